What follows belongs to an exercise in optimizing a design on an open flow for small area and a short achievable clock period; a production flow would make more cautious choices.
Only simulation tests tie the RTL to the original design; equivalence was not proved.
The runs stand in the order in which they began. Some may have run side by side, so a run need not build on the results above it, and the first need not be the original design.
Not every run is shown, and edits may drop behaviour that the tests do not exercise.
No activity file was given, so power comes from the tool's default toggle rates.

## design/flow/config.mk

```make
export PLATFORM = sky130hd
export DESIGN_NAME = sincos_unit
export DESIGN_NICKNAME = sincos_unit
export VERILOG_FILES = /design/flow/design.v
export SDC_FILE = /design/flow/constraint.sdc
export NUM_CORES = 4
export LEC_CHECK = 0
export ABC_AREA = 1
export CAP_MARGIN = 40
export CORE_AREA = 5 5 525 525
export DIE_AREA = 0 0 530 530
export PLACE_DENSITY = 0.35
export SLEW_MARGIN = 40
export SYNTH_MEMORY_MAX_BITS = 131072
```

## design/flow/constraint.sdc

```tcl
create_clock -name core_clock -period 13.0 [get_ports {clk}]
set_input_delay 2.6000 -clock core_clock [delete_from_list [all_inputs] [get_ports {clk}]]
set_output_delay 2.6000 -clock core_clock [all_outputs]
set_load 0.01 [all_outputs]
```

## design/flow/design.v

```verilog
module sine_quarter_rom (
    input  wire [10:0] idx,
    output reg  [16:0] val
);
    always @(*) begin
        case (idx)
            11'd0: val = 17'd0;
            11'd1: val = 17'd201;
            11'd2: val = 17'd402;
            11'd3: val = 17'd603;
            11'd4: val = 17'd804;
            11'd5: val = 17'd1005;
            11'd6: val = 17'd1206;
            11'd7: val = 17'd1407;
            11'd8: val = 17'd1608;
            11'd9: val = 17'd1809;
            11'd10: val = 17'd2011;
            11'd11: val = 17'd2212;
            11'd12: val = 17'd2413;
            11'd13: val = 17'd2614;
            11'd14: val = 17'd2815;
            11'd15: val = 17'd3016;
            11'd16: val = 17'd3217;
            11'd17: val = 17'd3418;
            11'd18: val = 17'd3619;
            11'd19: val = 17'd3820;
            11'd20: val = 17'd4021;
            11'd21: val = 17'd4222;
            11'd22: val = 17'd4423;
            11'd23: val = 17'd4623;
            11'd24: val = 17'd4824;
            11'd25: val = 17'd5025;
            11'd26: val = 17'd5226;
            11'd27: val = 17'd5427;
            11'd28: val = 17'd5628;
            11'd29: val = 17'd5829;
            11'd30: val = 17'd6030;
            11'd31: val = 17'd6231;
            11'd32: val = 17'd6431;
            11'd33: val = 17'd6632;
            11'd34: val = 17'd6833;
            11'd35: val = 17'd7034;
            11'd36: val = 17'd7235;
            11'd37: val = 17'd7435;
            11'd38: val = 17'd7636;
            11'd39: val = 17'd7837;
            11'd40: val = 17'd8037;
            11'd41: val = 17'd8238;
            11'd42: val = 17'd8439;
            11'd43: val = 17'd8639;
            11'd44: val = 17'd8840;
            11'd45: val = 17'd9041;
            11'd46: val = 17'd9241;
            11'd47: val = 17'd9442;
            11'd48: val = 17'd9642;
            11'd49: val = 17'd9843;
            11'd50: val = 17'd10043;
            11'd51: val = 17'd10244;
            11'd52: val = 17'd10444;
            11'd53: val = 17'd10645;
            11'd54: val = 17'd10845;
            11'd55: val = 17'd11045;
            11'd56: val = 17'd11246;
            11'd57: val = 17'd11446;
            11'd58: val = 17'd11646;
            11'd59: val = 17'd11846;
            11'd60: val = 17'd12047;
            11'd61: val = 17'd12247;
            11'd62: val = 17'd12447;
            11'd63: val = 17'd12647;
            11'd64: val = 17'd12847;
            11'd65: val = 17'd13047;
            11'd66: val = 17'd13247;
            11'd67: val = 17'd13447;
            11'd68: val = 17'd13647;
            11'd69: val = 17'd13847;
            11'd70: val = 17'd14047;
            11'd71: val = 17'd14247;
            11'd72: val = 17'd14447;
            11'd73: val = 17'd14647;
            11'd74: val = 17'd14847;
            11'd75: val = 17'd15046;
            11'd76: val = 17'd15246;
            11'd77: val = 17'd15446;
            11'd78: val = 17'd15645;
            11'd79: val = 17'd15845;
            11'd80: val = 17'd16045;
            11'd81: val = 17'd16244;
            11'd82: val = 17'd16444;
            11'd83: val = 17'd16643;
            11'd84: val = 17'd16843;
            11'd85: val = 17'd17042;
            11'd86: val = 17'd17241;
            11'd87: val = 17'd17441;
            11'd88: val = 17'd17640;
            11'd89: val = 17'd17839;
            11'd90: val = 17'd18038;
            11'd91: val = 17'd18237;
            11'd92: val = 17'd18436;
            11'd93: val = 17'd18635;
            11'd94: val = 17'd18834;
            11'd95: val = 17'd19033;
            11'd96: val = 17'd19232;
            11'd97: val = 17'd19431;
            11'd98: val = 17'd19630;
            11'd99: val = 17'd19829;
            11'd100: val = 17'd20027;
            11'd101: val = 17'd20226;
            11'd102: val = 17'd20425;
            11'd103: val = 17'd20623;
            11'd104: val = 17'd20822;
            11'd105: val = 17'd21020;
            11'd106: val = 17'd21219;
            11'd107: val = 17'd21417;
            11'd108: val = 17'd21615;
            11'd109: val = 17'd21814;
            11'd110: val = 17'd22012;
            11'd111: val = 17'd22210;
            11'd112: val = 17'd22408;
            11'd113: val = 17'd22606;
            11'd114: val = 17'd22804;
            11'd115: val = 17'd23002;
            11'd116: val = 17'd23200;
            11'd117: val = 17'd23398;
            11'd118: val = 17'd23596;
            11'd119: val = 17'd23794;
            11'd120: val = 17'd23991;
            11'd121: val = 17'd24189;
            11'd122: val = 17'd24387;
            11'd123: val = 17'd24584;
            11'd124: val = 17'd24782;
            11'd125: val = 17'd24979;
            11'd126: val = 17'd25176;
            11'd127: val = 17'd25374;
            11'd128: val = 17'd25571;
            11'd129: val = 17'd25768;
            11'd130: val = 17'd25965;
            11'd131: val = 17'd26162;
            11'd132: val = 17'd26359;
            11'd133: val = 17'd26556;
            11'd134: val = 17'd26753;
            11'd135: val = 17'd26950;
            11'd136: val = 17'd27147;
            11'd137: val = 17'd27343;
            11'd138: val = 17'd27540;
            11'd139: val = 17'd27736;
            11'd140: val = 17'd27933;
            11'd141: val = 17'd28129;
            11'd142: val = 17'd28326;
            11'd143: val = 17'd28522;
            11'd144: val = 17'd28718;
            11'd145: val = 17'd28914;
            11'd146: val = 17'd29110;
            11'd147: val = 17'd29306;
            11'd148: val = 17'd29502;
            11'd149: val = 17'd29698;
            11'd150: val = 17'd29894;
            11'd151: val = 17'd30090;
            11'd152: val = 17'd30285;
            11'd153: val = 17'd30481;
            11'd154: val = 17'd30676;
            11'd155: val = 17'd30872;
            11'd156: val = 17'd31067;
            11'd157: val = 17'd31262;
            11'd158: val = 17'd31458;
            11'd159: val = 17'd31653;
            11'd160: val = 17'd31848;
            11'd161: val = 17'd32043;
            11'd162: val = 17'd32238;
            11'd163: val = 17'd32433;
            11'd164: val = 17'd32627;
            11'd165: val = 17'd32822;
            11'd166: val = 17'd33017;
            11'd167: val = 17'd33211;
            11'd168: val = 17'd33406;
            11'd169: val = 17'd33600;
            11'd170: val = 17'd33794;
            11'd171: val = 17'd33989;
            11'd172: val = 17'd34183;
            11'd173: val = 17'd34377;
            11'd174: val = 17'd34571;
            11'd175: val = 17'd34765;
            11'd176: val = 17'd34959;
            11'd177: val = 17'd35152;
            11'd178: val = 17'd35346;
            11'd179: val = 17'd35540;
            11'd180: val = 17'd35733;
            11'd181: val = 17'd35926;
            11'd182: val = 17'd36120;
            11'd183: val = 17'd36313;
            11'd184: val = 17'd36506;
            11'd185: val = 17'd36699;
            11'd186: val = 17'd36892;
            11'd187: val = 17'd37085;
            11'd188: val = 17'd37278;
            11'd189: val = 17'd37471;
            11'd190: val = 17'd37663;
            11'd191: val = 17'd37856;
            11'd192: val = 17'd38048;
            11'd193: val = 17'd38241;
            11'd194: val = 17'd38433;
            11'd195: val = 17'd38625;
            11'd196: val = 17'd38817;
            11'd197: val = 17'd39009;
            11'd198: val = 17'd39201;
            11'd199: val = 17'd39393;
            11'd200: val = 17'd39585;
            11'd201: val = 17'd39776;
            11'd202: val = 17'd39968;
            11'd203: val = 17'd40159;
            11'd204: val = 17'd40350;
            11'd205: val = 17'd40542;
            11'd206: val = 17'd40733;
            11'd207: val = 17'd40924;
            11'd208: val = 17'd41115;
            11'd209: val = 17'd41306;
            11'd210: val = 17'd41497;
            11'd211: val = 17'd41687;
            11'd212: val = 17'd41878;
            11'd213: val = 17'd42068;
            11'd214: val = 17'd42259;
            11'd215: val = 17'd42449;
            11'd216: val = 17'd42639;
            11'd217: val = 17'd42829;
            11'd218: val = 17'd43019;
            11'd219: val = 17'd43209;
            11'd220: val = 17'd43399;
            11'd221: val = 17'd43588;
            11'd222: val = 17'd43778;
            11'd223: val = 17'd43967;
            11'd224: val = 17'd44157;
            11'd225: val = 17'd44346;
            11'd226: val = 17'd44535;
            11'd227: val = 17'd44724;
            11'd228: val = 17'd44913;
            11'd229: val = 17'd45102;
            11'd230: val = 17'd45291;
            11'd231: val = 17'd45479;
            11'd232: val = 17'd45668;
            11'd233: val = 17'd45856;
            11'd234: val = 17'd46045;
            11'd235: val = 17'd46233;
            11'd236: val = 17'd46421;
            11'd237: val = 17'd46609;
            11'd238: val = 17'd46797;
            11'd239: val = 17'd46985;
            11'd240: val = 17'd47172;
            11'd241: val = 17'd47360;
            11'd242: val = 17'd47547;
            11'd243: val = 17'd47734;
            11'd244: val = 17'd47922;
            11'd245: val = 17'd48109;
            11'd246: val = 17'd48296;
            11'd247: val = 17'd48483;
            11'd248: val = 17'd48669;
            11'd249: val = 17'd48856;
            11'd250: val = 17'd49042;
            11'd251: val = 17'd49229;
            11'd252: val = 17'd49415;
            11'd253: val = 17'd49601;
            11'd254: val = 17'd49787;
            11'd255: val = 17'd49973;
            11'd256: val = 17'd50159;
            11'd257: val = 17'd50345;
            11'd258: val = 17'd50530;
            11'd259: val = 17'd50716;
            11'd260: val = 17'd50901;
            11'd261: val = 17'd51086;
            11'd262: val = 17'd51271;
            11'd263: val = 17'd51456;
            11'd264: val = 17'd51641;
            11'd265: val = 17'd51826;
            11'd266: val = 17'd52011;
            11'd267: val = 17'd52195;
            11'd268: val = 17'd52380;
            11'd269: val = 17'd52564;
            11'd270: val = 17'd52748;
            11'd271: val = 17'd52932;
            11'd272: val = 17'd53116;
            11'd273: val = 17'd53300;
            11'd274: val = 17'd53483;
            11'd275: val = 17'd53667;
            11'd276: val = 17'd53850;
            11'd277: val = 17'd54033;
            11'd278: val = 17'd54216;
            11'd279: val = 17'd54399;
            11'd280: val = 17'd54582;
            11'd281: val = 17'd54765;
            11'd282: val = 17'd54948;
            11'd283: val = 17'd55130;
            11'd284: val = 17'd55312;
            11'd285: val = 17'd55495;
            11'd286: val = 17'd55677;
            11'd287: val = 17'd55859;
            11'd288: val = 17'd56041;
            11'd289: val = 17'd56222;
            11'd290: val = 17'd56404;
            11'd291: val = 17'd56585;
            11'd292: val = 17'd56766;
            11'd293: val = 17'd56948;
            11'd294: val = 17'd57129;
            11'd295: val = 17'd57310;
            11'd296: val = 17'd57490;
            11'd297: val = 17'd57671;
            11'd298: val = 17'd57851;
            11'd299: val = 17'd58032;
            11'd300: val = 17'd58212;
            11'd301: val = 17'd58392;
            11'd302: val = 17'd58572;
            11'd303: val = 17'd58752;
            11'd304: val = 17'd58931;
            11'd305: val = 17'd59111;
            11'd306: val = 17'd59290;
            11'd307: val = 17'd59470;
            11'd308: val = 17'd59649;
            11'd309: val = 17'd59828;
            11'd310: val = 17'd60007;
            11'd311: val = 17'd60185;
            11'd312: val = 17'd60364;
            11'd313: val = 17'd60542;
            11'd314: val = 17'd60720;
            11'd315: val = 17'd60899;
            11'd316: val = 17'd61076;
            11'd317: val = 17'd61254;
            11'd318: val = 17'd61432;
            11'd319: val = 17'd61610;
            11'd320: val = 17'd61787;
            11'd321: val = 17'd61964;
            11'd322: val = 17'd62141;
            11'd323: val = 17'd62318;
            11'd324: val = 17'd62495;
            11'd325: val = 17'd62672;
            11'd326: val = 17'd62848;
            11'd327: val = 17'd63025;
            11'd328: val = 17'd63201;
            11'd329: val = 17'd63377;
            11'd330: val = 17'd63553;
            11'd331: val = 17'd63729;
            11'd332: val = 17'd63904;
            11'd333: val = 17'd64080;
            11'd334: val = 17'd64255;
            11'd335: val = 17'd64430;
            11'd336: val = 17'd64605;
            11'd337: val = 17'd64780;
            11'd338: val = 17'd64955;
            11'd339: val = 17'd65129;
            11'd340: val = 17'd65304;
            11'd341: val = 17'd65478;
            11'd342: val = 17'd65652;
            11'd343: val = 17'd65826;
            11'd344: val = 17'd66000;
            11'd345: val = 17'd66173;
            11'd346: val = 17'd66347;
            11'd347: val = 17'd66520;
            11'd348: val = 17'd66693;
            11'd349: val = 17'd66866;
            11'd350: val = 17'd67039;
            11'd351: val = 17'd67212;
            11'd352: val = 17'd67384;
            11'd353: val = 17'd67557;
            11'd354: val = 17'd67729;
            11'd355: val = 17'd67901;
            11'd356: val = 17'd68073;
            11'd357: val = 17'd68245;
            11'd358: val = 17'd68416;
            11'd359: val = 17'd68588;
            11'd360: val = 17'd68759;
            11'd361: val = 17'd68930;
            11'd362: val = 17'd69101;
            11'd363: val = 17'd69272;
            11'd364: val = 17'd69442;
            11'd365: val = 17'd69613;
            11'd366: val = 17'd69783;
            11'd367: val = 17'd69953;
            11'd368: val = 17'd70123;
            11'd369: val = 17'd70293;
            11'd370: val = 17'd70463;
            11'd371: val = 17'd70632;
            11'd372: val = 17'd70801;
            11'd373: val = 17'd70970;
            11'd374: val = 17'd71139;
            11'd375: val = 17'd71308;
            11'd376: val = 17'd71477;
            11'd377: val = 17'd71645;
            11'd378: val = 17'd71814;
            11'd379: val = 17'd71982;
            11'd380: val = 17'd72150;
            11'd381: val = 17'd72317;
            11'd382: val = 17'd72485;
            11'd383: val = 17'd72652;
            11'd384: val = 17'd72820;
            11'd385: val = 17'd72987;
            11'd386: val = 17'd73154;
            11'd387: val = 17'd73320;
            11'd388: val = 17'd73487;
            11'd389: val = 17'd73653;
            11'd390: val = 17'd73820;
            11'd391: val = 17'd73986;
            11'd392: val = 17'd74152;
            11'd393: val = 17'd74317;
            11'd394: val = 17'd74483;
            11'd395: val = 17'd74648;
            11'd396: val = 17'd74813;
            11'd397: val = 17'd74978;
            11'd398: val = 17'd75143;
            11'd399: val = 17'd75308;
            11'd400: val = 17'd75472;
            11'd401: val = 17'd75637;
            11'd402: val = 17'd75801;
            11'd403: val = 17'd75965;
            11'd404: val = 17'd76128;
            11'd405: val = 17'd76292;
            11'd406: val = 17'd76455;
            11'd407: val = 17'd76619;
            11'd408: val = 17'd76782;
            11'd409: val = 17'd76945;
            11'd410: val = 17'd77107;
            11'd411: val = 17'd77270;
            11'd412: val = 17'd77432;
            11'd413: val = 17'd77594;
            11'd414: val = 17'd77756;
            11'd415: val = 17'd77918;
            11'd416: val = 17'd78079;
            11'd417: val = 17'd78241;
            11'd418: val = 17'd78402;
            11'd419: val = 17'd78563;
            11'd420: val = 17'd78724;
            11'd421: val = 17'd78885;
            11'd422: val = 17'd79045;
            11'd423: val = 17'd79205;
            11'd424: val = 17'd79366;
            11'd425: val = 17'd79525;
            11'd426: val = 17'd79685;
            11'd427: val = 17'd79845;
            11'd428: val = 17'd80004;
            11'd429: val = 17'd80163;
            11'd430: val = 17'd80322;
            11'd431: val = 17'd80481;
            11'd432: val = 17'd80640;
            11'd433: val = 17'd80798;
            11'd434: val = 17'd80956;
            11'd435: val = 17'd81114;
            11'd436: val = 17'd81272;
            11'd437: val = 17'd81430;
            11'd438: val = 17'd81587;
            11'd439: val = 17'd81745;
            11'd440: val = 17'd81902;
            11'd441: val = 17'd82058;
            11'd442: val = 17'd82215;
            11'd443: val = 17'd82372;
            11'd444: val = 17'd82528;
            11'd445: val = 17'd82684;
            11'd446: val = 17'd82840;
            11'd447: val = 17'd82996;
            11'd448: val = 17'd83151;
            11'd449: val = 17'd83307;
            11'd450: val = 17'd83462;
            11'd451: val = 17'd83617;
            11'd452: val = 17'd83771;
            11'd453: val = 17'd83926;
            11'd454: val = 17'd84080;
            11'd455: val = 17'd84234;
            11'd456: val = 17'd84388;
            11'd457: val = 17'd84542;
            11'd458: val = 17'd84696;
            11'd459: val = 17'd84849;
            11'd460: val = 17'd85002;
            11'd461: val = 17'd85155;
            11'd462: val = 17'd85308;
            11'd463: val = 17'd85460;
            11'd464: val = 17'd85613;
            11'd465: val = 17'd85765;
            11'd466: val = 17'd85917;
            11'd467: val = 17'd86069;
            11'd468: val = 17'd86220;
            11'd469: val = 17'd86371;
            11'd470: val = 17'd86523;
            11'd471: val = 17'd86673;
            11'd472: val = 17'd86824;
            11'd473: val = 17'd86975;
            11'd474: val = 17'd87125;
            11'd475: val = 17'd87275;
            11'd476: val = 17'd87425;
            11'd477: val = 17'd87575;
            11'd478: val = 17'd87724;
            11'd479: val = 17'd87873;
            11'd480: val = 17'd88023;
            11'd481: val = 17'd88171;
            11'd482: val = 17'd88320;
            11'd483: val = 17'd88469;
            11'd484: val = 17'd88617;
            11'd485: val = 17'd88765;
            11'd486: val = 17'd88913;
            11'd487: val = 17'd89060;
            11'd488: val = 17'd89208;
            11'd489: val = 17'd89355;
            11'd490: val = 17'd89502;
            11'd491: val = 17'd89649;
            11'd492: val = 17'd89795;
            11'd493: val = 17'd89942;
            11'd494: val = 17'd90088;
            11'd495: val = 17'd90234;
            11'd496: val = 17'd90379;
            11'd497: val = 17'd90525;
            11'd498: val = 17'd90670;
            11'd499: val = 17'd90815;
            11'd500: val = 17'd90960;
            11'd501: val = 17'd91105;
            11'd502: val = 17'd91249;
            11'd503: val = 17'd91394;
            11'd504: val = 17'd91538;
            11'd505: val = 17'd91681;
            11'd506: val = 17'd91825;
            11'd507: val = 17'd91968;
            11'd508: val = 17'd92111;
            11'd509: val = 17'd92254;
            11'd510: val = 17'd92397;
            11'd511: val = 17'd92540;
            11'd512: val = 17'd92682;
            11'd513: val = 17'd92824;
            11'd514: val = 17'd92966;
            11'd515: val = 17'd93107;
            11'd516: val = 17'd93249;
            11'd517: val = 17'd93390;
            11'd518: val = 17'd93531;
            11'd519: val = 17'd93672;
            11'd520: val = 17'd93812;
            11'd521: val = 17'd93953;
            11'd522: val = 17'd94093;
            11'd523: val = 17'd94233;
            11'd524: val = 17'd94372;
            11'd525: val = 17'd94512;
            11'd526: val = 17'd94651;
            11'd527: val = 17'd94790;
            11'd528: val = 17'd94929;
            11'd529: val = 17'd95067;
            11'd530: val = 17'd95205;
            11'd531: val = 17'd95343;
            11'd532: val = 17'd95481;
            11'd533: val = 17'd95619;
            11'd534: val = 17'd95756;
            11'd535: val = 17'd95894;
            11'd536: val = 17'd96030;
            11'd537: val = 17'd96167;
            11'd538: val = 17'd96304;
            11'd539: val = 17'd96440;
            11'd540: val = 17'd96576;
            11'd541: val = 17'd96712;
            11'd542: val = 17'd96847;
            11'd543: val = 17'd96983;
            11'd544: val = 17'd97118;
            11'd545: val = 17'd97253;
            11'd546: val = 17'd97388;
            11'd547: val = 17'd97522;
            11'd548: val = 17'd97656;
            11'd549: val = 17'd97790;
            11'd550: val = 17'd97924;
            11'd551: val = 17'd98058;
            11'd552: val = 17'd98191;
            11'd553: val = 17'd98324;
            11'd554: val = 17'd98457;
            11'd555: val = 17'd98589;
            11'd556: val = 17'd98722;
            11'd557: val = 17'd98854;
            11'd558: val = 17'd98986;
            11'd559: val = 17'd99117;
            11'd560: val = 17'd99249;
            11'd561: val = 17'd99380;
            11'd562: val = 17'd99511;
            11'd563: val = 17'd99642;
            11'd564: val = 17'd99772;
            11'd565: val = 17'd99903;
            11'd566: val = 17'd100033;
            11'd567: val = 17'd100162;
            11'd568: val = 17'd100292;
            11'd569: val = 17'd100421;
            11'd570: val = 17'd100550;
            11'd571: val = 17'd100679;
            11'd572: val = 17'd100808;
            11'd573: val = 17'd100936;
            11'd574: val = 17'd101064;
            11'd575: val = 17'd101192;
            11'd576: val = 17'd101320;
            11'd577: val = 17'd101447;
            11'd578: val = 17'd101575;
            11'd579: val = 17'd101702;
            11'd580: val = 17'd101828;
            11'd581: val = 17'd101955;
            11'd582: val = 17'd102081;
            11'd583: val = 17'd102207;
            11'd584: val = 17'd102333;
            11'd585: val = 17'd102458;
            11'd586: val = 17'd102584;
            11'd587: val = 17'd102709;
            11'd588: val = 17'd102833;
            11'd589: val = 17'd102958;
            11'd590: val = 17'd103082;
            11'd591: val = 17'd103206;
            11'd592: val = 17'd103330;
            11'd593: val = 17'd103454;
            11'd594: val = 17'd103577;
            11'd595: val = 17'd103700;
            11'd596: val = 17'd103823;
            11'd597: val = 17'd103946;
            11'd598: val = 17'd104068;
            11'd599: val = 17'd104190;
            11'd600: val = 17'd104312;
            11'd601: val = 17'd104434;
            11'd602: val = 17'd104555;
            11'd603: val = 17'd104676;
            11'd604: val = 17'd104797;
            11'd605: val = 17'd104918;
            11'd606: val = 17'd105038;
            11'd607: val = 17'd105158;
            11'd608: val = 17'd105278;
            11'd609: val = 17'd105398;
            11'd610: val = 17'd105517;
            11'd611: val = 17'd105636;
            11'd612: val = 17'd105755;
            11'd613: val = 17'd105874;
            11'd614: val = 17'd105992;
            11'd615: val = 17'd106110;
            11'd616: val = 17'd106228;
            11'd617: val = 17'd106346;
            11'd618: val = 17'd106463;
            11'd619: val = 17'd106580;
            11'd620: val = 17'd106697;
            11'd621: val = 17'd106814;
            11'd622: val = 17'd106930;
            11'd623: val = 17'd107047;
            11'd624: val = 17'd107162;
            11'd625: val = 17'd107278;
            11'd626: val = 17'd107394;
            11'd627: val = 17'd107509;
            11'd628: val = 17'd107624;
            11'd629: val = 17'd107738;
            11'd630: val = 17'd107853;
            11'd631: val = 17'd107967;
            11'd632: val = 17'd108081;
            11'd633: val = 17'd108194;
            11'd634: val = 17'd108308;
            11'd635: val = 17'd108421;
            11'd636: val = 17'd108534;
            11'd637: val = 17'd108646;
            11'd638: val = 17'd108758;
            11'd639: val = 17'd108871;
            11'd640: val = 17'd108982;
            11'd641: val = 17'd109094;
            11'd642: val = 17'd109205;
            11'd643: val = 17'd109316;
            11'd644: val = 17'd109427;
            11'd645: val = 17'd109538;
            11'd646: val = 17'd109648;
            11'd647: val = 17'd109758;
            11'd648: val = 17'd109868;
            11'd649: val = 17'd109977;
            11'd650: val = 17'd110087;
            11'd651: val = 17'd110196;
            11'd652: val = 17'd110304;
            11'd653: val = 17'd110413;
            11'd654: val = 17'd110521;
            11'd655: val = 17'd110629;
            11'd656: val = 17'd110737;
            11'd657: val = 17'd110844;
            11'd658: val = 17'd110951;
            11'd659: val = 17'd111058;
            11'd660: val = 17'd111165;
            11'd661: val = 17'd111271;
            11'd662: val = 17'd111377;
            11'd663: val = 17'd111483;
            11'd664: val = 17'd111589;
            11'd665: val = 17'd111694;
            11'd666: val = 17'd111799;
            11'd667: val = 17'd111904;
            11'd668: val = 17'd112009;
            11'd669: val = 17'd112113;
            11'd670: val = 17'd112217;
            11'd671: val = 17'd112321;
            11'd672: val = 17'd112424;
            11'd673: val = 17'd112527;
            11'd674: val = 17'd112630;
            11'd675: val = 17'd112733;
            11'd676: val = 17'd112836;
            11'd677: val = 17'd112938;
            11'd678: val = 17'd113040;
            11'd679: val = 17'd113141;
            11'd680: val = 17'd113243;
            11'd681: val = 17'd113344;
            11'd682: val = 17'd113445;
            11'd683: val = 17'd113545;
            11'd684: val = 17'd113645;
            11'd685: val = 17'd113746;
            11'd686: val = 17'd113845;
            11'd687: val = 17'd113945;
            11'd688: val = 17'd114044;
            11'd689: val = 17'd114143;
            11'd690: val = 17'd114242;
            11'd691: val = 17'd114340;
            11'd692: val = 17'd114438;
            11'd693: val = 17'd114536;
            11'd694: val = 17'd114634;
            11'd695: val = 17'd114731;
            11'd696: val = 17'd114828;
            11'd697: val = 17'd114925;
            11'd698: val = 17'd115022;
            11'd699: val = 17'd115118;
            11'd700: val = 17'd115214;
            11'd701: val = 17'd115310;
            11'd702: val = 17'd115405;
            11'd703: val = 17'd115500;
            11'd704: val = 17'd115595;
            11'd705: val = 17'd115690;
            11'd706: val = 17'd115784;
            11'd707: val = 17'd115878;
            11'd708: val = 17'd115972;
            11'd709: val = 17'd116066;
            11'd710: val = 17'd116159;
            11'd711: val = 17'd116252;
            11'd712: val = 17'd116345;
            11'd713: val = 17'd116437;
            11'd714: val = 17'd116529;
            11'd715: val = 17'd116621;
            11'd716: val = 17'd116713;
            11'd717: val = 17'd116804;
            11'd718: val = 17'd116895;
            11'd719: val = 17'd116986;
            11'd720: val = 17'd117077;
            11'd721: val = 17'd117167;
            11'd722: val = 17'd117257;
            11'd723: val = 17'd117347;
            11'd724: val = 17'd117436;
            11'd725: val = 17'd117525;
            11'd726: val = 17'd117614;
            11'd727: val = 17'd117703;
            11'd728: val = 17'd117791;
            11'd729: val = 17'd117879;
            11'd730: val = 17'd117967;
            11'd731: val = 17'd118054;
            11'd732: val = 17'd118142;
            11'd733: val = 17'd118229;
            11'd734: val = 17'd118315;
            11'd735: val = 17'd118402;
            11'd736: val = 17'd118488;
            11'd737: val = 17'd118574;
            11'd738: val = 17'd118659;
            11'd739: val = 17'd118744;
            11'd740: val = 17'd118829;
            11'd741: val = 17'd118914;
            11'd742: val = 17'd118998;
            11'd743: val = 17'd119083;
            11'd744: val = 17'd119166;
            11'd745: val = 17'd119250;
            11'd746: val = 17'd119333;
            11'd747: val = 17'd119416;
            11'd748: val = 17'd119499;
            11'd749: val = 17'd119582;
            11'd750: val = 17'd119664;
            11'd751: val = 17'd119746;
            11'd752: val = 17'd119827;
            11'd753: val = 17'd119909;
            11'd754: val = 17'd119990;
            11'd755: val = 17'd120070;
            11'd756: val = 17'd120151;
            11'd757: val = 17'd120231;
            11'd758: val = 17'd120311;
            11'd759: val = 17'd120391;
            11'd760: val = 17'd120470;
            11'd761: val = 17'd120549;
            11'd762: val = 17'd120628;
            11'd763: val = 17'd120706;
            11'd764: val = 17'd120785;
            11'd765: val = 17'd120863;
            11'd766: val = 17'd120940;
            11'd767: val = 17'd121018;
            11'd768: val = 17'd121095;
            11'd769: val = 17'd121172;
            11'd770: val = 17'd121248;
            11'd771: val = 17'd121324;
            11'd772: val = 17'd121400;
            11'd773: val = 17'd121476;
            11'd774: val = 17'd121551;
            11'd775: val = 17'd121626;
            11'd776: val = 17'd121701;
            11'd777: val = 17'd121776;
            11'd778: val = 17'd121850;
            11'd779: val = 17'd121924;
            11'd780: val = 17'd121997;
            11'd781: val = 17'd122071;
            11'd782: val = 17'd122144;
            11'd783: val = 17'd122217;
            11'd784: val = 17'd122289;
            11'd785: val = 17'd122361;
            11'd786: val = 17'd122433;
            11'd787: val = 17'd122505;
            11'd788: val = 17'd122576;
            11'd789: val = 17'd122647;
            11'd790: val = 17'd122718;
            11'd791: val = 17'd122789;
            11'd792: val = 17'd122859;
            11'd793: val = 17'd122929;
            11'd794: val = 17'd122998;
            11'd795: val = 17'd123068;
            11'd796: val = 17'd123137;
            11'd797: val = 17'd123206;
            11'd798: val = 17'd123274;
            11'd799: val = 17'd123342;
            11'd800: val = 17'd123410;
            11'd801: val = 17'd123478;
            11'd802: val = 17'd123545;
            11'd803: val = 17'd123612;
            11'd804: val = 17'd123679;
            11'd805: val = 17'd123745;
            11'd806: val = 17'd123811;
            11'd807: val = 17'd123877;
            11'd808: val = 17'd123943;
            11'd809: val = 17'd124008;
            11'd810: val = 17'd124073;
            11'd811: val = 17'd124138;
            11'd812: val = 17'd124202;
            11'd813: val = 17'd124266;
            11'd814: val = 17'd124330;
            11'd815: val = 17'd124393;
            11'd816: val = 17'd124457;
            11'd817: val = 17'd124519;
            11'd818: val = 17'd124582;
            11'd819: val = 17'd124644;
            11'd820: val = 17'd124706;
            11'd821: val = 17'd124768;
            11'd822: val = 17'd124830;
            11'd823: val = 17'd124891;
            11'd824: val = 17'd124952;
            11'd825: val = 17'd125012;
            11'd826: val = 17'd125073;
            11'd827: val = 17'd125133;
            11'd828: val = 17'd125192;
            11'd829: val = 17'd125252;
            11'd830: val = 17'd125311;
            11'd831: val = 17'd125370;
            11'd832: val = 17'd125428;
            11'd833: val = 17'd125486;
            11'd834: val = 17'd125544;
            11'd835: val = 17'd125602;
            11'd836: val = 17'd125659;
            11'd837: val = 17'd125716;
            11'd838: val = 17'd125773;
            11'd839: val = 17'd125829;
            11'd840: val = 17'd125886;
            11'd841: val = 17'd125941;
            11'd842: val = 17'd125997;
            11'd843: val = 17'd126052;
            11'd844: val = 17'd126107;
            11'd845: val = 17'd126162;
            11'd846: val = 17'd126216;
            11'd847: val = 17'd126270;
            11'd848: val = 17'd126324;
            11'd849: val = 17'd126378;
            11'd850: val = 17'd126431;
            11'd851: val = 17'd126484;
            11'd852: val = 17'd126536;
            11'd853: val = 17'd126588;
            11'd854: val = 17'd126640;
            11'd855: val = 17'd126692;
            11'd856: val = 17'd126744;
            11'd857: val = 17'd126795;
            11'd858: val = 17'd126845;
            11'd859: val = 17'd126896;
            11'd860: val = 17'd126946;
            11'd861: val = 17'd126996;
            11'd862: val = 17'd127046;
            11'd863: val = 17'd127095;
            11'd864: val = 17'd127144;
            11'd865: val = 17'd127193;
            11'd866: val = 17'd127241;
            11'd867: val = 17'd127289;
            11'd868: val = 17'd127337;
            11'd869: val = 17'd127384;
            11'd870: val = 17'd127432;
            11'd871: val = 17'd127479;
            11'd872: val = 17'd127525;
            11'd873: val = 17'd127571;
            11'd874: val = 17'd127617;
            11'd875: val = 17'd127663;
            11'd876: val = 17'd127709;
            11'd877: val = 17'd127754;
            11'd878: val = 17'd127799;
            11'd879: val = 17'd127843;
            11'd880: val = 17'd127887;
            11'd881: val = 17'd127931;
            11'd882: val = 17'd127975;
            11'd883: val = 17'd128018;
            11'd884: val = 17'd128061;
            11'd885: val = 17'd128104;
            11'd886: val = 17'd128146;
            11'd887: val = 17'd128188;
            11'd888: val = 17'd128230;
            11'd889: val = 17'd128272;
            11'd890: val = 17'd128313;
            11'd891: val = 17'd128354;
            11'd892: val = 17'd128394;
            11'd893: val = 17'd128434;
            11'd894: val = 17'd128474;
            11'd895: val = 17'd128514;
            11'd896: val = 17'd128553;
            11'd897: val = 17'd128593;
            11'd898: val = 17'd128631;
            11'd899: val = 17'd128670;
            11'd900: val = 17'd128708;
            11'd901: val = 17'd128746;
            11'd902: val = 17'd128783;
            11'd903: val = 17'd128821;
            11'd904: val = 17'd128858;
            11'd905: val = 17'd128894;
            11'd906: val = 17'd128931;
            11'd907: val = 17'd128967;
            11'd908: val = 17'd129002;
            11'd909: val = 17'd129038;
            11'd910: val = 17'd129073;
            11'd911: val = 17'd129108;
            11'd912: val = 17'd129142;
            11'd913: val = 17'd129177;
            11'd914: val = 17'd129210;
            11'd915: val = 17'd129244;
            11'd916: val = 17'd129277;
            11'd917: val = 17'd129310;
            11'd918: val = 17'd129343;
            11'd919: val = 17'd129375;
            11'd920: val = 17'd129408;
            11'd921: val = 17'd129439;
            11'd922: val = 17'd129471;
            11'd923: val = 17'd129502;
            11'd924: val = 17'd129533;
            11'd925: val = 17'd129563;
            11'd926: val = 17'd129594;
            11'd927: val = 17'd129624;
            11'd928: val = 17'd129653;
            11'd929: val = 17'd129683;
            11'd930: val = 17'd129712;
            11'd931: val = 17'd129740;
            11'd932: val = 17'd129769;
            11'd933: val = 17'd129797;
            11'd934: val = 17'd129825;
            11'd935: val = 17'd129852;
            11'd936: val = 17'd129880;
            11'd937: val = 17'd129906;
            11'd938: val = 17'd129933;
            11'd939: val = 17'd129959;
            11'd940: val = 17'd129985;
            11'd941: val = 17'd130011;
            11'd942: val = 17'd130036;
            11'd943: val = 17'd130062;
            11'd944: val = 17'd130086;
            11'd945: val = 17'd130111;
            11'd946: val = 17'd130135;
            11'd947: val = 17'd130159;
            11'd948: val = 17'd130182;
            11'd949: val = 17'd130206;
            11'd950: val = 17'd130228;
            11'd951: val = 17'd130251;
            11'd952: val = 17'd130273;
            11'd953: val = 17'd130295;
            11'd954: val = 17'd130317;
            11'd955: val = 17'd130338;
            11'd956: val = 17'd130360;
            11'd957: val = 17'd130380;
            11'd958: val = 17'd130401;
            11'd959: val = 17'd130421;
            11'd960: val = 17'd130441;
            11'd961: val = 17'd130460;
            11'd962: val = 17'd130480;
            11'd963: val = 17'd130499;
            11'd964: val = 17'd130517;
            11'd965: val = 17'd130536;
            11'd966: val = 17'd130554;
            11'd967: val = 17'd130571;
            11'd968: val = 17'd130589;
            11'd969: val = 17'd130606;
            11'd970: val = 17'd130623;
            11'd971: val = 17'd130639;
            11'd972: val = 17'd130655;
            11'd973: val = 17'd130671;
            11'd974: val = 17'd130687;
            11'd975: val = 17'd130702;
            11'd976: val = 17'd130717;
            11'd977: val = 17'd130731;
            11'd978: val = 17'd130746;
            11'd979: val = 17'd130760;
            11'd980: val = 17'd130774;
            11'd981: val = 17'd130787;
            11'd982: val = 17'd130800;
            11'd983: val = 17'd130813;
            11'd984: val = 17'd130825;
            11'd985: val = 17'd130838;
            11'd986: val = 17'd130849;
            11'd987: val = 17'd130861;
            11'd988: val = 17'd130872;
            11'd989: val = 17'd130883;
            11'd990: val = 17'd130894;
            11'd991: val = 17'd130904;
            11'd992: val = 17'd130914;
            11'd993: val = 17'd130924;
            11'd994: val = 17'd130933;
            11'd995: val = 17'd130942;
            11'd996: val = 17'd130951;
            11'd997: val = 17'd130960;
            11'd998: val = 17'd130968;
            11'd999: val = 17'd130976;
            11'd1000: val = 17'd130983;
            11'd1001: val = 17'd130990;
            11'd1002: val = 17'd130997;
            11'd1003: val = 17'd131004;
            11'd1004: val = 17'd131010;
            11'd1005: val = 17'd131016;
            11'd1006: val = 17'd131022;
            11'd1007: val = 17'd131027;
            11'd1008: val = 17'd131033;
            11'd1009: val = 17'd131037;
            11'd1010: val = 17'd131042;
            11'd1011: val = 17'd131046;
            11'd1012: val = 17'd131050;
            11'd1013: val = 17'd131053;
            11'd1014: val = 17'd131057;
            11'd1015: val = 17'd131060;
            11'd1016: val = 17'd131062;
            11'd1017: val = 17'd131064;
            11'd1018: val = 17'd131066;
            11'd1019: val = 17'd131068;
            11'd1020: val = 17'd131070;
            11'd1021: val = 17'd131071;
            11'd1022: val = 17'd131071;
            11'd1023: val = 17'd131071;
            11'd1024: val = 17'd131071;
            default: val = 17'd0;
        endcase
    end
endmodule
module sine_lookup (
    input  wire        [15:0] angle,
    output wire signed [21:0] val
);
    wire [11:0] i0 = angle[15:4];
    wire [11:0] i1 = angle[15:4] + 12'd1;
    wire [3:0]  w  = angle[3:0];
    wire [10:0] j0 = i0[10] ? (11'd1024 - {1'b0, i0[9:0]}) : {1'b0, i0[9:0]};
    wire [10:0] j1 = i1[10] ? (11'd1024 - {1'b0, i1[9:0]}) : {1'b0, i1[9:0]};
    wire [16:0] t0;
    wire [16:0] t1;
    sine_quarter_rom rom0 (.idx(j0), .val(t0));
    sine_quarter_rom rom1 (.idx(j1), .val(t1));
    wire signed [17:0] e0 = i0[11] ? -$signed({1'b0, t0}) : $signed({1'b0, t0});
    wire signed [17:0] e1 = i1[11] ? -$signed({1'b0, t1}) : $signed({1'b0, t1});
    wire signed [18:0] diff = e1 - e0;
    wire signed [23:0] prod = diff * $signed({1'b0, w});
    assign val = ($signed({e0, 4'b0000}) + prod);
endmodule
module fix_to_f32 (
    input  wire signed [21:0] v,
    output reg         [31:0] f
);
    reg        sign;
    reg [20:0] mag;
    reg [4:0]  msb;
    reg [23:0] frac;
    integer    k;
    always @(*) begin
        sign = v[21];
        mag  = sign ? -v[20:0] : v[20:0];
        msb  = 5'd0;
        for (k = 0; k < 21; k = k + 1)
            if (mag[k])
                msb = k[4:0];
        frac = {3'b000, mag} << (5'd23 - msb);
        if (mag == 21'd0)
            f = 32'd0;
        else
            f = {sign, 8'd106 + {3'b000, msb}, frac[22:0]};
    end
endmodule
module sincos_unit (
    input  wire        clk,
    input  wire        rst,
    input  wire        in_valid,
    input  wire [15:0] in_angle,
    output reg         out_valid,
    output reg  [31:0] out_sin,
    output reg  [31:0] out_cos
);
    reg        s1_valid;
    reg [15:0] s1_angle;
    always @(posedge clk) begin
        if (rst)
            s1_valid <= 1'b0;
        else
            s1_valid <= in_valid;
        s1_angle <= in_angle;
    end
    wire signed [21:0] sin_val;
    wire signed [21:0] cos_val;
    sine_lookup sin_lu (.angle(s1_angle),            .val(sin_val));
    sine_lookup cos_lu (.angle(s1_angle + 16'h4000), .val(cos_val));
    reg               s2_valid;
    reg signed [21:0] s2_sin;
    reg signed [21:0] s2_cos;
    always @(posedge clk) begin
        if (rst)
            s2_valid <= 1'b0;
        else
            s2_valid <= s1_valid;
        s2_sin <= sin_val;
        s2_cos <= cos_val;
    end
    wire [31:0] sin_f;
    wire [31:0] cos_f;
    fix_to_f32 sin_cv (.v(s2_sin), .f(sin_f));
    fix_to_f32 cos_cv (.v(s2_cos), .f(cos_f));
    always @(posedge clk) begin
        if (rst)
            out_valid <= 1'b0;
        else
            out_valid <= s2_valid;
        out_sin <= sin_f;
        out_cos <= cos_f;
    end
endmodule
```

## design/flow/run.sh

```bash
#!/bin/bash
# synth_recipe.tcl (not shown) runs the flow's synth.tcl, then flattens the netlist and writes it again
# the make line also repeats each setting of config.mk as NAME=value (left out here)
make -C /OpenROAD-flow-scripts/flow DESIGN_CONFIG=/design/flow/config.mk WORK_HOME=/design/flow/orfs CLKGATE_MAP_FILE= SYNTH_SCRIPT=/design/flow/synth_recipe.tcl finish
```

==> flow_summary.yaml, run 1 <==
clock_network:
  cts_tree: "built"
  clkLatencyLatePin_ps: 490
  cts_buffers: 17
  cts_buffer_depth: 2
  clock-sinks: 127
  cts_resized: 0
  clk_pin_slew_ps: 90
  cts-root-buf: "clkbuf_16"
  htreeDepth: 4
  postCtsSetupBuffers: 0
  ctsHoldBuffers: 0
pwr:
  total_power_mw: 15.20
  max-vdd-ir-drop_uv: 330.9
  p_leak_nw: 34.01
  p_per_area_nw_per_um2: 233.3
floorplan:
  fp.dieW_um: 530
  num_rows: 191
  initial_core_util_pct: 21.96
  die_area_um2: 280900
  ios: 84
  coreArea_um2: 270000
  die_height_um: 530
finish:
  fill_cells: 32842
  final_common_cell: "nand2_1"
  nNetsFinal: 12047
  final_cell_mix: "nand2_1 (4450), nand3_1 (1965), nor2_1 (1002)"
  area_delta_synth_final_pct: 9.859
  drive_gt1_share_pct: 5.395
global_routing:
  grt_pass1_wl_mm: 695.9
  overflow: 0
  grt_max_degree: 93
  grt.total_usage_pct: 34.23
  antenna_found_initial: 33
  grt_pass1_vias: 85810
sta:
  finalSetupViolCount: 0
  period_share_pct: 94.00
  clock_skew_ps: 21.71
  slew_violations: 0
  final_hold_viol_count: 0
  setup_tns_ps: 0
  fmax_mhz: 81.83
  period_minus_slack_ps: 12220
  slew_headroom_pct: 36.37
  tightest_slew_ps: 944.4
  rsz0062_at_grt: "no"
yosys:
  async_reset_ff_share_pct: 0
  synth.distinct_cells: 58
  seq_area_frac_synth_pct: 4.288
  synthCells: 11915
  avgSynthCellArea_um2: 4.976
  synth_edf_count: 0
  ys_seq_elements: 127
  ys_warn_count: 3
  synth_area_um2: 59290
  ys.flop_type: "dfxtp_1"
setup_path:
  required_ps: 13370
  cp_max_fo: 26
  startpoint: "s1_angle[5]"
  crit_path_frequent_cell: "nand2_1"
  crit_family: "simple AND/OR/NAND/NOR gates"
  r2r-start: "s1_angle[5]"
  critPathKind: "flop to flop"
  start_kind: "flop"
  end_kind: "flop"
  worst_ep_arrival_time_ps: 12590
  slowest_stage: "nand2_2"
  path_buf_inv: 11
  cp_slowest_stage_delay_ps: 670
routing:
  vias: 90447
  remaining_drc_errors: 0
  viasPerCell: 5.921
  firstDrtPassIters: 8
  avgRoutedWirePerCell_um: 33.18
  drt_iter0_drc: 14924
  wl_mm: 506.8
  ant_nets: 0
place:
  port_buffers: 83
  dp_hpwl_mm: 385.8
  gp_congestion: 1.080
flow_run:
  cap_violations: 0
min_path:
  hold_path.class: "flop to flop"
  worstHoldStart: "s1_valid"
outcome:
  run_status: "finished clean"
==> layout make-up <==
cell class	instances	area (µm²)	share of cell area (%)
clock buffer	17	425.4	0.6531
inverter	952	3586	5.505
sequential	127	2547	3.911
clock inverter	15	151.4	0.2324
timing repair buffer	440	3931	6.035
antenna	28	70.07	0.1076
multi-input combinational	10127	49960	76.70
tap	3570	4467	6.857
==> where the power goes <==
group,internal (mW),switching [mW]
Combinational,4.45,9.40
Sequential,0.740,0.112
Clock,0.254,0.244
==> metal layers <==
layer / vias to the layer above / global-route usage, % / share of wire, %
li1: 38726 / - / -
met1: 43176 / 44.61 / 40
met2: 6763 / 50.15 / 41
met3: 1760 / 7.814 / 11
met4: 22 / 22.82 / 8.3
met5: - / 0 / 0.027
==> flip-flops by register name (all words and copies together), names as in the netlist <==
signal	flops
out_sin	32
s2_cos	22
s2_valid	1
out_cos	32
s1_valid	1
s2_sin	22
out_valid	1
s1_angle	16
==> metrics by stage <==
stage	cell area (µm²)	util [%]	hold WS, ps	std cells	worst slack, ps
2_1_floorplan	59290	-	388.3	11915	1997
3_3_place_gp	64410	23.85	397.3	15215	478.3
3_5_place_dp	64450	23.87	399.6	15216	464.5
4_1_cts	65030	24.08	409.1	15248	415.2
5_1_grt	65100	24.11	437.2	15260	46.93
6_report	65140	24.12	404.2	15276	780.2
==> cells in the mapped netlist (all sizes together) (8+ instances only) <==
cell type | n | share of area (%)
buf | 498 | 4.6
nor3 | 53 | 0.46
a31oi | 72 | 0.76
ha | 255 | 5.4
fa | 108 | 3.6
xor2 | 103 | 1.5
o21ai | 764 | 6.5
dfxtp | 127 | 4.3
nand3 | 1993 | 17
o2111ai | 22 | 0.32
o21a | 14 | 0.18
clkinv | 11 | 0.070
o22ai | 33 | 0.35
xnor2 | 38 | 0.56
or2 | 16 | 0.17
clkbuf | 211 | 1.3
nand4 | 169 | 1.8
nand2 | 4535 | 29
o211ai | 180 | 2.3
o31ai | 21 | 0.27
a22oi | 8 | 0.10
o21bai | 14 | 0.18
o221ai | 22 | 0.32
nand3b | 21 | 0.27
a21boi | 14 | 0.18
nor2 | 1043 | 6.8
a21oi | 594 | 5.0
inv | 941 | 6.0
==> tightest hold or removal path, delay by kind of cell, from the launching register on <==
kind	cells	cell delay, ps
DFF	1	300
buffers and inverters	1	40
and+or+nand+nor	1	30
==> cell families after synthesis <==
logic type,after synthesis,share of synthesized area [%]
buffers and inverters,1661,11.96
adders and majority gates,363,9.027
and+or+nand+nor,7841,55.81
AOI/OAI and AO/OA,1782,16.82
xor gates and xnor gates,141,2.083
DFF,127,4.288
==> path summary, 6_finish.rpt <==
check | end | slack (ps) | cells after the start
setup / recovery | s2_cos[21] | 780 | 60
hold / removal | s2_valid | 400 | 2
setup reg to reg | s2_cos[21] | 780 | 60
hold reg to reg | s2_valid | 400 | 2
==> run 2: changes to the inputs <==
==> design/flow/design.v (replaced) <==
module sine_rom_lo (
    input  wire [9:0]  idx,
    output reg  [16:0] t,
    output reg  [7:0]  d
);
    always @(*) begin
        case (idx)
            10'd0: begin t = 17'd0; d = 8'd201; end
            10'd1: begin t = 17'd201; d = 8'd201; end
            10'd2: begin t = 17'd402; d = 8'd201; end
            10'd3: begin t = 17'd603; d = 8'd201; end
            10'd4: begin t = 17'd804; d = 8'd201; end
            10'd5: begin t = 17'd1005; d = 8'd201; end
            10'd6: begin t = 17'd1206; d = 8'd201; end
            10'd7: begin t = 17'd1407; d = 8'd201; end
            10'd8: begin t = 17'd1608; d = 8'd201; end
            10'd9: begin t = 17'd1809; d = 8'd202; end
            10'd10: begin t = 17'd2011; d = 8'd201; end
            10'd11: begin t = 17'd2212; d = 8'd201; end
            10'd12: begin t = 17'd2413; d = 8'd201; end
            10'd13: begin t = 17'd2614; d = 8'd201; end
            10'd14: begin t = 17'd2815; d = 8'd201; end
            10'd15: begin t = 17'd3016; d = 8'd201; end
            10'd16: begin t = 17'd3217; d = 8'd201; end
            10'd17: begin t = 17'd3418; d = 8'd201; end
            10'd18: begin t = 17'd3619; d = 8'd201; end
            10'd19: begin t = 17'd3820; d = 8'd201; end
            10'd20: begin t = 17'd4021; d = 8'd201; end
            10'd21: begin t = 17'd4222; d = 8'd201; end
            10'd22: begin t = 17'd4423; d = 8'd200; end
            10'd23: begin t = 17'd4623; d = 8'd201; end
            10'd24: begin t = 17'd4824; d = 8'd201; end
            10'd25: begin t = 17'd5025; d = 8'd201; end
            10'd26: begin t = 17'd5226; d = 8'd201; end
            10'd27: begin t = 17'd5427; d = 8'd201; end
            10'd28: begin t = 17'd5628; d = 8'd201; end
            10'd29: begin t = 17'd5829; d = 8'd201; end
            10'd30: begin t = 17'd6030; d = 8'd201; end
            10'd31: begin t = 17'd6231; d = 8'd200; end
            10'd32: begin t = 17'd6431; d = 8'd201; end
            10'd33: begin t = 17'd6632; d = 8'd201; end
            10'd34: begin t = 17'd6833; d = 8'd201; end
            10'd35: begin t = 17'd7034; d = 8'd201; end
            10'd36: begin t = 17'd7235; d = 8'd200; end
            10'd37: begin t = 17'd7435; d = 8'd201; end
            10'd38: begin t = 17'd7636; d = 8'd201; end
            10'd39: begin t = 17'd7837; d = 8'd200; end
            10'd40: begin t = 17'd8037; d = 8'd201; end
            10'd41: begin t = 17'd8238; d = 8'd201; end
            10'd42: begin t = 17'd8439; d = 8'd200; end
            10'd43: begin t = 17'd8639; d = 8'd201; end
            10'd44: begin t = 17'd8840; d = 8'd201; end
            10'd45: begin t = 17'd9041; d = 8'd200; end
            10'd46: begin t = 17'd9241; d = 8'd201; end
            10'd47: begin t = 17'd9442; d = 8'd200; end
            10'd48: begin t = 17'd9642; d = 8'd201; end
            10'd49: begin t = 17'd9843; d = 8'd200; end
            10'd50: begin t = 17'd10043; d = 8'd201; end
            10'd51: begin t = 17'd10244; d = 8'd200; end
            10'd52: begin t = 17'd10444; d = 8'd201; end
            10'd53: begin t = 17'd10645; d = 8'd200; end
            10'd54: begin t = 17'd10845; d = 8'd200; end
            10'd55: begin t = 17'd11045; d = 8'd201; end
            10'd56: begin t = 17'd11246; d = 8'd200; end
            10'd57: begin t = 17'd11446; d = 8'd200; end
            10'd58: begin t = 17'd11646; d = 8'd200; end
            10'd59: begin t = 17'd11846; d = 8'd201; end
            10'd60: begin t = 17'd12047; d = 8'd200; end
            10'd61: begin t = 17'd12247; d = 8'd200; end
            10'd62: begin t = 17'd12447; d = 8'd200; end
            10'd63: begin t = 17'd12647; d = 8'd200; end
            10'd64: begin t = 17'd12847; d = 8'd200; end
            10'd65: begin t = 17'd13047; d = 8'd200; end
            10'd66: begin t = 17'd13247; d = 8'd200; end
            10'd67: begin t = 17'd13447; d = 8'd200; end
            10'd68: begin t = 17'd13647; d = 8'd200; end
            10'd69: begin t = 17'd13847; d = 8'd200; end
            10'd70: begin t = 17'd14047; d = 8'd200; end
            10'd71: begin t = 17'd14247; d = 8'd200; end
            10'd72: begin t = 17'd14447; d = 8'd200; end
            10'd73: begin t = 17'd14647; d = 8'd200; end
            10'd74: begin t = 17'd14847; d = 8'd199; end
            10'd75: begin t = 17'd15046; d = 8'd200; end
            10'd76: begin t = 17'd15246; d = 8'd200; end
            10'd77: begin t = 17'd15446; d = 8'd199; end
            10'd78: begin t = 17'd15645; d = 8'd200; end
            10'd79: begin t = 17'd15845; d = 8'd200; end
            10'd80: begin t = 17'd16045; d = 8'd199; end
            10'd81: begin t = 17'd16244; d = 8'd200; end
            10'd82: begin t = 17'd16444; d = 8'd199; end
            10'd83: begin t = 17'd16643; d = 8'd200; end
            10'd84: begin t = 17'd16843; d = 8'd199; end
            10'd85: begin t = 17'd17042; d = 8'd199; end
            10'd86: begin t = 17'd17241; d = 8'd200; end
            10'd87: begin t = 17'd17441; d = 8'd199; end
            10'd88: begin t = 17'd17640; d = 8'd199; end
            10'd89: begin t = 17'd17839; d = 8'd199; end
            10'd90: begin t = 17'd18038; d = 8'd199; end
            10'd91: begin t = 17'd18237; d = 8'd199; end
            10'd92: begin t = 17'd18436; d = 8'd199; end
            10'd93: begin t = 17'd18635; d = 8'd199; end
            10'd94: begin t = 17'd18834; d = 8'd199; end
            10'd95: begin t = 17'd19033; d = 8'd199; end
            10'd96: begin t = 17'd19232; d = 8'd199; end
            10'd97: begin t = 17'd19431; d = 8'd199; end
            10'd98: begin t = 17'd19630; d = 8'd199; end
            10'd99: begin t = 17'd19829; d = 8'd198; end
            10'd100: begin t = 17'd20027; d = 8'd199; end
            10'd101: begin t = 17'd20226; d = 8'd199; end
            10'd102: begin t = 17'd20425; d = 8'd198; end
            10'd103: begin t = 17'd20623; d = 8'd199; end
            10'd104: begin t = 17'd20822; d = 8'd198; end
            10'd105: begin t = 17'd21020; d = 8'd199; end
            10'd106: begin t = 17'd21219; d = 8'd198; end
            10'd107: begin t = 17'd21417; d = 8'd198; end
            10'd108: begin t = 17'd21615; d = 8'd199; end
            10'd109: begin t = 17'd21814; d = 8'd198; end
            10'd110: begin t = 17'd22012; d = 8'd198; end
            10'd111: begin t = 17'd22210; d = 8'd198; end
            10'd112: begin t = 17'd22408; d = 8'd198; end
            10'd113: begin t = 17'd22606; d = 8'd198; end
            10'd114: begin t = 17'd22804; d = 8'd198; end
            10'd115: begin t = 17'd23002; d = 8'd198; end
            10'd116: begin t = 17'd23200; d = 8'd198; end
            10'd117: begin t = 17'd23398; d = 8'd198; end
            10'd118: begin t = 17'd23596; d = 8'd198; end
            10'd119: begin t = 17'd23794; d = 8'd197; end
            10'd120: begin t = 17'd23991; d = 8'd198; end
            10'd121: begin t = 17'd24189; d = 8'd198; end
            10'd122: begin t = 17'd24387; d = 8'd197; end
            10'd123: begin t = 17'd24584; d = 8'd198; end
            10'd124: begin t = 17'd24782; d = 8'd197; end
            10'd125: begin t = 17'd24979; d = 8'd197; end
            10'd126: begin t = 17'd25176; d = 8'd198; end
            10'd127: begin t = 17'd25374; d = 8'd197; end
            10'd128: begin t = 17'd25571; d = 8'd197; end
            10'd129: begin t = 17'd25768; d = 8'd197; end
            10'd130: begin t = 17'd25965; d = 8'd197; end
            10'd131: begin t = 17'd26162; d = 8'd197; end
            10'd132: begin t = 17'd26359; d = 8'd197; end
            10'd133: begin t = 17'd26556; d = 8'd197; end
            10'd134: begin t = 17'd26753; d = 8'd197; end
            10'd135: begin t = 17'd26950; d = 8'd197; end
            10'd136: begin t = 17'd27147; d = 8'd196; end
            10'd137: begin t = 17'd27343; d = 8'd197; end
            10'd138: begin t = 17'd27540; d = 8'd196; end
            10'd139: begin t = 17'd27736; d = 8'd197; end
            10'd140: begin t = 17'd27933; d = 8'd196; end
            10'd141: begin t = 17'd28129; d = 8'd197; end
            10'd142: begin t = 17'd28326; d = 8'd196; end
            10'd143: begin t = 17'd28522; d = 8'd196; end
            10'd144: begin t = 17'd28718; d = 8'd196; end
            10'd145: begin t = 17'd28914; d = 8'd196; end
            10'd146: begin t = 17'd29110; d = 8'd196; end
            10'd147: begin t = 17'd29306; d = 8'd196; end
            10'd148: begin t = 17'd29502; d = 8'd196; end
            10'd149: begin t = 17'd29698; d = 8'd196; end
            10'd150: begin t = 17'd29894; d = 8'd196; end
            10'd151: begin t = 17'd30090; d = 8'd195; end
            10'd152: begin t = 17'd30285; d = 8'd196; end
            10'd153: begin t = 17'd30481; d = 8'd195; end
            10'd154: begin t = 17'd30676; d = 8'd196; end
            10'd155: begin t = 17'd30872; d = 8'd195; end
            10'd156: begin t = 17'd31067; d = 8'd195; end
            10'd157: begin t = 17'd31262; d = 8'd196; end
            10'd158: begin t = 17'd31458; d = 8'd195; end
            10'd159: begin t = 17'd31653; d = 8'd195; end
            10'd160: begin t = 17'd31848; d = 8'd195; end
            10'd161: begin t = 17'd32043; d = 8'd195; end
            10'd162: begin t = 17'd32238; d = 8'd195; end
            10'd163: begin t = 17'd32433; d = 8'd194; end
            10'd164: begin t = 17'd32627; d = 8'd195; end
            10'd165: begin t = 17'd32822; d = 8'd195; end
            10'd166: begin t = 17'd33017; d = 8'd194; end
            10'd167: begin t = 17'd33211; d = 8'd195; end
            10'd168: begin t = 17'd33406; d = 8'd194; end
            10'd169: begin t = 17'd33600; d = 8'd194; end
            10'd170: begin t = 17'd33794; d = 8'd195; end
            10'd171: begin t = 17'd33989; d = 8'd194; end
            10'd172: begin t = 17'd34183; d = 8'd194; end
            10'd173: begin t = 17'd34377; d = 8'd194; end
            10'd174: begin t = 17'd34571; d = 8'd194; end
            10'd175: begin t = 17'd34765; d = 8'd194; end
            10'd176: begin t = 17'd34959; d = 8'd193; end
            10'd177: begin t = 17'd35152; d = 8'd194; end
            10'd178: begin t = 17'd35346; d = 8'd194; end
            10'd179: begin t = 17'd35540; d = 8'd193; end
            10'd180: begin t = 17'd35733; d = 8'd193; end
            10'd181: begin t = 17'd35926; d = 8'd194; end
            10'd182: begin t = 17'd36120; d = 8'd193; end
            10'd183: begin t = 17'd36313; d = 8'd193; end
            10'd184: begin t = 17'd36506; d = 8'd193; end
            10'd185: begin t = 17'd36699; d = 8'd193; end
            10'd186: begin t = 17'd36892; d = 8'd193; end
            10'd187: begin t = 17'd37085; d = 8'd193; end
            10'd188: begin t = 17'd37278; d = 8'd193; end
            10'd189: begin t = 17'd37471; d = 8'd192; end
            10'd190: begin t = 17'd37663; d = 8'd193; end
            10'd191: begin t = 17'd37856; d = 8'd192; end
            10'd192: begin t = 17'd38048; d = 8'd193; end
            10'd193: begin t = 17'd38241; d = 8'd192; end
            10'd194: begin t = 17'd38433; d = 8'd192; end
            10'd195: begin t = 17'd38625; d = 8'd192; end
            10'd196: begin t = 17'd38817; d = 8'd192; end
            10'd197: begin t = 17'd39009; d = 8'd192; end
            10'd198: begin t = 17'd39201; d = 8'd192; end
            10'd199: begin t = 17'd39393; d = 8'd192; end
            10'd200: begin t = 17'd39585; d = 8'd191; end
            10'd201: begin t = 17'd39776; d = 8'd192; end
            10'd202: begin t = 17'd39968; d = 8'd191; end
            10'd203: begin t = 17'd40159; d = 8'd191; end
            10'd204: begin t = 17'd40350; d = 8'd192; end
            10'd205: begin t = 17'd40542; d = 8'd191; end
            10'd206: begin t = 17'd40733; d = 8'd191; end
            10'd207: begin t = 17'd40924; d = 8'd191; end
            10'd208: begin t = 17'd41115; d = 8'd191; end
            10'd209: begin t = 17'd41306; d = 8'd191; end
            10'd210: begin t = 17'd41497; d = 8'd190; end
            10'd211: begin t = 17'd41687; d = 8'd191; end
            10'd212: begin t = 17'd41878; d = 8'd190; end
            10'd213: begin t = 17'd42068; d = 8'd191; end
            10'd214: begin t = 17'd42259; d = 8'd190; end
            10'd215: begin t = 17'd42449; d = 8'd190; end
            10'd216: begin t = 17'd42639; d = 8'd190; end
            10'd217: begin t = 17'd42829; d = 8'd190; end
            10'd218: begin t = 17'd43019; d = 8'd190; end
            10'd219: begin t = 17'd43209; d = 8'd190; end
            10'd220: begin t = 17'd43399; d = 8'd189; end
            10'd221: begin t = 17'd43588; d = 8'd190; end
            10'd222: begin t = 17'd43778; d = 8'd189; end
            10'd223: begin t = 17'd43967; d = 8'd190; end
            10'd224: begin t = 17'd44157; d = 8'd189; end
            10'd225: begin t = 17'd44346; d = 8'd189; end
            10'd226: begin t = 17'd44535; d = 8'd189; end
            10'd227: begin t = 17'd44724; d = 8'd189; end
            10'd228: begin t = 17'd44913; d = 8'd189; end
            10'd229: begin t = 17'd45102; d = 8'd189; end
            10'd230: begin t = 17'd45291; d = 8'd188; end
            10'd231: begin t = 17'd45479; d = 8'd189; end
            10'd232: begin t = 17'd45668; d = 8'd188; end
            10'd233: begin t = 17'd45856; d = 8'd189; end
            10'd234: begin t = 17'd46045; d = 8'd188; end
            10'd235: begin t = 17'd46233; d = 8'd188; end
            10'd236: begin t = 17'd46421; d = 8'd188; end
            10'd237: begin t = 17'd46609; d = 8'd188; end
            10'd238: begin t = 17'd46797; d = 8'd188; end
            10'd239: begin t = 17'd46985; d = 8'd187; end
            10'd240: begin t = 17'd47172; d = 8'd188; end
            10'd241: begin t = 17'd47360; d = 8'd187; end
            10'd242: begin t = 17'd47547; d = 8'd187; end
            10'd243: begin t = 17'd47734; d = 8'd188; end
            10'd244: begin t = 17'd47922; d = 8'd187; end
            10'd245: begin t = 17'd48109; d = 8'd187; end
            10'd246: begin t = 17'd48296; d = 8'd187; end
            10'd247: begin t = 17'd48483; d = 8'd186; end
            10'd248: begin t = 17'd48669; d = 8'd187; end
            10'd249: begin t = 17'd48856; d = 8'd186; end
            10'd250: begin t = 17'd49042; d = 8'd187; end
            10'd251: begin t = 17'd49229; d = 8'd186; end
            10'd252: begin t = 17'd49415; d = 8'd186; end
            10'd253: begin t = 17'd49601; d = 8'd186; end
            10'd254: begin t = 17'd49787; d = 8'd186; end
            10'd255: begin t = 17'd49973; d = 8'd186; end
            10'd256: begin t = 17'd50159; d = 8'd186; end
            10'd257: begin t = 17'd50345; d = 8'd185; end
            10'd258: begin t = 17'd50530; d = 8'd186; end
            10'd259: begin t = 17'd50716; d = 8'd185; end
            10'd260: begin t = 17'd50901; d = 8'd185; end
            10'd261: begin t = 17'd51086; d = 8'd185; end
            10'd262: begin t = 17'd51271; d = 8'd185; end
            10'd263: begin t = 17'd51456; d = 8'd185; end
            10'd264: begin t = 17'd51641; d = 8'd185; end
            10'd265: begin t = 17'd51826; d = 8'd185; end
            10'd266: begin t = 17'd52011; d = 8'd184; end
            10'd267: begin t = 17'd52195; d = 8'd185; end
            10'd268: begin t = 17'd52380; d = 8'd184; end
            10'd269: begin t = 17'd52564; d = 8'd184; end
            10'd270: begin t = 17'd52748; d = 8'd184; end
            10'd271: begin t = 17'd52932; d = 8'd184; end
            10'd272: begin t = 17'd53116; d = 8'd184; end
            10'd273: begin t = 17'd53300; d = 8'd183; end
            10'd274: begin t = 17'd53483; d = 8'd184; end
            10'd275: begin t = 17'd53667; d = 8'd183; end
            10'd276: begin t = 17'd53850; d = 8'd183; end
            10'd277: begin t = 17'd54033; d = 8'd183; end
            10'd278: begin t = 17'd54216; d = 8'd183; end
            10'd279: begin t = 17'd54399; d = 8'd183; end
            10'd280: begin t = 17'd54582; d = 8'd183; end
            10'd281: begin t = 17'd54765; d = 8'd183; end
            10'd282: begin t = 17'd54948; d = 8'd182; end
            10'd283: begin t = 17'd55130; d = 8'd182; end
            10'd284: begin t = 17'd55312; d = 8'd183; end
            10'd285: begin t = 17'd55495; d = 8'd182; end
            10'd286: begin t = 17'd55677; d = 8'd182; end
            10'd287: begin t = 17'd55859; d = 8'd182; end
            10'd288: begin t = 17'd56041; d = 8'd181; end
            10'd289: begin t = 17'd56222; d = 8'd182; end
            10'd290: begin t = 17'd56404; d = 8'd181; end
            10'd291: begin t = 17'd56585; d = 8'd181; end
            10'd292: begin t = 17'd56766; d = 8'd182; end
            10'd293: begin t = 17'd56948; d = 8'd181; end
            10'd294: begin t = 17'd57129; d = 8'd181; end
            10'd295: begin t = 17'd57310; d = 8'd180; end
            10'd296: begin t = 17'd57490; d = 8'd181; end
            10'd297: begin t = 17'd57671; d = 8'd180; end
            10'd298: begin t = 17'd57851; d = 8'd181; end
            10'd299: begin t = 17'd58032; d = 8'd180; end
            10'd300: begin t = 17'd58212; d = 8'd180; end
            10'd301: begin t = 17'd58392; d = 8'd180; end
            10'd302: begin t = 17'd58572; d = 8'd180; end
            10'd303: begin t = 17'd58752; d = 8'd179; end
            10'd304: begin t = 17'd58931; d = 8'd180; end
            10'd305: begin t = 17'd59111; d = 8'd179; end
            10'd306: begin t = 17'd59290; d = 8'd180; end
            10'd307: begin t = 17'd59470; d = 8'd179; end
            10'd308: begin t = 17'd59649; d = 8'd179; end
            10'd309: begin t = 17'd59828; d = 8'd179; end
            10'd310: begin t = 17'd60007; d = 8'd178; end
            10'd311: begin t = 17'd60185; d = 8'd179; end
            10'd312: begin t = 17'd60364; d = 8'd178; end
            10'd313: begin t = 17'd60542; d = 8'd178; end
            10'd314: begin t = 17'd60720; d = 8'd179; end
            10'd315: begin t = 17'd60899; d = 8'd177; end
            10'd316: begin t = 17'd61076; d = 8'd178; end
            10'd317: begin t = 17'd61254; d = 8'd178; end
            10'd318: begin t = 17'd61432; d = 8'd178; end
            10'd319: begin t = 17'd61610; d = 8'd177; end
            10'd320: begin t = 17'd61787; d = 8'd177; end
            10'd321: begin t = 17'd61964; d = 8'd177; end
            10'd322: begin t = 17'd62141; d = 8'd177; end
            10'd323: begin t = 17'd62318; d = 8'd177; end
            10'd324: begin t = 17'd62495; d = 8'd177; end
            10'd325: begin t = 17'd62672; d = 8'd176; end
            10'd326: begin t = 17'd62848; d = 8'd177; end
            10'd327: begin t = 17'd63025; d = 8'd176; end
            10'd328: begin t = 17'd63201; d = 8'd176; end
            10'd329: begin t = 17'd63377; d = 8'd176; end
            10'd330: begin t = 17'd63553; d = 8'd176; end
            10'd331: begin t = 17'd63729; d = 8'd175; end
            10'd332: begin t = 17'd63904; d = 8'd176; end
            10'd333: begin t = 17'd64080; d = 8'd175; end
            10'd334: begin t = 17'd64255; d = 8'd175; end
            10'd335: begin t = 17'd64430; d = 8'd175; end
            10'd336: begin t = 17'd64605; d = 8'd175; end
            10'd337: begin t = 17'd64780; d = 8'd175; end
            10'd338: begin t = 17'd64955; d = 8'd174; end
            10'd339: begin t = 17'd65129; d = 8'd175; end
            10'd340: begin t = 17'd65304; d = 8'd174; end
            10'd341: begin t = 17'd65478; d = 8'd174; end
            10'd342: begin t = 17'd65652; d = 8'd174; end
            10'd343: begin t = 17'd65826; d = 8'd174; end
            10'd344: begin t = 17'd66000; d = 8'd173; end
            10'd345: begin t = 17'd66173; d = 8'd174; end
            10'd346: begin t = 17'd66347; d = 8'd173; end
            10'd347: begin t = 17'd66520; d = 8'd173; end
            10'd348: begin t = 17'd66693; d = 8'd173; end
            10'd349: begin t = 17'd66866; d = 8'd173; end
            10'd350: begin t = 17'd67039; d = 8'd173; end
            10'd351: begin t = 17'd67212; d = 8'd172; end
            10'd352: begin t = 17'd67384; d = 8'd173; end
            10'd353: begin t = 17'd67557; d = 8'd172; end
            10'd354: begin t = 17'd67729; d = 8'd172; end
            10'd355: begin t = 17'd67901; d = 8'd172; end
            10'd356: begin t = 17'd68073; d = 8'd172; end
            10'd357: begin t = 17'd68245; d = 8'd171; end
            10'd358: begin t = 17'd68416; d = 8'd172; end
            10'd359: begin t = 17'd68588; d = 8'd171; end
            10'd360: begin t = 17'd68759; d = 8'd171; end
            10'd361: begin t = 17'd68930; d = 8'd171; end
            10'd362: begin t = 17'd69101; d = 8'd171; end
            10'd363: begin t = 17'd69272; d = 8'd170; end
            10'd364: begin t = 17'd69442; d = 8'd171; end
            10'd365: begin t = 17'd69613; d = 8'd170; end
            10'd366: begin t = 17'd69783; d = 8'd170; end
            10'd367: begin t = 17'd69953; d = 8'd170; end
            10'd368: begin t = 17'd70123; d = 8'd170; end
            10'd369: begin t = 17'd70293; d = 8'd170; end
            10'd370: begin t = 17'd70463; d = 8'd169; end
            10'd371: begin t = 17'd70632; d = 8'd169; end
            10'd372: begin t = 17'd70801; d = 8'd169; end
            10'd373: begin t = 17'd70970; d = 8'd169; end
            10'd374: begin t = 17'd71139; d = 8'd169; end
            10'd375: begin t = 17'd71308; d = 8'd169; end
            10'd376: begin t = 17'd71477; d = 8'd168; end
            10'd377: begin t = 17'd71645; d = 8'd169; end
            10'd378: begin t = 17'd71814; d = 8'd168; end
            10'd379: begin t = 17'd71982; d = 8'd168; end
            10'd380: begin t = 17'd72150; d = 8'd167; end
            10'd381: begin t = 17'd72317; d = 8'd168; end
            10'd382: begin t = 17'd72485; d = 8'd167; end
            10'd383: begin t = 17'd72652; d = 8'd168; end
            10'd384: begin t = 17'd72820; d = 8'd167; end
            10'd385: begin t = 17'd72987; d = 8'd167; end
            10'd386: begin t = 17'd73154; d = 8'd166; end
            10'd387: begin t = 17'd73320; d = 8'd167; end
            10'd388: begin t = 17'd73487; d = 8'd166; end
            10'd389: begin t = 17'd73653; d = 8'd167; end
            10'd390: begin t = 17'd73820; d = 8'd166; end
            10'd391: begin t = 17'd73986; d = 8'd166; end
            10'd392: begin t = 17'd74152; d = 8'd165; end
            10'd393: begin t = 17'd74317; d = 8'd166; end
            10'd394: begin t = 17'd74483; d = 8'd165; end
            10'd395: begin t = 17'd74648; d = 8'd165; end
            10'd396: begin t = 17'd74813; d = 8'd165; end
            10'd397: begin t = 17'd74978; d = 8'd165; end
            10'd398: begin t = 17'd75143; d = 8'd165; end
            10'd399: begin t = 17'd75308; d = 8'd164; end
            10'd400: begin t = 17'd75472; d = 8'd165; end
            10'd401: begin t = 17'd75637; d = 8'd164; end
            10'd402: begin t = 17'd75801; d = 8'd164; end
            10'd403: begin t = 17'd75965; d = 8'd163; end
            10'd404: begin t = 17'd76128; d = 8'd164; end
            10'd405: begin t = 17'd76292; d = 8'd163; end
            10'd406: begin t = 17'd76455; d = 8'd164; end
            10'd407: begin t = 17'd76619; d = 8'd163; end
            10'd408: begin t = 17'd76782; d = 8'd163; end
            10'd409: begin t = 17'd76945; d = 8'd162; end
            10'd410: begin t = 17'd77107; d = 8'd163; end
            10'd411: begin t = 17'd77270; d = 8'd162; end
            10'd412: begin t = 17'd77432; d = 8'd162; end
            10'd413: begin t = 17'd77594; d = 8'd162; end
            10'd414: begin t = 17'd77756; d = 8'd162; end
            10'd415: begin t = 17'd77918; d = 8'd161; end
            10'd416: begin t = 17'd78079; d = 8'd162; end
            10'd417: begin t = 17'd78241; d = 8'd161; end
            10'd418: begin t = 17'd78402; d = 8'd161; end
            10'd419: begin t = 17'd78563; d = 8'd161; end
            10'd420: begin t = 17'd78724; d = 8'd161; end
            10'd421: begin t = 17'd78885; d = 8'd160; end
            10'd422: begin t = 17'd79045; d = 8'd160; end
            10'd423: begin t = 17'd79205; d = 8'd161; end
            10'd424: begin t = 17'd79366; d = 8'd159; end
            10'd425: begin t = 17'd79525; d = 8'd160; end
            10'd426: begin t = 17'd79685; d = 8'd160; end
            10'd427: begin t = 17'd79845; d = 8'd159; end
            10'd428: begin t = 17'd80004; d = 8'd159; end
            10'd429: begin t = 17'd80163; d = 8'd159; end
            10'd430: begin t = 17'd80322; d = 8'd159; end
            10'd431: begin t = 17'd80481; d = 8'd159; end
            10'd432: begin t = 17'd80640; d = 8'd158; end
            10'd433: begin t = 17'd80798; d = 8'd158; end
            10'd434: begin t = 17'd80956; d = 8'd158; end
            10'd435: begin t = 17'd81114; d = 8'd158; end
            10'd436: begin t = 17'd81272; d = 8'd158; end
            10'd437: begin t = 17'd81430; d = 8'd157; end
            10'd438: begin t = 17'd81587; d = 8'd158; end
            10'd439: begin t = 17'd81745; d = 8'd157; end
            10'd440: begin t = 17'd81902; d = 8'd156; end
            10'd441: begin t = 17'd82058; d = 8'd157; end
            10'd442: begin t = 17'd82215; d = 8'd157; end
            10'd443: begin t = 17'd82372; d = 8'd156; end
            10'd444: begin t = 17'd82528; d = 8'd156; end
            10'd445: begin t = 17'd82684; d = 8'd156; end
            10'd446: begin t = 17'd82840; d = 8'd156; end
            10'd447: begin t = 17'd82996; d = 8'd155; end
            10'd448: begin t = 17'd83151; d = 8'd156; end
            10'd449: begin t = 17'd83307; d = 8'd155; end
            10'd450: begin t = 17'd83462; d = 8'd155; end
            10'd451: begin t = 17'd83617; d = 8'd154; end
            10'd452: begin t = 17'd83771; d = 8'd155; end
            10'd453: begin t = 17'd83926; d = 8'd154; end
            10'd454: begin t = 17'd84080; d = 8'd154; end
            10'd455: begin t = 17'd84234; d = 8'd154; end
            10'd456: begin t = 17'd84388; d = 8'd154; end
            10'd457: begin t = 17'd84542; d = 8'd154; end
            10'd458: begin t = 17'd84696; d = 8'd153; end
            10'd459: begin t = 17'd84849; d = 8'd153; end
            10'd460: begin t = 17'd85002; d = 8'd153; end
            10'd461: begin t = 17'd85155; d = 8'd153; end
            10'd462: begin t = 17'd85308; d = 8'd152; end
            10'd463: begin t = 17'd85460; d = 8'd153; end
            10'd464: begin t = 17'd85613; d = 8'd152; end
            10'd465: begin t = 17'd85765; d = 8'd152; end
            10'd466: begin t = 17'd85917; d = 8'd152; end
            10'd467: begin t = 17'd86069; d = 8'd151; end
            10'd468: begin t = 17'd86220; d = 8'd151; end
            10'd469: begin t = 17'd86371; d = 8'd152; end
            10'd470: begin t = 17'd86523; d = 8'd150; end
            10'd471: begin t = 17'd86673; d = 8'd151; end
            10'd472: begin t = 17'd86824; d = 8'd151; end
            10'd473: begin t = 17'd86975; d = 8'd150; end
            10'd474: begin t = 17'd87125; d = 8'd150; end
            10'd475: begin t = 17'd87275; d = 8'd150; end
            10'd476: begin t = 17'd87425; d = 8'd150; end
            10'd477: begin t = 17'd87575; d = 8'd149; end
            10'd478: begin t = 17'd87724; d = 8'd149; end
            10'd479: begin t = 17'd87873; d = 8'd150; end
            10'd480: begin t = 17'd88023; d = 8'd148; end
            10'd481: begin t = 17'd88171; d = 8'd149; end
            10'd482: begin t = 17'd88320; d = 8'd149; end
            10'd483: begin t = 17'd88469; d = 8'd148; end
            10'd484: begin t = 17'd88617; d = 8'd148; end
            10'd485: begin t = 17'd88765; d = 8'd148; end
            10'd486: begin t = 17'd88913; d = 8'd147; end
            10'd487: begin t = 17'd89060; d = 8'd148; end
            10'd488: begin t = 17'd89208; d = 8'd147; end
            10'd489: begin t = 17'd89355; d = 8'd147; end
            10'd490: begin t = 17'd89502; d = 8'd147; end
            10'd491: begin t = 17'd89649; d = 8'd146; end
            10'd492: begin t = 17'd89795; d = 8'd147; end
            10'd493: begin t = 17'd89942; d = 8'd146; end
            10'd494: begin t = 17'd90088; d = 8'd146; end
            10'd495: begin t = 17'd90234; d = 8'd145; end
            10'd496: begin t = 17'd90379; d = 8'd146; end
            10'd497: begin t = 17'd90525; d = 8'd145; end
            10'd498: begin t = 17'd90670; d = 8'd145; end
            10'd499: begin t = 17'd90815; d = 8'd145; end
            10'd500: begin t = 17'd90960; d = 8'd145; end
            10'd501: begin t = 17'd91105; d = 8'd144; end
            10'd502: begin t = 17'd91249; d = 8'd145; end
            10'd503: begin t = 17'd91394; d = 8'd144; end
            10'd504: begin t = 17'd91538; d = 8'd143; end
            10'd505: begin t = 17'd91681; d = 8'd144; end
            10'd506: begin t = 17'd91825; d = 8'd143; end
            10'd507: begin t = 17'd91968; d = 8'd143; end
            10'd508: begin t = 17'd92111; d = 8'd143; end
            10'd509: begin t = 17'd92254; d = 8'd143; end
            10'd510: begin t = 17'd92397; d = 8'd143; end
            10'd511: begin t = 17'd92540; d = 8'd142; end
            10'd512: begin t = 17'd92682; d = 8'd142; end
            default: begin t = 17'bx; d = 8'bx; end
        endcase
    end
endmodule
module sine_rom_hi (
    input  wire [9:0]  idx,
    output reg  [16:0] t,
    output reg  [7:0]  d
);
    always @(*) begin
        case (idx)
            10'd0: begin t = 17'd92682; d = 8'd142; end
            10'd1: begin t = 17'd92824; d = 8'd142; end
            10'd2: begin t = 17'd92966; d = 8'd141; end
            10'd3: begin t = 17'd93107; d = 8'd142; end
            10'd4: begin t = 17'd93249; d = 8'd141; end
            10'd5: begin t = 17'd93390; d = 8'd141; end
            10'd6: begin t = 17'd93531; d = 8'd141; end
            10'd7: begin t = 17'd93672; d = 8'd140; end
            10'd8: begin t = 17'd93812; d = 8'd141; end
            10'd9: begin t = 17'd93953; d = 8'd140; end
            10'd10: begin t = 17'd94093; d = 8'd140; end
            10'd11: begin t = 17'd94233; d = 8'd139; end
            10'd12: begin t = 17'd94372; d = 8'd140; end
            10'd13: begin t = 17'd94512; d = 8'd139; end
            10'd14: begin t = 17'd94651; d = 8'd139; end
            10'd15: begin t = 17'd94790; d = 8'd139; end
            10'd16: begin t = 17'd94929; d = 8'd138; end
            10'd17: begin t = 17'd95067; d = 8'd138; end
            10'd18: begin t = 17'd95205; d = 8'd138; end
            10'd19: begin t = 17'd95343; d = 8'd138; end
            10'd20: begin t = 17'd95481; d = 8'd138; end
            10'd21: begin t = 17'd95619; d = 8'd137; end
            10'd22: begin t = 17'd95756; d = 8'd138; end
            10'd23: begin t = 17'd95894; d = 8'd136; end
            10'd24: begin t = 17'd96030; d = 8'd137; end
            10'd25: begin t = 17'd96167; d = 8'd137; end
            10'd26: begin t = 17'd96304; d = 8'd136; end
            10'd27: begin t = 17'd96440; d = 8'd136; end
            10'd28: begin t = 17'd96576; d = 8'd136; end
            10'd29: begin t = 17'd96712; d = 8'd135; end
            10'd30: begin t = 17'd96847; d = 8'd136; end
            10'd31: begin t = 17'd96983; d = 8'd135; end
            10'd32: begin t = 17'd97118; d = 8'd135; end
            10'd33: begin t = 17'd97253; d = 8'd135; end
            10'd34: begin t = 17'd97388; d = 8'd134; end
            10'd35: begin t = 17'd97522; d = 8'd134; end
            10'd36: begin t = 17'd97656; d = 8'd134; end
            10'd37: begin t = 17'd97790; d = 8'd134; end
            10'd38: begin t = 17'd97924; d = 8'd134; end
            10'd39: begin t = 17'd98058; d = 8'd133; end
            10'd40: begin t = 17'd98191; d = 8'd133; end
            10'd41: begin t = 17'd98324; d = 8'd133; end
            10'd42: begin t = 17'd98457; d = 8'd132; end
            10'd43: begin t = 17'd98589; d = 8'd133; end
            10'd44: begin t = 17'd98722; d = 8'd132; end
            10'd45: begin t = 17'd98854; d = 8'd132; end
            10'd46: begin t = 17'd98986; d = 8'd131; end
            10'd47: begin t = 17'd99117; d = 8'd132; end
            10'd48: begin t = 17'd99249; d = 8'd131; end
            10'd49: begin t = 17'd99380; d = 8'd131; end
            10'd50: begin t = 17'd99511; d = 8'd131; end
            10'd51: begin t = 17'd99642; d = 8'd130; end
            10'd52: begin t = 17'd99772; d = 8'd131; end
            10'd53: begin t = 17'd99903; d = 8'd130; end
            10'd54: begin t = 17'd100033; d = 8'd129; end
            10'd55: begin t = 17'd100162; d = 8'd130; end
            10'd56: begin t = 17'd100292; d = 8'd129; end
            10'd57: begin t = 17'd100421; d = 8'd129; end
            10'd58: begin t = 17'd100550; d = 8'd129; end
            10'd59: begin t = 17'd100679; d = 8'd129; end
            10'd60: begin t = 17'd100808; d = 8'd128; end
            10'd61: begin t = 17'd100936; d = 8'd128; end
            10'd62: begin t = 17'd101064; d = 8'd128; end
            10'd63: begin t = 17'd101192; d = 8'd128; end
            10'd64: begin t = 17'd101320; d = 8'd127; end
            10'd65: begin t = 17'd101447; d = 8'd128; end
            10'd66: begin t = 17'd101575; d = 8'd127; end
            10'd67: begin t = 17'd101702; d = 8'd126; end
            10'd68: begin t = 17'd101828; d = 8'd127; end
            10'd69: begin t = 17'd101955; d = 8'd126; end
            10'd70: begin t = 17'd102081; d = 8'd126; end
            10'd71: begin t = 17'd102207; d = 8'd126; end
            10'd72: begin t = 17'd102333; d = 8'd125; end
            10'd73: begin t = 17'd102458; d = 8'd126; end
            10'd74: begin t = 17'd102584; d = 8'd125; end
            10'd75: begin t = 17'd102709; d = 8'd124; end
            10'd76: begin t = 17'd102833; d = 8'd125; end
            10'd77: begin t = 17'd102958; d = 8'd124; end
            10'd78: begin t = 17'd103082; d = 8'd124; end
            10'd79: begin t = 17'd103206; d = 8'd124; end
            10'd80: begin t = 17'd103330; d = 8'd124; end
            10'd81: begin t = 17'd103454; d = 8'd123; end
            10'd82: begin t = 17'd103577; d = 8'd123; end
            10'd83: begin t = 17'd103700; d = 8'd123; end
            10'd84: begin t = 17'd103823; d = 8'd123; end
            10'd85: begin t = 17'd103946; d = 8'd122; end
            10'd86: begin t = 17'd104068; d = 8'd122; end
            10'd87: begin t = 17'd104190; d = 8'd122; end
            10'd88: begin t = 17'd104312; d = 8'd122; end
            10'd89: begin t = 17'd104434; d = 8'd121; end
            10'd90: begin t = 17'd104555; d = 8'd121; end
            10'd91: begin t = 17'd104676; d = 8'd121; end
            10'd92: begin t = 17'd104797; d = 8'd121; end
            10'd93: begin t = 17'd104918; d = 8'd120; end
            10'd94: begin t = 17'd105038; d = 8'd120; end
            10'd95: begin t = 17'd105158; d = 8'd120; end
            10'd96: begin t = 17'd105278; d = 8'd120; end
            10'd97: begin t = 17'd105398; d = 8'd119; end
            10'd98: begin t = 17'd105517; d = 8'd119; end
            10'd99: begin t = 17'd105636; d = 8'd119; end
            10'd100: begin t = 17'd105755; d = 8'd119; end
            10'd101: begin t = 17'd105874; d = 8'd118; end
            10'd102: begin t = 17'd105992; d = 8'd118; end
            10'd103: begin t = 17'd106110; d = 8'd118; end
            10'd104: begin t = 17'd106228; d = 8'd118; end
            10'd105: begin t = 17'd106346; d = 8'd117; end
            10'd106: begin t = 17'd106463; d = 8'd117; end
            10'd107: begin t = 17'd106580; d = 8'd117; end
            10'd108: begin t = 17'd106697; d = 8'd117; end
            10'd109: begin t = 17'd106814; d = 8'd116; end
            10'd110: begin t = 17'd106930; d = 8'd117; end
            10'd111: begin t = 17'd107047; d = 8'd115; end
            10'd112: begin t = 17'd107162; d = 8'd116; end
            10'd113: begin t = 17'd107278; d = 8'd116; end
            10'd114: begin t = 17'd107394; d = 8'd115; end
            10'd115: begin t = 17'd107509; d = 8'd115; end
            10'd116: begin t = 17'd107624; d = 8'd114; end
            10'd117: begin t = 17'd107738; d = 8'd115; end
            10'd118: begin t = 17'd107853; d = 8'd114; end
            10'd119: begin t = 17'd107967; d = 8'd114; end
            10'd120: begin t = 17'd108081; d = 8'd113; end
            10'd121: begin t = 17'd108194; d = 8'd114; end
            10'd122: begin t = 17'd108308; d = 8'd113; end
            10'd123: begin t = 17'd108421; d = 8'd113; end
            10'd124: begin t = 17'd108534; d = 8'd112; end
            10'd125: begin t = 17'd108646; d = 8'd112; end
            10'd126: begin t = 17'd108758; d = 8'd113; end
            10'd127: begin t = 17'd108871; d = 8'd111; end
            10'd128: begin t = 17'd108982; d = 8'd112; end
            10'd129: begin t = 17'd109094; d = 8'd111; end
            10'd130: begin t = 17'd109205; d = 8'd111; end
            10'd131: begin t = 17'd109316; d = 8'd111; end
            10'd132: begin t = 17'd109427; d = 8'd111; end
            10'd133: begin t = 17'd109538; d = 8'd110; end
            10'd134: begin t = 17'd109648; d = 8'd110; end
            10'd135: begin t = 17'd109758; d = 8'd110; end
            10'd136: begin t = 17'd109868; d = 8'd109; end
            10'd137: begin t = 17'd109977; d = 8'd110; end
            10'd138: begin t = 17'd110087; d = 8'd109; end
            10'd139: begin t = 17'd110196; d = 8'd108; end
            10'd140: begin t = 17'd110304; d = 8'd109; end
            10'd141: begin t = 17'd110413; d = 8'd108; end
            10'd142: begin t = 17'd110521; d = 8'd108; end
            10'd143: begin t = 17'd110629; d = 8'd108; end
            10'd144: begin t = 17'd110737; d = 8'd107; end
            10'd145: begin t = 17'd110844; d = 8'd107; end
            10'd146: begin t = 17'd110951; d = 8'd107; end
            10'd147: begin t = 17'd111058; d = 8'd107; end
            10'd148: begin t = 17'd111165; d = 8'd106; end
            10'd149: begin t = 17'd111271; d = 8'd106; end
            10'd150: begin t = 17'd111377; d = 8'd106; end
            10'd151: begin t = 17'd111483; d = 8'd106; end
            10'd152: begin t = 17'd111589; d = 8'd105; end
            10'd153: begin t = 17'd111694; d = 8'd105; end
            10'd154: begin t = 17'd111799; d = 8'd105; end
            10'd155: begin t = 17'd111904; d = 8'd105; end
            10'd156: begin t = 17'd112009; d = 8'd104; end
            10'd157: begin t = 17'd112113; d = 8'd104; end
            10'd158: begin t = 17'd112217; d = 8'd104; end
            10'd159: begin t = 17'd112321; d = 8'd103; end
            10'd160: begin t = 17'd112424; d = 8'd103; end
            10'd161: begin t = 17'd112527; d = 8'd103; end
            10'd162: begin t = 17'd112630; d = 8'd103; end
            10'd163: begin t = 17'd112733; d = 8'd103; end
            10'd164: begin t = 17'd112836; d = 8'd102; end
            10'd165: begin t = 17'd112938; d = 8'd102; end
            10'd166: begin t = 17'd113040; d = 8'd101; end
            10'd167: begin t = 17'd113141; d = 8'd102; end
            10'd168: begin t = 17'd113243; d = 8'd101; end
            10'd169: begin t = 17'd113344; d = 8'd101; end
            10'd170: begin t = 17'd113445; d = 8'd100; end
            10'd171: begin t = 17'd113545; d = 8'd100; end
            10'd172: begin t = 17'd113645; d = 8'd101; end
            10'd173: begin t = 17'd113746; d = 8'd99; end
            10'd174: begin t = 17'd113845; d = 8'd100; end
            10'd175: begin t = 17'd113945; d = 8'd99; end
            10'd176: begin t = 17'd114044; d = 8'd99; end
            10'd177: begin t = 17'd114143; d = 8'd99; end
            10'd178: begin t = 17'd114242; d = 8'd98; end
            10'd179: begin t = 17'd114340; d = 8'd98; end
            10'd180: begin t = 17'd114438; d = 8'd98; end
            10'd181: begin t = 17'd114536; d = 8'd98; end
            10'd182: begin t = 17'd114634; d = 8'd97; end
            10'd183: begin t = 17'd114731; d = 8'd97; end
            10'd184: begin t = 17'd114828; d = 8'd97; end
            10'd185: begin t = 17'd114925; d = 8'd97; end
            10'd186: begin t = 17'd115022; d = 8'd96; end
            10'd187: begin t = 17'd115118; d = 8'd96; end
            10'd188: begin t = 17'd115214; d = 8'd96; end
            10'd189: begin t = 17'd115310; d = 8'd95; end
            10'd190: begin t = 17'd115405; d = 8'd95; end
            10'd191: begin t = 17'd115500; d = 8'd95; end
            10'd192: begin t = 17'd115595; d = 8'd95; end
            10'd193: begin t = 17'd115690; d = 8'd94; end
            10'd194: begin t = 17'd115784; d = 8'd94; end
            10'd195: begin t = 17'd115878; d = 8'd94; end
            10'd196: begin t = 17'd115972; d = 8'd94; end
            10'd197: begin t = 17'd116066; d = 8'd93; end
            10'd198: begin t = 17'd116159; d = 8'd93; end
            10'd199: begin t = 17'd116252; d = 8'd93; end
            10'd200: begin t = 17'd116345; d = 8'd92; end
            10'd201: begin t = 17'd116437; d = 8'd92; end
            10'd202: begin t = 17'd116529; d = 8'd92; end
            10'd203: begin t = 17'd116621; d = 8'd92; end
            10'd204: begin t = 17'd116713; d = 8'd91; end
            10'd205: begin t = 17'd116804; d = 8'd91; end
            10'd206: begin t = 17'd116895; d = 8'd91; end
            10'd207: begin t = 17'd116986; d = 8'd91; end
            10'd208: begin t = 17'd117077; d = 8'd90; end
            10'd209: begin t = 17'd117167; d = 8'd90; end
            10'd210: begin t = 17'd117257; d = 8'd90; end
            10'd211: begin t = 17'd117347; d = 8'd89; end
            10'd212: begin t = 17'd117436; d = 8'd89; end
            10'd213: begin t = 17'd117525; d = 8'd89; end
            10'd214: begin t = 17'd117614; d = 8'd89; end
            10'd215: begin t = 17'd117703; d = 8'd88; end
            10'd216: begin t = 17'd117791; d = 8'd88; end
            10'd217: begin t = 17'd117879; d = 8'd88; end
            10'd218: begin t = 17'd117967; d = 8'd87; end
            10'd219: begin t = 17'd118054; d = 8'd88; end
            10'd220: begin t = 17'd118142; d = 8'd87; end
            10'd221: begin t = 17'd118229; d = 8'd86; end
            10'd222: begin t = 17'd118315; d = 8'd87; end
            10'd223: begin t = 17'd118402; d = 8'd86; end
            10'd224: begin t = 17'd118488; d = 8'd86; end
            10'd225: begin t = 17'd118574; d = 8'd85; end
            10'd226: begin t = 17'd118659; d = 8'd85; end
            10'd227: begin t = 17'd118744; d = 8'd85; end
            10'd228: begin t = 17'd118829; d = 8'd85; end
            10'd229: begin t = 17'd118914; d = 8'd84; end
            10'd230: begin t = 17'd118998; d = 8'd85; end
            10'd231: begin t = 17'd119083; d = 8'd83; end
            10'd232: begin t = 17'd119166; d = 8'd84; end
            10'd233: begin t = 17'd119250; d = 8'd83; end
            10'd234: begin t = 17'd119333; d = 8'd83; end
            10'd235: begin t = 17'd119416; d = 8'd83; end
            10'd236: begin t = 17'd119499; d = 8'd83; end
            10'd237: begin t = 17'd119582; d = 8'd82; end
            10'd238: begin t = 17'd119664; d = 8'd82; end
            10'd239: begin t = 17'd119746; d = 8'd81; end
            10'd240: begin t = 17'd119827; d = 8'd82; end
            10'd241: begin t = 17'd119909; d = 8'd81; end
            10'd242: begin t = 17'd119990; d = 8'd80; end
            10'd243: begin t = 17'd120070; d = 8'd81; end
            10'd244: begin t = 17'd120151; d = 8'd80; end
            10'd245: begin t = 17'd120231; d = 8'd80; end
            10'd246: begin t = 17'd120311; d = 8'd80; end
            10'd247: begin t = 17'd120391; d = 8'd79; end
            10'd248: begin t = 17'd120470; d = 8'd79; end
            10'd249: begin t = 17'd120549; d = 8'd79; end
            10'd250: begin t = 17'd120628; d = 8'd78; end
            10'd251: begin t = 17'd120706; d = 8'd79; end
            10'd252: begin t = 17'd120785; d = 8'd78; end
            10'd253: begin t = 17'd120863; d = 8'd77; end
            10'd254: begin t = 17'd120940; d = 8'd78; end
            10'd255: begin t = 17'd121018; d = 8'd77; end
            10'd256: begin t = 17'd121095; d = 8'd77; end
            10'd257: begin t = 17'd121172; d = 8'd76; end
            10'd258: begin t = 17'd121248; d = 8'd76; end
            10'd259: begin t = 17'd121324; d = 8'd76; end
            10'd260: begin t = 17'd121400; d = 8'd76; end
            10'd261: begin t = 17'd121476; d = 8'd75; end
            10'd262: begin t = 17'd121551; d = 8'd75; end
            10'd263: begin t = 17'd121626; d = 8'd75; end
            10'd264: begin t = 17'd121701; d = 8'd75; end
            10'd265: begin t = 17'd121776; d = 8'd74; end
            10'd266: begin t = 17'd121850; d = 8'd74; end
            10'd267: begin t = 17'd121924; d = 8'd73; end
            10'd268: begin t = 17'd121997; d = 8'd74; end
            10'd269: begin t = 17'd122071; d = 8'd73; end
            10'd270: begin t = 17'd122144; d = 8'd73; end
            10'd271: begin t = 17'd122217; d = 8'd72; end
            10'd272: begin t = 17'd122289; d = 8'd72; end
            10'd273: begin t = 17'd122361; d = 8'd72; end
            10'd274: begin t = 17'd122433; d = 8'd72; end
            10'd275: begin t = 17'd122505; d = 8'd71; end
            10'd276: begin t = 17'd122576; d = 8'd71; end
            10'd277: begin t = 17'd122647; d = 8'd71; end
            10'd278: begin t = 17'd122718; d = 8'd71; end
            10'd279: begin t = 17'd122789; d = 8'd70; end
            10'd280: begin t = 17'd122859; d = 8'd70; end
            10'd281: begin t = 17'd122929; d = 8'd69; end
            10'd282: begin t = 17'd122998; d = 8'd70; end
            10'd283: begin t = 17'd123068; d = 8'd69; end
            10'd284: begin t = 17'd123137; d = 8'd69; end
            10'd285: begin t = 17'd123206; d = 8'd68; end
            10'd286: begin t = 17'd123274; d = 8'd68; end
            10'd287: begin t = 17'd123342; d = 8'd68; end
            10'd288: begin t = 17'd123410; d = 8'd68; end
            10'd289: begin t = 17'd123478; d = 8'd67; end
            10'd290: begin t = 17'd123545; d = 8'd67; end
            10'd291: begin t = 17'd123612; d = 8'd67; end
            10'd292: begin t = 17'd123679; d = 8'd66; end
            10'd293: begin t = 17'd123745; d = 8'd66; end
            10'd294: begin t = 17'd123811; d = 8'd66; end
            10'd295: begin t = 17'd123877; d = 8'd66; end
            10'd296: begin t = 17'd123943; d = 8'd65; end
            10'd297: begin t = 17'd124008; d = 8'd65; end
            10'd298: begin t = 17'd124073; d = 8'd65; end
            10'd299: begin t = 17'd124138; d = 8'd64; end
            10'd300: begin t = 17'd124202; d = 8'd64; end
            10'd301: begin t = 17'd124266; d = 8'd64; end
            10'd302: begin t = 17'd124330; d = 8'd63; end
            10'd303: begin t = 17'd124393; d = 8'd64; end
            10'd304: begin t = 17'd124457; d = 8'd62; end
            10'd305: begin t = 17'd124519; d = 8'd63; end
            10'd306: begin t = 17'd124582; d = 8'd62; end
            10'd307: begin t = 17'd124644; d = 8'd62; end
            10'd308: begin t = 17'd124706; d = 8'd62; end
            10'd309: begin t = 17'd124768; d = 8'd62; end
            10'd310: begin t = 17'd124830; d = 8'd61; end
            10'd311: begin t = 17'd124891; d = 8'd61; end
            10'd312: begin t = 17'd124952; d = 8'd60; end
            10'd313: begin t = 17'd125012; d = 8'd61; end
            10'd314: begin t = 17'd125073; d = 8'd60; end
            10'd315: begin t = 17'd125133; d = 8'd59; end
            10'd316: begin t = 17'd125192; d = 8'd60; end
            10'd317: begin t = 17'd125252; d = 8'd59; end
            10'd318: begin t = 17'd125311; d = 8'd59; end
            10'd319: begin t = 17'd125370; d = 8'd58; end
            10'd320: begin t = 17'd125428; d = 8'd58; end
            10'd321: begin t = 17'd125486; d = 8'd58; end
            10'd322: begin t = 17'd125544; d = 8'd58; end
            10'd323: begin t = 17'd125602; d = 8'd57; end
            10'd324: begin t = 17'd125659; d = 8'd57; end
            10'd325: begin t = 17'd125716; d = 8'd57; end
            10'd326: begin t = 17'd125773; d = 8'd56; end
            10'd327: begin t = 17'd125829; d = 8'd57; end
            10'd328: begin t = 17'd125886; d = 8'd55; end
            10'd329: begin t = 17'd125941; d = 8'd56; end
            10'd330: begin t = 17'd125997; d = 8'd55; end
            10'd331: begin t = 17'd126052; d = 8'd55; end
            10'd332: begin t = 17'd126107; d = 8'd55; end
            10'd333: begin t = 17'd126162; d = 8'd54; end
            10'd334: begin t = 17'd126216; d = 8'd54; end
            10'd335: begin t = 17'd126270; d = 8'd54; end
            10'd336: begin t = 17'd126324; d = 8'd54; end
            10'd337: begin t = 17'd126378; d = 8'd53; end
            10'd338: begin t = 17'd126431; d = 8'd53; end
            10'd339: begin t = 17'd126484; d = 8'd52; end
            10'd340: begin t = 17'd126536; d = 8'd52; end
            10'd341: begin t = 17'd126588; d = 8'd52; end
            10'd342: begin t = 17'd126640; d = 8'd52; end
            10'd343: begin t = 17'd126692; d = 8'd52; end
            10'd344: begin t = 17'd126744; d = 8'd51; end
            10'd345: begin t = 17'd126795; d = 8'd50; end
            10'd346: begin t = 17'd126845; d = 8'd51; end
            10'd347: begin t = 17'd126896; d = 8'd50; end
            10'd348: begin t = 17'd126946; d = 8'd50; end
            10'd349: begin t = 17'd126996; d = 8'd50; end
            10'd350: begin t = 17'd127046; d = 8'd49; end
            10'd351: begin t = 17'd127095; d = 8'd49; end
            10'd352: begin t = 17'd127144; d = 8'd49; end
            10'd353: begin t = 17'd127193; d = 8'd48; end
            10'd354: begin t = 17'd127241; d = 8'd48; end
            10'd355: begin t = 17'd127289; d = 8'd48; end
            10'd356: begin t = 17'd127337; d = 8'd47; end
            10'd357: begin t = 17'd127384; d = 8'd48; end
            10'd358: begin t = 17'd127432; d = 8'd47; end
            10'd359: begin t = 17'd127479; d = 8'd46; end
            10'd360: begin t = 17'd127525; d = 8'd46; end
            10'd361: begin t = 17'd127571; d = 8'd46; end
            10'd362: begin t = 17'd127617; d = 8'd46; end
            10'd363: begin t = 17'd127663; d = 8'd46; end
            10'd364: begin t = 17'd127709; d = 8'd45; end
            10'd365: begin t = 17'd127754; d = 8'd45; end
            10'd366: begin t = 17'd127799; d = 8'd44; end
            10'd367: begin t = 17'd127843; d = 8'd44; end
            10'd368: begin t = 17'd127887; d = 8'd44; end
            10'd369: begin t = 17'd127931; d = 8'd44; end
            10'd370: begin t = 17'd127975; d = 8'd43; end
            10'd371: begin t = 17'd128018; d = 8'd43; end
            10'd372: begin t = 17'd128061; d = 8'd43; end
            10'd373: begin t = 17'd128104; d = 8'd42; end
            10'd374: begin t = 17'd128146; d = 8'd42; end
            10'd375: begin t = 17'd128188; d = 8'd42; end
            10'd376: begin t = 17'd128230; d = 8'd42; end
            10'd377: begin t = 17'd128272; d = 8'd41; end
            10'd378: begin t = 17'd128313; d = 8'd41; end
            10'd379: begin t = 17'd128354; d = 8'd40; end
            10'd380: begin t = 17'd128394; d = 8'd40; end
            10'd381: begin t = 17'd128434; d = 8'd40; end
            10'd382: begin t = 17'd128474; d = 8'd40; end
            10'd383: begin t = 17'd128514; d = 8'd39; end
            10'd384: begin t = 17'd128553; d = 8'd40; end
            10'd385: begin t = 17'd128593; d = 8'd38; end
            10'd386: begin t = 17'd128631; d = 8'd39; end
            10'd387: begin t = 17'd128670; d = 8'd38; end
            10'd388: begin t = 17'd128708; d = 8'd38; end
            10'd389: begin t = 17'd128746; d = 8'd37; end
            10'd390: begin t = 17'd128783; d = 8'd38; end
            10'd391: begin t = 17'd128821; d = 8'd37; end
            10'd392: begin t = 17'd128858; d = 8'd36; end
            10'd393: begin t = 17'd128894; d = 8'd37; end
            10'd394: begin t = 17'd128931; d = 8'd36; end
            10'd395: begin t = 17'd128967; d = 8'd35; end
            10'd396: begin t = 17'd129002; d = 8'd36; end
            10'd397: begin t = 17'd129038; d = 8'd35; end
            10'd398: begin t = 17'd129073; d = 8'd35; end
            10'd399: begin t = 17'd129108; d = 8'd34; end
            10'd400: begin t = 17'd129142; d = 8'd35; end
            10'd401: begin t = 17'd129177; d = 8'd33; end
            10'd402: begin t = 17'd129210; d = 8'd34; end
            10'd403: begin t = 17'd129244; d = 8'd33; end
            10'd404: begin t = 17'd129277; d = 8'd33; end
            10'd405: begin t = 17'd129310; d = 8'd33; end
            10'd406: begin t = 17'd129343; d = 8'd32; end
            10'd407: begin t = 17'd129375; d = 8'd33; end
            10'd408: begin t = 17'd129408; d = 8'd31; end
            10'd409: begin t = 17'd129439; d = 8'd32; end
            10'd410: begin t = 17'd129471; d = 8'd31; end
            10'd411: begin t = 17'd129502; d = 8'd31; end
            10'd412: begin t = 17'd129533; d = 8'd30; end
            10'd413: begin t = 17'd129563; d = 8'd31; end
            10'd414: begin t = 17'd129594; d = 8'd30; end
            10'd415: begin t = 17'd129624; d = 8'd29; end
            10'd416: begin t = 17'd129653; d = 8'd30; end
            10'd417: begin t = 17'd129683; d = 8'd29; end
            10'd418: begin t = 17'd129712; d = 8'd28; end
            10'd419: begin t = 17'd129740; d = 8'd29; end
            10'd420: begin t = 17'd129769; d = 8'd28; end
            10'd421: begin t = 17'd129797; d = 8'd28; end
            10'd422: begin t = 17'd129825; d = 8'd27; end
            10'd423: begin t = 17'd129852; d = 8'd28; end
            10'd424: begin t = 17'd129880; d = 8'd26; end
            10'd425: begin t = 17'd129906; d = 8'd27; end
            10'd426: begin t = 17'd129933; d = 8'd26; end
            10'd427: begin t = 17'd129959; d = 8'd26; end
            10'd428: begin t = 17'd129985; d = 8'd26; end
            10'd429: begin t = 17'd130011; d = 8'd25; end
            10'd430: begin t = 17'd130036; d = 8'd26; end
            10'd431: begin t = 17'd130062; d = 8'd24; end
            10'd432: begin t = 17'd130086; d = 8'd25; end
            10'd433: begin t = 17'd130111; d = 8'd24; end
            10'd434: begin t = 17'd130135; d = 8'd24; end
            10'd435: begin t = 17'd130159; d = 8'd23; end
            10'd436: begin t = 17'd130182; d = 8'd24; end
            10'd437: begin t = 17'd130206; d = 8'd22; end
            10'd438: begin t = 17'd130228; d = 8'd23; end
            10'd439: begin t = 17'd130251; d = 8'd22; end
            10'd440: begin t = 17'd130273; d = 8'd22; end
            10'd441: begin t = 17'd130295; d = 8'd22; end
            10'd442: begin t = 17'd130317; d = 8'd21; end
            10'd443: begin t = 17'd130338; d = 8'd22; end
            10'd444: begin t = 17'd130360; d = 8'd20; end
            10'd445: begin t = 17'd130380; d = 8'd21; end
            10'd446: begin t = 17'd130401; d = 8'd20; end
            10'd447: begin t = 17'd130421; d = 8'd20; end
            10'd448: begin t = 17'd130441; d = 8'd19; end
            10'd449: begin t = 17'd130460; d = 8'd20; end
            10'd450: begin t = 17'd130480; d = 8'd19; end
            10'd451: begin t = 17'd130499; d = 8'd18; end
            10'd452: begin t = 17'd130517; d = 8'd19; end
            10'd453: begin t = 17'd130536; d = 8'd18; end
            10'd454: begin t = 17'd130554; d = 8'd17; end
            10'd455: begin t = 17'd130571; d = 8'd18; end
            10'd456: begin t = 17'd130589; d = 8'd17; end
            10'd457: begin t = 17'd130606; d = 8'd17; end
            10'd458: begin t = 17'd130623; d = 8'd16; end
            10'd459: begin t = 17'd130639; d = 8'd16; end
            10'd460: begin t = 17'd130655; d = 8'd16; end
            10'd461: begin t = 17'd130671; d = 8'd16; end
            10'd462: begin t = 17'd130687; d = 8'd15; end
            10'd463: begin t = 17'd130702; d = 8'd15; end
            10'd464: begin t = 17'd130717; d = 8'd14; end
            10'd465: begin t = 17'd130731; d = 8'd15; end
            10'd466: begin t = 17'd130746; d = 8'd14; end
            10'd467: begin t = 17'd130760; d = 8'd14; end
            10'd468: begin t = 17'd130774; d = 8'd13; end
            10'd469: begin t = 17'd130787; d = 8'd13; end
            10'd470: begin t = 17'd130800; d = 8'd13; end
            10'd471: begin t = 17'd130813; d = 8'd12; end
            10'd472: begin t = 17'd130825; d = 8'd13; end
            10'd473: begin t = 17'd130838; d = 8'd11; end
            10'd474: begin t = 17'd130849; d = 8'd12; end
            10'd475: begin t = 17'd130861; d = 8'd11; end
            10'd476: begin t = 17'd130872; d = 8'd11; end
            10'd477: begin t = 17'd130883; d = 8'd11; end
            10'd478: begin t = 17'd130894; d = 8'd10; end
            10'd479: begin t = 17'd130904; d = 8'd10; end
            10'd480: begin t = 17'd130914; d = 8'd10; end
            10'd481: begin t = 17'd130924; d = 8'd9; end
            10'd482: begin t = 17'd130933; d = 8'd9; end
            10'd483: begin t = 17'd130942; d = 8'd9; end
            10'd484: begin t = 17'd130951; d = 8'd9; end
            10'd485: begin t = 17'd130960; d = 8'd8; end
            10'd486: begin t = 17'd130968; d = 8'd8; end
            10'd487: begin t = 17'd130976; d = 8'd7; end
            10'd488: begin t = 17'd130983; d = 8'd7; end
            10'd489: begin t = 17'd130990; d = 8'd7; end
            10'd490: begin t = 17'd130997; d = 8'd7; end
            10'd491: begin t = 17'd131004; d = 8'd6; end
            10'd492: begin t = 17'd131010; d = 8'd6; end
            10'd493: begin t = 17'd131016; d = 8'd6; end
            10'd494: begin t = 17'd131022; d = 8'd5; end
            10'd495: begin t = 17'd131027; d = 8'd6; end
            10'd496: begin t = 17'd131033; d = 8'd4; end
            10'd497: begin t = 17'd131037; d = 8'd5; end
            10'd498: begin t = 17'd131042; d = 8'd4; end
            10'd499: begin t = 17'd131046; d = 8'd4; end
            10'd500: begin t = 17'd131050; d = 8'd3; end
            10'd501: begin t = 17'd131053; d = 8'd4; end
            10'd502: begin t = 17'd131057; d = 8'd3; end
            10'd503: begin t = 17'd131060; d = 8'd2; end
            10'd504: begin t = 17'd131062; d = 8'd2; end
            10'd505: begin t = 17'd131064; d = 8'd2; end
            10'd506: begin t = 17'd131066; d = 8'd2; end
            10'd507: begin t = 17'd131068; d = 8'd2; end
            10'd508: begin t = 17'd131070; d = 8'd1; end
            10'd509: begin t = 17'd131071; d = 8'd0; end
            10'd510: begin t = 17'd131071; d = 8'd0; end
            10'd511: begin t = 17'd131071; d = 8'd0; end
            10'd512: begin t = 17'd131071; d = 8'd0; end
            default: begin t = 17'bx; d = 8'bx; end
        endcase
    end
endmodule
module sine_lookup_lo (
    input  wire [13:0] x,
    output wire [20:0] mag
);
    wire [16:0] t;
    wire [7:0]  d;
    sine_rom_lo rom (.idx(x[13:4]), .t(t), .d(d));
    assign mag = {t, 4'b0000} + d * x[3:0];
endmodule
module sine_lookup_hi (
    input  wire [14:0] x,
    output wire [20:0] mag
);
    wire [16:0] t;
    wire [7:0]  d;
    wire [9:0]  k = x[14:4] - 11'd512;
    sine_rom_hi rom (.idx(k), .t(t), .d(d));
    assign mag = {t, 4'b0000} + d * x[3:0];
endmodule
module fix_to_f32 (
    input  wire [20:0] m,
    output reg  [30:0] f
);
    reg [4:0]  msb;
    reg [23:0] frac;
    integer    k;
    always @(*) begin
        msb = 5'd0;
        for (k = 0; k < 21; k = k + 1)
            if (m[k])
                msb = k[4:0];
        frac = {3'b000, m} << (5'd23 - msb);
        if (m == 21'd0)
            f = 31'd0;
        else
            f = {8'd106 + {3'b000, msb}, frac[22:0]};
    end
endmodule
module sincos_unit (
    input  wire        clk,
    input  wire        rst,
    input  wire        in_valid,
    input  wire [15:0] in_angle,
    output reg         out_valid,
    output reg  [31:0] out_sin,
    output reg  [31:0] out_cos
);
    reg        s1_valid;
    reg [15:0] s1_angle;
    always @(posedge clk) begin
        if (rst)
            s1_valid <= 1'b0;
        else
            s1_valid <= in_valid;
        s1_angle <= in_angle;
    end
    wire [13:0] a13 = s1_angle[13:0];
    wire [14:0] y   = 15'd16384 - {1'b0, a13};
    wire [13:0] xl  = s1_angle[13] ? y[13:0] : a13;
    wire [14:0] xh  = s1_angle[13] ? {1'b0, a13} : y;
    wire [20:0] mag_lo;
    wire [20:0] mag_hi;
    sine_lookup_lo lu_lo (.x(xl), .mag(mag_lo));
    sine_lookup_hi lu_hi (.x(xh), .mag(mag_hi));
    reg        s2_valid;
    reg [20:0] s2_lo;
    reg [19:0] s2_hi;
    reg        s2_sin_lo;
    reg        s2_sin_neg;
    reg        s2_cos_neg;
    always @(posedge clk) begin
        if (rst)
            s2_valid <= 1'b0;
        else
            s2_valid <= s1_valid;
        s2_lo      <= mag_lo;
        s2_hi      <= mag_hi[19:0];     
        s2_sin_lo  <= ~(s1_angle[14] ^ s1_angle[13]);
        s2_sin_neg <= s1_angle[15];
        s2_cos_neg <= s1_angle[15] ^ s1_angle[14];
    end
    wire [30:0] f_lo;
    wire [30:0] f_hi = {8'd126, s2_hi, 3'b000};
    fix_to_f32 cv (.m(s2_lo), .f(f_lo));
    wire        lo_zero = (s2_lo == 21'd0);
    always @(posedge clk) begin
        if (rst)
            out_valid <= 1'b0;
        else
            out_valid <= s2_valid;
        out_sin <= s2_sin_lo ? {s2_sin_neg & ~lo_zero, f_lo} : {s2_sin_neg, f_hi};
        out_cos <= s2_sin_lo ? {s2_cos_neg, f_hi} : {s2_cos_neg & ~lo_zero, f_lo};
    end
endmodule
==> run 2 against run 1 <==
Compared with the run above:
- wire length fell by 64%
- die area is the same
- final area decreased by 57%
- synthesized cell count is 66% lower
- fmax up 27%
==> flow_summary.yaml, run 2 <==
outcome:
  run_status: "finished clean"
yosys:
  ys.flop_type: "dfxtp_1"
  synth_edf_count: 0
  async_reset_ff_share_pct: 0
  netlist_top_cells_area: "nand2_1 (20%), dfxtp_1 (11%), nand3_1 (10%)"
  avgSynthCellArea_um2: 5.495
  yosys-top-cells-count: "nand2_1 (1176), nand3_1 (463), inv_1 (360)"
  yosys.area.top_type_share_pct: 19.96
  synth_area_leader_cell: "nand2_1"
  seq_area_frac_synth_pct: 11.50
  synth.distinct_cells: 65
  ys_warn_count: 4
  synth_most_common_cell: "nand2_1"
  synthCells: 4025
  ys_seq_elements: 127
  synth_area_um2: 22120
clock_network:
  ctsHoldBuffers: 0
  clock-sinks: 127
  cts_buffer_depth: 2
  cts_tree: "built"
  cts_resized: 0
  cts-root-buf: "clkbuf_16"
  htreeDepth: 4
  clkLatencyLatePin_ps: 500
  postCtsSetupBuffers: 0
  cts_buffers: 17
  clk_pin_slew_ps: 80
sta:
  final_hold_viol_count: 0
  setup_tns_ps: 0
  fmax_mhz: 104.0
  rsz0062_at_grt: "no"
  slew_violations: 0
  tightest_slew_ps: 930.3
  period_share_pct: 74.00
  period_minus_slack_ps: 9620
  finalSetupViolCount: 0
  clock_skew_ps: 41.76
  slew_headroom_pct: 37.50
finish:
  fill_cells: 32066
  multi_input_area_um2: 17050
  reg_top3: "out_cos x32, out_sin x32, s2_lo x21"
  regArea_um2: 2544
  drive_gt1_share_pct: 6.462
  area_delta_synth_final_pct: 25.53
  final_common_cell: "nand2_1"
  utilization_pct: 10.28
  final_cell_mix: "nand2_1 (1175), nand3_1 (463), inv_1 (360)"
  nNetsFinal: 4137
place:
  gp_congestion: 1.027
  dp_hpwl_mm: 141.5
  port_buffers: 83
pwr:
  combPwrFrac_pct: 68.8
  clkPwrFrac_pct: 14.7
  switching_share_pct: 57.05
  switchingPower_mw: 2.081
  p_leak_nw: 11.70
  seq_power_share_pct: 16.6
  p_per_area_nw_per_um2: 131.4
  power.internal_mw: 1.566
  max-vdd-ir-drop_uv: 77.21
routing:
  avgRoutedWirePerCell_um: 24.32
  drt_iter0_drc: 4464
  vias: 31886
  firstDrtPassIters: 6
  remaining_drc_errors: 0
  viasPerCell: 4.195
  ant_nets: 0
  wl_mm: 184.9
flow_run:
  cap_violations: 0
floorplan:
  ios: 84
  coreArea_um2: 270000
  die_height_um: 530
  die_area_um2: 280900
  fp.dieW_um: 530
  num_rows: 191
  initial_core_util_pct: 8.190
min_path:
  hold_path.class: "flop to flop"
  worst_hold_path.num_cells: 2
  worstHoldStart: "s1_valid"
  whs_endpoint: "s2_valid"
global_routing:
  grt_pass1_vias: 30023
  grt_pass1_wl_mm: 251.5
  overflow: 0
  grt_max_degree: 93
  antenna_found_initial: 19
  grt.total_usage_pct: 12.54
setup_path:
  r2r_setup_slack_ps: 3380
  end_kind: "flop"
  cp_max_fo: 17
  critPathKind: "flop to flop"
  start_kind: "flop"
  r2r-start: "s1_angle[0]"
  reg2reg_depth: 42
  crit_path_frequent_cell: "inv_1"
  worst_ep_arrival_time_ps: 9970
  r2r-end: "s2_hi[16]"
  slowest_stage: "nor2_1"
  required_ps: 13350
  cp_slowest_stage_delay_ps: 610
[run 2: critical path: cells and delay by family, from the launching register on]
| kind | cells | cell delay [ps] |
|---|---|---|
| XOR/XNOR | 2 | 400 |
| AO/OA/AOI/OAI | 8 | 1860 |
| buffers and inverters | 11 | 1730 |
| flip-flops | 1 | 590 |
| AND/OR/NAND/NOR | 15 | 2070 |
| adder cells (fa/ha/maj) | 6 | 2810 |
[run 2: cell families (layout without fill, tap and decap cells)]
logic type / Yosys count / count (layout) / share of synthesized area [%]
AO/OA/AOI/OAI: 963 / 963 / 25.57
XOR/XNOR: 40 / 40 / 1.584
adder cells (fa/ha/maj): 123 / 123 / 7.841
buffers and inverters: 621 / 604 / 11.96
flip-flops: 127 / 127 / 11.50
other: 0 / 23 / 0
AND/OR/NAND/NOR: 2151 / 2151 / 41.55
[run 2: final cells by class]
cell class                 instances  share of cell area (%)
tap                             3570                   16.09
multi-input combinational       3277                   61.43
antenna                           23                  0.2073
clock buffer                      19                   1.595
clock inverter                    13                  0.6310
timing repair buffer             169                   5.408
inverter                         403                   5.480
sequential                       127                   9.163
[run 2: power by group through the flow]
stage	sequential (mW)	clock (mW)	combinational, mW
after floorplan	0.603	0	1.41
after global placement	0.616	0	2.49
after detailed placement	0.615	0	2.44
after CTS	0.606	0.559	2.45
after global routing	0.618	0.570	2.69
final	0.604	0.535	2.51
[run 2: worst max-delay path by stage]
stage | startpoint | to | slack, ps | depth (start not counted)
2_1_floorplan | s1_angle[0] | s2_hi[15] | 5760 | 41
3_3_place_gp | s1_angle[0] | s2_hi[18] | 3340 | 42
3_5_place_dp | s1_angle[0] | s2_hi[16] | 3420 | 42
4_1_cts | s1_angle[0] | s2_hi[16] | 3360 | 42
5_1_grt | s1_angle[0] | s2_hi[16] | 2560 | 42
6_report | s1_angle[0] | s2_hi[16] | 3380 | 42
[run 2: through the flow]
stage	cells	hold slack, ps	total power, mW	cell area [µm²]	worst slack (ps)
after global routing	7601	430.5	3.875	27760	2560
final	7601	416.4	3.647	27760	3380
after CTS	7578	419.4	3.617	27690	3361
after floorplan	4025	348.7	2.013	22120	5756
after detailed placement	7546	413.3	3.057	27070	3424
after global placement	7546	398.0	3.104	27020	3343
[run 2: layer usage]
layer,up-vias,share of wire [%],track usage [%]
met5,-,0.029,0
met4,10,8.6,9.084
met3,602,9.6,2.577
met1,15366,41,16.19
li1,13593,-,-
met2,2315,41,18.41
==> run 3: changes to the inputs <==
==> design/flow/design.v (replaced) <==
module sine_quarter_rom (
    input  wire [6:0]  s,
    output reg  [18:0] kl,
    output reg  [9:0]  sl,
    output reg  [2:0]  rl,
    output reg  [18:0] kh,
    output reg  [9:0]  sh,
    output reg  [2:0]  rh
);
    always @(*) begin
        case (s)
            7'd0: begin kl = 19'd0; sl = 10'd804; rl = 3'b000; kh = 19'd524283; sh = 10'd1; rh = 3'b000; end
            7'd1: begin kl = 19'd3216; sl = 10'd804; rl = 3'b000; kh = 19'd524248; sh = 10'd8; rh = 3'b000; end
            7'd2: begin kl = 19'd6434; sl = 10'd805; rl = 3'b000; kh = 19'd524200; sh = 10'd12; rh = 3'b110; end
            7'd3: begin kl = 19'd9652; sl = 10'd804; rl = 3'b000; kh = 19'd524134; sh = 10'd17; rh = 3'b000; end
            7'd4: begin kl = 19'd12868; sl = 10'd804; rl = 3'b000; kh = 19'd524042; sh = 10'd23; rh = 3'b000; end
            7'd5: begin kl = 19'd16086; sl = 10'd803; rl = 3'b000; kh = 19'd523935; sh = 10'd27; rh = 3'b000; end
            7'd6: begin kl = 19'd19296; sl = 10'd804; rl = 3'b000; kh = 19'd523804; sh = 10'd32; rh = 3'b111; end
            7'd7: begin kl = 19'd22515; sl = 10'd803; rl = 3'b000; kh = 19'd523659; sh = 10'd37; rh = 3'b000; end
            7'd8: begin kl = 19'd25724; sl = 10'd804; rl = 3'b000; kh = 19'd523490; sh = 10'd42; rh = 3'b010; end
            7'd9: begin kl = 19'd28940; sl = 10'd802; rl = 3'b100; kh = 19'd523303; sh = 10'd47; rh = 3'b001; end
            7'd10: begin kl = 19'd32150; sl = 10'd803; rl = 3'b000; kh = 19'd523099; sh = 10'd51; rh = 3'b000; end
            7'd11: begin kl = 19'd35362; sl = 10'd802; rl = 3'b000; kh = 19'd522870; sh = 10'd57; rh = 3'b000; end
            7'd12: begin kl = 19'd38570; sl = 10'd802; rl = 3'b000; kh = 19'd522622; sh = 10'd62; rh = 3'b010; end
            7'd13: begin kl = 19'd41776; sl = 10'd802; rl = 3'b001; kh = 19'd522358; sh = 10'd66; rh = 3'b010; end
            7'd14: begin kl = 19'd44984; sl = 10'd801; rl = 3'b000; kh = 19'd522068; sh = 10'd72; rh = 3'b011; end
            7'd15: begin kl = 19'd48188; sl = 10'd800; rl = 3'b000; kh = 19'd521764; sh = 10'd76; rh = 3'b110; end
            7'd16: begin kl = 19'd51388; sl = 10'd800; rl = 3'b000; kh = 19'd521442; sh = 10'd81; rh = 3'b000; end
            7'd17: begin kl = 19'd54588; sl = 10'd800; rl = 3'b000; kh = 19'd521094; sh = 10'd87; rh = 3'b000; end
            7'd18: begin kl = 19'd57790; sl = 10'd799; rl = 3'b000; kh = 19'd520731; sh = 10'd91; rh = 3'b001; end
            7'd19: begin kl = 19'd60985; sl = 10'd799; rl = 3'b000; kh = 19'd520344; sh = 10'd96; rh = 3'b111; end
            7'd20: begin kl = 19'd64180; sl = 10'd798; rl = 3'b000; kh = 19'd519943; sh = 10'd101; rh = 3'b100; end
            7'd21: begin kl = 19'd67373; sl = 10'd797; rl = 3'b000; kh = 19'd519522; sh = 10'd105; rh = 3'b000; end
            7'd22: begin kl = 19'd70560; sl = 10'd796; rl = 3'b000; kh = 19'd519078; sh = 10'd111; rh = 3'b000; end
            7'd23: begin kl = 19'd73744; sl = 10'd796; rl = 3'b000; kh = 19'd518612; sh = 10'd116; rh = 3'b011; end
            7'd24: begin kl = 19'd76931; sl = 10'd795; rl = 3'b000; kh = 19'd518132; sh = 10'd120; rh = 3'b110; end
            7'd25: begin kl = 19'd80110; sl = 10'd795; rl = 3'b000; kh = 19'd517634; sh = 10'd125; rh = 3'b000; end
            7'd26: begin kl = 19'd83290; sl = 10'd793; rl = 3'b000; kh = 19'd517110; sh = 10'd131; rh = 3'b000; end
            7'd27: begin kl = 19'd86463; sl = 10'd793; rl = 3'b000; kh = 19'd516571; sh = 10'd135; rh = 3'b001; end
            7'd28: begin kl = 19'd89632; sl = 10'd792; rl = 3'b000; kh = 19'd516008; sh = 10'd140; rh = 3'b111; end
            7'd29: begin kl = 19'd92803; sl = 10'd791; rl = 3'b000; kh = 19'd515432; sh = 10'd144; rh = 3'b110; end
            7'd30: begin kl = 19'd95966; sl = 10'd791; rl = 3'b000; kh = 19'd514834; sh = 10'd150; rh = 3'b000; end
            7'd31: begin kl = 19'd99129; sl = 10'd789; rl = 3'b000; kh = 19'd514215; sh = 10'd155; rh = 3'b001; end
            7'd32: begin kl = 19'd102284; sl = 10'd788; rl = 3'b000; kh = 19'd513579; sh = 10'd159; rh = 3'b000; end
            7'd33: begin kl = 19'd105436; sl = 10'd788; rl = 3'b000; kh = 19'd512920; sh = 10'd164; rh = 3'b111; end
            7'd34: begin kl = 19'd108588; sl = 10'd786; rl = 3'b000; kh = 19'd512247; sh = 10'd169; rh = 3'b000; end
            7'd35: begin kl = 19'd111734; sl = 10'd785; rl = 3'b000; kh = 19'd511550; sh = 10'd174; rh = 3'b010; end
            7'd36: begin kl = 19'd114872; sl = 10'd784; rl = 3'b000; kh = 19'd510838; sh = 10'd178; rh = 3'b010; end
            7'd37: begin kl = 19'd118011; sl = 10'd783; rl = 3'b000; kh = 19'd510100; sh = 10'd184; rh = 3'b000; end
            7'd38: begin kl = 19'd121142; sl = 10'd782; rl = 3'b000; kh = 19'd509348; sh = 10'd188; rh = 3'b110; end
            7'd39: begin kl = 19'd124270; sl = 10'd781; rl = 3'b000; kh = 19'd508579; sh = 10'd193; rh = 3'b000; end
            7'd40: begin kl = 19'd127395; sl = 10'd779; rl = 3'b000; kh = 19'd507786; sh = 10'd198; rh = 3'b010; end
            7'd41: begin kl = 19'd130510; sl = 10'd779; rl = 3'b000; kh = 19'd506978; sh = 10'd202; rh = 3'b000; end
            7'd42: begin kl = 19'd133625; sl = 10'd777; rl = 3'b000; kh = 19'd506144; sh = 10'd208; rh = 3'b000; end
            7'd43: begin kl = 19'd136732; sl = 10'd776; rl = 3'b000; kh = 19'd505296; sh = 10'd212; rh = 3'b111; end
            7'd44: begin kl = 19'd139836; sl = 10'd774; rl = 3'b100; kh = 19'd504431; sh = 10'd217; rh = 3'b000; end
            7'd45: begin kl = 19'd142934; sl = 10'd773; rl = 3'b000; kh = 19'd503546; sh = 10'd221; rh = 3'b000; end
            7'd46: begin kl = 19'd146024; sl = 10'd772; rl = 3'b000; kh = 19'd502638; sh = 10'd227; rh = 3'b000; end
            7'd47: begin kl = 19'd149114; sl = 10'd770; rl = 3'b000; kh = 19'd501715; sh = 10'd231; rh = 3'b000; end
            7'd48: begin kl = 19'd152195; sl = 10'd769; rl = 3'b000; kh = 19'd500768; sh = 10'd236; rh = 3'b111; end
            7'd49: begin kl = 19'd155268; sl = 10'd768; rl = 3'b000; kh = 19'd499808; sh = 10'd240; rh = 3'b110; end
            7'd50: begin kl = 19'd158342; sl = 10'd765; rl = 3'b000; kh = 19'd498826; sh = 10'd246; rh = 3'b010; end
            7'd51: begin kl = 19'd161403; sl = 10'd765; rl = 3'b000; kh = 19'd497830; sh = 10'd249; rh = 3'b000; end
            7'd52: begin kl = 19'd164462; sl = 10'd763; rl = 3'b000; kh = 19'd496810; sh = 10'd255; rh = 3'b000; end
            7'd53: begin kl = 19'd167514; sl = 10'd761; rl = 3'b000; kh = 19'd495775; sh = 10'd259; rh = 3'b000; end
            7'd54: begin kl = 19'd170556; sl = 10'd760; rl = 3'b000; kh = 19'd494716; sh = 10'd264; rh = 3'b000; end
            7'd55: begin kl = 19'd173596; sl = 10'd758; rl = 3'b000; kh = 19'd493643; sh = 10'd269; rh = 3'b000; end
            7'd56: begin kl = 19'd176628; sl = 10'd756; rl = 3'b000; kh = 19'd492551; sh = 10'd273; rh = 3'b000; end
            7'd57: begin kl = 19'd179654; sl = 10'd755; rl = 3'b000; kh = 19'd491438; sh = 10'd278; rh = 3'b000; end
            7'd58: begin kl = 19'd182674; sl = 10'd753; rl = 3'b000; kh = 19'd490307; sh = 10'd283; rh = 3'b000; end
            7'd59: begin kl = 19'd185687; sl = 10'd751; rl = 3'b000; kh = 19'd489159; sh = 10'd287; rh = 3'b000; end
            7'd60: begin kl = 19'd188688; sl = 10'd750; rl = 3'b001; kh = 19'd487988; sh = 10'd292; rh = 3'b111; end
            7'd61: begin kl = 19'd191691; sl = 10'd747; rl = 3'b000; kh = 19'd486804; sh = 10'd296; rh = 3'b111; end
            7'd62: begin kl = 19'd194678; sl = 10'd746; rl = 3'b000; kh = 19'd485603; sh = 10'd301; rh = 3'b000; end
            7'd63: begin kl = 19'd197660; sl = 10'd744; rl = 3'b000; kh = 19'd484383; sh = 10'd305; rh = 3'b000; end
            7'd64: begin kl = 19'd200638; sl = 10'd742; rl = 3'b000; kh = 19'd483142; sh = 10'd310; rh = 3'b000; end
            7'd65: begin kl = 19'd203604; sl = 10'd740; rl = 3'b000; kh = 19'd481882; sh = 10'd315; rh = 3'b000; end
            7'd66: begin kl = 19'd206566; sl = 10'd739; rl = 3'b000; kh = 19'd480607; sh = 10'd319; rh = 3'b000; end
            7'd67: begin kl = 19'd209520; sl = 10'd736; rl = 3'b000; kh = 19'd479308; sh = 10'd324; rh = 3'b011; end
            7'd68: begin kl = 19'd212466; sl = 10'd734; rl = 3'b000; kh = 19'd477996; sh = 10'd328; rh = 3'b111; end
            7'd69: begin kl = 19'd215400; sl = 10'd732; rl = 3'b000; kh = 19'd476667; sh = 10'd333; rh = 3'b000; end
            7'd70: begin kl = 19'd218330; sl = 10'd730; rl = 3'b010; kh = 19'd475319; sh = 10'd337; rh = 3'b100; end
            7'd71: begin kl = 19'd221251; sl = 10'd729; rl = 3'b000; kh = 19'd473955; sh = 10'd341; rh = 3'b000; end
            7'd72: begin kl = 19'd224166; sl = 10'd725; rl = 3'b000; kh = 19'd472570; sh = 10'd346; rh = 3'b000; end
            7'd73: begin kl = 19'd227064; sl = 10'd724; rl = 3'b111; kh = 19'd471166; sh = 10'd351; rh = 3'b000; end
            7'd74: begin kl = 19'd229962; sl = 10'd722; rl = 3'b000; kh = 19'd469747; sh = 10'd355; rh = 3'b000; end
            7'd75: begin kl = 19'd232851; sl = 10'd719; rl = 3'b000; kh = 19'd468311; sh = 10'd359; rh = 3'b000; end
            7'd76: begin kl = 19'd235726; sl = 10'd718; rl = 3'b000; kh = 19'd466852; sh = 10'd364; rh = 3'b000; end
            7'd77: begin kl = 19'd238598; sl = 10'd715; rl = 3'b000; kh = 19'd465380; sh = 10'd368; rh = 3'b000; end
            7'd78: begin kl = 19'd241456; sl = 10'd712; rl = 3'b100; kh = 19'd463891; sh = 10'd373; rh = 3'b000; end
            7'd79: begin kl = 19'd244307; sl = 10'd711; rl = 3'b000; kh = 19'd462383; sh = 10'd377; rh = 3'b000; end
            7'd80: begin kl = 19'd247148; sl = 10'd708; rl = 3'b000; kh = 19'd460859; sh = 10'd381; rh = 3'b000; end
            7'd81: begin kl = 19'd249982; sl = 10'd706; rl = 3'b000; kh = 19'd459314; sh = 10'd386; rh = 3'b010; end
            7'd82: begin kl = 19'd252807; sl = 10'd703; rl = 3'b000; kh = 19'd457754; sh = 10'd390; rh = 3'b010; end
            7'd83: begin kl = 19'd255619; sl = 10'd701; rl = 3'b000; kh = 19'd456178; sh = 10'd394; rh = 3'b010; end
            7'd84: begin kl = 19'd258422; sl = 10'd699; rl = 3'b000; kh = 19'd454583; sh = 10'd399; rh = 3'b001; end
            7'd85: begin kl = 19'd261216; sl = 10'd696; rl = 3'b000; kh = 19'd452974; sh = 10'd402; rh = 3'b010; end
            7'd86: begin kl = 19'd264002; sl = 10'd693; rl = 3'b000; kh = 19'd451346; sh = 10'd407; rh = 3'b000; end
            7'd87: begin kl = 19'd266775; sl = 10'd691; rl = 3'b000; kh = 19'd449696; sh = 10'd412; rh = 3'b000; end
            7'd88: begin kl = 19'd269539; sl = 10'd689; rl = 3'b000; kh = 19'd448039; sh = 10'd415; rh = 3'b000; end
            7'd89: begin kl = 19'd272294; sl = 10'd686; rl = 3'b000; kh = 19'd446356; sh = 10'd420; rh = 3'b000; end
            7'd90: begin kl = 19'd275039; sl = 10'd683; rl = 3'b000; kh = 19'd444660; sh = 10'd424; rh = 3'b000; end
            7'd91: begin kl = 19'd277771; sl = 10'd681; rl = 3'b000; kh = 19'd442948; sh = 10'd428; rh = 3'b000; end
            7'd92: begin kl = 19'd280494; sl = 10'd678; rl = 3'b010; kh = 19'd441219; sh = 10'd433; rh = 3'b000; end
            7'd93: begin kl = 19'd283204; sl = 10'd676; rl = 3'b000; kh = 19'd439472; sh = 10'd436; rh = 3'b110; end
            7'd94: begin kl = 19'd285910; sl = 10'd673; rl = 3'b000; kh = 19'd437711; sh = 10'd441; rh = 3'b000; end
            7'd95: begin kl = 19'd288600; sl = 10'd670; rl = 3'b000; kh = 19'd435931; sh = 10'd445; rh = 3'b000; end
            7'd96: begin kl = 19'd291282; sl = 10'd667; rl = 3'b000; kh = 19'd434136; sh = 10'd448; rh = 3'b100; end
            7'd97: begin kl = 19'd293950; sl = 10'd665; rl = 3'b000; kh = 19'd432326; sh = 10'd453; rh = 3'b000; end
            7'd98: begin kl = 19'd296610; sl = 10'd661; rl = 3'b000; kh = 19'd430498; sh = 10'd457; rh = 3'b000; end
            7'd99: begin kl = 19'd299255; sl = 10'd659; rl = 3'b000; kh = 19'd428650; sh = 10'd462; rh = 3'b010; end
            7'd100: begin kl = 19'd301888; sl = 10'd656; rl = 3'b111; kh = 19'd426791; sh = 10'd465; rh = 3'b100; end
            7'd101: begin kl = 19'd304514; sl = 10'd654; rl = 3'b000; kh = 19'd424915; sh = 10'd469; rh = 3'b000; end
            7'd102: begin kl = 19'd307130; sl = 10'd650; rl = 3'b000; kh = 19'd423023; sh = 10'd473; rh = 3'b000; end
            7'd103: begin kl = 19'd309731; sl = 10'd647; rl = 3'b000; kh = 19'd421115; sh = 10'd477; rh = 3'b000; end
            7'd104: begin kl = 19'd312319; sl = 10'd645; rl = 3'b000; kh = 19'd419191; sh = 10'd481; rh = 3'b000; end
            7'd105: begin kl = 19'd314896; sl = 10'd642; rl = 3'b001; kh = 19'd417251; sh = 10'd485; rh = 3'b000; end
            7'd106: begin kl = 19'd317464; sl = 10'd638; rl = 3'b100; kh = 19'd415295; sh = 10'd489; rh = 3'b000; end
            7'd107: begin kl = 19'd320016; sl = 10'd636; rl = 3'b000; kh = 19'd413323; sh = 10'd493; rh = 3'b000; end
            7'd108: begin kl = 19'd322560; sl = 10'd632; rl = 3'b000; kh = 19'd411335; sh = 10'd497; rh = 3'b000; end
            7'd109: begin kl = 19'd325090; sl = 10'd630; rl = 3'b000; kh = 19'd409332; sh = 10'd500; rh = 3'b110; end
            7'd110: begin kl = 19'd327608; sl = 10'd626; rl = 3'b100; kh = 19'd407315; sh = 10'd505; rh = 3'b000; end
            7'd111: begin kl = 19'd330115; sl = 10'd623; rl = 3'b000; kh = 19'd405280; sh = 10'd508; rh = 3'b110; end
            7'd112: begin kl = 19'd332604; sl = 10'd620; rl = 3'b111; kh = 19'd403232; sh = 10'd512; rh = 3'b000; end
            7'd113: begin kl = 19'd335087; sl = 10'd617; rl = 3'b000; kh = 19'd401168; sh = 10'd516; rh = 3'b000; end
            7'd114: begin kl = 19'd337554; sl = 10'd614; rl = 3'b010; kh = 19'd399088; sh = 10'd520; rh = 3'b011; end
            7'd115: begin kl = 19'd340010; sl = 10'd611; rl = 3'b000; kh = 19'd396999; sh = 10'd523; rh = 3'b000; end
            7'd116: begin kl = 19'd342455; sl = 10'd607; rl = 3'b000; kh = 19'd394890; sh = 10'd527; rh = 3'b000; end
            7'd117: begin kl = 19'd344880; sl = 10'd604; rl = 3'b010; kh = 19'd392766; sh = 10'd531; rh = 3'b000; end
            7'd118: begin kl = 19'd347299; sl = 10'd601; rl = 3'b000; kh = 19'd390627; sh = 10'd535; rh = 3'b000; end
            7'd119: begin kl = 19'd349700; sl = 10'd598; rl = 3'b001; kh = 19'd388474; sh = 10'd538; rh = 3'b010; end
            7'd120: begin kl = 19'd352092; sl = 10'd594; rl = 3'b100; kh = 19'd386306; sh = 10'd542; rh = 3'b000; end
            7'd121: begin kl = 19'd354470; sl = 10'd591; rl = 3'b000; kh = 19'd384122; sh = 10'd546; rh = 3'b010; end
            7'd122: begin kl = 19'd356835; sl = 10'd587; rl = 3'b000; kh = 19'd381927; sh = 10'd549; rh = 3'b100; end
            7'd123: begin kl = 19'd359180; sl = 10'd584; rl = 3'b111; kh = 19'd379716; sh = 10'd552; rh = 3'b000; end
            7'd124: begin kl = 19'd361519; sl = 10'd581; rl = 3'b000; kh = 19'd377491; sh = 10'd557; rh = 3'b000; end
            7'd125: begin kl = 19'd363842; sl = 10'd578; rl = 3'b000; kh = 19'd375248; sh = 10'd560; rh = 3'b111; end
            7'd126: begin kl = 19'd366154; sl = 10'd573; rl = 3'b000; kh = 19'd372999; sh = 10'd563; rh = 3'b000; end
            7'd127: begin kl = 19'd368447; sl = 10'd571; rl = 3'b000; kh = 19'd370730; sh = 10'd567; rh = 3'b000; end
        endcase
    end
endmodule
module sine_seg_prep (
    input  wire [1:0]  o,
    input  wire [18:0] k,
    input  wire [9:0]  sl,
    input  wire [2:0]  r,
    output wire [1:0]  c2,
    output wire        cy,
    output wire        r0,
    output wire        r1
);
    assign r0 = (o == 2'd0) ? 1'b0 : r[o - 2'd1];
    assign r1 = (o == 2'd3) ? 1'b0 : r[o];
    wire [3:0] lo = {2'b00, k[1:0]} + (o[0] ? {2'b00, sl[1:0]} : 4'd0) + (o[1] ? {2'b00, sl[0], 1'b0} : 4'd0);
    wire [2:0] ce = {1'b0, lo[1:0]} + {1'b0, sl[1:0]};
    assign c2 = lo[3:2];
    assign cy = ce[2];
endmodule
module sine_seg_interp (
    input  wire [1:0]  o,
    input  wire [4:0]  wt,      
    input  wire [4:0]  wc,      
    input  wire [16:0] ka,      
    input  wire [8:0]  sa,      
    input  wire [1:0]  c2,
    input  wire        cy,
    input  wire        r0,
    input  wire        r1,
    output wire [20:0] mag
);
    wire [7:0]  s4 = sa[8:1];
    wire [16:0] a1 = o[0] ? {9'd0, s4} : 17'd0;
    wire [16:0] a2 = o[1] ? {8'd0, sa} : 17'd0;
    wire [12:0] p0 = wt[0] ? {5'd0, s4}          : 13'd0;
    wire [12:0] p1 = wt[1] ? {4'd0, s4, 1'b0}    : 13'd0;
    wire [12:0] p2 = wt[2] ? {3'd0, s4, 2'b00}   : 13'd0;
    wire [12:0] p3 = wt[3] ? {2'd0, s4, 3'b000}  : (wt[4] ? {1'd0, s4, 4'b0000} : 13'd0);
    wire [4:0]  x1 = cy ? wt : 5'd0;
    wire [4:0]  x2 = r1 ? wt : 5'd0;
    wire [4:0]  x3 = r0 ? wc : 5'd0;
    assign mag = {ka + a1 + a2 + {15'd0, c2}, 4'b0000} + p0 + p1 + p2 + p3 + x1 + x2 + x3;
endmodule
module fix_to_f32 (
    input  wire [20:0] m,
    output reg  [30:0] f
);
    reg [4:0]  msb;
    reg [23:0] frac;
    integer    k;
    always @(*) begin
        msb = 5'd0;
        for (k = 0; k < 21; k = k + 1)
            if (m[k])
                msb = k[4:0];
        frac = {3'b000, m} << (5'd23 - msb);
        if (m == 21'd0)
            f = 31'd0;
        else
            f = {8'd106 + {3'b000, msb}, frac[22:0]};
    end
endmodule
module sincos_unit (
    input  wire        clk,
    input  wire        rst,
    input  wire        in_valid,
    input  wire [15:0] in_angle,
    output reg         out_valid,
    output reg  [31:0] out_sin,
    output reg  [31:0] out_cos
);
    reg        s1_valid;
    reg [15:0] s1_angle;
    always @(posedge clk) begin
        if (rst)
            s1_valid <= 1'b0;
        else
            s1_valid <= in_valid;
        s1_angle <= in_angle;
    end
    wire        odd = s1_angle[13];
    wire [12:0] uf  = s1_angle[12:0] ^ {13{odd}};
    wire [8:0]  q   = uf[12:4];
    wire [4:0]  w   = {1'b0, uf[3:0]} + {4'd0, odd};
    wire [4:0]  wc  = 5'd16 - w;
    wire [1:0]  ol  = q[1:0];
    wire [1:0]  oh  = ~q[1:0];
    wire [18:0] kl, kh;
    wire [9:0]  sl, sh;
    wire [2:0]  rl, rh;
    sine_quarter_rom rom (.s(q[8:2]), .kl(kl), .sl(sl), .rl(rl), .kh(kh), .sh(sh), .rh(rh));
    wire [1:0]  c2l, c2h;
    wire        cyl, cyh, r0l, r0h, r1l, r1h;
    sine_seg_prep prep_lo (.o(ol), .k(kl), .sl(sl), .r(rl), .c2(c2l), .cy(cyl), .r0(r0l), .r1(r1l));
    sine_seg_prep prep_hi (.o(oh), .k(kh), .sl(sh), .r(rh), .c2(c2h), .cy(cyh), .r0(r0h), .r1(r1h));
    reg        s2_valid;
    reg [1:0]  s2_o;
    reg [4:0]  s2_w, s2_wc;
    reg [16:0] s2_kl, s2_kh;
    reg [8:0]  s2_sl, s2_sh;
    reg [1:0]  s2_c2l, s2_c2h;
    reg        s2_cyl, s2_cyh, s2_r0l, s2_r0h, s2_r1l, s2_r1h;
    reg        s2_sin_lo, s2_sin_neg, s2_cos_neg;
    always @(posedge clk) begin
        if (rst)
            s2_valid <= 1'b0;
        else
            s2_valid <= s1_valid;
        s2_o       <= ol;
        s2_w       <= w;
        s2_wc      <= wc;
        s2_kl      <= kl[18:2];
        s2_sl      <= sl[9:1];
        s2_c2l     <= c2l;
        s2_cyl     <= cyl;
        s2_r0l     <= r0l;
        s2_r1l     <= r1l;
        s2_kh      <= kh[18:2];
        s2_sh      <= sh[9:1];
        s2_c2h     <= c2h;
        s2_cyh     <= cyh;
        s2_r0h     <= r0h;
        s2_r1h     <= r1h;
        s2_sin_lo  <= ~(s1_angle[14] ^ s1_angle[13]);
        s2_sin_neg <= s1_angle[15];
        s2_cos_neg <= s1_angle[15] ^ s1_angle[14];
    end
    wire [20:0] mag_lo;
    wire [20:0] mag_hi;
    sine_seg_interp ip_lo (.o(s2_o), .wt(s2_w), .wc(s2_wc), .ka(s2_kl), .sa(s2_sl), .c2(s2_c2l),
                           .cy(s2_cyl), .r0(s2_r0l), .r1(s2_r1l), .mag(mag_lo));
    sine_seg_interp ip_hi (.o(~s2_o), .wt(s2_wc), .wc(s2_w), .ka(s2_kh), .sa(s2_sh), .c2(s2_c2h),
                           .cy(s2_cyh), .r0(s2_r0h), .r1(s2_r1h), .mag(mag_hi));
    reg        s3_valid;
    reg [20:0] s3_lo;
    reg [19:0] s3_hi;
    reg        s3_sin_lo, s3_sin_neg, s3_cos_neg;
    always @(posedge clk) begin
        if (rst)
            s3_valid <= 1'b0;
        else
            s3_valid <= s2_valid;
        s3_lo      <= mag_lo;
        s3_hi      <= mag_hi[19:0];     
        s3_sin_lo  <= s2_sin_lo;
        s3_sin_neg <= s2_sin_neg;
        s3_cos_neg <= s2_cos_neg;
    end
    wire [30:0] f_lo;
    wire [30:0] f_hi = {8'd126, s3_hi, 3'b000};
    fix_to_f32 cv (.m(s3_lo), .f(f_lo));
    wire        lo_zero = (s3_lo == 21'd0);
    always @(posedge clk) begin
        if (rst)
            out_valid <= 1'b0;
        else
            out_valid <= s3_valid;
        out_sin <= s3_sin_lo ? {s3_sin_neg & ~lo_zero, f_lo} : {s3_sin_neg, f_hi};
        out_cos <= s3_sin_lo ? {s3_cos_neg, f_hi} : {s3_cos_neg & ~lo_zero, f_lo};
    end
endmodule
==> run 3 against run 2 <==
Compared with the run above:
- still clean on timing, DRC and antenna
- synthesized cell count shrank 35%
- sequential power grew 74%
- final area shrank 12%
- area after synthesis shrank 17%
==> flow_summary.yaml, run 3 <==
outcome:
  run_status: "finished clean"
setup_path:
  critPathKind: "flop to flop"
  required_ps: 13520
  crit_path_frequent_cell: "inv_1"
  worst_ep_arrival_time_ps: 7310
  cp_slowest_stage_delay_ps: 540
  slowest_stage: "fa_1"
  cp_max_fo: 17
  end_kind: "flop"
  start_kind: "flop"
clock_network:
  cts_buffer_depth: 3
  clock-sinks: 202
  clk_pin_slew_ps: 70
  htreeDepth: 1
  cts_resized: 0
  clkLatencyLatePin_ps: 580
  cts_buffers: 23
  postCtsSetupBuffers: 0
  cts-root-buf: "clkbuf_16"
  ctsHoldBuffers: 0
  cts_tree: "built"
routing:
  drt_iter0_drc: 1824
  viasPerCell: 3.020
  firstDrtPassIters: 6
  remaining_drc_errors: 0
  avgRoutedWirePerCell_um: 16.59
  wl_mm: 104.0
  ant_nets: 0
  vias: 18941
finish:
  area_delta_synth_final_pct: 32.90
  final_common_cell: "nand2_1"
  utilization_pct: 9.019
  final_cell_mix: "nand2_1 (551), inv_1 (384), nor2_1 (238)"
  reg_top3: "out_cos x32, out_sin x32, s3_lo x21"
  nNetsFinal: 2952
  drive_gt1_share_pct: 6.377
sta:
  fmax_mhz: 147.3
  layout_setup_ws_ps: 6210
  period_share_pct: 52.23
  period_minus_slack_ps: 6790
  clock_skew_ps: 14.72
  finalSetupViolCount: 0
  tightest_slew_ps: 945.2
  setup_tns_ps: 0
  slew_violations: 0
  final_hold_viol_count: 0
  rsz0062_at_grt: "no"
  timing.hold.ws_ps: 326.3
  slew_headroom_pct: 36.32
yosys:
  ys_seq_elements: 202
  synth.distinct_cells: 65
  yosys-top-cells-count: "nand2_1 (551), inv_1 (384), nor2_1 (243)"
  seq_area_frac_synth_pct: 22.07
  synth_edf_count: 0
  synthCells: 2634
  netlist_top_cells_area: "dfxtp_1 (22%), nand2_1 (11%), ha_1 (11%)"
  synth_area_um2: 18330
  yosys.area.top_type_share_pct: 22.07
  avgSynthCellArea_um2: 6.957
  ys.flop_type: "dfxtp_1"
  ys_warn_count: 3
  synth_most_common_cell: "nand2_1"
  synth_area_leader_cell: "dfxtp_1"
  async_reset_ff_share_pct: 0
pwr:
  p_per_area_nw_per_um2: 241.1
  total_power_mw: 5.872
  max-vdd-ir-drop_uv: 158.6
  p_leak_nw: 10.23
floorplan:
  die_area_um2: 280900
  num_rows: 191
  fp.dieW_um: 530
  initial_core_util_pct: 6.786
  ios: 84
  coreArea_um2: 270000
  die_height_um: 530
global_routing:
  overflow: 0
  grt_max_degree: 57
  grt.total_usage_pct: 7.161
  antenna_found_initial: 7
  grt_pass1_wl_mm: 147.1
  grt_pass1_vias: 18985
flow_run:
  cap_violations: 0
min_path:
  hold_path.class: "flop to flop"
place:
  port_buffers: 83
  dp_hpwl_mm: 82.61
  pre_cts_slack_ps: 6220
  gp_congestion: 0.9608
run 3: cell count changes after synthesis, sizes merged, moves of 21 or more:
cell    change
nand2     -640
nand3     -273
o21ai     -247
a21oi     -126
buf        -94
nor2       -85
dfxtp      +75
fa         +64
ha         +64
o211ai     -45
nand4      -37
xor2       +22
o221ai     -21
run 3: final cells by class:
cell class	instances	area (µm²)
Clock inverter	11	162.7
Sequential cell	202	4049
Antenna cell	4	10.01
Timing Repair Buffer	135	1219
Multi-Input combinational cell	1918	12320
Tap cell	3570	4467
Inverter	402	1511
Clock buffer	29	618.1
Fill cell	31796	245700
run 3: routing by layer:
layer  track usage (%)  wire [µm]  part of all wire [%]  vias up
met5                 0          0                     0        -
met4             2.568       4463                   4.3        0
met3             1.555       8301                   8.0      183
met2             10.77      42910                    41      862
met1             9.992      48370                    46     9115
li1                  -          -                     -     8781
run 3: cell families (layout without fill, tap and decap cells):
family | count (synthesis) | after routing | synth area share, %
buf+inv | 514 | 577 | 11.09
simple gates | 1085 | 1085 | 25.25
compound gates | 514 | 514 | 17.34
fa+ha+maj | 251 | 251 | 20.82
other cells | 0 | 4 | 0
flops | 202 | 202 | 22.07
xor+xnor | 68 | 68 | 3.434
run 3: power by group:
group          internal, mW  switching (mW)
clock                 0.401           0.299
combinational          1.57            2.55
sequential            0.875           0.177
run 3: worst max-delay path: cells and delay by family, from the launching register on:
kind	cells	cell delay (ps)
fa+ha+maj	9	3870
compound gates	6	940
simple gates	10	920
flops	1	510
buf+inv	7	480
run 3: per-stage QoR:
step           cells  area, µm²
2_1_floorplan   2634      18330
6_report        6271      24350
3_3_place_gp    6226      23520
5_1_grt         6267      24340
4_1_cts         6267      24330
3_5_place_dp    6227      23550
run 3: final timing paths:
kind | from | end | slack, ps | depth (start not counted)
worst max-delay path | s2_o[1] | s3_hi[19] | 6210 | 32
worst min-delay path | s2_sin_neg | s3_sin_neg | 330 | 0
worst max register to register | s2_o[1] | s3_hi[19] | 6210 | 32
worst min register to register | s2_sin_neg | s3_sin_neg | 330 | 0
==> run 4: changes to the inputs <==
--- a/design/flow/design.v
+++ b/design/flow/design.v
@@ -142,8 +142,8 @@
 endmodule
 module sine_seg_prep (
     input  wire [1:0]  o,
-    input  wire [18:0] k,
-    input  wire [9:0]  sl,
+    input  wire [1:0]  k,       
+    input  wire [1:0]  sl,      
     input  wire [2:0]  r,
     output wire [1:0]  c2,
     output wire        cy,
@@ -152,34 +152,84 @@
 );
     assign r0 = (o == 2'd0) ? 1'b0 : r[o - 2'd1];
     assign r1 = (o == 2'd3) ? 1'b0 : r[o];
-    wire [3:0] lo = {2'b00, k[1:0]} + (o[0] ? {2'b00, sl[1:0]} : 4'd0) + (o[1] ? {2'b00, sl[0], 1'b0} : 4'd0);
-    wire [2:0] ce = {1'b0, lo[1:0]} + {1'b0, sl[1:0]};
+    wire [3:0] lo = {2'b00, k} + (o[0] ? {2'b00, sl} : 4'd0) + (o[1] ? {2'b00, sl[0], 1'b0} : 4'd0);
+    wire [2:0] ce = {1'b0, lo[1:0]} + {1'b0, sl};
     assign c2 = lo[3:2];
     assign cy = ce[2];
 endmodule
-module sine_seg_interp (
+module sine_seg_parts (
     input  wire [1:0]  o,
-    input  wire [4:0]  wt,      
-    input  wire [4:0]  wc,      
     input  wire [16:0] ka,      
     input  wire [8:0]  sa,      
     input  wire [1:0]  c2,
     input  wire        cy,
     input  wire        r0,
     input  wire        r1,
+    input  wire [4:0]  wt,
+    input  wire [4:0]  wc,
+    output wire [16:0] a,
+    output wire [12:0] b
+);
+    wire [7:0] s4 = sa[8:1];
+    wire [16:0] x0 = ka;
+    wire [16:0] x1 = o[0] ? {9'd0, s4} : 17'd0;
+    wire [16:0] x2 = o[1] ? {8'd0, sa} : 17'd0;
+    wire [16:0] xs = x0 ^ x1 ^ x2;
+    wire [16:0] xc = {((x0[15:0] & x1[15:0]) | (x0[15:0] & x2[15:0]) | (x1[15:0] & x2[15:0])), 1'b0};
+    add_ks #(.W(17), .L(5)) add_a (.a(xs), .b(xc), .c({15'd0, c2}), .y(a));
+    wire [12:0] p0 = wt[0] ? {5'd0, s4}         : 13'd0;
+    wire [12:0] p1 = wt[1] ? {4'd0, s4, 1'b0}   : 13'd0;
+    wire [12:0] p2 = wt[2] ? {3'd0, s4, 2'b00}  : 13'd0;
+    wire [12:0] p3 = wt[3] ? {2'd0, s4, 3'b000} : (wt[4] ? {1'd0, s4, 4'b0000} : 13'd0);
+    wire [12:0] q0 = cy ? {8'd0, wt} : 13'd0;
+    wire [12:0] q1 = r1 ? {8'd0, wt} : 13'd0;
+    wire [12:0] q2 = r0 ? {8'd0, wc} : 13'd0;
+    wire [12:0] ys1 = p0 ^ p1 ^ p2;
+    wire [12:0] yc1 = {((p0[11:0] & p1[11:0]) | (p0[11:0] & p2[11:0]) | (p1[11:0] & p2[11:0])), 1'b0};
+    wire [12:0] ys2 = p3 ^ q0 ^ q1;
+    wire [12:0] yc2 = {((p3[11:0] & q0[11:0]) | (p3[11:0] & q1[11:0]) | (q0[11:0] & q1[11:0])), 1'b0};
+    wire [12:0] ys3 = ys1 ^ yc1 ^ ys2;
+    wire [12:0] yc3 = {((ys1[11:0] & yc1[11:0]) | (ys1[11:0] & ys2[11:0]) | (yc1[11:0] & ys2[11:0])), 1'b0};
+    wire [12:0] ys4 = ys3 ^ yc3 ^ yc2;
+    wire [12:0] yc4 = {((ys3[11:0] & yc3[11:0]) | (ys3[11:0] & yc2[11:0]) | (yc3[11:0] & yc2[11:0])), 1'b0};
+    add_ks #(.W(13), .L(4)) add_b (.a(ys4), .b(yc4), .c(q2), .y(b));
+endmodule
+module sine_seg_sum (
+    input  wire [16:0] a,
+    input  wire [12:0] b,
     output wire [20:0] mag
 );
-    wire [7:0]  s4 = sa[8:1];
-    wire [16:0] a1 = o[0] ? {9'd0, s4} : 17'd0;
-    wire [16:0] a2 = o[1] ? {8'd0, sa} : 17'd0;
-    wire [12:0] p0 = wt[0] ? {5'd0, s4}          : 13'd0;
-    wire [12:0] p1 = wt[1] ? {4'd0, s4, 1'b0}    : 13'd0;
-    wire [12:0] p2 = wt[2] ? {3'd0, s4, 2'b00}   : 13'd0;
-    wire [12:0] p3 = wt[3] ? {2'd0, s4, 3'b000}  : (wt[4] ? {1'd0, s4, 4'b0000} : 13'd0);
-    wire [4:0]  x1 = cy ? wt : 5'd0;
-    wire [4:0]  x2 = r1 ? wt : 5'd0;
-    wire [4:0]  x3 = r0 ? wc : 5'd0;
-    assign mag = {ka + a1 + a2 + {15'd0, c2}, 4'b0000} + p0 + p1 + p2 + p3 + x1 + x2 + x3;
+    wire [16:0] hi;
+    add_ks #(.W(17), .L(5)) add_m (.a(a), .b({8'd0, b[12:4]}), .c(17'd0), .y(hi));
+    assign mag = {hi, b[3:0]};
+endmodule
+module add_ks #(parameter W = 16, parameter L = 4) (
+    input  wire [W-1:0] a,
+    input  wire [W-1:0] b,
+    input  wire [W-1:0] c,
+    output wire [W-1:0] y
+);
+    wire [W-1:0] u = a ^ b ^ c;
+    wire [W-1:0] v = {((a[W-2:0] & b[W-2:0]) | (a[W-2:0] & c[W-2:0]) | (b[W-2:0] & c[W-2:0])), 1'b0};
+    wire [W-1:0] g [0:L];
+    wire [W-1:0] p [0:L];
+    assign g[0] = u & v;
+    assign p[0] = u ^ v;
+    genvar i, j;
+    generate
+        for (i = 0; i < L; i = i + 1) begin : g_lvl
+            for (j = 0; j < W; j = j + 1) begin : g_bit
+                if (j >= (1 << i)) begin : g_op
+                    assign g[i+1][j] = g[i][j] | (p[i][j] & g[i][j - (1 << i)]);
+                    assign p[i+1][j] = p[i][j] & p[i][j - (1 << i)];
+                end else begin : g_pass
+                    assign g[i+1][j] = g[i][j];
+                    assign p[i+1][j] = p[i][j];
+                end
+            end
+        end
+    endgenerate
+    assign y = p[0] ^ {g[L][W-2:0], 1'b0};
 endmodule
 module fix_to_f32 (
     input  wire [20:0] m,
@@ -220,22 +270,21 @@
     end
     wire        odd = s1_angle[13];
     wire [12:0] uf  = s1_angle[12:0] ^ {13{odd}};
-    wire [8:0]  q   = uf[12:4];
-    wire [4:0]  w   = {1'b0, uf[3:0]} + {4'd0, odd};
-    wire [4:0]  wc  = 5'd16 - w;
-    wire [1:0]  ol  = q[1:0];
-    wire [1:0]  oh  = ~q[1:0];
+    wire [1:0]  ol  = uf[5:4];
+    wire [1:0]  oh  = ~uf[5:4];
+    wire [4:0]  wl  = {1'b0, uf[3:0]} + {4'd0, odd};       
+    wire [4:0]  wh  = {1'b0, ~uf[3:0]} + {4'd0, ~odd};     
     wire [18:0] kl, kh;
     wire [9:0]  sl, sh;
     wire [2:0]  rl, rh;
-    sine_quarter_rom rom (.s(q[8:2]), .kl(kl), .sl(sl), .rl(rl), .kh(kh), .sh(sh), .rh(rh));
+    sine_quarter_rom rom (.s(uf[12:6]), .kl(kl), .sl(sl), .rl(rl), .kh(kh), .sh(sh), .rh(rh));
     wire [1:0]  c2l, c2h;
     wire        cyl, cyh, r0l, r0h, r1l, r1h;
-    sine_seg_prep prep_lo (.o(ol), .k(kl), .sl(sl), .r(rl), .c2(c2l), .cy(cyl), .r0(r0l), .r1(r1l));
-    sine_seg_prep prep_hi (.o(oh), .k(kh), .sl(sh), .r(rh), .c2(c2h), .cy(cyh), .r0(r0h), .r1(r1h));
+    sine_seg_prep prep_lo (.o(ol), .k(kl[1:0]), .sl(sl[1:0]), .r(rl), .c2(c2l), .cy(cyl), .r0(r0l), .r1(r1l));
+    sine_seg_prep prep_hi (.o(oh), .k(kh[1:0]), .sl(sh[1:0]), .r(rh), .c2(c2h), .cy(cyh), .r0(r0h), .r1(r1h));
     reg        s2_valid;
     reg [1:0]  s2_o;
-    reg [4:0]  s2_w, s2_wc;
+    reg [4:0]  s2_wl, s2_wh;
     reg [16:0] s2_kl, s2_kh;
     reg [8:0]  s2_sl, s2_sh;
     reg [1:0]  s2_c2l, s2_c2h;
@@ -247,8 +296,8 @@
         else
             s2_valid <= s1_valid;
         s2_o       <= ol;
-        s2_w       <= w;
-        s2_wc      <= wc;
+        s2_wl      <= wl;
+        s2_wh      <= wh;
         s2_kl      <= kl[18:2];
         s2_sl      <= sl[9:1];
         s2_c2l     <= c2l;
@@ -265,37 +314,58 @@
         s2_sin_neg <= s1_angle[15];
         s2_cos_neg <= s1_angle[15] ^ s1_angle[14];
     end
-    wire [20:0] mag_lo;
-    wire [20:0] mag_hi;
-    sine_seg_interp ip_lo (.o(s2_o), .wt(s2_w), .wc(s2_wc), .ka(s2_kl), .sa(s2_sl), .c2(s2_c2l),
-                           .cy(s2_cyl), .r0(s2_r0l), .r1(s2_r1l), .mag(mag_lo));
-    sine_seg_interp ip_hi (.o(~s2_o), .wt(s2_wc), .wc(s2_w), .ka(s2_kh), .sa(s2_sh), .c2(s2_c2h),
-                           .cy(s2_cyh), .r0(s2_r0h), .r1(s2_r1h), .mag(mag_hi));
+    wire [16:0] al, ah;
+    wire [12:0] bl, bh;
+    sine_seg_parts pt_lo (.o(s2_o), .ka(s2_kl), .sa(s2_sl), .c2(s2_c2l), .cy(s2_cyl), .r0(s2_r0l),
+                          .r1(s2_r1l), .wt(s2_wl), .wc(s2_wh), .a(al), .b(bl));
+    sine_seg_parts pt_hi (.o(~s2_o), .ka(s2_kh), .sa(s2_sh), .c2(s2_c2h), .cy(s2_cyh), .r0(s2_r0h),
+                          .r1(s2_r1h), .wt(s2_wh), .wc(s2_wl), .a(ah), .b(bh));
     reg        s3_valid;
-    reg [20:0] s3_lo;
-    reg [19:0] s3_hi;
+    reg [16:0] s3_al, s3_ah;
+    reg [12:0] s3_bl, s3_bh;
     reg        s3_sin_lo, s3_sin_neg, s3_cos_neg;
     always @(posedge clk) begin
         if (rst)
             s3_valid <= 1'b0;
         else
             s3_valid <= s2_valid;
-        s3_lo      <= mag_lo;
-        s3_hi      <= mag_hi[19:0];     
+        s3_al      <= al;
+        s3_bl      <= bl;
+        s3_ah      <= ah;
+        s3_bh      <= bh;
         s3_sin_lo  <= s2_sin_lo;
         s3_sin_neg <= s2_sin_neg;
         s3_cos_neg <= s2_cos_neg;
     end
+    wire [20:0] mag_lo;
+    wire [20:0] mag_hi;
+    sine_seg_sum sm_lo (.a(s3_al), .b(s3_bl), .mag(mag_lo));
+    sine_seg_sum sm_hi (.a(s3_ah), .b(s3_bh), .mag(mag_hi));
+    reg        s4_valid;
+    reg [20:0] s4_lo;
+    reg [19:0] s4_hi;
+    reg        s4_sin_lo, s4_sin_neg, s4_cos_neg;
+    always @(posedge clk) begin
+        if (rst)
+            s4_valid <= 1'b0;
+        else
+            s4_valid <= s3_valid;
+        s4_lo      <= mag_lo;
+        s4_hi      <= mag_hi[19:0];     
+        s4_sin_lo  <= s3_sin_lo;
+        s4_sin_neg <= s3_sin_neg;
+        s4_cos_neg <= s3_cos_neg;
+    end
     wire [30:0] f_lo;
-    wire [30:0] f_hi = {8'd126, s3_hi, 3'b000};
-    fix_to_f32 cv (.m(s3_lo), .f(f_lo));
-    wire        lo_zero = (s3_lo == 21'd0);
+    wire [30:0] f_hi = {8'd126, s4_hi, 3'b000};
+    fix_to_f32 cv (.m(s4_lo), .f(f_lo));
+    wire        lo_zero = (s4_lo == 21'd0);
     always @(posedge clk) begin
         if (rst)
             out_valid <= 1'b0;
         else
-            out_valid <= s3_valid;
-        out_sin <= s3_sin_lo ? {s3_sin_neg & ~lo_zero, f_lo} : {s3_sin_neg, f_hi};
-        out_cos <= s3_sin_lo ? {s3_cos_neg, f_hi} : {s3_cos_neg & ~lo_zero, f_lo};
+            out_valid <= s4_valid;
+        out_sin <= s4_sin_lo ? {s4_sin_neg & ~lo_zero, f_lo} : {s4_sin_neg, f_hi};
+        out_cos <= s4_sin_lo ? {s4_cos_neg, f_hi} : {s4_cos_neg & ~lo_zero, f_lo};
     end
 endmodule
--- a/design/flow/config.mk
+++ b/design/flow/config.mk
@@ -7,8 +7,8 @@
 export LEC_CHECK = 0
 export ABC_AREA = 1
 export CAP_MARGIN = 40
-export CORE_AREA = 5 5 525 525
-export DIE_AREA = 0 0 530 530
-export PLACE_DENSITY = 0.35
+export CORE_AREA = 5 5 215 215
+export DIE_AREA = 0 0 220 220
+export PLACE_DENSITY = 0.6
 export SLEW_MARGIN = 40
 export SYNTH_MEMORY_MAX_BITS = 131072
==> run 4 against run 3 <==
Compared with the run above:
- first-iteration DRC count grew 58%
- setup slack gained 1500 ps
- fmax grew 28%
- wire length shrank 10%
- sequential share of layout area grew 7.3 points
- combinational power shrank 33%
- area after synthesis grew 7.9%
- final area shrank 8.7%
- die area shrank 83%
- critical endpoint is now s2_cyh
- largest cell class unchanged
- largest power group unchanged
==> flow_summary.yaml, run 4 <==
yosys:
  netlist_top_cells_area: "dfxtp_1 (27%), ha_1 (11%), nand2_1 (10%)"
  synth_area_um2: 19770
  ys_seq_elements: 265
  synth_most_common_cell: "nand2_1"
  avgSynthCellArea_um2: 7.241
  seq_area_frac_synth_pct: 26.84
  yosys.area.top_type_share_pct: 26.84
  synth_area_leader_cell: "dfxtp_1"
  synthCells: 2730
  ys_warn_count: 5
  async_reset_ff_share_pct: 0
  ys.flop_type: "dfxtp_1"
  synth_edf_count: 0
  yosys-top-cells-count: "nand2_1 (536), inv_1 (362), dfxtp_1 (265)"
  synth.distinct_cells: 66
setup_path:
  end_kind: "flop"
  start_kind: "flop"
  slowest_stage: "nor2_1"
  worst_ep_arrival_time_ps: 5770
  cp_slowest_stage_delay_ps: 490
  r2r_setup_slack_ps: 7690
  required_ps: 13470
  cp_max_fo: 38
  crit_chain: "buf_4 -> or2_4 -> nand2_4 -> inv_2 -> buf_4 -> ha_1 -> inv_1 -> nor2_1 -> inv_1 -> nand2_1 -> nor2_1 -> nand2_1 -> a21oi_1 -> a2111o_1 -> nand2_1 -> inv_1 -> nor2_1 -> fa_1 -> ha_1 -> ha_1 -> a31o_1"
  r2r-end: "s2_cyh"
  critPathKind: "flop to flop"
  reg2reg_depth: 21
  crit_family: "simple AND/OR/NAND/NOR gates"
  path_buf_inv: 6
  r2r-start: "s1_angle[13]"
place:
  port_buffers: 83
  place_area_um2: 21120
  dp_hpwl_mm: 72.46
  dp_cells: 3328
  pre_cts_slack_ps: 7827
  gp_congestion: 1.125
floorplan:
  fp.dieW_um: 220
  die_height_um: 220
  num_rows: 77
  ios: 84
  initial_core_util_pct: 45.00
  coreArea_um2: 43930
  die_area_um2: 48400
clock_network:
  cts_buffer_depth: 3
  clk_pin_slew_ps: 60
  htreeDepth: 1
  clock-sinks: 265
  ctsHoldBuffers: 0
  cts_resized: 0
  postCtsSetupBuffers: 0
  clkLatencyLatePin_ps: 580
  cts-root-buf: "clkbuf_16"
  cts_tree: "built"
  cts_buffers: 29
pwr:
  combPwrFrac_pct: 55.1
  power.internal_mw: 2.724
  seq_power_share_pct: 26.8
  p_leak_nw: 10.99
  switching_share_pct: 45.99
  max-vdd-ir-drop_uv: 165.5
  p_per_area_nw_per_um2: 226.9
  clkPwrFrac_pct: 18.1
  total_power_mw: 5.043
  switchingPower_mw: 2.319
finish:
  final_cell_mix: "nand2_1 (536), inv_1 (362), dfxtp_1 (263)"
  utilization_pct: 50.60
  reg_top3: "out_cos x32, out_sin x32, s4_lo x21"
  final_common_cell: "nand2_1"
  fill_cells: 4253
  final_area_um2: 22230
  area_delta_synth_final_pct: 12.46
  fin_cells: 3389
  drive_gt1_share_pct: 6.093
  nNetsFinal: 3042
routing:
  ant_nets: 0
  vias: 20773
  viasPerCell: 6.130
  remaining_drc_errors: 0
  firstDrtPassIters: 9
  avgRoutedWirePerCell_um: 27.51
  drt_iter0_drc: 2883
  wl_mm: 93.22
sta:
  fmax_mhz: 188.5
  timing.hold.ws_ps: 324.2
  slew_violations: 0
  layout_setup_ws_ps: 7694
  period_minus_slack_ps: 5306
  clock_skew_ps: 19.79
  final_hold_viol_count: 0
  setup_tns_ps: 0
  slew_headroom_pct: 30.02
  finalSetupViolCount: 0
  tightest_slew_ps: 1036
  rsz0062_at_grt: "no"
  period_share_pct: 40.81
global_routing:
  antenna_found_initial: 3
  grt.total_usage_pct: 37.64
  grt_pass1_wl_mm: 134.2
  overflow: 0
  grt_pass1_vias: 20352
  grt_max_degree: 56
flow_run:
  cap_violations: 0
min_path:
  worst_hold_path.num_cells: 0
  worstHoldStart: "s3_bh[2]"
  whs_endpoint: "s4_hi[2]"
  hold_path.class: "flop to flop"
outcome:
  run_status: "finished clean"
==> run 4: cell count changes after synthesis, moves of 9 or more <==
cell and change:
a21oi_1 +10, xnor2_1 +11, a22oi_1 -9, o21ai_0 +36
nor3_1 +13, o22ai_1 -9, fa_1 -13, ha_1 +18
inv_1 -22, dfxtp_1 +63, nand2_1 -15
==> run 4: worst register-to-register path: cells and delay by family (launching register included) <==
kind / cells / cell delay [ps]
buf+inv: 6 / 1510
flops: 1 / 300
compound gates: 3 / 600
simple gates: 8 / 1490
fa+ha+maj: 4 / 1290
==> run 4: layout make-up <==
class	count	area (µm²)	share of cell area [%]
tap	592	740.7	3.332
sequential	265	5310	23.89
clock buffer	37	837.1	3.765
timing repair buffer	120	1109	4.986
multi-input combinational	1963	12500	56.23
antenna	7	17.52	0.07879
inverter	388	1456	6.551
clock inverter	17	260.3	1.171
==> run 4: cell families after synthesis <==
group | count (synthesis) | synth area share [%]
simple gates | 1091 | 23.78
compound gates | 529 | 16.15
buf+inv | 502 | 10.13
flops | 265 | 26.84
fa+ha+maj | 256 | 19.13
xor+xnor | 87 | 3.968
==> run 4: power by group through the flow <==
stage	Combinational (mW)	Clock [mW]	Sequential [mW]
floorplan	1.81	0	1.28
global placement	2.63	0	1.35
detailed placement	2.69	0	1.36
CTS	2.74	0.926	1.34
global route	3.07	0.963	1.37
finish	2.78	0.912	1.35
==> run 4: worst max-delay path by stage <==
stage	slack (ps)	cells after the start	end	startpoint
floorplan	8340	24	s3_bh[12]	s2_wh[0]
global placement	7920	21	s2_cyh	s1_angle[13]
detailed placement	7830	21	s2_cyh	s1_angle[13]
CTS	7820	21	s2_cyh	s1_angle[13]
global route	7480	21	s3_bl[12]	s2_wl[3]
finish	7690	21	s2_cyh	s1_angle[13]
==> run 4: routing by layer <==
| layer | track usage (%) | up-vias | share of wire, % |
|---|---|---|---|
| met2 | 56.47 | 1471 | 42 |
| met3 | 9.768 | 395 | 11 |
| met5 | 0.4167 | - | 0.013 |
| met1 | 47.69 | 9777 | 38 |
| li1 | - | 9128 | - |
| met4 | 24.82 | 2 | 8.4 |
==> run 5: changes to the inputs <==
==> design/flow/flow/run.sh (new file) <==
#!/bin/bash
# Layout: the standard flow, with timing repair asked to leave 9 ns of setup slack
# (aiming at a 4 ns path) instead of none. The clock and constraints are unchanged.
set -euo pipefail
bash standard.sh SETUP_SLACK_MARGIN=9 finish > standard_flow.log 2>&1
==> design/flow/standard.sh (new file) <==
#!/bin/bash
# synth_recipe.tcl (not shown) runs the flow's synth.tcl, then flattens the netlist and writes it again
# the make line also repeats each setting of config.mk as NAME=value (left out here)
make -C /OpenROAD-flow-scripts/flow DESIGN_CONFIG=/design/flow/config.mk WORK_HOME=/design/flow/orfs CLKGATE_MAP_FILE= SYNTH_SCRIPT=/design/flow/synth_recipe.tcl "${@:-finish}"
removed: design/flow/run.sh
==> run 5 against run 4 <==
Compared with the run above:
- still clean on timing, DRC and antenna
- power increased by 11%
- synthesized cell count is the same
- cell count is 4.4% higher
- utilization rose by 5.7 points
- sequential power barely moved
- sequential share of layout area decreased by 2.2 points
- clock power shrank 5.4%
- worst hold slack worse by 3.4 ps
- first-iteration DRC count grew 9.2%
- via count up 6.6%
- count of clock-buffer cells in the layout is 2 higher
- clock skew fell by 10 ps
- critical path type unchanged
- largest power group unchanged
==> flow_summary.yaml, run 5 <==
yosys:
  async_reset_ff_share_pct: 0
  synth_edf_count: 0
  synth_area_leader_cell: "dfxtp_1"
  yosys-top-cells-count: "nand2_1 (536), inv_1 (362), dfxtp_1 (265)"
  seq_area_frac_synth_pct: 26.84
  yosys.area.top_type_share_pct: 26.84
  avgSynthCellArea_um2: 7.241
  synth_area_um2: 19770
  synth.distinct_cells: 66
  ys_warn_count: 5
  netlist_top_cells_area: "dfxtp_1 (27%), ha_1 (11%), nand2_1 (10%)"
  synth_most_common_cell: "nand2_1"
  synthCells: 2730
  ys_seq_elements: 265
  ys.flop_type: "dfxtp_1"
finish:
  area_delta_synth_final_pct: 25.10
  nNetsFinal: 3193
  drive_gt1_share_pct: 17.17
  reg_top3: "out_cos x32, out_sin x32, s4_lo x21"
  fin_cells: 3539
  final_cell_mix: "nand2_1 (506), inv_1 (325), dfxtp_1 (244)"
  final_common_cell: "nand2_1"
  fill_cells: 4019
  final_area_um2: 24730
sta:
  slew_headroom_pct: 37.22
  clock_skew_ps: 9.663
  setup_tns_ps: 0
  period_share_pct: 35.54
  finalSetupViolCount: 0
  slew_violations: 0
  tightest_slew_ps: 938.2
  fmax_mhz: 216.4
  final_hold_viol_count: 0
  period_minus_slack_ps: 4620
  rsz0062_at_grt: "yes"
routing:
  vias: 22151
  remaining_drc_errors: 0
  ant_nets: 0
  wl_mm: 104.0
  avgRoutedWirePerCell_um: 29.39
  firstDrtPassIters: 7
  drt_iter0_drc: 3148
  viasPerCell: 6.259
place:
  dp_hpwl_mm: 73.41
  place_area_um2: 21230
  port_buffers: 83
  gp_congestion: 1.126
  dp_cells: 3323
pwr:
  p_leak_nw: 12.09
  max-vdd-ir-drop_uv: 151.6
  p_per_area_nw_per_um2: 225.8
  total_power_mw: 5.585
global_routing:
  grt.total_usage_pct: 40.22
  overflow: 0
  grt_pass1_wl_mm: 142.3
  grt_pass1_vias: 21135
  grt_max_degree: 54
  antenna_found_initial: 7
setup_path:
  slowest_stage: "fa_1"
  worst_ep_arrival_time_ps: 5130
  cp_max_fo: 6
  crit_path_frequent_cell: "inv_1"
  crit_chain: "nand2_1 -> inv_1 -> fa_1 -> inv_1 -> fa_1 -> fa_1 -> inv_1 -> fa_1 -> ha_4 -> a21oi_2 -> inv_2 -> a31oi_4 -> o21ai_2 -> a21oi_2 -> o21bai_1 -> a21oi_1 -> inv_1 -> a21oi_2 -> inv_1 -> a21oi_2 -> nor2_1 -> nor2_1 -> xnor2_1"
  cp_slowest_stage_delay_ps: 540
  critPathKind: "flop to flop"
  start_kind: "flop"
  end_kind: "flop"
  required_ps: 13510
floorplan:
  num_rows: 77
  coreArea_um2: 43930
  ios: 84
  die_area_um2: 48400
  die_height_um: 220
  fp.dieW_um: 220
  initial_core_util_pct: 45.00
clock_network:
  clk_pin_slew_ps: 60
  cts-root-buf: "clkbuf_16"
  cts_buffer_depth: 3
  clkLatencyLatePin_ps: 580
  cts_tree: "built"
  htreeDepth: 1
  clock-sinks: 265
  ctsHoldBuffers: 0
  cts_buffers: 29
flow_run:
  cap_violations: 0
outcome:
  run_status: "finished clean"
min_path:
  hold_path.class: "flop to flop"
[run 5: changes by cell type in the layout (fill, tap and decap cells not counted), moves of 21 or more]
cell,change
clkdlybuf4s50_1,-65
nor2_1,-32
buf_4,+91
inv_1,-37
nand2_2,+23
nor2_4,+21
dlygate4sd2_1,+65
nand2_1,-30
buf_6,+26
[run 5: cells by family after synthesis]
kind of cell	after synthesis	share of synthesized area, %
buf+inv	502	10.13
compound gates	529	16.15
flops	265	26.84
xor+xnor	87	3.968
fa+ha+maj	256	19.13
simple gates	1091	23.78
[run 5: timing repair]
action	4_1_cts	5_1_grt
gates cloned	5	7
hold endpoints to repair	0	0
resized for setup	233	162
setup buffers	56	88
pin swaps	42	60
endpoints found under the setup margin	102	30
[run 5: cell type report]
class	instances	area, µm²	area share, %
well taps	592	740.7	2.995
diodes	6	15.01	0.06071
repair buffers	268	2696	10.90
multi-input cells	1966	13360	54.00
clock inverters	15	202.7	0.8196
flip-flops and latches	265	5366	21.70
inverters	388	1550	6.269
clock buffers	39	803.3	3.248
[run 5: final timing paths]
check                start         to  slack, ps  depth (start not counted)
hold reg to reg   s3_bl[2]   s4_lo[2]        320                          0
setup reg to reg  s2_wh[3]  s3_bh[12]       8380                         23
hold / removal    s3_bl[2]   s4_lo[2]        320                          0
setup / recovery  s2_wh[3]  s3_bh[12]       8380                         23
[run 5: power by group]
group	switching [mW]	internal [mW]	total (mW)
Sequential	0.223	1.13	1.35
Combinational	2.03	1.34	3.37
Clock	0.347	0.516	0.863
[run 5: stage by stage]
| stage | hold slack (ps) | utilization [%] | worst slack (ps) |
|---|---|---|---|
| 2_1_floorplan | 309.6 | - | 8661 |
| 3_3_place_gp | 314.5 | 48.25 | 7897 |
| 3_5_place_dp | 313.8 | 48.33 | 7842 |
| 4_1_cts | 326.2 | 53.01 | 8580 |
| 5_1_grt | 333.1 | 56.26 | 8208 |
| 6_report | 320.8 | 56.29 | 8380 |
[run 5: worst max-delay path: cells and delay by family, from the launching register on]
| family | cells | cell delay, ps |
|---|---|---|
| adders and majority gates | 5 | 2260 |
| AOI/OAI and AO/OA | 8 | 1110 |
| buffers and inverters | 6 | 400 |
| DFF | 1 | 390 |
| and+or+nand+nor | 3 | 280 |
| xor gates and xnor gates | 1 | 120 |
[run 5: routing by layer]
| layer | global-route usage, % | share of wire (%) | vias to the layer above |
|---|---|---|---|
| met2 | 60.44 | 41 | 1767 |
| met1 | 48.31 | 36 | 10379 |
| met5 | 0 | 0.018 | - |
| li1 | - | - | 9429 |
| met3 | 13.01 | 13 | 572 |
| met4 | 28.94 | 9.7 | 4 |
==> run 6: changes to the inputs <==
--- a/design/flow/design.v
+++ b/design/flow/design.v
@@ -152,10 +152,12 @@
 );
     assign r0 = (o == 2'd0) ? 1'b0 : r[o - 2'd1];
     assign r1 = (o == 2'd3) ? 1'b0 : r[o];
-    wire [3:0] lo = {2'b00, k} + (o[0] ? {2'b00, sl} : 4'd0) + (o[1] ? {2'b00, sl[0], 1'b0} : 4'd0);
-    wire [2:0] ce = {1'b0, lo[1:0]} + {1'b0, sl};
-    assign c2 = lo[3:2];
-    assign cy = ce[2];
+    wire [5:0]  i = {o, k, sl};
+    localparam [63:0] C2_0 = 64'h6ea8aa00ec800000;
+    localparam [63:0] C2_1 = 64'h8000000000000000;
+    localparam [63:0] CY   = 64'h08cec4a88a4cec80;
+    assign c2 = {C2_1[i], C2_0[i]};
+    assign cy = CY[i];
 endmodule
 module sine_seg_parts (
     input  wire [1:0]  o,
@@ -168,9 +170,10 @@
     input  wire [4:0]  wt,
     input  wire [4:0]  wc,
     output wire [16:0] a,
-    output wire [12:0] b
+    output wire [12:0] p,
+    output wire [5:0]  x
 );
-    wire [7:0] s4 = sa[8:1];
+    wire [7:0]  s4 = sa[8:1];
     wire [16:0] x0 = ka;
     wire [16:0] x1 = o[0] ? {9'd0, s4} : 17'd0;
     wire [16:0] x2 = o[1] ? {8'd0, sa} : 17'd0;
@@ -181,27 +184,21 @@
     wire [12:0] p1 = wt[1] ? {4'd0, s4, 1'b0}   : 13'd0;
     wire [12:0] p2 = wt[2] ? {3'd0, s4, 2'b00}  : 13'd0;
     wire [12:0] p3 = wt[3] ? {2'd0, s4, 3'b000} : (wt[4] ? {1'd0, s4, 4'b0000} : 13'd0);
-    wire [12:0] q0 = cy ? {8'd0, wt} : 13'd0;
-    wire [12:0] q1 = r1 ? {8'd0, wt} : 13'd0;
-    wire [12:0] q2 = r0 ? {8'd0, wc} : 13'd0;
-    wire [12:0] ys1 = p0 ^ p1 ^ p2;
-    wire [12:0] yc1 = {((p0[11:0] & p1[11:0]) | (p0[11:0] & p2[11:0]) | (p1[11:0] & p2[11:0])), 1'b0};
-    wire [12:0] ys2 = p3 ^ q0 ^ q1;
-    wire [12:0] yc2 = {((p3[11:0] & q0[11:0]) | (p3[11:0] & q1[11:0]) | (q0[11:0] & q1[11:0])), 1'b0};
-    wire [12:0] ys3 = ys1 ^ yc1 ^ ys2;
-    wire [12:0] yc3 = {((ys1[11:0] & yc1[11:0]) | (ys1[11:0] & ys2[11:0]) | (yc1[11:0] & ys2[11:0])), 1'b0};
-    wire [12:0] ys4 = ys3 ^ yc3 ^ yc2;
-    wire [12:0] yc4 = {((ys3[11:0] & yc3[11:0]) | (ys3[11:0] & yc2[11:0]) | (yc3[11:0] & yc2[11:0])), 1'b0};
-    add_ks #(.W(13), .L(4)) add_b (.a(ys4), .b(yc4), .c(q2), .y(b));
+    wire [12:0] ys = p0 ^ p1 ^ p2;
+    wire [12:0] yc = {((p0[11:0] & p1[11:0]) | (p0[11:0] & p2[11:0]) | (p1[11:0] & p2[11:0])), 1'b0};
+    add_ks #(.W(13), .L(4)) add_p (.a(ys), .b(yc), .c(p3), .y(p));
+    wire [5:0]  q0 = cy ? {1'b0, wt} : 6'd0;
+    wire [5:0]  q1 = r1 ? {1'b0, wt} : 6'd0;
+    wire [5:0]  q2 = r0 ? {1'b0, wc} : 6'd0;
+    assign x = q0 + q1 + q2;
 endmodule
 module sine_seg_sum (
     input  wire [16:0] a,
-    input  wire [12:0] b,
+    input  wire [12:0] p,
+    input  wire [5:0]  x,
     output wire [20:0] mag
 );
-    wire [16:0] hi;
-    add_ks #(.W(17), .L(5)) add_m (.a(a), .b({8'd0, b[12:4]}), .c(17'd0), .y(hi));
-    assign mag = {hi, b[3:0]};
+    add_ks #(.W(21), .L(5)) add_m (.a({a, 4'b0000}), .b({8'd0, p}), .c({15'd0, x}), .y(mag));
 endmodule
 module add_ks #(parameter W = 16, parameter L = 4) (
     input  wire [W-1:0] a,
@@ -212,24 +209,24 @@
     wire [W-1:0] u = a ^ b ^ c;
     wire [W-1:0] v = {((a[W-2:0] & b[W-2:0]) | (a[W-2:0] & c[W-2:0]) | (b[W-2:0] & c[W-2:0])), 1'b0};
     wire [W-1:0] g [0:L];
-    wire [W-1:0] p [0:L];
+    wire [W-1:0] t [0:L];
     assign g[0] = u & v;
-    assign p[0] = u ^ v;
+    assign t[0] = u ^ v;
     genvar i, j;
     generate
         for (i = 0; i < L; i = i + 1) begin : g_lvl
             for (j = 0; j < W; j = j + 1) begin : g_bit
                 if (j >= (1 << i)) begin : g_op
-                    assign g[i+1][j] = g[i][j] | (p[i][j] & g[i][j - (1 << i)]);
-                    assign p[i+1][j] = p[i][j] & p[i][j - (1 << i)];
+                    assign g[i+1][j] = g[i][j] | (t[i][j] & g[i][j - (1 << i)]);
+                    assign t[i+1][j] = t[i][j] & t[i][j - (1 << i)];
                 end else begin : g_pass
                     assign g[i+1][j] = g[i][j];
-                    assign p[i+1][j] = p[i][j];
+                    assign t[i+1][j] = t[i][j];
                 end
             end
         end
     endgenerate
-    assign y = p[0] ^ {g[L][W-2:0], 1'b0};
+    assign y = t[0] ^ {g[L][W-2:0], 1'b0};
 endmodule
 module fix_to_f32 (
     input  wire [20:0] m,
@@ -256,8 +253,8 @@
     input  wire        in_valid,
     input  wire [15:0] in_angle,
     output reg         out_valid,
-    output reg  [31:0] out_sin,
-    output reg  [31:0] out_cos
+    output wire [31:0] out_sin,
+    output wire [31:0] out_cos
 );
     reg        s1_valid;
     reg [15:0] s1_angle;
@@ -270,20 +267,20 @@
     end
     wire        odd = s1_angle[13];
     wire [12:0] uf  = s1_angle[12:0] ^ {13{odd}};
-    wire [1:0]  ol  = uf[5:4];
-    wire [1:0]  oh  = ~uf[5:4];
     wire [4:0]  wl  = {1'b0, uf[3:0]} + {4'd0, odd};       
     wire [4:0]  wh  = {1'b0, ~uf[3:0]} + {4'd0, ~odd};     
     wire [18:0] kl, kh;
     wire [9:0]  sl, sh;
     wire [2:0]  rl, rh;
     sine_quarter_rom rom (.s(uf[12:6]), .kl(kl), .sl(sl), .rl(rl), .kh(kh), .sh(sh), .rh(rh));
+    wire [1:0]  ol = uf[5:4];
+    wire [1:0]  oh = ~uf[5:4];
     wire [1:0]  c2l, c2h;
     wire        cyl, cyh, r0l, r0h, r1l, r1h;
     sine_seg_prep prep_lo (.o(ol), .k(kl[1:0]), .sl(sl[1:0]), .r(rl), .c2(c2l), .cy(cyl), .r0(r0l), .r1(r1l));
     sine_seg_prep prep_hi (.o(oh), .k(kh[1:0]), .sl(sh[1:0]), .r(rh), .c2(c2h), .cy(cyh), .r0(r0h), .r1(r1h));
     reg        s2_valid;
-    reg [1:0]  s2_o;
+    reg [1:0]  s2_ol, s2_oh;
     reg [4:0]  s2_wl, s2_wh;
     reg [16:0] s2_kl, s2_kh;
     reg [8:0]  s2_sl, s2_sh;
@@ -295,7 +292,8 @@
             s2_valid <= 1'b0;
         else
             s2_valid <= s1_valid;
-        s2_o       <= ol;
+        s2_ol      <= ol;
+        s2_oh      <= oh;
         s2_wl      <= wl;
         s2_wh      <= wh;
         s2_kl      <= kl[18:2];
@@ -315,14 +313,16 @@
         s2_cos_neg <= s1_angle[15] ^ s1_angle[14];
     end
     wire [16:0] al, ah;
-    wire [12:0] bl, bh;
-    sine_seg_parts pt_lo (.o(s2_o), .ka(s2_kl), .sa(s2_sl), .c2(s2_c2l), .cy(s2_cyl), .r0(s2_r0l),
-                          .r1(s2_r1l), .wt(s2_wl), .wc(s2_wh), .a(al), .b(bl));
-    sine_seg_parts pt_hi (.o(~s2_o), .ka(s2_kh), .sa(s2_sh), .c2(s2_c2h), .cy(s2_cyh), .r0(s2_r0h),
-                          .r1(s2_r1h), .wt(s2_wh), .wc(s2_wl), .a(ah), .b(bh));
+    wire [12:0] pl, ph;
+    wire [5:0]  xl, xh;
+    sine_seg_parts pt_lo (.o(s2_ol), .ka(s2_kl), .sa(s2_sl), .c2(s2_c2l), .cy(s2_cyl), .r0(s2_r0l),
+                          .r1(s2_r1l), .wt(s2_wl), .wc(s2_wh), .a(al), .p(pl), .x(xl));
+    sine_seg_parts pt_hi (.o(s2_oh), .ka(s2_kh), .sa(s2_sh), .c2(s2_c2h), .cy(s2_cyh), .r0(s2_r0h),
+                          .r1(s2_r1h), .wt(s2_wh), .wc(s2_wl), .a(ah), .p(ph), .x(xh));
     reg        s3_valid;
     reg [16:0] s3_al, s3_ah;
-    reg [12:0] s3_bl, s3_bh;
+    reg [12:0] s3_pl, s3_ph;
+    reg [5:0]  s3_xl, s3_xh;
     reg        s3_sin_lo, s3_sin_neg, s3_cos_neg;
     always @(posedge clk) begin
         if (rst)
@@ -330,17 +330,19 @@
         else
             s3_valid <= s2_valid;
         s3_al      <= al;
-        s3_bl      <= bl;
+        s3_pl      <= pl;
+        s3_xl      <= xl;
         s3_ah      <= ah;
-        s3_bh      <= bh;
+        s3_ph      <= ph;
+        s3_xh      <= xh;
         s3_sin_lo  <= s2_sin_lo;
         s3_sin_neg <= s2_sin_neg;
         s3_cos_neg <= s2_cos_neg;
     end
     wire [20:0] mag_lo;
     wire [20:0] mag_hi;
-    sine_seg_sum sm_lo (.a(s3_al), .b(s3_bl), .mag(mag_lo));
-    sine_seg_sum sm_hi (.a(s3_ah), .b(s3_bh), .mag(mag_hi));
+    sine_seg_sum sm_lo (.a(s3_al), .p(s3_pl), .x(s3_xl), .mag(mag_lo));
+    sine_seg_sum sm_hi (.a(s3_ah), .p(s3_ph), .x(s3_xh), .mag(mag_hi));
     reg        s4_valid;
     reg [20:0] s4_lo;
     reg [19:0] s4_hi;
@@ -360,12 +362,15 @@
     wire [30:0] f_hi = {8'd126, s4_hi, 3'b000};
     fix_to_f32 cv (.m(s4_lo), .f(f_lo));
     wire        lo_zero = (s4_lo == 21'd0);
+    reg  [28:0] o_sin, o_cos;
     always @(posedge clk) begin
         if (rst)
             out_valid <= 1'b0;
         else
             out_valid <= s4_valid;
-        out_sin <= s4_sin_lo ? {s4_sin_neg & ~lo_zero, f_lo} : {s4_sin_neg, f_hi};
-        out_cos <= s4_sin_lo ? {s4_cos_neg, f_hi} : {s4_cos_neg & ~lo_zero, f_lo};
+        o_sin <= s4_sin_lo ? {s4_sin_neg & ~lo_zero, f_lo[30:3]} : {s4_sin_neg, f_hi[30:3]};
+        o_cos <= s4_sin_lo ? {s4_cos_neg, f_hi[30:3]} : {s4_cos_neg & ~lo_zero, f_lo[30:3]};
     end
+    assign out_sin = {o_sin, 3'b000};
+    assign out_cos = {o_cos, 3'b000};
 endmodule
==> design/flow/run.sh (new file) <==
#!/bin/bash
# synth_recipe.tcl (not shown) runs the flow's synth.tcl, then flattens the netlist and writes it again
# the make line also repeats each setting of config.mk as NAME=value (left out here)
make -C /OpenROAD-flow-scripts/flow DESIGN_CONFIG=/design/flow/config.mk WORK_HOME=/design/flow/orfs CLKGATE_MAP_FILE= SYNTH_SCRIPT=/design/flow/synth_recipe.tcl finish
--- a/design/flow/config.mk
+++ b/design/flow/config.mk
@@ -7,8 +7,8 @@
 export LEC_CHECK = 0
 export ABC_AREA = 1
 export CAP_MARGIN = 40
-export CORE_AREA = 5 5 215 215
-export DIE_AREA = 0 0 220 220
-export PLACE_DENSITY = 0.6
+export CORE_AREA = 5 5 525 525
+export DIE_AREA = 0 0 530 530
+export PLACE_DENSITY = 0.35
 export SLEW_MARGIN = 40
 export SYNTH_MEMORY_MAX_BITS = 131072
removed: design/flow/flow/run.sh
removed: design/flow/standard.sh
==> run 6 against run 5 <==
Compared with the run above:
- still clean
- count of clock-buffer cells in the layout is 1 lower
- utilization is 47 points lower
- sequential power is 3% higher
- power is 11% lower
- global-route usage is 33 points lower
- critical path type unchanged
- critical endpoint is now s2_c2h[0]
==> flow_summary.yaml, run 6 <==
yosys:
  synth_area_um2: 19850
  synth_area_leader_cell: "dfxtp_1"
  avgSynthCellArea_um2: 7.097
  synthCells: 2797
  yosys.area.top_type_share_pct: 27.53
  synth_most_common_cell: "nand2_1"
  ys_seq_elements: 273
  synth_edf_count: 0
  yosys-top-cells-count: "nand2_1 (605), inv_1 (356), dfxtp_1 (273)"
  seq_area_frac_synth_pct: 27.53
  synth.distinct_cells: 66
  netlist_top_cells_area: "dfxtp_1 (28%), nand2_1 (11%), ha_1 (9.7%)"
  ys.flop_type: "dfxtp_1"
  ys_warn_count: 6
  async_reset_ff_share_pct: 0
sta:
  finalSetupViolCount: 0
  final_hold_viol_count: 0
  setup_tns_ps: 0
  tightest_slew_ps: 933.1
  clock_skew_ps: 69.88
  fmax_mhz: 185.5
  slew_headroom_pct: 37.72
  slew_violations: 0
  timing.hold.ws_ps: 326.5
  period_minus_slack_ps: 5391
  layout_setup_ws_ps: 7609
  period_share_pct: 41.47
  rsz0062_at_grt: "no"
finish:
  drive_gt1_share_pct: 5.812
  reg_top3: "o_cos x29, o_sin x29, s4_lo x21"
  utilization_pct: 9.621
  nNetsFinal: 3076
  fill_cells: 31647
  multi_input_area_um2: 12480
  final_cell_mix: "nand2_1 (605), inv_1 (353), dfxtp_1 (272)"
  area_delta_synth_final_pct: 30.89
  final_area_um2: 25980
  final_common_cell: "nand2_1"
  regArea_um2: 5466
clock_network:
  cts_tree: "built"
  cts_resized: 0
  cts_buffers: 31
  cts-root-buf: "clkbuf_16"
  postCtsSetupBuffers: 0
  cts_buffer_depth: 3
  clk_pin_slew_ps: 70
  ctsHoldBuffers: 0
  clkLatencyLatePin_ps: 680
  clock-sinks: 273
  htreeDepth: 1
routing:
  ant_nets: 0
  drt_iter0_drc: 2197
  remaining_drc_errors: 0
  viasPerCell: 3.199
  firstDrtPassIters: 6
  vias: 20561
  avgRoutedWirePerCell_um: 17.28
  wl_mm: 111.0
setup_path:
  worst_ep_arrival_time_ps: 5920
  start_kind: "flop"
  crit_family: "buffers and inverters"
  end_kind: "flop"
  required_ps: 13530
  slowest_stage: "buf_4"
  crit_chain: "buf_4 -> inv_2 -> nand2_1 -> nand2_4 -> inv_4 -> buf_4 -> nor2_1 -> nor2_1 -> nor2_1 -> o21ai_1 -> o311ai_1 -> nor2_1 -> inv_1 -> o21ai_1 -> inv_2 -> ha_1 -> inv_1 -> nor2_1 -> o21bai_1 -> nand2_1 -> nand2_1 -> nand2_1 -> o311ai_1"
  cp_max_fo: 59
  cp_slowest_stage_delay_ps: 720
  critPathKind: "flop to flop"
  path_buf_inv: 7
  crit_path_frequent_cell: "nor2_1"
place:
  place_area_um2: 24950
  dp_hpwl_mm: 86.26
  pre_cts_slack_ps: 7703
  port_buffers: 77
  gp_congestion: 0.9872
global_routing:
  overflow: 0
  grt_pass1_wl_mm: 155.3
  grt.total_usage_pct: 7.576
  grt_max_degree: 60
  antenna_found_initial: 10
  grt_pass1_vias: 19941
floorplan:
  die_area_um2: 280900
  ios: 84
  coreArea_um2: 270000
  die_height_um: 530
  fp.dieW_um: 530
  initial_core_util_pct: 7.351
  num_rows: 191
min_path:
  hold_path.class: "flop to flop"
outcome:
  run_status: "finished clean"
flow_run:
  cap_violations: 0
pwr:
  max-vdd-ir-drop_uv: 115.4
  p_leak_nw: 11.00
  p_per_area_nw_per_um2: 191.6
run 6: report_power, final:
part,leakage [nW],internal (mW),switching [mW],total (mW)
Combinational,8.20,0.955,1.72,2.67
Clock,0.509,0.509,0.411,0.920
Sequential,2.29,1.15,0.233,1.39
Total,11.0,2.62,2.36,4.98
run 6: per-stage QoR:
step	cells	power [mW]
3_5_place_dp	6373	4.064
6_report	6427	4.978
2_1_floorplan	2802	3.006
5_1_grt	6426	5.397
3_3_place_gp	6372	4.093
4_1_cts	6426	5.039
run 6: layout make-up:
cell class | instances | area share (%)
Clock buffer | 38 | 3.280
Antenna cell | 1 | 0.009632
Inverter | 378 | 5.471
Clock inverter | 15 | 0.6646
Timing Repair Buffer | 124 | 4.315
Sequential cell | 273 | 21.04
Tap cell | 3570 | 17.19
Multi-Input combinational cell | 2028 | 48.03
run 6: logic make-up after synthesis:
kind of cell / count (synthesis) / synth area share (%)
AOI/OAI and AO/OA: 591 / 17.77
other: 1 / 0.01889
DFF: 273 / 27.53
adders and majority gates: 221 / 16.46
buffers and inverters: 501 / 9.991
xor gates and xnor gates: 96 / 4.595
and+or+nand+nor: 1114 / 23.62
run 6: metal layers:
| layer | track usage [%] | up-vias | part of all wire (%) |
|---|---|---|---|
| li1 | - | 9378 | - |
| met1 | 11.16 | 10002 | 48 |
| met2 | 10.63 | 945 | 39 |
| met3 | 1.425 | 232 | 7.6 |
| met4 | 3.127 | 4 | 4.9 |
| met5 | 0 | - | 0.021 |
run 6: worst paths after layout:
path,start,end,slack [ps],cells past startpoint
max,s1_angle[13],s2_c2h[0],7610,23
min,s2_cos_neg,s3_cos_neg,330,0
max reg2reg,s1_angle[13],s2_c2h[0],7610,23
min reg2reg,s2_cos_neg,s3_cos_neg,330,0
==> run 7: changes to the inputs <==
==> design/flow/flow/run.sh (new file) <==
#!/bin/bash
# Layout: the standard flow, with timing repair asked to leave 9 ns of setup slack
# (aiming at a 4 ns path) instead of none. The clock and constraints are unchanged.
set -euo pipefail
bash standard.sh SETUP_SLACK_MARGIN=9 finish > standard_flow.log 2>&1
==> design/flow/standard.sh (new file) <==
#!/bin/bash
# synth_recipe.tcl (not shown) runs the flow's synth.tcl, then flattens the netlist and writes it again
# the make line also repeats each setting of config.mk as NAME=value (left out here)
make -C /OpenROAD-flow-scripts/flow DESIGN_CONFIG=/design/flow/config.mk WORK_HOME=/design/flow/orfs CLKGATE_MAP_FILE= SYNTH_SCRIPT=/design/flow/synth_recipe.tcl "${@:-finish}"
--- a/design/flow/config.mk
+++ b/design/flow/config.mk
@@ -7,8 +7,8 @@
 export LEC_CHECK = 0
 export ABC_AREA = 1
 export CAP_MARGIN = 40
-export CORE_AREA = 5 5 525 525
-export DIE_AREA = 0 0 530 530
-export PLACE_DENSITY = 0.35
+export CORE_AREA = 5 5 215 215
+export DIE_AREA = 0 0 220 220
+export PLACE_DENSITY = 0.6
 export SLEW_MARGIN = 40
 export SYNTH_MEMORY_MAX_BITS = 131072
removed: design/flow/run.sh
==> run 7 against run 6 <==
Compared with the run above:
- clock skew decreased by 60 ps
- largest power group unchanged
- largest cell class unchanged
- cell count fell by 46%
- utilization grew 42 points
- clock power grew 1%
- worst hold slack better by 1.3 ps
- synthesized cell count did not move
- combinational power decreased by 2%
- setup slack better by 1400 ps
- global-route usage grew 29 points
- final area fell by 12%
==> flow_summary.yaml, run 7 <==
place:
  port_buffers: 77
  gp_congestion: 1.179
  dp_hpwl_mm: 68.89
yosys:
  avgSynthCellArea_um2: 7.097
  synth.distinct_cells: 66
  ys.flop_type: "dfxtp_1"
  ys_warn_count: 6
  netlist_top_cells_area: "dfxtp_1 (28%), nand2_1 (11%), ha_1 (9.7%)"
  synthCells: 2797
  synth_area_leader_cell: "dfxtp_1"
  seq_area_frac_synth_pct: 27.53
  ys_seq_elements: 273
  synth_edf_count: 0
  yosys.area.top_type_share_pct: 27.53
  async_reset_ff_share_pct: 0
  synth_most_common_cell: "nand2_1"
  synth_area_um2: 19850
  yosys-top-cells-count: "nand2_1 (605), inv_1 (356), dfxtp_1 (273)"
pwr:
  seq_power_share_pct: 27.7
  clkPwrFrac_pct: 19.0
  power.internal_mw: 2.646
  switchingPower_mw: 2.259
  p_per_area_nw_per_um2: 215.7
  p_leak_nw: 11.23
  max-vdd-ir-drop_uv: 119.1
  switching_share_pct: 46.05
  combPwrFrac_pct: 53.3
clock_network:
  cts_tree: "built"
  clk_pin_slew_ps: 60
  clock-sinks: 273
  cts_buffers: 31
  ctsHoldBuffers: 0
  cts_buffer_depth: 3
  cts-root-buf: "clkbuf_16"
  clkLatencyLatePin_ps: 590
  htreeDepth: 1
floorplan:
  num_rows: 77
  ios: 84
  fp.dieW_um: 220
  coreArea_um2: 43930
  die_height_um: 220
  initial_core_util_pct: 45.18
  die_area_um2: 48400
sta:
  final_hold_viol_count: 0
  rsz0062_at_grt: "no"
  slew_violations: 0
  setup_tns_ps: 0
  clock_skew_ps: 9.761
  period_minus_slack_ps: 3958
  slew_headroom_pct: 38.14
  fmax_mhz: 252.6
  tightest_slew_ps: 927.9
  period_share_pct: 30.45
  finalSetupViolCount: 0
setup_path:
  cp_slowest_stage_delay_ps: 500
  cp_max_fo: 16
  crit_chain: "buf_12 -> xnor2_4 -> buf_6 -> inv_4 -> ha_2 -> nor2_2 -> inv_1 -> nand2_1 -> o32ai_1 -> o21ai_0 -> o2111ai_1 -> nand2_1 -> inv_2 -> o21ai_1 -> o21ai_0 -> o21ai_1 -> nand3_1"
  crit_family: "compound AO/OA/AOI/OAI gates"
  worst_ep_arrival_time_ps: 4440
  slowest_stage: "nor2_2"
  path_buf_inv: 5
  required_ps: 13480
  end_kind: "flop"
  critPathKind: "flop to flop"
  start_kind: "flop"
finish:
  reg_top3: "o_cos x29, o_sin x29, s4_lo x21"
  utilization_pct: 51.78
  nNetsFinal: 3085
  final_cell_mix: "nand2_1 (597), inv_1 (347), dfxtp_1 (264)"
  area_delta_synth_final_pct: 14.59
  final_common_cell: "nand2_1"
  drive_gt1_share_pct: 7.668
routing:
  avgRoutedWirePerCell_um: 26.85
  wl_mm: 92.97
  vias: 21644
  firstDrtPassIters: 9
  ant_nets: 0
  drt_iter0_drc: 3338
  remaining_drc_errors: 0
  viasPerCell: 6.252
flow_run:
  cap_violations: 0
global_routing:
  grt.total_usage_pct: 36.92
  overflow: 0
  grt_pass1_vias: 20723
  grt_pass1_wl_mm: 133.1
  grt_max_degree: 55
  antenna_found_initial: 1
min_path:
  hold_path.class: "flop to flop"
outcome:
  run_status: "finished clean"
==> run 7: cell counts after synthesis <==
No cell type changed its count.
==> run 7: final timing paths <==
kind	cells after the start	start	to	slack, ps
setup reg to reg	17	s1_angle[13]	s2_cyl	9040
hold / removal	0	s2_cos_neg	s3_cos_neg	330
setup / recovery	17	s1_angle[13]	s2_cyl	9040
hold reg to reg	0	s2_cos_neg	s3_cos_neg	330
==> run 7: cells by family (layout without fill, tap and decap cells) <==
| kind of cell | after synthesis | after routing | synth area share (%) |
|---|---|---|---|
| flops | 273 | 273 | 27.53 |
| simple gates | 1114 | 1114 | 23.62 |
| other cells | 1 | 7 | 0.01889 |
| fa+ha+maj | 221 | 221 | 16.46 |
| xor+xnor | 96 | 96 | 4.595 |
| buf+inv | 501 | 568 | 9.991 |
| compound gates | 591 | 591 | 17.77 |
==> run 7: worst reg2reg max path, stage by stage (launching register included) <==
cell	delay (ps)
dfxtp_1	350
buf_12	190
xnor2_4	130
buf_6	210
inv_4	140
ha_2	260
nor2_2	500
inv_1	270
nand2_1	250
o32ai_1	160
o21ai_0	380
o2111ai_1	220
nand2_1	260
inv_2	90
o21ai_1	100
o21ai_0	100
o21ai_1	140
nand3_1	80
==> run 7: metal layers <==
metal | vias to the layer above | share of wire, % | global-route usage (%) | wire (µm)
li1 | 9398 | - | - | -
met1 | 10113 | 37 | 46.06 | 34530
met2 | 1635 | 42 | 56.84 | 39370
met3 | 496 | 13 | 11.65 | 11810
met4 | 2 | 7.8 | 20.05 | 7254
met5 | - | 0.0075 | 0 | 7
==> run 7: power groups by stage <==
stage,Clock [mW],Combinational [mW],Sequential [mW]
floorplan,0,1.69,1.32
global placement,0,2.49,1.37
detailed placement,0,2.53,1.38
CTS,0.949,2.51,1.36
global route,0.986,2.88,1.39
finish,0.933,2.61,1.36
==> run 7: repair_timing <==
action,in CTS,in global routing
resized for setup,94,67
setup endpoints to repair,68,16
pin swaps,0,6
setup buffers,0,11
gates cloned,0,4
hold endpoints to repair,0,0
==> run 7: metrics by stage <==
stage,instances,setup slack (ps),power [mW],instance area [µm²],hold WS [ps]
final,3462,9042,4.905,22750,327.8
after global routing,3461,8999,5.252,22740,345.5
after CTS,3446,9017,4.818,22320,327.0
after detailed placement,3389,8461,3.908,21170,312.8
after global placement,3389,8486,3.867,21170,310.2
after floorplan,2802,9178,3.006,19870,309.6
==> run 7: area by class of cell <==
type	instances	area, µm²
timing repair buffer	133	1305
clock buffer	41	853.3
clock inverter	16	246.5
tap	592	740.7
multi-input combinational	2028	12640
inverter	378	1475
antenna	1	2.502
fill	4375	21190
sequential	273	5484
==> run 8: changes to the inputs <==
==> design/flow/flow/run.sh (replaced) <==
#!/bin/bash
# Layout: the standard flow, with timing repair asked to leave 8 ns of setup slack
# (aiming at a 5 ns path) instead of none. The clock and constraints are unchanged.
set -euo pipefail
bash standard.sh SETUP_SLACK_MARGIN=8 finish > standard_flow.log 2>&1
==> run 8 against run 7 <==
Compared with the run above:
- fmax shrank 18%
- area after synthesis stayed put
- power rose by 0.23%
- synthesized cell count did not move
- combinational power hardly changed
- clock power barely moved
- critical path type unchanged
- critical endpoint is now s2_c2h[0]
- highest routed layer unchanged
==> flow_summary.yaml, run 8 <==
yosys:
  netlist_top_cells_area: "dfxtp_1 (28%), nand2_1 (11%), ha_1 (9.7%)"
  avgSynthCellArea_um2: 7.097
  synth_comb_area_leader: "simple AND/OR/NAND/NOR gates"
  synth_most_common_cell: "nand2_1"
  synth_area_um2: 19850
  async_reset_ff_share_pct: 0
  seq_area_frac_synth_pct: 27.53
  synth.distinct_cells: 66
  synth-compound-area-share_pct: 17.77
  yosys.area.top_type_share_pct: 27.53
  synth-xor-area-share_pct: 4.595
  muxShareOfSynthArea_pct: 0
  synth_area_leader_cell: "dfxtp_1"
  ys_warn_count: 6
  synth_fa_ha_area_share_pct: 16.46
  yosys-top-cells-count: "nand2_1 (605), inv_1 (356), dfxtp_1 (273)"
  ys_seq_elements: 273
  synthCells: 2797
  synthSimpleGateAreaFrac_pct: 23.62
  synth_edf_count: 0
  ys.flop_type: "dfxtp_1"
global_routing:
  antenna_found_initial: 3
  grt_max_degree: 55
  grt_pass1_wl_mm: 132.6
  grt.total_usage_pct: 36.78
  grt_pass1_vias: 20689
  overflow: 0
sta:
  timing.hold.ws_ps: 327.8
  slew_headroom_pct: 38.56
  tightest_slew_ps: 921.6
  setup_tns_ps: 0
  period_share_pct: 37.30
  finalSetupViolCount: 0
  final_hold_viol_count: 0
  rsz0062_at_grt: "no"
  period_minus_slack_ps: 4848
  slew_violations: 0
  clock_skew_ps: 11.37
  fmax_mhz: 206.3
routing:
  viasPerCell: 6.221
  avgRoutedWirePerCell_um: 26.58
  ant_nets: 0
  drt_iter0_drc: 3387
  wl_mm: 91.64
  remaining_drc_errors: 0
  vias: 21451
  firstDrtPassIters: 7
floorplan:
  coreArea_um2: 43930
  die_area_um2: 48400
  die_height_um: 220
  num_rows: 77
  initial_core_util_pct: 45.18
  fp.dieW_um: 220
  ios: 84
pwr:
  switchingPower_mw: 2.245
  p_per_area_nw_per_um2: 220.6
  p_leak_nw: 11.01
  switching_share_pct: 45.65
  max-vdd-ir-drop_uv: 120.4
  power.internal_mw: 2.672
  total_power_mw: 4.917
  seq_power_share_pct: 27.7
  combPwrFrac_pct: 53.3
  clkPwrFrac_pct: 19.0
place:
  gp_congestion: 1.179
  dp_cells: 3389
  dp_hpwl_mm: 68.89
  port_buffers: 77
clock_network:
  clk_pin_slew_ps: 60
  clock-sinks: 273
  clkLatencyLatePin_ps: 590
  cts_buffers: 31
  postCtsSetupBuffers: 0
  cts_tree: "built"
  cts-root-buf: "clkbuf_16"
  cts_buffer_depth: 3
  htreeDepth: 1
min_path:
  hold_path.class: "flop to flop"
  whs_endpoint: "s3_cos_neg"
  worst_hold_path.num_cells: 0
  worstHoldStart: "s2_cos_neg"
setup_path:
  start_kind: "flop"
  r2r-end: "s2_c2h[0]"
  cp_max_fo: 38
  required_ps: 13440
  worst_ep_arrival_time_ps: 5280
  end_kind: "flop"
  crit_chain: "buf_4 -> inv_2 -> nand2_1 -> nand2_4 -> inv_4 -> buf_4 -> nor2_1 -> nor2_1 -> nor2_1 -> o21ai_1 -> o311ai_1 -> nor2_1 -> inv_1 -> o21ai_1 -> inv_2 -> ha_1 -> inv_1 -> nor2_1 -> o21bai_1 -> nand2_1 -> nand2_1 -> nand2_1 -> o311ai_1"
  critPathKind: "flop to flop"
  slowest_stage: "buf_4"
  cp_slowest_stage_delay_ps: 540
  reg2reg_depth: 23
  crit_family: "simple AND/OR/NAND/NOR gates"
  path_buf_inv: 7
  crit_path_frequent_cell: "nor2_1"
  r2r-start: "s1_angle[13]"
  r2r_setup_slack_ps: 8150
flow_run:
  cap_violations: 0
finish:
  nNetsFinal: 3070
  final_common_cell: "nand2_1"
  reg_top3: "o_cos x29, o_sin x29, s4_lo x21"
  utilization_pct: 50.72
  final_cell_mix: "nand2_1 (605), inv_1 (355), dfxtp_1 (272)"
  drive_gt1_share_pct: 5.466
  fin_cells: 3448
  area_delta_synth_final_pct: 12.26
  fill_cells: 4396
outcome:
  run_status: "finished clean"
[run 8: logic make-up (layout without fill, tap and decap cells)]
kind of cell | after synthesis | in the layout
XOR/XNOR | 96 | 96
flip-flops | 273 | 273
AND/OR/NAND/NOR | 1114 | 1114
buffers and inverters | 501 | 553
AO/OA/AOI/OAI | 591 | 591
other | 1 | 8
adder cells (fa/ha/maj) | 221 | 221
[run 8: power by group through the flow]
stage	logic, mW	registers, mW	clock network [mW]
after floorplan	1.69	1.32	0
after global placement	2.49	1.37	0
after detailed placement	2.53	1.38	0
after CTS	2.55	1.36	0.949
after global routing	2.88	1.39	0.986
final	2.62	1.36	0.935
[run 8: layer usage]
metal	GRT usage [%]	routed length (µm)
met1	45.39	34280
met2	56.59	38970
met5	0	8
met4	20.76	6965
met3	11.97	11420
[run 8: how the worst max path moves through the flow]
stage | startpoint | endpoint | slack [ps] | depth (start not counted)
floorplan | s2_oh[1] | s3_ah[15] | 9180 | 20
global placement | s1_angle[13] | s2_cyl | 8490 | 23
detailed placement | s1_angle[13] | s2_c2h[0] | 8460 | 23
CTS | s1_angle[13] | s2_c2h[0] | 8440 | 23
global route | s1_angle[13] | s2_c2h[0] | 8010 | 23
finish | s1_angle[13] | s2_c2h[0] | 8150 | 23
[run 8: worst register-to-register path: cells and delay by family (launching register included)]
| kind | cells | cell delay (ps) |
|---|---|---|
| adder cells (fa/ha/maj) | 1 | 220 |
| flip-flops | 1 | 300 |
| buffers and inverters | 7 | 1670 |
| AO/OA/AOI/OAI | 5 | 810 |
| AND/OR/NAND/NOR | 10 | 1690 |
[run 8: cell type report]
type                    instances  area (µm²)  area share (%)
multi-input cells            2028       12470           55.97
flip-flops and latches        273        5466           24.53
inverters                     378        1421           6.378
repair buffers                118        1079           4.840
clock buffers                  41       853.3           3.829
well taps                     592       740.7           3.324
clock inverters                16       246.5           1.106
diodes                          2       5.005         0.02246
[run 8: repair_timing]
action,4_1_cts,5_1_grt
endpoints found under the setup margin,0,2
gates resized for setup,0,1
endpoints found under the hold margin,0,0
hold buffers,0,0
[run 8: stage by stage]
stage	setup WS [ps]	cell area, µm²
after floorplan	9178	19870
after global placement	8486	21170
after detailed placement	8461	21170
after CTS	8442	22270
after global routing	8011	22280
final	8152	22280
==> run 9: changes to the inputs <==
--- a/design/flow/design.v
+++ b/design/flow/design.v
@@ -275,17 +275,12 @@
     sine_quarter_rom rom (.s(uf[12:6]), .kl(kl), .sl(sl), .rl(rl), .kh(kh), .sh(sh), .rh(rh));
     wire [1:0]  ol = uf[5:4];
     wire [1:0]  oh = ~uf[5:4];
-    wire [1:0]  c2l, c2h;
-    wire        cyl, cyh, r0l, r0h, r1l, r1h;
-    sine_seg_prep prep_lo (.o(ol), .k(kl[1:0]), .sl(sl[1:0]), .r(rl), .c2(c2l), .cy(cyl), .r0(r0l), .r1(r1l));
-    sine_seg_prep prep_hi (.o(oh), .k(kh[1:0]), .sl(sh[1:0]), .r(rh), .c2(c2h), .cy(cyh), .r0(r0h), .r1(r1h));
     reg        s2_valid;
     reg [1:0]  s2_ol, s2_oh;
     reg [4:0]  s2_wl, s2_wh;
-    reg [16:0] s2_kl, s2_kh;
-    reg [8:0]  s2_sl, s2_sh;
-    reg [1:0]  s2_c2l, s2_c2h;
-    reg        s2_cyl, s2_cyh, s2_r0l, s2_r0h, s2_r1l, s2_r1h;
+    reg [18:0] s2_kl, s2_kh;
+    reg [9:0]  s2_sl, s2_sh;
+    reg [2:0]  s2_rl, s2_rh;
     reg        s2_sin_lo, s2_sin_neg, s2_cos_neg;
     always @(posedge clk) begin
         if (rst)
@@ -296,29 +291,27 @@
         s2_oh      <= oh;
         s2_wl      <= wl;
         s2_wh      <= wh;
-        s2_kl      <= kl[18:2];
-        s2_sl      <= sl[9:1];
-        s2_c2l     <= c2l;
-        s2_cyl     <= cyl;
-        s2_r0l     <= r0l;
-        s2_r1l     <= r1l;
-        s2_kh      <= kh[18:2];
-        s2_sh      <= sh[9:1];
-        s2_c2h     <= c2h;
-        s2_cyh     <= cyh;
-        s2_r0h     <= r0h;
-        s2_r1h     <= r1h;
+        s2_kl      <= kl;
+        s2_sl      <= sl;
+        s2_rl      <= rl;
+        s2_kh      <= kh;
+        s2_sh      <= sh;
+        s2_rh      <= rh;
         s2_sin_lo  <= ~(s1_angle[14] ^ s1_angle[13]);
         s2_sin_neg <= s1_angle[15];
         s2_cos_neg <= s1_angle[15] ^ s1_angle[14];
     end
+    wire [1:0]  c2l, c2h;
+    wire        cyl, cyh, r0l, r0h, r1l, r1h;
+    sine_seg_prep prep_lo (.o(s2_ol), .k(s2_kl[1:0]), .sl(s2_sl[1:0]), .r(s2_rl), .c2(c2l), .cy(cyl), .r0(r0l), .r1(r1l));
+    sine_seg_prep prep_hi (.o(s2_oh), .k(s2_kh[1:0]), .sl(s2_sh[1:0]), .r(s2_rh), .c2(c2h), .cy(cyh), .r0(r0h), .r1(r1h));
     wire [16:0] al, ah;
     wire [12:0] pl, ph;
     wire [5:0]  xl, xh;
-    sine_seg_parts pt_lo (.o(s2_ol), .ka(s2_kl), .sa(s2_sl), .c2(s2_c2l), .cy(s2_cyl), .r0(s2_r0l),
-                          .r1(s2_r1l), .wt(s2_wl), .wc(s2_wh), .a(al), .p(pl), .x(xl));
-    sine_seg_parts pt_hi (.o(s2_oh), .ka(s2_kh), .sa(s2_sh), .c2(s2_c2h), .cy(s2_cyh), .r0(s2_r0h),
-                          .r1(s2_r1h), .wt(s2_wh), .wc(s2_wl), .a(ah), .p(ph), .x(xh));
+    sine_seg_parts pt_lo (.o(s2_ol), .ka(s2_kl[18:2]), .sa(s2_sl[9:1]), .c2(c2l), .cy(cyl), .r0(r0l),
+                          .r1(r1l), .wt(s2_wl), .wc(s2_wh), .a(al), .p(pl), .x(xl));
+    sine_seg_parts pt_hi (.o(s2_oh), .ka(s2_kh[18:2]), .sa(s2_sh[9:1]), .c2(c2h), .cy(cyh), .r0(r0h),
+                          .r1(r1h), .wt(s2_wh), .wc(s2_wl), .a(ah), .p(ph), .x(xh));
     reg        s3_valid;
     reg [16:0] s3_al, s3_ah;
     reg [12:0] s3_pl, s3_ph;
==> design/flow/flow/run.sh (replaced) <==
#!/bin/bash
# Layout: the standard flow, with timing repair asked to leave 9 ns of setup slack
# (aiming at a 4 ns path) instead of none. The clock and constraints are unchanged.
set -euo pipefail
bash standard.sh SETUP_SLACK_MARGIN=9 finish > standard_flow.log 2>&1
==> run 9 against run 8 <==
Compared with the run above:
- still clean
- clock power decreased by 5.2%
- power up 2.8%
- die area is the same
- fmax increased by 19%
- count of clock-buffer cells in the layout fell by 5
- register-to-register slack better by 770 ps
- combinational power up 5%
- non-clock buffer count increased by 3
- critical path type unchanged
- largest cell class unchanged
==> flow_summary.yaml, run 9 <==
global_routing:
  use_met3_pct: 10.73
  overflow: 0
  grt.total_usage_pct: 40.81
  grt_max_degree: 53
  grt_pass1_vias: 21101
  grtUsageMet2_pct: 62.78
  antenna_found_initial: 3
  grt_pass1_wl_mm: 144.3
  grt-busiest-layer: "met2"
  grt_util_met1_pct: 49.85
place:
  pre_cts_slack_ps: 8779
  gp_congestion: 1.116
  place_area_um2: 21200
  dp_cells: 3394
  dp_hpwl_mm: 76.32
  port_buffers: 77
clock_network:
  clk_pin_slew_ps: 70
  htreeDepth: 1
  cts_buffers: 30
  cts-root-buf: "clkbuf_16"
  clock-sinks: 275
  clkLatencyLatePin_ps: 630
  ctsHoldBuffers: 0
  cts_buffer_depth: 3
  cts_tree: "built"
pwr:
  p_per_area_nw_per_um2: 226.9
  clkPwrFrac_pct: 17.5
  max-vdd-ir-drop_uv: 179.4
  p_leak_nw: 10.98
  power.internal_mw: 2.597
  switching_share_pct: 48.63
  total_power_mw: 5.055
  switchingPower_mw: 2.458
  combPwrFrac_pct: 54.4
  seq_power_share_pct: 28.1
yosys:
  async_reset_ff_share_pct: 0
  synthCells: 2800
  synth_area_um2: 19850
  yosys-top-cells-count: "nand2_1 (533), inv_1 (380), dfxtp_1 (275)"
  synth_edf_count: 0
  ys.flop_type: "dfxtp_1"
  synth.distinct_cells: 64
  synth_most_common_cell: "nand2_1"
  seq_area_frac_synth_pct: 27.73
  netlist_top_cells_area: "dfxtp_1 (28%), ha_1 (10%), nand2_1 (10%)"
  ys_seq_elements: 275
  avgSynthCellArea_um2: 7.089
  synth_area_leader_cell: "dfxtp_1"
  ys_warn_count: 6
  yosys.area.top_type_share_pct: 27.73
flow_run:
  cap_violations: 0
setup_path:
  worst_ep_arrival_time_ps: 4530
  cp_slowest_stage_delay_ps: 760
  required_ps: 13450
  crit_chain: "buf_4 -> or2_1 -> nand2_2 -> buf_4 -> clkinv_2 -> buf_4 -> nor2_1 -> inv_1 -> nor2_1 -> inv_1 -> o21ai_0 -> a2111oi_1 -> a31oi_1"
  start_kind: "flop"
  slowest_stage: "a2111oi_1"
  end_kind: "flop"
  critPathKind: "flop to flop"
  path_buf_inv: 6
  crit_family: "buffers and inverters"
  crit_path_frequent_cell: "buf_4"
  cp_max_fo: 33
routing:
  vias: 21595
  avgRoutedWirePerCell_um: 29.40
  viasPerCell: 6.250
  remaining_drc_errors: 0
  wl_mm: 101.6
  firstDrtPassIters: 8
  ant_nets: 0
  drt_iter0_drc: 3098
floorplan:
  ios: 84
  initial_core_util_pct: 45.18
  die_area_um2: 48400
  num_rows: 77
  die_height_um: 220
  coreArea_um2: 43930
  fp.dieW_um: 220
sta:
  slew_violations: 0
  clock_skew_ps: 32.33
  tightest_slew_ps: 839.5
  period_minus_slack_ps: 4080
  timing.hold.ws_ps: 328.4
  layout_setup_ws_ps: 8920
  rsz0062_at_grt: "yes"
  setup_tns_ps: 0
  fmax_mhz: 245.1
  slew_headroom_pct: 43.89
  period_share_pct: 31.39
  finalSetupViolCount: 0
  final_hold_viol_count: 0
finish:
  reg_top3: "o_cos x29, o_sin x29, s4_lo x21"
  drive_gt1_share_pct: 6.121
  fin_cells: 3455
  final_common_cell: "nand2_1"
  area_delta_synth_final_pct: 12.22
  nNetsFinal: 3080
  final_area_um2: 22280
  final_cell_mix: "nand2_1 (530), inv_1 (376), dfxtp_1 (264)"
  utilization_pct: 50.71
outcome:
  run_status: "finished clean"
min_path:
  hold_path.class: "flop to flop"
run 9: cell types whose count changed in the layout (fill, tap and decap cells not counted), moves of 15 or more:
cell / change
nand3_1: -23
inv_1: +21
dlygate4sd2_1: +59
o21ai_0: +15
clkdlybuf4s50_1: -59
nand2_1: -75
nor2_1: +53
run 9: cells by family after synthesis:
logic type	synth area share (%)
AO/OA/AOI/OAI	17.81
XOR/XNOR	4.406
adder cells (fa/ha/maj)	16.74
buffers and inverters	10.26
flip-flops	27.73
other	0.01889
AND/OR/NAND/NOR	23.03
run 9: worst register-to-register path: cells and delay by family, from the launching register on:
family | cells | cell delay (ps)
AO/OA/AOI/OAI | 3 | 1130
buffers and inverters | 6 | 2000
flip-flops | 1 | 310
AND/OR/NAND/NOR | 4 | 500
run 9: timing repair:
item,in CTS,in global routing
hold endpoints to repair,0,0
pin swaps,0,0
setup endpoints to repair,66,30
setup buffers,0,1
gates resized for setup,65,33
run 9: cell type report:
type / count / area (µm²)
fill: 4272 / 21660
inverter: 394 / 1484
clock inverter: 20 / 201.4
timing repair buffer: 121 / 1047
multi-input combinational: 2013 / 12460
tap: 592 / 740.7
clock buffer: 36 / 813.3
antenna: 4 / 10.01
sequential: 275 / 5524
run 9: final timing paths:
check                           slack, ps         end          from  cells after the start
worst max-delay path                 8920   s2_kl[10]  s1_angle[13]                     13
worst min-delay path                  330  s3_cos_neg    s2_cos_neg                      0
worst max register to register       8920   s2_kl[10]  s1_angle[13]                     13
worst min register to register        330  s3_cos_neg    s2_cos_neg                      0
run 9: per-layer routing:
| metal | wire length (µm) | up-vias | part of all wire (%) |
|---|---|---|---|
| li1 | - | 9367 | - |
| met5 | 13 | - | 0.013 |
| met1 | 37100 | 10190 | 37 |
| met3 | 11500 | 448 | 11 |
| met4 | 9303 | 2 | 9.2 |
| met2 | 43660 | 1588 | 43 |
run 9: power groups by stage:
stage	Clock, mW	Combinational [mW]	Sequential, mW
2_1_floorplan	0	1.75	1.33
3_3_place_gp	0	2.55	1.42
3_5_place_dp	0	2.66	1.42
4_1_cts	0.892	2.64	1.41
5_1_grt	0.932	3.00	1.44
6_report	0.886	2.75	1.42
==> run 10: changes to the inputs <==
==> design/flow/flow/run.sh (replaced) <==
#!/bin/bash
# Layout: the standard flow, with timing repair asked to leave 9.25 ns of setup slack
# (aiming at a 3.75 ns path) instead of none. The clock and constraints are unchanged.
set -euo pipefail
bash standard.sh SETUP_SLACK_MARGIN=9.25 finish > standard_flow.log 2>&1
==> run 10 against run 9 <==
Compared with the run above:
- still clean on timing, DRC and antenna
- register-to-register slack better by 300 ps
- clock power about the same
- worst hold slack improved by 1.5 ps
- global-route usage hardly changed
- critical path depth shrank 1
- critical endpoint is now s2_kl[7]
==> flow_summary.yaml, run 10 <==
outcome:
  run_status: "finished clean"
yosys:
  yosys-top-cells-count: "nand2_1 (533), inv_1 (380), dfxtp_1 (275)"
  ys.flop_type: "dfxtp_1"
  async_reset_ff_share_pct: 0
  synthCells: 2800
  avgSynthCellArea_um2: 7.089
  ys_seq_elements: 275
  synth_edf_count: 0
  ys_warn_count: 6
  synth_most_common_cell: "nand2_1"
  yosys.area.top_type_share_pct: 27.73
  synth_area_leader_cell: "dfxtp_1"
  seq_area_frac_synth_pct: 27.73
  synth_area_um2: 19850
  synth.distinct_cells: 64
  netlist_top_cells_area: "dfxtp_1 (28%), ha_1 (10%), nand2_1 (10%)"
finish:
  utilization_pct: 50.73
  area_delta_synth_final_pct: 12.28
  drive_gt1_share_pct: 9.585
  final_area_um2: 22290
  final_cell_mix: "nand2_1 (529), inv_1 (372), dfxtp_1 (259)"
  nNetsFinal: 3090
  final_common_cell: "nand2_1"
  reg_top3: "o_cos x29, o_sin x29, s4_lo x21"
  fin_cells: 3463
sta:
  finalSetupViolCount: 0
  setup_tns_ps: 0
  period_share_pct: 29.05
  clock_skew_ps: 27.94
  rsz0062_at_grt: "yes"
  period_minus_slack_ps: 3776
  slew_headroom_pct: 43.27
  final_hold_viol_count: 0
  tightest_slew_ps: 843.7
  fmax_mhz: 264.8
  slew_violations: 0
global_routing:
  grt_pass1_wl_mm: 144.3
  grt.total_usage_pct: 40.82
  grt_pass1_vias: 21122
  overflow: 0
  antenna_found_initial: 2
  grt_max_degree: 53
place:
  port_buffers: 77
  dp_cells: 3394
  place_area_um2: 21200
  dp_hpwl_mm: 76.32
  gp_congestion: 1.116
setup_path:
  critPathKind: "flop to flop"
  start_kind: "flop"
  r2r_setup_slack_ps: 9220
  worst_ep_arrival_time_ps: 4330
  r2r-end: "s2_kl[7]"
  required_ps: 13550
  cp_max_fo: 19
  reg2reg_depth: 12
  r2r-start: "s1_angle[13]"
  end_kind: "flop"
routing:
  vias: 21515
  wl_mm: 101.8
  avgRoutedWirePerCell_um: 29.40
  firstDrtPassIters: 8
  viasPerCell: 6.213
  drt_iter0_drc: 3137
  ant_nets: 0
  top_layer: "met4"
  met2WireLength_mm: 44.03
  remaining_drc_errors: 0
  wl_met3_mm: 11.23
  m1WireLength_mm: 37.44
floorplan:
  num_rows: 77
  ios: 84
  initial_core_util_pct: 45.18
  coreArea_um2: 43930
  die_area_um2: 48400
  die_height_um: 220
  fp.dieW_um: 220
pwr:
  max-vdd-ir-drop_uv: 177.4
  total_power_mw: 5.080
  p_per_area_nw_per_um2: 227.9
  p_leak_nw: 10.96
min_path:
  worst_hold_path.num_cells: 0
  worstHoldStart: "s3_cos_neg"
  hold_path.class: "flop to flop"
  whs_endpoint: "s4_cos_neg"
clock_network:
  htreeDepth: 1
  clkLatencyLatePin_ps: 620
  cts_buffer_depth: 3
  cts-root-buf: "clkbuf_16"
  cts_tree: "built"
  clock-sinks: 275
  cts_buffers: 30
  clk_pin_slew_ps: 70
  ctsHoldBuffers: 0
flow_run:
  cap_violations: 0
[run 10: changes by cell type in the layout (fill, tap and decap cells not counted), moves of 7 or more]
cell,previous run,this run
nor2_1,245,237
buf_2,0,52
o21ai_0,188,181
clkdlybuf4s15_2,0,7
dlygate4sd2_1,59,0
nor2_2,18,25
[run 10: final cells by class]
class | instances | area, µm²
flip-flops and latches | 275 | 5543
inverters | 394 | 1489
clock buffers | 36 | 813.3
diodes | 2 | 5.005
fillers | 4265 | 21640
repair buffers | 131 | 953.4
clock inverters | 20 | 201.4
multi-input cells | 2013 | 12540
well taps | 592 | 740.7
[run 10: metal layers]
| metal | vias to the layer above | GRT usage, % |
|---|---|---|
| met5 | - | 0 |
| met4 | 0 | 28.29 |
| met3 | 433 | 10.47 |
| met2 | 1539 | 62.77 |
| met1 | 10156 | 50.00 |
| li1 | 9387 | - |
[run 10: worst max path at each step]
stage                       startpoint         to  cells past startpoint  slack (ps)
after CTS                     s2_oh[0]  s3_ah[15]                     19        9160
after global routing          s2_oh[0]  s3_ah[15]                     19        9210
after detailed placement      s2_oh[0]  s3_ah[15]                     19        8780
after global placement    s1_angle[13]   s2_sh[0]                     12        8660
final                     s1_angle[13]   s2_kl[7]                     12        9220
after floorplan               s2_oh[0]  s3_ah[15]                     20        9310
[run 10: what timing repair did]
item                                   4_1_cts  5_1_grt
setup buffers                                1       10
setup endpoints to repair                   96       69
endpoints found under the hold margin        0        0
resized for setup                          246       74
pin swaps                                    2        6
[run 10: report_power, final]
group / total (mW) / internal [mW] / switching, mW / leakage, nW
clock network: 0.885 / 0.477 / 0.408 / 0.480
registers: 1.42 / 1.17 / 0.255 / 2.31
logic: 2.77 / 0.958 / 1.81 / 8.17
[run 10: critical path, cell delays in order, from the launching register on]
cell	delay, ps
dfxtp_1	320
buf_6	280
xnor2_1	180
buf_4	330
inv_1	140
buf_4	230
nor2_1	580
inv_1	360
nand2_1	410
o21ai_0	310
a221oi_1	330
o22ai_1	160
inv_1	80
[run 10: kinds of logic after synthesis]
logic type      after synthesis  synth area share [%]
compound gates              599                 17.81
buf+inv                     517                 10.26
simple gates               1086                 23.03
fa+ha+maj                   226                 16.74
flops                       275                 27.73
other cells                   1               0.01889
xor+xnor                     96                 4.406
[run 10: metrics by stage]
stage / hold slack [ps] / setup WS (ps)
2_1_floorplan: 309.6 / 9308
3_3_place_gp: 310.9 / 8659
3_5_place_dp: 313.9 / 8779
4_1_cts: 329.9 / 9158
5_1_grt: 334.9 / 9215
6_report: 329.9 / 9224
==> run 11: changes to the inputs <==
--- a/design/flow/design.v
+++ b/design/flow/design.v
@@ -233,18 +233,18 @@
     output reg  [30:0] f
 );
     reg [4:0]  msb;
-    reg [23:0] frac;
+    reg [20:0] n;
     integer    k;
     always @(*) begin
         msb = 5'd0;
         for (k = 0; k < 21; k = k + 1)
             if (m[k])
                 msb = k[4:0];
-        frac = {3'b000, m} << (5'd23 - msb);
+        n = m << (5'd20 - msb);
         if (m == 21'd0)
             f = 31'd0;
         else
-            f = {8'd106 + {3'b000, msb}, frac[22:0]};
+            f = {8'd106 + {3'b000, msb}, n[19:0], 3'b000};
     end
 endmodule
 module sincos_unit (
==> run 11 against run 10 <==
Compared with the run above:
- flip-flop and latch count stayed put
- power is 2.4% higher
- sequential share of layout area is 0.23 points lower
- wire length is 8.6% lower
- utilization is 0.42 points higher
- critical endpoint is now s2_kh[0]
- worst hold slack worse by 3.6 ps
==> flow_summary.yaml, run 11 <==
outcome:
  run_status: "finished clean"
routing:
  drt_iter0_drc: 2912
  ant_nets: 0
  remaining_drc_errors: 0
  avgRoutedWirePerCell_um: 27.08
  viasPerCell: 6.195
  vias: 21287
  firstDrtPassIters: 8
  wl_mm: 93.06
sta:
  fmax_mhz: 259.1
  tightest_slew_ps: 899.1
  slew_violations: 0
  period_share_pct: 29.69
  clock_skew_ps: 24.97
  final_hold_viol_count: 0
  layout_setup_ws_ps: 9141
  slew_headroom_pct: 40.06
  rsz0062_at_grt: "yes"
  finalSetupViolCount: 0
  setup_tns_ps: 0
  period_minus_slack_ps: 3859
min_path:
  whs_endpoint: "s3_cos_neg"
  worstHoldStart: "s2_cos_neg"
  worst_hold_path.num_cells: 0
  hold_path.class: "flop to flop"
setup_path:
  required_ps: 13410
  reg2reg_depth: 13
  crit_path_frequent_cell: "buf_4"
  r2r-start: "s1_angle[13]"
  slowest_stage: "a2111oi_1"
  critPathKind: "flop to flop"
  crit_chain: "buf_6 -> or2_1 -> nand2_2 -> buf_8 -> inv_2 -> buf_4 -> nor2_2 -> buf_4 -> inv_1 -> nand2_1 -> o21ai_0 -> a2111oi_1 -> a31oi_1"
  r2r-end: "s2_kh[0]"
  start_kind: "flop"
  r2r_setup_slack_ps: 9140
  worst_ep_arrival_time_ps: 4270
  end_kind: "flop"
  startpoint: "s1_angle[13]"
  cp_slowest_stage_delay_ps: 500
  cp_max_fo: 39
finish:
  final_common_cell: "nand2_1"
  fin_cells: 3436
  drive_gt1_share_pct: 10.25
  area_delta_synth_final_pct: 14.05
  multi_input_area_um2: 12520
  final_area_um2: 22470
  nNetsFinal: 3060
  reg_top3: "o_cos x29, o_sin x29, s4_lo x21"
  fill_cells: 4378
  regArea_um2: 5537
  final_cell_mix: "nand2_1 (524), inv_1 (359), dfxtp_1 (260)"
yosys:
  yosys-top-cells-count: "nand2_1 (530), inv_1 (366), dfxtp_1 (275)"
  synth-compound-area-share_pct: 18.69
  synth_area_leader_cell: "dfxtp_1"
  synthCells: 2761
  muxShareOfSynthArea_pct: 0
  synth_edf_count: 0
  netlist_top_cells_area: "dfxtp_1 (28%), ha_1 (10%), nand2_1 (10%)"
  seq_area_frac_synth_pct: 27.94
  synth_most_common_cell: "nand2_1"
  async_reset_ff_share_pct: 0
  ys.flop_type: "dfxtp_1"
  synth_fa_ha_area_share_pct: 16.87
  synth_comb_area_leader: "simple AND/OR/NAND/NOR gates"
  ys_warn_count: 6
  synth.distinct_cells: 67
  ys_seq_elements: 275
  avgSynthCellArea_um2: 7.137
  synth_area_um2: 19700
  synth-xor-area-share_pct: 4.401
  yosys.area.top_type_share_pct: 27.94
  synthSimpleGateAreaFrac_pct: 22.02
flow_run:
  cap_violations: 0
pwr:
  max-vdd-ir-drop_uv: 128.1
  total_power_mw: 5.202
  clkPwrFrac_pct: 19.1
  p_leak_nw: 10.92
  combPwrFrac_pct: 54.7
  power.internal_mw: 2.779
  seq_power_share_pct: 26.2
  switching_share_pct: 46.58
  p_per_area_nw_per_um2: 231.5
  switchingPower_mw: 2.423
floorplan:
  initial_core_util_pct: 44.85
  ios: 84
  fp.dieW_um: 220
  die_area_um2: 48400
  coreArea_um2: 43930
  die_height_um: 220
  num_rows: 77
clock_network:
  cts_buffers: 31
  cts_tree: "built"
  htreeDepth: 1
  clk_pin_slew_ps: 60
  clock-sinks: 275
  cts-root-buf: "clkbuf_16"
  clkLatencyLatePin_ps: 600
  cts_buffer_depth: 3
global_routing:
  grt_pass1_vias: 20160
  grt_max_degree: 61
  overflow: 0
  grt_pass1_wl_mm: 133.8
  grt.total_usage_pct: 37.36
  antenna_found_initial: 4
place:
  pre_cts_slack_ps: 8810
  dp_hpwl_mm: 67.99
  port_buffers: 77
  gp_congestion: 1.178
  place_area_um2: 21000
  dp_cells: 3349
[run 11: layout make-up]
type	count	area share [%]
Multi-Input combinational cell	1989	55.69
Clock inverter	18	1.347
Timing Repair inverter	1	0.03341
Clock buffer	40	3.780
Timing Repair Buffer	134	4.660
Antenna cell	4	0.04454
Tap cell	592	3.296
Inverter	383	6.509
Sequential cell	275	24.64
[run 11: through the flow]
stage / util (%) / hold slack, ps
floorplan: - / 309.6
global placement: 47.76 / 310.7
detailed placement: 47.79 / 312.1
CTS: 50.61 / 326.9
global route: 51.13 / 333.4
finish: 51.15 / 326.3
[run 11: metal layers]
metal  vias up  routed length [µm]  global-route usage [%]
met5         -                   7                       0
met4         2                8955                   25.36
met3       479               10960                   10.74
met2      1637               39200                   57.41
met1      9875               33940                   45.28
li1       9294                   -                       -
[run 11: critical path, delay by kind of cell, from the launching register on]
kind / cells / cell delay, ps
AO/OA/AOI/OAI: 3 / 930
buffers and inverters: 6 / 1310
AND/OR/NAND/NOR: 4 / 1070
flip-flops: 1 / 300
[run 11: cells by family (layout without fill, tap and decap cells)]
logic type / count (synthesis) / in the layout
compound gates: 623 / 623
flops: 275 / 275
buf+inv: 502 / 576
simple gates: 1038 / 1038
fa+ha+maj: 226 / 226
xor+xnor: 96 / 96
other cells: 1 / 10
[run 11: power groups by stage]
| stage | registers (mW) | logic [mW] | clock network [mW] |
|---|---|---|---|
| 6_report | 1.36 | 2.85 | 0.992 |
| 5_1_grt | 1.39 | 3.13 | 1.04 |
| 4_1_cts | 1.36 | 2.73 | 1.00 |
| 3_5_place_dp | 1.38 | 2.72 | 0 |
| 3_3_place_gp | 1.37 | 2.68 | 0 |
| 2_1_floorplan | 1.32 | 1.85 | 0 |
[run 11: worst max path at each step]
stage,endpoint
after global placement,s2_kl[4]
after floorplan,s3_al[15]
after detailed placement,s3_ah[15]
final,s2_kh[0]
after CTS,s3_ah[15]
after global routing,s2_kh[0]
[run 11: timing repair]
action / in CTS / in global routing
gates resized for setup: 202 / 103
cloned: 0 / 1
setup endpoints to repair: 106 / 114
hold buffers: 0 / 0
pin swaps: 0 / 9
setup buffers: 0 / 24
==> run 12: changes to the inputs <==
==> design/flow/flow/run.sh (replaced) <==
#!/bin/bash
# Layout: the standard flow, with timing repair asked to leave 9.5 ns of setup slack
# (aiming at a 3.5 ns path) instead of none. The clock and constraints are unchanged.
set -euo pipefail
bash standard.sh SETUP_SLACK_MARGIN=9.5 finish > standard_flow.log 2>&1
==> run 12 against run 11 <==
Compared with the run above:
- sequential power about the same
- final area rose by 3.3%
- global-route usage is 2.1 points higher
- first-iteration DRC count fell by 5.7%
- area after synthesis unchanged
- register-to-register slack improved by 240 ps
- synthesized cell count is the same
- combinational power up 5%
- critical path type is now flop to primary output
- utilization grew 1.7 points
- critical path depth fell by 12
==> flow_summary.yaml, run 12 <==
outcome:
  run_status: "finished clean"
place:
  dp_hpwl_mm: 71.25
  place_area_um2: 21060
  dp_cells: 3354
  gp_congestion: 1.136
  port_buffers: 77
finish:
  utilization_pct: 52.84
  final_area_um2: 23210
  drive_gt1_share_pct: 14.80
  fin_cells: 3458
  final_common_cell: "nand2_1"
  area_delta_synth_final_pct: 17.81
  nNetsFinal: 3087
  reg_top3: "o_cos x29, o_sin x29, s4_lo x21"
  final_cell_mix: "nand2_1 (514), inv_1 (348), dfxtp_1 (224)"
yosys:
  synth_area_leader_cell: "dfxtp_1"
  synth_edf_count: 0
  async_reset_ff_share_pct: 0
  yosys.area.top_type_share_pct: 27.94
  netlist_top_cells_area: "dfxtp_1 (28%), ha_1 (10%), nand2_1 (10%)"
  ys.flop_type: "dfxtp_1"
  ys_warn_count: 6
  yosys-top-cells-count: "nand2_1 (530), inv_1 (366), dfxtp_1 (275)"
  synth_area_um2: 19700
  seq_area_frac_synth_pct: 27.94
  synthCells: 2761
  avgSynthCellArea_um2: 7.137
  synth.distinct_cells: 67
  synth_most_common_cell: "nand2_1"
  ys_seq_elements: 275
routing:
  remaining_drc_errors: 0
  vias: 21506
  drt_iter0_drc: 2746
  viasPerCell: 6.219
  wl_mm: 98.65
  ant_nets: 0
  avgRoutedWirePerCell_um: 28.53
  firstDrtPassIters: 9
setup_path:
  crit_family: "flip-flops"
  critPathKind: "flop to primary output"
  crit_chain: "buf_6"
  path_buf_inv: 1
  cp_max_fo: 1
  required_ps: 10400
  cp_slowest_stage_delay_ps: 320
  worst_ep_arrival_time_ps: 1050
  end_kind: "primary output"
  start_kind: "flop"
  slowest_stage: "dfxtp_2"
min_path:
  hold_path.class: "flop to flop"
pwr:
  clkPwrFrac_pct: 18.3
  seq_power_share_pct: 25.5
  switching_share_pct: 46.45
  max-vdd-ir-drop_uv: 170.0
  p_per_area_nw_per_um2: 230.5
  power.internal_mw: 2.865
  combPwrFrac_pct: 56.1
  switchingPower_mw: 2.485
  p_leak_nw: 11.14
clock_network:
  cts-root-buf: "clkbuf_16"
  cts_buffer_depth: 3
  cts_buffers: 31
  clock-sinks: 275
  htreeDepth: 1
  clkLatencyLatePin_ps: 630
  clk_pin_slew_ps: 60
  cts_tree: "built"
global_routing:
  grt_pass1_wl_mm: 139.5
  antenna_found_initial: 9
  grt.total_usage_pct: 39.41
  grt_max_degree: 70
  grt_pass1_vias: 20690
  overflow: 0
sta:
  finalSetupViolCount: 0
  period_minus_slack_ps: 3654
  clock_skew_ps: 38.07
  final_hold_viol_count: 0
  timing.hold.ws_ps: 326.0
  setup_tns_ps: 0
  slew_violations: 0
  slew_headroom_pct: 36.13
  period_share_pct: 28.11
  fmax_mhz: 273.7
  rsz0062_at_grt: "yes"
  tightest_slew_ps: 951.6
floorplan:
  die_area_um2: 48400
  initial_core_util_pct: 44.85
  coreArea_um2: 43930
  die_height_um: 220
  ios: 84
  fp.dieW_um: 220
  num_rows: 77
flow_run:
  cap_violations: 0
[run 12: cells by family (layout without fill, tap and decap cells)]
logic type,Yosys count,count (layout),synth area share (%)
xor+xnor,96,96,4.401
simple gates,1038,1038,22.02
fa+ha+maj,226,226,16.87
compound gates,623,623,18.69
flops,275,275,27.94
other cells,1,8,0.01903
buf+inv,502,600,10.06
[run 12: through the flow]
stage,worst slack (ps),power [mW]
2_1_floorplan,9478,3.176
3_3_place_gp,7918,4.025
3_5_place_dp,8649,4.090
4_1_cts,9331,5.111
5_1_grt,9323,5.684
6_report,9346,5.350
[run 12: routing by layer]
metal	up-vias	routed length, µm	GRT usage (%)	share of wire [%]
met4	6	10660	30.85	11
met1	10059	34440	45.26	35
met2	1533	43160	62.52	44
met5	-	34	0	0.034
met3	561	10350	10.04	10
li1	9347	-	-	-
[run 12: final timing paths]
| kind | from | endpoint | slack, ps | depth (start not counted) |
|---|---|---|---|---|
| worst max-delay path | o_cos[13] | out_cos[16] | 9350 | 1 |
| worst min-delay path | s2_cos_neg | s3_cos_neg | 330 | 0 |
| worst max register to register | s1_angle[13] | s2_kl[4] | 9380 | 12 |
| worst min register to register | s2_cos_neg | s3_cos_neg | 330 | 0 |
[run 12: power groups by stage]
stage / sequential [mW] / clock, mW / combinational [mW]
4_1_cts: 1.35 / 0.988 / 2.77
3_5_place_dp: 1.36 / 0 / 2.73
6_report: 1.37 / 0.980 / 3.00
2_1_floorplan: 1.32 / 0 / 1.86
5_1_grt: 1.39 / 1.02 / 3.27
3_3_place_gp: 1.36 / 0 / 2.67
[run 12: repair_timing]
| item | 4_1_cts | 5_1_grt |
|---|---|---|
| pin swaps | 8 | 32 |
| cloned | 0 | 2 |
| resized for setup | 352 | 155 |
| endpoints found under the hold margin | 0 | 0 |
| setup buffers | 29 | 16 |
| hold buffers | 0 | 0 |
| endpoints found under the setup margin | 162 | 152 |
[run 12: final cells by class]
class,count,area (µm²)
multi-input combinational,1989,12830
antenna,2,5.005
clock inverter,17,280.3
tap,592,740.7
sequential,275,5594
timing repair buffer,162,1430
inverter,383,1479
fill,4202,20720
clock buffer,38,852.1
==> run 13: changes to the inputs <==
--- a/design/flow/config.mk
+++ b/design/flow/config.mk
@@ -6,9 +6,9 @@
 export NUM_CORES = 4
 export LEC_CHECK = 0
 export ABC_AREA = 1
-export CAP_MARGIN = 40
+export CAP_MARGIN = 20
 export CORE_AREA = 5 5 215 215
 export DIE_AREA = 0 0 220 220
 export PLACE_DENSITY = 0.6
-export SLEW_MARGIN = 40
+export SLEW_MARGIN = 20
 export SYNTH_MEMORY_MAX_BITS = 131072
==> run 13 against run 12 <==
Compared with the run above:
- setup slack better by 13 ps
- largest power group unchanged
- register-to-register slack gained 100 ps
- combinational power about the same
- synthesized cell count unchanged
==> flow_summary.yaml, run 13 <==
outcome:
  run_status: "finished clean"
global_routing:
  use_met3_pct: 8.737
  antenna_found_initial: 6
  grt_pass1_vias: 20647
  overflow: 0
  grt_util_met1_pct: 46.10
  grt_max_degree: 70
  grt.total_usage_pct: 39.53
  grt-busiest-layer: "met2"
  grt_pass1_wl_mm: 140.1
  grtUsageMet2_pct: 62.91
yosys:
  synthSimpleGateAreaFrac_pct: 22.02
  synth_edf_count: 0
  synth_comb_area_leader: "simple AND/OR/NAND/NOR gates"
  synth_area_um2: 19700
  ys_seq_elements: 275
  async_reset_ff_share_pct: 0
  muxShareOfSynthArea_pct: 0
  yosys.area.top_type_share_pct: 27.94
  synth-compound-area-share_pct: 18.69
  synth_area_leader_cell: "dfxtp_1"
  netlist_top_cells_area: "dfxtp_1 (28%), ha_1 (10%), nand2_1 (10%)"
  ys.flop_type: "dfxtp_1"
  seq_area_frac_synth_pct: 27.94
  synth_fa_ha_area_share_pct: 16.87
  yosys-top-cells-count: "nand2_1 (530), inv_1 (366), dfxtp_1 (275)"
  synthCells: 2761
  avgSynthCellArea_um2: 7.137
  ys_warn_count: 6
  synth-xor-area-share_pct: 4.401
  synth_most_common_cell: "nand2_1"
  synth.distinct_cells: 67
pwr:
  p_per_area_nw_per_um2: 227.8
  total_power_mw: 5.268
  p_leak_nw: 11.10
  max-vdd-ir-drop_uv: 137.4
finish:
  utilization_pct: 52.65
  fill_cells: 4176
  final_cell_mix: "nand2_1 (514), inv_1 (349), dfxtp_1 (221)"
  area_delta_synth_final_pct: 17.39
  drive_gt1_share_pct: 14.54
  final_area_um2: 23130
  nNetsFinal: 3088
  reg_top3: "o_cos x29, o_sin x29, s4_lo x21"
  final_common_cell: "nand2_1"
sta:
  period_minus_slack_ps: 3641
  slew_headroom_pct: 38.13
  finalSetupViolCount: 0
  tightest_slew_ps: 928.0
  setup_tns_ps: 0
  slew_violations: 0
  final_hold_viol_count: 0
  fmax_mhz: 274.6
  timing.hold.ws_ps: 324.3
  rsz0062_at_grt: "yes"
  clock_skew_ps: 27.99
  period_share_pct: 28.01
routing:
  viasPerCell: 6.215
  wl_mm: 98.39
  drt_iter0_drc: 2664
  avgRoutedWirePerCell_um: 28.43
  remaining_drc_errors: 0
  vias: 21509
  firstDrtPassIters: 8
  ant_nets: 0
clock_network:
  clkLatencyLatePin_ps: 610
  htreeDepth: 1
  cts-root-buf: "clkbuf_16"
  clk_pin_slew_ps: 60
  cts_buffers: 31
  ctsHoldBuffers: 0
  clock-sinks: 275
  cts_tree: "built"
  cts_buffer_depth: 3
setup_path:
  cp.depth: 1
  worst_ep_arrival_time_ps: 1040
  slowest_stage: "dfxtp_1"
  end_kind: "primary output"
  cp_slowest_stage_delay_ps: 320
  reg2reg_depth: 13
  start_kind: "flop"
  required_ps: 10400
  cp_max_fo: 1
  crit_family: "flip-flops"
  critPathKind: "flop to primary output"
  crit_chain: "buf_2"
  path_buf_inv: 1
floorplan:
  coreArea_um2: 43930
  fp.dieW_um: 220
  num_rows: 77
  initial_core_util_pct: 44.85
  ios: 84
  die_area_um2: 48400
  die_height_um: 220
flow_run:
  cap_violations: 0
min_path:
  hold_path.class: "flop to flop"
  worst_hold_path.num_cells: 0
place:
  gp_congestion: 1.136
  place_area_um2: 21040
  port_buffers: 77
  dp_hpwl_mm: 71.30
run 13: final cells by class:
class	instances	area, µm²	share of cell area, %
antenna	2	5.005	0.02164
clock buffer	37	828.3	3.581
clock inverter	20	230.2	0.9953
inverter	383	1470	6.356
multi-input combinational	1989	12790	55.28
sequential	275	5608	24.24
tap	592	740.7	3.202
timing repair buffer	163	1463	6.323
run 13: routing by layer:
| layer | part of all wire (%) | vias up |
|---|---|---|
| met3 | 10 | 477 |
| met4 | 11 | 6 |
| met1 | 35 | 10132 |
| met2 | 44 | 1552 |
| met5 | 0.041 | - |
| li1 | - | 9342 |
run 13: kinds of logic (layout without fill, tap and decap cells):
family                     count (synthesis)  count (layout)
adders and majority gates                226             226
xor gates and xnor gates                  96              96
and+or+nand+nor                         1038            1038
DFF                                      275             275
AOI/OAI and AO/OA                        623             623
other                                      1               8
buffers and inverters                    502             603
run 13: through the flow:
stage	instances	setup slack, ps
3_5_place_dp	3354	8255
6_report	3461	9359
5_1_grt	3459	9336
3_3_place_gp	3354	7918
2_1_floorplan	2766	9478
4_1_cts	3440	9334
run 13: final timing paths:
| kind | startpoint | end | slack (ps) |
|---|---|---|---|
| hold reg to reg | s3_sin_lo | s4_sin_lo | 320 |
| hold / removal | s3_sin_lo | s4_sin_lo | 320 |
| setup reg to reg | s1_angle[13] | s2_sh[2] | 9480 |
| setup / recovery | o_sin[2] | out_sin[5] | 9360 |
run 13: what timing repair did:
action / 4_1_cts / 5_1_grt
gates cloned: 0 / 2
gates resized for setup: 360 / 160
pin swaps: 10 / 35
setup buffers: 29 / 17
endpoints found under the setup margin: 163 / 148
run 13: power by group:
group	internal [mW]	total [mW]	switching (mW)
clock network	0.522	0.919	0.397
logic	1.10	2.98	1.88
registers	1.17	1.36	0.190
==> run 14: changes to the inputs <==
--- a/design/flow/config.mk
+++ b/design/flow/config.mk
@@ -6,9 +6,9 @@
 export NUM_CORES = 4
 export LEC_CHECK = 0
 export ABC_AREA = 1
-export CAP_MARGIN = 20
+export CAP_MARGIN = 10
 export CORE_AREA = 5 5 215 215
 export DIE_AREA = 0 0 220 220
 export PLACE_DENSITY = 0.6
-export SLEW_MARGIN = 20
+export SLEW_MARGIN = 10
 export SYNTH_MEMORY_MAX_BITS = 131072
==> run 14 against run 13 <==
Compared with the run above:
- area after synthesis is the same
- power grew 1.7%
- register-to-register slack worse by 70 ps
- still clean
- sequential share of layout area is 0.18 points lower
- synthesized cell count is the same
- worst hold slack gained 1.6 ps
- fmax is 0.22% lower
- die area unchanged
- clock power grew 7.0%
- global-route usage rose by 0.10 points
- via count rose by 0.25%
==> flow_summary.yaml, run 14 <==
yosys:
  ys.flop_type: "dfxtp_1"
  ys_warn_count: 6
  synth.distinct_cells: 67
  yosys-top-cells-count: "nand2_1 (530), inv_1 (366), dfxtp_1 (275)"
  synth_edf_count: 0
  synth_area_um2: 19700
  synth_most_common_cell: "nand2_1"
  async_reset_ff_share_pct: 0
  synthCells: 2761
  yosys.area.top_type_share_pct: 27.94
  seq_area_frac_synth_pct: 27.94
  ys_seq_elements: 275
  synth_area_leader_cell: "dfxtp_1"
  netlist_top_cells_area: "dfxtp_1 (28%), ha_1 (10%), nand2_1 (10%)"
  avgSynthCellArea_um2: 7.137
clock_network:
  clock-sinks: 275
  cts_buffer_depth: 3
  cts_buffers: 31
  ctsHoldBuffers: 0
  cts_tree: "built"
  cts-root-buf: "clkbuf_16"
  clk_pin_slew_ps: 60
  clkLatencyLatePin_ps: 610
  htreeDepth: 1
setup_path:
  worst_ep_arrival_time_ps: 1050
  end_kind: "primary output"
  start_kind: "flop"
  critPathKind: "flop to primary output"
  path_buf_inv: 1
  crit_chain: "buf_2"
  slowest_stage: "dfxtp_1"
  cp_slowest_stage_delay_ps: 320
  cp_max_fo: 1
  required_ps: 10400
  crit_family: "flip-flops"
outcome:
  run_status: "finished clean"
sta:
  clock_skew_ps: 35.02
  slew_headroom_pct: 38.89
  period_minus_slack_ps: 3649
  slew_violations: 0
  tightest_slew_ps: 916.7
  layout_setup_ws_ps: 9351
  setup_tns_ps: 0
  fmax_mhz: 274.0
  timing.hold.ws_ps: 325.9
  finalSetupViolCount: 0
  final_hold_viol_count: 0
  period_share_pct: 28.07
  rsz0062_at_grt: "yes"
finish:
  utilization_pct: 52.94
  final_area_um2: 23260
  drive_gt1_share_pct: 14.53
  nNetsFinal: 3089
  area_delta_synth_final_pct: 18.04
  reg_top3: "o_cos x29, o_sin x29, s4_lo x21"
  fin_cells: 3463
  final_cell_mix: "nand2_1 (514), inv_1 (348), dfxtp_1 (228)"
  final_common_cell: "nand2_1"
place:
  port_buffers: 77
  pre_cts_slack_ps: 8058
  place_area_um2: 21040
  dp_hpwl_mm: 71.22
  gp_congestion: 1.136
  dp_cells: 3354
flow_run:
  cap_violations: 0
routing:
  drt_iter0_drc: 2791
  vias: 21562
  firstDrtPassIters: 8
  remaining_drc_errors: 0
  avgRoutedWirePerCell_um: 28.57
  viasPerCell: 6.226
  ant_nets: 0
  wl_mm: 98.93
pwr:
  total_power_mw: 5.359
  p_per_area_nw_per_um2: 230.4
  p_leak_nw: 11.16
  max-vdd-ir-drop_uv: 155.2
global_routing:
  overflow: 0
  grt_pass1_vias: 20991
  grt_max_degree: 70
  grt_pass1_wl_mm: 140.7
  grt.total_usage_pct: 39.63
  antenna_found_initial: 5
floorplan:
  num_rows: 77
  coreArea_um2: 43930
  initial_core_util_pct: 44.85
  fp.dieW_um: 220
  ios: 84
  die_area_um2: 48400
  die_height_um: 220
min_path:
  hold_path.class: "flop to flop"
## run 14: cell counts after synthesis
Identical to the previous run, type by type.
## run 14: report_power, final
part / switching [mW] / total, mW / internal, mW / leakage [nW]
clock: 0.400 / 0.983 / 0.583 / 0.562
combinational: 1.90 / 3.01 / 1.11 / 8.28
sequential: 0.190 / 1.36 / 1.17 / 2.32
## run 14: worst paths after layout
path / slack [ps] / to / cells past startpoint / startpoint
worst max-delay path: 9350 / out_sin[23] / 1 / o_sin[20]
worst min-delay path: 330 / s4_sin_neg / 0 / s3_sin_neg
worst max register to register: 9410 / s2_kl[6] / 14 / s1_angle[13]
worst min register to register: 330 / s4_sin_neg / 0 / s3_sin_neg
## run 14: what timing repair did
| action | 4_1_cts | 5_1_grt |
|---|---|---|
| gates resized for setup | 354 | 159 |
| endpoints found under the hold margin | 0 | 0 |
| pin swaps | 10 | 41 |
| setup buffers | 33 | 13 |
| cloned | 0 | 2 |
| endpoints found under the setup margin | 161 | 150 |
## run 14: cell type report
type	count	area, µm²
Fill cell	4210	20670
Multi-Input combinational cell	1989	12850
Sequential cell	275	5597
Inverter	383	1476
Timing Repair Buffer	164	1444
Clock buffer	36	824.5
Tap cell	592	740.7
Clock inverter	22	317.8
Antenna cell	2	5.005
## run 14: cells by family (layout without fill, tap and decap cells)
group	Yosys count	count (layout)	share of synthesized area, %
and+or+nand+nor	1038	1038	22.02
AOI/OAI and AO/OA	623	623	18.69
buffers and inverters	502	605	10.06
DFF	275	275	27.94
adders and majority gates	226	226	16.87
xor gates and xnor gates	96	96	4.401
other	1	8	0.01903
## run 14: metal layers
layer	vias up	global-route usage, %	wire [µm]
met5	-	0	45
met4	6	30.37	10020
met3	494	10.34	10110
met2	1539	63.01	43530
met1	10180	45.50	35220
li1	9343	-	-
==> run 15: changes to the inputs <==
==> design/flow/flow/run.sh (replaced) <==
#!/bin/bash
# Layout: the standard flow, with timing repair asked to leave 9.75 ns of setup slack
# (aiming at a 3.25 ns path) instead of none. The clock and constraints are unchanged.
set -euo pipefail
bash standard.sh SETUP_SLACK_MARGIN=9.75 finish > standard_flow.log 2>&1
--- a/design/flow/config.mk
+++ b/design/flow/config.mk
@@ -6,9 +6,9 @@
 export NUM_CORES = 4
 export LEC_CHECK = 0
 export ABC_AREA = 1
-export CAP_MARGIN = 10
+export CAP_MARGIN = 20
 export CORE_AREA = 5 5 215 215
 export DIE_AREA = 0 0 220 220
 export PLACE_DENSITY = 0.6
-export SLEW_MARGIN = 10
+export SLEW_MARGIN = 20
 export SYNTH_MEMORY_MAX_BITS = 131072
==> run 15 against run 14 <==
Compared with the run above:
- final area rose by 3.6%
- critical path type unchanged
- combinational power rose by about 10%
- non-clock buffer count rose by 47
- clock power fell by 5.1%
- synthesized cell count did not move
- flip-flop and latch count did not move
- worst hold slack got worse by 3.7 ps
- cell count rose by 1.4%
- setup slack improved by 11 ps
- wire length rose by 0.34%
- register-to-register slack improved by 220 ps
- largest power group unchanged
- utilization rose by 1.9 points
==> flow_summary.yaml, run 15 <==
clock_network:
  clkLatencyLatePin_ps: 610
  clock-sinks: 275
  cts-root-buf: "clkbuf_16"
  htreeDepth: 1
  cts_buffer_depth: 3
  cts_tree: "built"
  clk_pin_slew_ps: 60
  cts_buffers: 31
outcome:
  run_status: "finished clean"
place:
  dp_hpwl_mm: 70.26
  dp_cells: 3355
  place_area_um2: 21080
  pre_cts_slack_ps: 8877
  port_buffers: 77
  gp_congestion: 1.164
global_routing:
  grt_pass1_wl_mm: 139.9
  grt_util_met1_pct: 46.13
  antenna_found_initial: 5
  grt_pass1_vias: 21066
  grt.total_usage_pct: 39.39
  grt-busiest-layer: "met2"
  grt_max_degree: 70
  use_met3_pct: 10.89
  grtUsageMet2_pct: 62.18
  overflow: 0
setup_path:
  required_ps: 10400
  crit_chain: "buf_2"
  r2r_setup_slack_ps: 9630
  crit_family: "flip-flops"
  worst_ep_arrival_time_ps: 1040
  end_kind: "primary output"
  start_kind: "flop"
  cp_max_fo: 1
  slowest_stage: "dfxtp_2"
  critPathKind: "flop to primary output"
  path_buf_inv: 1
  cp_slowest_stage_delay_ps: 310
yosys:
  synth-xor-area-share_pct: 4.401
  yosys.area.top_type_share_pct: 27.94
  synth-compound-area-share_pct: 18.69
  synthCells: 2761
  ys_seq_elements: 275
  muxShareOfSynthArea_pct: 0
  yosys-top-cells-count: "nand2_1 (530), inv_1 (366), dfxtp_1 (275)"
  avgSynthCellArea_um2: 7.137
  synth_comb_area_leader: "simple AND/OR/NAND/NOR gates"
  ys.flop_type: "dfxtp_1"
  seq_area_frac_synth_pct: 27.94
  synth_area_um2: 19700
  async_reset_ff_share_pct: 0
  netlist_top_cells_area: "dfxtp_1 (28%), ha_1 (10%), nand2_1 (10%)"
  synth_area_leader_cell: "dfxtp_1"
  synth.distinct_cells: 67
  synth_most_common_cell: "nand2_1"
  ys_warn_count: 6
  synth_fa_ha_area_share_pct: 16.87
  synth_edf_count: 0
  synthSimpleGateAreaFrac_pct: 22.02
finish:
  final_area_um2: 24090
  nNetsFinal: 3137
  fill_cells: 4176
  fin_cells: 3512
  drive_gt1_share_pct: 19.16
  reg_top3: "o_cos x29, o_sin x29, s4_lo x21"
  final_cell_mix: "nand2_1 (512), inv_1 (335), dfxtp_1 (222)"
  utilization_pct: 54.82
  final_common_cell: "nand2_1"
  area_delta_synth_final_pct: 22.24
floorplan:
  ios: 84
  initial_core_util_pct: 44.85
  die_height_um: 220
  fp.dieW_um: 220
  num_rows: 77
  die_area_um2: 48400
  coreArea_um2: 43930
routing:
  remaining_drc_errors: 0
  drt_iter0_drc: 2869
  viasPerCell: 6.185
  wl_mm: 99.27
  firstDrtPassIters: 9
  vias: 21723
  avgRoutedWirePerCell_um: 28.27
  ant_nets: 0
sta:
  slew_violations: 0
  clock_skew_ps: 32.41
  timing.hold.ws_ps: 322.2
  fmax_mhz: 274.9
  slew_headroom_pct: 43.15
  setup_tns_ps: 0
  layout_setup_ws_ps: 9362
  period_minus_slack_ps: 3638
  finalSetupViolCount: 0
  period_share_pct: 27.98
  final_hold_viol_count: 0
  tightest_slew_ps: 849.6
  rsz0062_at_grt: "yes"
pwr:
  max-vdd-ir-drop_uv: 143.7
  p_per_area_nw_per_um2: 234.1
  total_power_mw: 5.637
  p_leak_nw: 11.43
min_path:
  hold_path.class: "flop to flop"
flow_run:
  cap_violations: 0
## run 15: worst paths after layout
path	start	cells past startpoint	end
min	s2_sin_lo	0	s3_sin_lo
min reg2reg	s2_sin_lo	0	s3_sin_lo
max reg2reg	s2_oh[0]	18	s3_ah[15]
max	o_sin[11]	1	out_sin[14]
## run 15: final cells by class
| cell class | count | area [µm²] | share of cell area [%] |
|---|---|---|---|
| Tap cell | 592 | 740.7 | 3.075 |
| Multi-Input combinational cell | 1990 | 13280 | 55.15 |
| Sequential cell | 275 | 5614 | 23.31 |
| Timing Repair Buffer | 211 | 1867 | 7.751 |
| Antenna cell | 3 | 7.507 | 0.03117 |
| Clock buffer | 35 | 810.8 | 3.366 |
| Clock inverter | 23 | 266.5 | 1.106 |
| Inverter | 383 | 1495 | 6.208 |
## run 15: kinds of logic after synthesis
kind of cell	count (synthesis)
DFF	275
adders and majority gates	226
buffers and inverters	502
and+or+nand+nor	1038
xor gates and xnor gates	96
other	1
AOI/OAI and AO/OA	623
## run 15: routing by layer
| metal | part of all wire, % | up-vias |
|---|---|---|
| met5 | 0.014 | - |
| li1 | - | 9454 |
| met4 | 9.8 | 2 |
| met3 | 11 | 525 |
| met2 | 43 | 1601 |
| met1 | 36 | 10141 |
## run 15: repair_timing
action / CTS / global route
pin swaps: 39 / 60
setup buffers: 54 / 38
setup endpoints to repair: 179 / 168
cloned: 1 / 3
gates resized for setup: 410 / 240
hold buffers: 0 / 0
endpoints found under the hold margin: 0 / 0
## run 15: where the power goes
group / leakage, nW / switching, mW / total [mW] / internal (mW)
logic: 8.57 / 2.03 / 3.32 / 1.29
clock network: 0.542 / 0.396 / 0.933 / 0.537
registers: 2.32 / 0.210 / 1.39 / 1.18

==> separate check: timing with driven ports <==
How much do the figures lean on ideal ports? The routed layouts below were timed once more, with nothing changed but the port constraints.
Step 1: set_driving_cell puts a clkbuf_16 on clk and a buf_2 on each other input, an assumption about the parent block.
Step 2 adds t to the input delays and takes it off the output delays; t is the mean of the earliest and latest rising clock arrival at the registers after step 1. Input paths then give back, and output paths get back, about the clock's delay inside the block.
Three values: no drivers, after step 1, after step 2; two values: the first two.
| run | shift t [ns] | slack for setup (ns) | worst setup path after step 2 | worst data-port slew with drivers (ns) |
|---|---|---|---|---|
| run 1 | 0.538 | 0.780 / 0.780 / 0.780 | register to register | 0.05 |
| run 2 | 0.556 | 3.380 / 3.380 / 3.380 | register to register | 0.14 |
| run 3 | 0.643 | 6.210 / 6.210 / 6.210 | register to register | 0.09 |
| run 4 | 0.627 | 7.694 / 7.694 / 7.694 | register to register | 0.05 |
| run 5 | 0.639 | 8.380 / 8.380 / 8.380 | register to register | 0.05 |
| run 6 | 0.710 | 7.609 / 7.609 / 7.609 | register to register | 0.10 |
| run 7 | 0.645 | 9.042 / 9.042 / 9.042 | register to register | 0.05 |
| run 8 | 0.649 | 8.152 / 8.152 / 8.152 | register to register | 0.05 |
| run 9 | 0.672 | 8.920 / 8.920 / 8.920 | register to register | 0.04 |
| run 10 | 0.669 | 9.224 / 9.211 / 9.224 | register to register | 0.04 |
| run 11 | 0.653 | 9.141 / 9.141 / 9.141 | register to register | 0.08 |
| run 12 | 0.671 | 9.346 / 9.287 / 9.384 | register to register | 0.08 |
| run 13 | 0.651 | 9.359 / 9.299 / 9.478 | register to register | 0.08 |
| run 14 | 0.657 | 9.351 / 9.290 / 9.407 | register to register | 0.07 |
| run 15 | 0.657 | 9.362 / 9.300 / 9.629 | input to register | 0.09 |
After both steps every run listed still meets setup and hold.
